Context: an optimization exercise on an open-source flow, tuned for small area, a short achievable clock period and few clock cycles. The choices shown serve that exercise and are no tape-out recipe. Where RTL was checked, it was by simulation tests only, not by an equivalence proof against the original. The runs stand in the order in which they began. Some may have run side by side, so a run need not build on the results above it, and the first need not be the original design. The series may have gaps, and a smaller design here may also do less where the tests do not look. Only the layout flow was run in runs 3 to 10; the RTL was not checked for function there. Power and IR drop assume default switching activity.

==> design.v <==
module gf_inv6 (
  input  wire [5:0] x,
  output reg  [7:0] y
);
  always @(*) begin
    case (x)
      6'd1: y = 8'h01;
      6'd2: y = 8'h8E;
      6'd3: y = 8'hF4;
      6'd4: y = 8'h47;
      6'd5: y = 8'hA7;
      6'd6: y = 8'h7A;
      6'd7: y = 8'hBA;
      6'd8: y = 8'hAD;
      6'd9: y = 8'h9D;
      6'd10: y = 8'hDD;
      6'd11: y = 8'h98;
      6'd12: y = 8'h3D;
      6'd13: y = 8'hAA;
      6'd14: y = 8'h5D;
      6'd15: y = 8'h96;
      6'd16: y = 8'hD8;
      6'd17: y = 8'h72;
      6'd18: y = 8'hC0;
      6'd19: y = 8'h58;
      6'd20: y = 8'hE0;
      6'd21: y = 8'h3E;
      6'd22: y = 8'h4C;
      6'd23: y = 8'h66;
      6'd24: y = 8'h90;
      6'd25: y = 8'hDE;
      6'd26: y = 8'h55;
      6'd27: y = 8'h80;
      6'd28: y = 8'hA0;
      6'd29: y = 8'h83;
      6'd30: y = 8'h4B;
      6'd31: y = 8'h2A;
      6'd32: y = 8'h6C;
      6'd33: y = 8'hED;
      6'd34: y = 8'h39;
      6'd35: y = 8'h51;
      6'd36: y = 8'h60;
      6'd37: y = 8'h56;
      6'd38: y = 8'h2C;
      6'd39: y = 8'h8A;
      6'd40: y = 8'h70;
      6'd41: y = 8'hD0;
      6'd42: y = 8'h1F;
      6'd43: y = 8'h4A;
      6'd44: y = 8'h26;
      6'd45: y = 8'h8B;
      6'd46: y = 8'h33;
      6'd47: y = 8'h6E;
      6'd48: y = 8'h48;
      6'd49: y = 8'h89;
      6'd50: y = 8'h6F;
      6'd51: y = 8'h2E;
      6'd52: y = 8'hA4;
      6'd53: y = 8'hC3;
      6'd54: y = 8'h40;
      6'd55: y = 8'h5E;
      6'd56: y = 8'h50;
      6'd57: y = 8'h22;
      6'd58: y = 8'hCF;
      6'd59: y = 8'hA9;
      6'd60: y = 8'hAB;
      6'd61: y = 8'h0C;
      6'd62: y = 8'h15;
      6'd63: y = 8'hE1;
      default: y = 8'h00;
    endcase
  end
endmodule
module gf_mul (
  input  wire [7:0] a,
  input  wire [7:0] b,
  output wire [7:0] p
);
  wire [7:0] ax [0:7];    
  assign ax[0] = a;
  genvar n;
  generate
    for (n = 1; n < 8; n = n + 1) begin : g_shift
      assign ax[n] = {ax[n-1][6:0], 1'b0} ^ (ax[n-1][7] ? 8'h1D : 8'h00);
    end
  endgenerate
  assign p = (b[0] ? ax[0] : 8'h00) ^ (b[1] ? ax[1] : 8'h00)
           ^ (b[2] ? ax[2] : 8'h00) ^ (b[3] ? ax[3] : 8'h00)
           ^ (b[4] ? ax[4] : 8'h00) ^ (b[5] ? ax[5] : 8'h00)
           ^ (b[6] ? ax[6] : 8'h00) ^ (b[7] ? ax[7] : 8'h00);
endmodule
module rs_parity_enc (
  input  wire        clk,
  input  wire        rst,        
  input  wire [5:0]  cfg_k,      
  input  wire [4:0]  cfg_m,      
  input  wire        in_valid,
  output wire        in_ready,
  input  wire [15:0] in_data,
  output wire        out_valid,
  input  wire        out_ready,
  output wire [15:0] out_data,
  output wire        out_last
);
  localparam ROWS = 16;
  reg  [4:0]  j;           
  reg  [5:0]  k_q;         
  reg  [4:0]  m_q;
  reg         sending;     
  reg  [3:0]  row;         
  reg  [15:0] acc [0:ROWS-1];
  wire        first = (j == 5'd0);
  wire [5:0]  k_cur = first ? cfg_k : k_q;
  wire [4:0]  m_cur = first ? cfg_m : m_q;
  wire        take  = in_valid && in_ready;
  wire        give  = out_valid && out_ready;
  wire        last_word = ({1'b0, j} == k_cur - 6'd1);
  assign in_ready  = !sending;
  assign out_valid = sending;
  assign out_data  = acc[row];
  assign out_last  = ({1'b0, row} == m_q - 5'd1);
  wire [15:0] prod [0:ROWS-1];
  genvar i, n;
  generate
    for (i = 0; i < ROWS; i = i + 1) begin : g_row
      wire [5:0] k_row = k_cur + i;    
      wire [5:0] sel   = k_row ^ {1'b0, j};
      wire [7:0] coef;
      gf_inv6 u_inv (.x(sel), .y(coef));
      for (n = 0; n < 2; n = n + 1) begin : g_lane
        gf_mul u_mul (.a(in_data[8*n +: 8]), .b(coef), .p(prod[i][8*n +: 8]));
      end
      always @(posedge clk) begin
        if (take)
          acc[i] <= first ? prod[i] : (acc[i] ^ prod[i]);
      end
    end
  endgenerate
  always @(posedge clk) begin
    if (rst) begin
      j       <= 5'd0;
      sending <= 1'b0;
      row     <= 4'd0;
    end else begin
      if (take) begin
        if (first) begin
          k_q <= cfg_k;
          m_q <= cfg_m;
        end
        if (last_word) begin
          j <= 5'd0;
          if (m_cur != 5'd0) begin
            sending <= 1'b1;
            row     <= 4'd0;
          end
        end else begin
          j <= j + 5'd1;
        end
      end
      if (give) begin
        if (out_last)
          sending <= 1'b0;
        else
          row <= row + 4'd1;
      end
    end
  end
endmodule
==> run.sh <==
#!/bin/bash
# synth_recipe.tcl (not shown) runs the flow's synth.tcl, then flattens the netlist and writes it again
# the make line also repeats each setting of config.mk as NAME=value (left out here)
make -C /OpenROAD-flow-scripts/flow DESIGN_CONFIG=/design/flow/config.mk WORK_HOME=/design/flow/orfs CLKGATE_MAP_FILE= SYNTH_SCRIPT=/design/flow/synth_recipe.tcl finish
==> config.mk <==
export PLATFORM = sky130hd
export DESIGN_NAME = rs_parity_enc
export DESIGN_NICKNAME = rs_parity_enc
export VERILOG_FILES = /design/flow/design.v
export SDC_FILE = /design/flow/constraint.sdc
export NUM_CORES = 4
export LEC_CHECK = 0
export CAP_MARGIN = 20
export CORE_MARGIN = 2
export CORE_UTILIZATION = 30
export SLEW_MARGIN = 20
==> constraint.sdc <==
create_clock -name core_clock -period 7.0 [get_ports {clk}]
set_input_delay 1.4000 -clock core_clock [delete_from_list [all_inputs] [get_ports {clk}]]
set_output_delay 1.4000 -clock core_clock [all_outputs]
set_load 0.01 [all_outputs]
==> run notes, run 1 <==
Unique masters post-synth=115; clock tree buffer depth=3; number of max-cap violations=0; full die area=0.206 mm2; Clock transition at path regs=60 ps; Mapped Cells=9,057; final non-filler cell total=11,500; EDFF count, synth=267; GRT busiest layer=met2; Layout Nets=8,880; initial antenna violation count=33; met3 usage=0.135; Synth Flop Type=edfxtp_1; Die W=454 um; fin crit share=0.971; final hold viol count=0; Die H=454 um; Storage cell area=0.00822 mm2; PortBufs=49; CTS resizes=0; hold buffer count at cts=0; final wirelength=411 mm; DR iter-0 viols=14,200; worst path arrival time=5400 ps; Min Clock Period, post-route=6800 ps; fillers=21,600; outcome=no timing/DRC/antenna violations; Synth Net Count=9,139; CTS tree=built; H-tree depth=2; Final Skew=46.7 ps; M1 GR Usage=0.469; R2R Path Start=j[0]; Worst Setup Path Type=reg2out; unrepaired setup endpoints after global routing=no; GRT Total Usage=0.380; worst slew pin tran=1280 ps; clk latency of the worst-skew pair=720 ps; Cell Count Post-Placement=11,400; Synth Register Bits=277; router iterations before antenna repair=10; reg2reg end=acc[10][12]; Slew Limit Fails=0; share of cells above drive strength 1=0.116; Worst Path Required=5600 ps; CP startpoint kind=flip-flop; met2 global-route usage=0.538; Setup crit end kind=primary output; relative slew slack=0.142; postcts setup bufs=0; Sinks on Clock Net=277; fmax=147 MHz; largest net degree at the start of global routing=138; drc violations=0; synth warn=5; Setup crit end=out_data[14]; core area=0.202 mm2; DRT antenna net count=0; RD Place Congestion=1.09; vias per inst=6.60; Max FO, Critical Path=12; Synth Cell Area=0.0608 mm2; row cnt=165; Hold Crit Class=reg2reg; IO Count=50; multi-input logic area=0.0493 mm2; Starting Density=0.301; TritonCTS buffer count=46; first-pass GRT wire length=562 mm; Avg Inst Size Synth=6.71 um2; ys async rst share=0; R2R depth=20; Via Count=76,100; area delta synth->final=12.0%; R2R setup slack=360 ps; vias in the first global route=68,500; Crit. Startpoint=row[3]; DR WL/cell=35.6 um; Setup Total Neg Slack=0 ps; DP Wirelength=283 mm; GRT Residual Overflow=0; final setup vio count=0; Seq/Total Area, Yosys=0.135; root cell of the clock tree=clkbuf_16
==> synth_stat cells (all sizes together) (114+ instances only) <==
cell | n | area [um2]
clkbuf | 653 | 2450
nand3 | 134 | 671
a22oi | 184 | 1390
xnor2 | 1372 | 12000
mux2i | 125 | 1340
nor2 | 961 | 3620
buf | 332 | 1680
a21oi | 659 | 3330
nor3 | 164 | 858
xor2 | 346 | 3030
a221oi | 114 | 1030
edfxtp | 267 | 8020
a211oi | 164 | 1270
o21ai | 674 | 3400
nand2 | 1602 | 6020
o22ai | 167 | 1060
==> layout make-up <==
| cell class | instances | share of cell area |
|---|---|---|
| clock inverters | 25 | 0.00312 |
| diodes | 24 | 0.000882 |
| multi-input cells | 7729 | 0.724 |
| clock buffers | 59 | 0.0181 |
| repair buffers | 678 | 0.0801 |
| flip-flops and latches | 277 | 0.121 |
| inverters | 66 | 0.00371 |
| well taps | 2672 | 0.0491 |
==> how the worst min path moves through the flow <==
stage,from,end,slack (ps),cells after the start
floorplan,sending,sending,520,2
global placement,sending,sending,500,2
detailed placement,sending,sending,500,2
CTS,sending,sending,510,2
global route,sending,sending,530,2
finish,sending,sending,500,2
==> kinds of logic (layout without fill, tap and decap cells) <==
group                    count (synthesis)  in the layout  synth area share
AO/OA/AOI/OAI                         2635           2635             0.284
AND/OR/NAND/NOR                       3153           3153             0.215
XOR/XNOR                              1726           1726             0.251
buffers and inverters                 1051            828            0.0721
multiplexers                           160            160            0.0314
adder cells (fa/ha/maj)                 55             55            0.0112
flip-flops                             277            277             0.135
other                                    0             24                 0
==> layout by cell type (no fill, tap or decap), drive strengths merged, types with 24 or more instances in the layout <==
master and n:
o21ai 674, a211oi 164, buf 645, edfxtp 267
diode 24, o211ai 98, inv 61, nand3 134
a311oi 40, ha 51, nand4 30, nor3 164
clkinv 25, nor2b 25, a32oi 32, a222oi 54
and3 35, xnor2 1372, clkbuf 59, mux2i 125
a21o 29, o311ai 26, o32ai 27, nand2 1602
or2 33, and2 50, o31ai 28, a22oi 184
nand2b 63, a21oi 659, a31oi 64, clkdlybuf4s50 33
nor2 961, o221ai 54, xor2 346, o22ai 167
a221oi 114
==> registers in the layout (all words and copies together), names as in the netlist <==
signal,count
j,5
row,4
m_q,5
sending,1
k_q,6
acc,256
==> per-stage QoR <==
step | setup slack (ps) | util | hold WS, ps | instance area [um2]
floorplan | 56.4 | - | 517 | 60800
global placement | 301 | 0.330 | 498 | 66500
detailed placement | 322 | 0.330 | 499 | 66600
CTS | 494 | 0.337 | 509 | 68000
global route | 64.4 | 0.337 | 530 | 68000
finish | 201 | 0.337 | 503 | 68100
==> metal layers <==
metal	wire, um	part of all wire
met5	229	0.00056
met4	39200	0.095
met3	60700	0.15
met2	162000	0.39
met1	149000	0.36
==> worst max-delay path, stage by stage (launching register included) <==
cell and delay [ps]:
dfxtp_1 960, nor2b_1 460, and2_1 990, a22oi_1 580, nand3_1 330, nor2_1 130
a21oi_1 450, clkdlybuf4s50_1 780
Testbench counts, summed over its fixed seeds: cycles 55,780.
Power of run 1 is not shown: the default activity estimate is doubtful for this run.
==> run 2, diff against run 1 <==
==> design.v (replaced) <==
module gf_inv6 (
  input  wire [5:0] x,
  output reg  [7:0] y
);
  always @(*) begin
    case (x)
      6'd1: y = 8'h01;
      6'd2: y = 8'h8E;
      6'd3: y = 8'hF4;
      6'd4: y = 8'h47;
      6'd5: y = 8'hA7;
      6'd6: y = 8'h7A;
      6'd7: y = 8'hBA;
      6'd8: y = 8'hAD;
      6'd9: y = 8'h9D;
      6'd10: y = 8'hDD;
      6'd11: y = 8'h98;
      6'd12: y = 8'h3D;
      6'd13: y = 8'hAA;
      6'd14: y = 8'h5D;
      6'd15: y = 8'h96;
      6'd16: y = 8'hD8;
      6'd17: y = 8'h72;
      6'd18: y = 8'hC0;
      6'd19: y = 8'h58;
      6'd20: y = 8'hE0;
      6'd21: y = 8'h3E;
      6'd22: y = 8'h4C;
      6'd23: y = 8'h66;
      6'd24: y = 8'h90;
      6'd25: y = 8'hDE;
      6'd26: y = 8'h55;
      6'd27: y = 8'h80;
      6'd28: y = 8'hA0;
      6'd29: y = 8'h83;
      6'd30: y = 8'h4B;
      6'd31: y = 8'h2A;
      6'd32: y = 8'h6C;
      6'd33: y = 8'hED;
      6'd34: y = 8'h39;
      6'd35: y = 8'h51;
      6'd36: y = 8'h60;
      6'd37: y = 8'h56;
      6'd38: y = 8'h2C;
      6'd39: y = 8'h8A;
      6'd40: y = 8'h70;
      6'd41: y = 8'hD0;
      6'd42: y = 8'h1F;
      6'd43: y = 8'h4A;
      6'd44: y = 8'h26;
      6'd45: y = 8'h8B;
      6'd46: y = 8'h33;
      6'd47: y = 8'h6E;
      6'd48: y = 8'h48;
      6'd49: y = 8'h89;
      6'd50: y = 8'h6F;
      6'd51: y = 8'h2E;
      6'd52: y = 8'hA4;
      6'd53: y = 8'hC3;
      6'd54: y = 8'h40;
      6'd55: y = 8'h5E;
      6'd56: y = 8'h50;
      6'd57: y = 8'h22;
      6'd58: y = 8'hCF;
      6'd59: y = 8'hA9;
      6'd60: y = 8'hAB;
      6'd61: y = 8'h0C;
      6'd62: y = 8'h15;
      6'd63: y = 8'hE1;
      default: y = 8'h00;
    endcase
  end
endmodule
module gf_xmul (
  input  wire [7:0]  b,
  output wire [63:0] bx
);
  assign bx[7:0] = b;
  genvar n;
  generate
    for (n = 1; n < 8; n = n + 1) begin : g_shift
      assign bx[8*n +: 8] = {bx[8*n-2 -: 7], 1'b0} ^ (bx[8*n-1] ? 8'h1D : 8'h00);
    end
  endgenerate
endmodule
module gf_mul_x (
  input  wire [7:0]  a,
  input  wire [63:0] bx,
  output wire [7:0]  p
);
  assign p = (a[0] ? bx[ 7: 0] : 8'h00) ^ (a[1] ? bx[15: 8] : 8'h00)
           ^ (a[2] ? bx[23:16] : 8'h00) ^ (a[3] ? bx[31:24] : 8'h00)
           ^ (a[4] ? bx[39:32] : 8'h00) ^ (a[5] ? bx[47:40] : 8'h00)
           ^ (a[6] ? bx[55:48] : 8'h00) ^ (a[7] ? bx[63:56] : 8'h00);
endmodule
module rs_parity_enc (
  input  wire        clk,
  input  wire        rst,        
  input  wire [5:0]  cfg_k,      
  input  wire [4:0]  cfg_m,      
  input  wire        in_valid,
  output wire        in_ready,
  input  wire [15:0] in_data,
  output wire        out_valid,
  input  wire        out_ready,
  output wire [15:0] out_data,
  output wire        out_last
);
  localparam LANES = 4;
  localparam SLOTS = 4;
  localparam ROWS  = LANES * SLOTS;
  localparam PW    = 2;          
  localparam LW    = 2;          
  reg         rdy_q;             
  reg  [4:0]  jn;                
  wire        take     = in_valid && rdy_q;
  wire        first_in = (jn == 5'd0);
  reg  [5:0]  g_k;
  reg  [2:0]  g_np;              
  reg  [LW-1:0] g_ll;            
  reg  [PW-1:0] g_base;          
  wire [5:0]  k_in  = first_in ? cfg_k : g_k;
  wire        last_in = ({1'b0, jn} == k_in - 6'd1);
  reg         ir_v;
  reg  [15:0] ir_d;
  reg  [4:0]  ir_j;
  reg         ir_first, ir_last;
  reg  [PW-1:0] ir_p;            
  reg  [PW-1:0] wr_ptr;          
  reg  [PW:0]   used;            
  wire        alloc     = ir_first && (ir_p == {PW{1'b0}});
  wire        alloc_ok  = ({1'b0, used} + {1'b0, g_np}) <= SLOTS;
  wire        issue     = ir_v && (g_np != 3'd0) && (!alloc || alloc_ok);
  wire        last_pass = ({1'b0, ir_p} == g_np - 3'd1);
  wire        ir_done   = ir_v && ((g_np == 3'd0) || (issue && last_pass));
  wire [PW-1:0] base    = alloc ? wr_ptr : g_base;
  wire [PW-1:0] op_slot = base + ir_p;
  reg         c_v;
  reg  [15:0] c_d;
  reg  [7:0]  c_coef [0:LANES-1];
  reg  [PW-1:0] c_slot;
  reg         c_first, c_lastw, c_slast;
  reg  [LW-1:0] c_ll;
  wire [7:0]  coef [0:LANES-1];
  genvar l;
  generate
    for (l = 0; l < LANES; l = l + 1) begin : g_coef
      wire [5:0] row_k = g_k + {ir_p, 2'b00} + l;    
      gf_inv6 u_inv (.x(row_k ^ {1'b0, ir_j}), .y(coef[l]));
    end
  endgenerate
  reg  [15:0] acc [0:ROWS-1];
  reg         s_rdy  [0:SLOTS-1];    
  reg         s_last [0:SLOTS-1];    
  reg  [LW-1:0] s_ll [0:SLOTS-1];    
  wire [63:0] dx_lo, dx_hi;
  gf_xmul u_xlo (.b(c_d[7:0]),  .bx(dx_lo));
  gf_xmul u_xhi (.b(c_d[15:8]), .bx(dx_hi));
  wire [15:0] upd [0:LANES-1];
  generate
    for (l = 0; l < LANES; l = l + 1) begin : g_mac
      wire [15:0] prod;
      gf_mul_x u_lo (.a(c_coef[l]), .bx(dx_lo), .p(prod[7:0]));
      gf_mul_x u_hi (.a(c_coef[l]), .bx(dx_hi), .p(prod[15:8]));
      wire [15:0] old = acc[c_slot * LANES + l];
      assign upd[l] = (c_first ? 16'h0000 : old) ^ prod;
    end
  endgenerate
  reg         ov, ol;
  reg  [15:0] od;
  reg  [PW-1:0] rd_slot;
  reg  [LW-1:0] rd_lane;
  wire        out_go   = s_rdy[rd_slot] && (!ov || out_ready);
  wire        rd_end   = (rd_lane == s_ll[rd_slot]);
  wire        freed    = out_go && rd_end;
  assign in_ready  = rdy_q;
  assign out_valid = ov;
  assign out_data  = od;
  assign out_last  = ol;
  wire        ir_v_n     = take || (ir_v && !ir_done);
  wire        ir_first_n = take ? first_in : ir_first;
  wire [PW-1:0] ir_p_n   = take ? {PW{1'b0}} : (issue ? (last_pass ? {PW{1'b0}} : ir_p + 1'b1) : ir_p);
  wire [2:0]  g_np_n     = (take && first_in) ? ((cfg_m + 5'd3) >> 2) : g_np;
  wire [PW:0] used_n     = used + ((issue && alloc) ? g_np : 3'd0) - (freed ? 3'd1 : 3'd0);
  wire        alloc_n    = ir_first_n && (ir_p_n == {PW{1'b0}});
  wire        issue_n    = ir_v_n && (g_np_n != 3'd0) &&
                           (!alloc_n || (({1'b0, used_n} + {1'b0, g_np_n}) <= SLOTS));
  wire        last_pass_n = ({1'b0, ir_p_n} == g_np_n - 3'd1);
  wire        rdy_n      = !ir_v_n || (g_np_n == 3'd0) || (issue_n && last_pass_n);
  integer s, q;
  always @(posedge clk) begin
    if (take) begin
      ir_d     <= in_data;
      ir_j     <= jn;
      ir_first <= first_in;
      ir_last  <= last_in;
      if (first_in) begin
        g_k  <= cfg_k;
        g_np <= (cfg_m + 5'd3) >> 2;
        g_ll <= cfg_m[1:0] - 2'd1;
      end
    end
    if (issue) begin
      c_d     <= ir_d;
      for (q = 0; q < LANES; q = q + 1)
        c_coef[q] <= coef[q];
      c_slot  <= op_slot;
      c_first <= ir_first;
      c_lastw <= ir_last;
      c_slast <= last_pass;
      c_ll    <= last_pass ? g_ll : {LW{1'b1}};
      if (alloc)
        g_base <= wr_ptr;
    end
    if (c_v) begin
      for (q = 0; q < LANES; q = q + 1)
        acc[c_slot * LANES + q] <= upd[q];
      if (c_lastw) begin
        s_last[c_slot] <= c_slast;
        s_ll[c_slot]   <= c_ll;
      end
    end
    if (out_go) begin
      od <= acc[{rd_slot, rd_lane}];
      ol <= s_last[rd_slot] && rd_end;
    end
    if (rst) begin
      rdy_q   <= 1'b1;
      jn      <= 5'd0;
      ir_v    <= 1'b0;
      ir_p    <= {PW{1'b0}};
      c_v     <= 1'b0;
      wr_ptr  <= {PW{1'b0}};
      used    <= {(PW+1){1'b0}};
      rd_slot <= {PW{1'b0}};
      rd_lane <= {LW{1'b0}};
      ov      <= 1'b0;
      for (s = 0; s < SLOTS; s = s + 1)
        s_rdy[s] <= 1'b0;
    end else begin
      rdy_q <= rdy_n;
      if (take)
        jn <= last_in ? 5'd0 : jn + 5'd1;
      ir_v <= ir_v_n;
      ir_p <= ir_p_n;
      c_v  <= issue;
      if (issue && alloc)
        wr_ptr <= wr_ptr + g_np[PW-1:0];
      used <= used_n;
      for (s = 0; s < SLOTS; s = s + 1) begin
        if (c_v && c_lastw && c_slot == s)
          s_rdy[s] <= 1'b1;
        else if (freed && rd_slot == s)
          s_rdy[s] <= 1'b0;
      end
      if (out_go) begin
        ov <= 1'b1;
        if (rd_end) begin
          rd_lane <= {LW{1'b0}};
          rd_slot <= rd_slot + 1'b1;
        end else begin
          rd_lane <= rd_lane + 1'b1;
        end
      end else if (out_ready) begin
        ov <= 1'b0;
      end
    end
  end
endmodule
==> run notes, run 2 <==
synth warn=6; worst slew pin tran=1200 ps; area delta synth->final=11.3%; GRT Total Usage=0.168; row cnt=116; Largest regs=acc (256), c_coef (32); vias in the first global route=21,400; cell taking the most area after synthesis=edfxtp_1; top cells by area, synth=edfxtp_1, xnor2_1, mux4_2; Worst Setup Path Type=reg2reg; CTS tree=built; RD Place Congestion=0.860; DR iter-0 viols=2,614; Worst Path Required=7510 ps; Synth Net Count=2,965; WP buf/inv=3; top-area cell type share of the netlist area=0.372; Die W=321 um; fin crit share=0.712; initial antenna violation count=0; first-pass GRT wire length=135 mm; share of cells above drive strength 1=0.125; unrepaired setup endpoints after global routing=no; Final Skew=31.6 ps; Hold Crit Class=reg2reg; IO Count=50; core area=0.100 mm2; vias per inst=5.30; Synth Flop Type=edfxtp_1; Synth Register Bits=404; Sinks on Clock Net=404; H-tree depth=2; full die area=0.103 mm2; CTS resizes=0; relative slew slack=0.199; clock tree buffer depth=3; Seq/Total Area, Yosys=0.392; pre-CTS setup slack=1470 ps; Max FO, Critical Path=7; DRT antenna net count=0; Synth Cell Area=0.0302 mm2; Post-synth top cells=nand2_1, xnor2_1, edfxtp_1; Min Clock Period, post-route=4980 ps; Setup Total Neg Slack=0 ps; largest net degree at the start of global routing=67; Setup crit end kind=flip-flop; Layout Nets=2,902; fmax=201 MHz; postcts setup bufs=0; Via Count=21,900; delay of the slowest critical-path stage=520 ps; Slew Limit Fails=0; Mapped Cells=2,863; multi-input logic area=0.0173 mm2; router iterations before antenna repair=6; Clock transition at path regs=60 ps; Unique masters post-synth=77; final hold viol count=0; DR WL/cell=21.1 um; number of max-cap violations=0; clk latency of the worst-skew pair=610 ps; ys async rst share=0; hold buffer count at cts=0; CP startpoint kind=flip-flop; GRT Residual Overflow=0; worst path arrival time=5490 ps; max reg flops=256; cell mode on critical path=ha_1; EDFF count, synth=375; CP cell instances=ha_1, inv_1, fa_1, nand2b_1, a221o_1, nor3_1, nand2_1, ha_1, inv_1, ha_1, inv_1, fa_1, xor2_1, xnor2_1, xnor2_1, ha_1, xor2_1, o21ai_0, a22o_1, nand2_1, mux2_2, o311ai_1; outcome=no timing/DRC/antenna violations; most flop-heavy register=acc; Starting Density=0.302; final setup vio count=0; Storage cell area=0.0118 mm2; root cell of the clock tree=clkbuf_16; TritonCTS buffer count=47; DP Wirelength=56.7 mm; fillers=9,890; slowest CP cell=edfxtp_1; diodes inserted=0; Die H=321 um; most frequent cell after synthesis=nand2_1; PortBufs=49; Final WS setup=2020 ps; most frequent cells in the layout=nand2_1, xnor2_1, edfxtp_1, mux4_2, nor2_1; drc violations=0; CP top delay family=adder cells; commonest non-fill, non-tap cell in the layout=nand2_1; Avg Inst Size Synth=10.6 um2; final wirelength=87.3 mm
## run 2: stage by stage
stage	utilization	hold WS, ps	instances	cell area [um2]
finish	0.337	414	4134	33700
global placement	0.320	401	4046	32000
floorplan	-	400	2863	30200
detailed placement	0.320	407	4046	32000
global route	0.337	424	4134	33700
CTS	0.336	418	4131	33600
## run 2: cell families after synthesis
group / Yosys count / synth area share
muxes: 211 / 0.133
xor gates and xnor gates: 588 / 0.188
buffers and inverters: 301 / 0.0396
AOI/OAI and AO/OA: 422 / 0.0928
and+or+nand+nor: 865 / 0.124
adders and majority gates: 72 / 0.0307
DFF: 404 / 0.392
## run 2: metal layers
metal,share of wire,track usage,up-vias
li1,-,-,10000
met1,0.42,0.231,10800
met2,0.47,0.273,937
met3,0.077,0.0270,158
met4,0.029,0.0507,0
met5,0,0,-
## run 2: cell type report
type / count / share of cell area
Multi-Input combinational cell: 2158 / 0.514
Sequential cell: 404 / 0.352
Tap cell: 1298 / 0.0483
Clock buffer: 60 / 0.0370
Timing Repair Buffer: 129 / 0.0340
Clock inverter: 25 / 0.00818
Inverter: 60 / 0.00669
## run 2: path summary, 6_finish.rpt
kind	start	end	slack [ps]	cells past startpoint
min	ir_d[12]	c_d[12]	410	0
max reg2reg	g_np[0]	rdy_q	2020	22
min reg2reg	ir_d[12]	c_d[12]	410	0
max	g_np[0]	rdy_q	2020	22
Testbench counts for the RTL of run 2, summed over its fixed seeds: cycles 88,264.
Power of run 2 is not shown: the default activity estimate is doubtful for this run.
==> run 3, diff against run 2 <==
--- a/design.v
+++ b/design.v
@@ -111,4 +111,2 @@
   localparam ROWS  = LANES * SLOTS;
-  localparam PW    = 2;          
-  localparam LW    = 2;          
   reg         rdy_q;             
@@ -117,8 +115,10 @@
   wire        first_in = (jn == 5'd0);
+  reg  [4:0]  g_km1;             
   reg  [5:0]  g_k;
   reg  [2:0]  g_np;              
-  reg  [LW-1:0] g_ll;            
-  reg  [PW-1:0] g_base;          
-  wire [5:0]  k_in  = first_in ? cfg_k : g_k;
-  wire        last_in = ({1'b0, jn} == k_in - 6'd1);
+  reg  [1:0]  g_npm1;            
+  reg  [1:0]  g_ll;              
+  reg  [1:0]  g_base;            
+  wire        last_in = first_in ? (cfg_k == 6'd1) : (jn == g_km1);
+  wire [2:0]  np_cfg  = (cfg_m + 5'd3) >> 2;
   reg         ir_v;
@@ -127,12 +127,11 @@
   reg         ir_first, ir_last;
-  reg  [PW-1:0] ir_p;            
-  reg  [PW-1:0] wr_ptr;          
-  reg  [PW:0]   used;            
-  wire        alloc     = ir_first && (ir_p == {PW{1'b0}});
-  wire        alloc_ok  = ({1'b0, used} + {1'b0, g_np}) <= SLOTS;
-  wire        issue     = ir_v && (g_np != 3'd0) && (!alloc || alloc_ok);
-  wire        last_pass = ({1'b0, ir_p} == g_np - 3'd1);
+  reg  [1:0]  ir_p;              
+  reg  [5:0]  ir_kp;             
+  reg  [1:0]  wr_ptr;            
+  reg  [2:0]  free;              
+  wire        alloc     = ir_first && (ir_p == 2'd0);
+  wire        issue     = ir_v && (g_np != 3'd0) && (!alloc || (free >= g_np));
+  wire        last_pass = (ir_p == g_npm1);
   wire        ir_done   = ir_v && ((g_np == 3'd0) || (issue && last_pass));
-  wire [PW-1:0] base    = alloc ? wr_ptr : g_base;
-  wire [PW-1:0] op_slot = base + ir_p;
+  wire [1:0]  op_slot   = (alloc ? wr_ptr : g_base) + ir_p;
   reg         c_v;
@@ -140,5 +139,5 @@
   reg  [7:0]  c_coef [0:LANES-1];
-  reg  [PW-1:0] c_slot;
+  reg  [1:0]  c_slot;
   reg         c_first, c_lastw, c_slast;
-  reg  [LW-1:0] c_ll;
+  reg  [1:0]  c_ll;
   wire [7:0]  coef [0:LANES-1];
@@ -147,3 +146,3 @@
     for (l = 0; l < LANES; l = l + 1) begin : g_coef
-      wire [5:0] row_k = g_k + {ir_p, 2'b00} + l;    
+      wire [5:0] row_k = ir_kp + l;    
       gf_inv6 u_inv (.x(row_k ^ {1'b0, ir_j}), .y(coef[l]));
@@ -152,5 +151,5 @@
   reg  [15:0] acc [0:ROWS-1];
-  reg         s_rdy  [0:SLOTS-1];    
-  reg         s_last [0:SLOTS-1];    
-  reg  [LW-1:0] s_ll [0:SLOTS-1];    
+  reg  [SLOTS-1:0] s_rdy;            
+  reg  [SLOTS-1:0] s_last;           
+  reg  [1:0]  s_ll [0:SLOTS-1];      
   wire [63:0] dx_lo, dx_hi;
@@ -170,4 +169,4 @@
   reg  [15:0] od;
-  reg  [PW-1:0] rd_slot;
-  reg  [LW-1:0] rd_lane;
+  reg  [1:0]  rd_slot;
+  reg  [1:0]  rd_lane;
   wire        out_go   = s_rdy[rd_slot] && (!ov || out_ready);
@@ -179,13 +178,21 @@
   assign out_last  = ol;
-  wire        ir_v_n     = take || (ir_v && !ir_done);
-  wire        ir_first_n = take ? first_in : ir_first;
-  wire [PW-1:0] ir_p_n   = take ? {PW{1'b0}} : (issue ? (last_pass ? {PW{1'b0}} : ir_p + 1'b1) : ir_p);
-  wire [2:0]  g_np_n     = (take && first_in) ? ((cfg_m + 5'd3) >> 2) : g_np;
-  wire [PW:0] used_n     = used + ((issue && alloc) ? g_np : 3'd0) - (freed ? 3'd1 : 3'd0);
-  wire        alloc_n    = ir_first_n && (ir_p_n == {PW{1'b0}});
-  wire        issue_n    = ir_v_n && (g_np_n != 3'd0) &&
-                           (!alloc_n || (({1'b0, used_n} + {1'b0, g_np_n}) <= SLOTS));
-  wire        last_pass_n = ({1'b0, ir_p_n} == g_np_n - 3'd1);
-  wire        rdy_n      = !ir_v_n || (g_np_n == 3'd0) || (issue_n && last_pass_n);
-  integer s, q;
+  wire        alloc_now = issue && alloc;
+  reg         rdy_n;
+  always @(*) begin
+    if (take) begin
+      if (first_in)
+        rdy_n = (cfg_m == 5'd0) ||
+                (np_cfg == 3'd1 && !alloc_now && (free != 3'd0));
+      else
+        rdy_n = (g_np == 3'd0) || (g_np == 3'd1);
+    end else if (ir_v && !ir_done) begin
+      if (issue)
+        rdy_n = (ir_p + 2'd1 == g_npm1);
+      else
+        rdy_n = last_pass && (!alloc || (free >= g_np));
+    end else begin
+      rdy_n = 1'b1;
+    end
+  end
+  integer q;
   always @(posedge clk) begin
@@ -196,7 +203,12 @@
       ir_last  <= last_in;
+      ir_kp    <= first_in ? cfg_k : g_k;
       if (first_in) begin
-        g_k  <= cfg_k;
-        g_np <= (cfg_m + 5'd3) >> 2;
-        g_ll <= cfg_m[1:0] - 2'd1;
-      end
+        g_k    <= cfg_k;
+        g_km1  <= cfg_k[4:0] - 5'd1;
+        g_np   <= np_cfg;
+        g_npm1 <= np_cfg[1:0] - 2'd1;
+        g_ll   <= cfg_m[1:0] - 2'd1;
+      end
+    end else if (issue) begin
+      ir_kp    <= ir_kp + 6'd4;
     end
@@ -210,3 +222,3 @@
       c_slast <= last_pass;
-      c_ll    <= last_pass ? g_ll : {LW{1'b1}};
+      c_ll    <= last_pass ? g_ll : 2'd3;
       if (alloc)
@@ -223,3 +235,3 @@
     if (out_go) begin
-      od <= acc[{rd_slot, rd_lane}];
+      od <= acc[rd_slot * LANES + rd_lane];
       ol <= s_last[rd_slot] && rd_end;
@@ -230,11 +242,10 @@
       ir_v    <= 1'b0;
-      ir_p    <= {PW{1'b0}};
+      ir_p    <= 2'd0;
       c_v     <= 1'b0;
-      wr_ptr  <= {PW{1'b0}};
-      used    <= {(PW+1){1'b0}};
-      rd_slot <= {PW{1'b0}};
-      rd_lane <= {LW{1'b0}};
+      wr_ptr  <= 2'd0;
+      free    <= 3'd4;
+      rd_slot <= 2'd0;
+      rd_lane <= 2'd0;
       ov      <= 1'b0;
-      for (s = 0; s < SLOTS; s = s + 1)
-        s_rdy[s] <= 1'b0;
+      s_rdy   <= {SLOTS{1'b0}};
     end else begin
@@ -243,13 +254,16 @@
         jn <= last_in ? 5'd0 : jn + 5'd1;
-      ir_v <= ir_v_n;
-      ir_p <= ir_p_n;
+      ir_v <= take || (ir_v && !ir_done);
+      if (take)
+        ir_p <= 2'd0;
+      else if (issue)
+        ir_p <= last_pass ? 2'd0 : ir_p + 2'd1;
       c_v  <= issue;
-      if (issue && alloc)
-        wr_ptr <= wr_ptr + g_np[PW-1:0];
-      used <= used_n;
-      for (s = 0; s < SLOTS; s = s + 1) begin
-        if (c_v && c_lastw && c_slot == s)
-          s_rdy[s] <= 1'b1;
-        else if (freed && rd_slot == s)
-          s_rdy[s] <= 1'b0;
+      if (alloc_now)
+        wr_ptr <= wr_ptr + g_np[1:0];
+      free <= free - (alloc_now ? g_np : 3'd0) + (freed ? 3'd1 : 3'd0);
+      for (q = 0; q < SLOTS; q = q + 1) begin
+        if (c_v && c_lastw && c_slot == q)
+          s_rdy[q] <= 1'b1;
+        else if (freed && rd_slot == q)
+          s_rdy[q] <= 1'b0;
       end
@@ -258,6 +272,6 @@
         if (rd_end) begin
-          rd_lane <= {LW{1'b0}};
-          rd_slot <= rd_slot + 1'b1;
+          rd_lane <= 2'd0;
+          rd_slot <= rd_slot + 2'd1;
         end else begin
-          rd_lane <= rd_lane + 1'b1;
+          rd_lane <= rd_lane + 2'd1;
         end
--- a/config.mk
+++ b/config.mk
@@ -7,5 +7,7 @@
 export LEC_CHECK = 0
+export ABC_CLOCK_PERIOD_IN_PS = 2500
 export CAP_MARGIN = 20
 export CORE_MARGIN = 2
-export CORE_UTILIZATION = 30
+export CORE_UTILIZATION = 50
+export SETUP_SLACK_MARGIN = 4.2
 export SLEW_MARGIN = 20
==> run notes, run 3 <==
R2R depth=14; worst slew pin tran=1230 ps; router iterations before antenna repair=5; Largest regs=acc (256), c_coef (32); Unique masters post-synth=74; Slew Limit Fails=0; pre-CTS setup slack=2340 ps; Worst Path Required=7500 ps; TritonCTS buffer count=47; most frequent cell after synthesis=nand2_1; Hold Crit Depth=0; H-tree depth=2; peak supply drop=0.224 mV; Setup crit end kind=flip-flop; Post-synth top cells=nand2_1, xnor2_1, edfxtp_1; synth warn=4; clk latency of the worst-skew pair=620 ps; DR iter-0 viols=2,145; Synth Net Count=2,879; fmax=333 MHz; most flop-heavy register=acc; root cell of the clock tree=clkbuf_16; DR WL/cell=23.8 um; PortBufs=49; Synth Flop Type=edfxtp_1; final wirelength=86.0 mm; Layout Nets=2,906; final cell area excluding filler cells=0.0340 mm2; fin crit share=0.429; Mapped Cells=2,781; share of cells above drive strength 1=0.184; max reg flops=256; unrepaired setup endpoints after global routing=yes; Hold Crit Class=reg2reg; number of max-cap violations=0; Via Count=22,000; ys async rst share=0; DP Wirelength=52.6 mm; outcome=no timing/DRC/antenna violations; Avg Inst Size Synth=10.7 um2; most frequent cells in the layout=nand2_1, xnor2_1, edfxtp_1, mux4_2, buf_4; slowest CP cell=edfxtp_1; cell taking the most area after synthesis=edfxtp_1; CTS tree=built; Final WS setup=3990 ps; CP top delay family=adder cells; CP cell instances=ha_1, nand2b_4, a21o_1, a21o_1, and3_4, ha_4, inv_4, ha_4, inv_2, fa_2, xor2_2, xnor2_1, a21oi_1, or3_1; Static Leak=11.8 nW; largest net degree at the start of global routing=68; row cnt=89; Starting Density=0.505; final setup vio count=0; GRT Residual Overflow=0; Max FO, Critical Path=3; minimum hold slack=417 ps; final non-filler cell total=3,618; clock tree buffer depth=3; drc violations=0; Setup Total Neg Slack=0 ps; critical path depth=14; commonest non-fill, non-tap cell in the layout=nand2_1; DRT antenna net count=0; GRT Total Usage=0.279; Worst Setup Path Type=reg2reg; Final Skew=26.4 ps; area delta synth->final=14.4%; Min Clock Period, post-route=3010 ps; top-area cell type share of the netlist area=0.392; delay of the slowest critical-path stage=400 ps; WP buf/inv=2; final hold viol count=0; Die H=248 um; RD Place Congestion=0.928; Seq/Total Area, Yosys=0.411; core area=0.0589 mm2; Synth Register Bits=417; vias per inst=6.07; IO Count=50; initial antenna violation count=1; first-pass GRT wire length=130 mm; Power per Cell Area=402 mW/mm2; relative slew slack=0.178; Post-DP Area=0.0309 mm2; CP startpoint kind=flip-flop; EDFF count, synth=389; Cell Count Post-Placement=3,448; full die area=0.0615 mm2; vias in the first global route=21,300; Sinks on Clock Net=417; Clock transition at path regs=60 ps; worst path arrival time=3510 ps; Die W=248 um; top cells by area, synth=edfxtp_1, xnor2_1, mux4_2; Synth Cell Area=0.0298 mm2
[run 3: kinds of logic after synthesis]
family	count (synthesis)	share of synthesized area
buf+inv	281	0.0380
mux	196	0.134
flops	417	0.411
simple gates	877	0.125
compound gates	339	0.0752
xor+xnor	604	0.188
fa+ha+maj	67	0.0284
[run 3: through the flow]
| step | power [mW] | util |
|---|---|---|
| 2_1_floorplan | 9.08 | - |
| 3_3_place_gp | 10.5 | 0.525 |
| 3_5_place_dp | 10.6 | 0.525 |
| 4_1_cts | 13.3 | 0.563 |
| 5_1_grt | 14.4 | 0.578 |
| 6_report | 13.7 | 0.578 |
[run 3: report_power, final]
group	total [mW]	internal (mW)	switching, mW
Clock	2.49	1.44	1.05
Combinational	7.02	2.94	4.08
Sequential	4.16	3.91	0.247
Total	13.7	8.29	5.37
[run 3: cell type report]
class	instances	area, um2
Timing Repair Buffer	193	1780
Tap cell	773	967
Antenna cell	1	2.50
Sequential cell	417	12300
Clock inverter	27	317
Multi-Input combinational cell	2090	17200
Fill cell	4859	24900
Inverter	59	254
Clock buffer	58	1260
[run 3: repair_timing]
item / CTS / global route
hold endpoints to repair: 0 / 0
setup buffers: 36 / 36
setup endpoints to repair: 472 / 207
hold buffers: 0 / 0
cloned: 4 / 7
pin swaps: 17 / 20
gates resized for setup: 93 / 80
[run 3: final timing paths]
kind,endpoint,from,slack [ps]
worst min register to register,c_d[11],ir_d[11],420
worst max-delay path,free[2],g_np[0],3990
worst max register to register,free[2],g_np[0],3990
worst min-delay path,c_d[11],ir_d[11],420
[run 3: per-layer routing]
metal | GRT usage | wire (um) | share of wire | vias to the layer above
met1 | 0.380 | 34800 | 0.40 | 10900
li1 | - | - | - | 9839
met2 | 0.451 | 41000 | 0.48 | 1029
met4 | 0.106 | 3370 | 0.039 | 0
met5 | 0 | 0 | 0 | -
met3 | 0.0425 | 6860 | 0.080 | 204
==> run 4, diff against run 3 <==
--- a/config.mk
+++ b/config.mk
@@ -7,7 +7,7 @@
 export LEC_CHECK = 0
-export ABC_CLOCK_PERIOD_IN_PS = 2500
+export ABC_CLOCK_PERIOD_IN_PS = 3000
 export CAP_MARGIN = 20
 export CORE_MARGIN = 2
-export CORE_UTILIZATION = 50
-export SETUP_SLACK_MARGIN = 4.2
+export CORE_UTILIZATION = 30
+export SETUP_SLACK_MARGIN = 4
 export SLEW_MARGIN = 20
==> run notes, run 4 <==
clock tree buffer depth=3; fraction of synthesized cell area in xor and xnor cells=0.188; PortBufs=49; unrepaired setup endpoints after global routing=yes; commonest non-fill, non-tap cell in the layout=nand2_1; drc violations=0; Clk pwr share=0.175; worst hold path endpoint=c_d[0]; EDFF count, synth=389; RD Place Congestion=0.875; CP startpoint kind=flip-flop; Setup crit end kind=flip-flop; Final WS setup=3980 ps; pre-CTS setup slack=2370 ps; initial antenna violation count=0; Max FO, Critical Path=3; CP top delay family=adder cells; DRT antenna net count=0; Post-synth top cells=nand2_1, xnor2_1, edfxtp_1; Starting Density=0.302; P_sw=5.21 mW; R2R depth=14; GRT Total Usage=0.163; Synth Cell Area=0.0298 mm2; Comb power frac=0.505; relative slew slack=0.194; Hold Crit Start=ir_d[0]; fin crit share=0.431; minimum hold slack=412 ps; Synth Net Count=2,879; area delta synth->final=13.1%; Setup Total Neg Slack=0 ps; vias per inst=5.18; P_int=7.98 mW; Power per Cell Area=392 mW/mm2; final hold viol count=0; Largest regs=acc (256), c_coef (32); fmax=331 MHz; R2R setup slack=3980 ps; most frequent cells in the layout=nand2_1, xnor2_1, edfxtp_1, mux4_2; Die W=319 um; largest net degree at the start of global routing=68; top cells by area, synth=edfxtp_1, xnor2_1, mux4_2; Synth Register Bits=417; R2R Path Start=g_np[0]; Final Skew=27.4 ps; most flop-heavy register=acc; Synth Flop Type=edfxtp_1; IO Count=50; Slew Limit Fails=0; Total Power=13.2 mW; Seq/Total Area, Yosys=0.411; switching part of the total=0.395; most frequent cell after synthesis=nand2_1; Die H=319 um; CP cell instances=ha_1, nand2b_1, a21o_1, a21o_1, and3_4, ha_4, inv_4, ha_4, inv_2, fa_2, xor2_2, xnor2_1, and3_1, or3_1; top-area cell type share of the netlist area=0.392; ys async rst share=0; Worst Setup Path Type=reg2reg; Min Clock Period, post-route=3020 ps; Avg Inst Size Synth=10.7 um2; full die area=0.102 mm2; root cell of the clock tree=clkbuf_16; Layout Nets=2,874; main combinational cell family by area after synthesis=XOR/XNOR gates; first-pass GRT wire length=129 mm; Hold Crit Depth=0; adder-cell share of the synthesized area=0.0284; Crit. Startpoint=g_np[0]; number of max-cap violations=0; max reg flops=256; Via Count=21,200; clk latency of the worst-skew pair=580 ps; simple-gate share of the synthesized area=0.125; Static Leak=11.4 nW; DR WL/cell=20.5 um; vias in the first global route=20,800; WP buf/inv=2; router iterations before antenna repair=6; Clock transition at path regs=60 ps; cell taking the most area after synthesis=edfxtp_1; outcome=no timing/DRC/antenna violations; peak supply drop=0.155 mV; row cnt=115; hold buffer count at cts=0; CTS tree=built; Worst Path Required=7460 ps; TritonCTS buffer count=47; reg2reg end=free[2]; final setup vio count=0; GRT Residual Overflow=0; worst path arrival time=3480 ps; DP Wirelength=52.9 mm; synth warn=4; H-tree depth=2; Sinks on Clock Net=417; Unique masters post-synth=74; slowest CP cell=edfxtp_1; compound-gate portion of the synthesized area=0.0752; DR iter-0 viols=2,427; Mapped Cells=2,781; share of cells above drive strength 1=0.159; final wirelength=84.2 mm; worst slew pin tran=1210 ps; sequential fraction of design power=0.320; core area=0.0984 mm2; mux cell area share after synthesis=0.134; Hold Crit Class=reg2reg; delay of the slowest critical-path stage=400 ps; diodes inserted=0
run 4: cell type report:
type / count / area, um2
Fill cell: 9805 / 64700
Multi-Input combinational cell: 2085 / 16700
Sequential cell: 417 / 12200
Tap cell: 1287 / 1610
Timing Repair Buffer: 166 / 1460
Clock buffer: 57 / 1210
Inverter: 59 / 256
Clock inverter: 29 / 211
run 4: timing repair:
item | 4_1_cts | 5_1_grt
gates cloned | 2 | 1
resized for setup | 22 | 37
setup buffers | 19 | 33
pin swaps | 5 | 8
endpoints found under the setup margin | 348 | 95
run 4: kinds of logic (layout without fill, tap and decap cells):
group | count (synthesis) | in the layout
AO/OA/AOI/OAI | 339 | 339
adder cells (fa/ha/maj) | 67 | 67
AND/OR/NAND/NOR | 877 | 877
buffers and inverters | 281 | 311
XOR/XNOR | 604 | 606
flip-flops | 417 | 417
multiplexers | 196 | 196
run 4: per-layer routing:
| layer | global-route usage | share of wire |
|---|---|---|
| met1 | 0.216 | 0.41 |
| met2 | 0.275 | 0.49 |
| met3 | 0.0241 | 0.077 |
| met4 | 0.0517 | 0.030 |
| met5 | 0 | 0 |
run 4: how the worst max path moves through the flow:
| stage | cells after the start | slack (ps) | endpoint |
|---|---|---|---|
| final | 14 | 3980 | free[2] |
| after CTS | 14 | 3790 | free[2] |
| after floorplan | 13 | 3340 | free[2] |
| after global routing | 13 | 3840 | free[2] |
| after global placement | 14 | 2340 | free[2] |
| after detailed placement | 14 | 2370 | free[2] |
run 4: power by group through the flow:
stage | logic [mW] | clock network, mW | registers [mW]
CTS | 6.48 | 2.37 | 4.24
finish | 6.66 | 2.30 | 4.22
floorplan | 5.04 | 0 | 4.02
detailed placement | 6.38 | 0 | 4.30
global route | 7.24 | 2.46 | 4.24
global placement | 6.30 | 0 | 4.30
run 4: metrics by stage:
stage                util  area, um2  cells
floorplan               -      29800   2781
global placement    0.320      31500   3958
detailed placement  0.320      31500   3958
CTS                 0.338      33300   4065
global route        0.342      33700   4100
finish              0.342      33700   4100
run 4: worst register-to-register path: cells and delay by family (launching register included):
family	cells	cell delay (ps)
AOI/OAI and AO/OA	2	350
DFF	1	400
adders and majority gates	4	980
and+or+nand+nor	4	790
xor gates and xnor gates	2	300
buffers and inverters	2	80
==> run 5, diff against run 4 <==
--- a/design.v
+++ b/design.v
@@ -131,7 +131,7 @@
   reg  [2:0]  free;              
-  wire        alloc     = ir_first && (ir_p == 2'd0);
-  wire        issue     = ir_v && (g_np != 3'd0) && (!alloc || (free >= g_np));
+  wire        alloc     = ir_first;      
+  wire        issue     = ir_v && (g_np != 3'd0) && (!alloc || (free != 3'd0));
   wire        last_pass = (ir_p == g_npm1);
   wire        ir_done   = ir_v && ((g_np == 3'd0) || (issue && last_pass));
-  wire [1:0]  op_slot   = (alloc ? wr_ptr : g_base) + ir_p;
+  wire [1:0]  op_slot   = alloc ? wr_ptr : g_base + ir_p;
   reg         c_v;
@@ -189,5 +189,5 @@
       if (issue)
-        rdy_n = (ir_p + 2'd1 == g_npm1);
+        rdy_n = (ir_p + 2'd1 == g_npm1) && (!alloc || (free >= 3'd2));
       else
-        rdy_n = last_pass && (!alloc || (free >= g_np));
+        rdy_n = last_pass && (free != 3'd0);
     end else begin
@@ -223,3 +223,3 @@
       c_ll    <= last_pass ? g_ll : 2'd3;
-      if (alloc)
+      if (alloc && ir_p == 2'd0)
         g_base <= wr_ptr;
@@ -261,4 +261,4 @@
       if (alloc_now)
-        wr_ptr <= wr_ptr + g_np[1:0];
-      free <= free - (alloc_now ? g_np : 3'd0) + (freed ? 3'd1 : 3'd0);
+        wr_ptr <= wr_ptr + 2'd1;
+      free <= free - (alloc_now ? 3'd1 : 3'd0) + (freed ? 3'd1 : 3'd0);
       for (q = 0; q < SLOTS; q = q + 1) begin
--- a/config.mk
+++ b/config.mk
@@ -7,7 +7,7 @@
 export LEC_CHECK = 0
-export ABC_CLOCK_PERIOD_IN_PS = 3000
+export ABC_CLOCK_PERIOD_IN_PS = 2800
 export CAP_MARGIN = 20
 export CORE_MARGIN = 2
-export CORE_UTILIZATION = 30
-export SETUP_SLACK_MARGIN = 4
+export CORE_UTILIZATION = 40
+export SETUP_SLACK_MARGIN = 4.4
 export SLEW_MARGIN = 20
==> run notes, run 5 <==
outcome=no timing/DRC/antenna violations; synth warn=4; DP Wirelength=52.4 mm; fmax=368 MHz; unrepaired setup endpoints after global routing=yes; Largest regs=acc (256), c_coef (32); Final Skew=25.3 ps; Synth Register Bits=417; DR WL/cell=23.3 um; router iterations before antenna repair=6; worst slew pin tran=1260 ps; GRT Residual Overflow=0; Post-DP Area=0.0313 mm2; Static Leak=12.2 nW; cell taking the most area after synthesis=edfxtp_1; root cell of the clock tree=clkbuf_16; Worst Setup Path Type=reg2reg; DRT antenna net count=0; final cell area excluding filler cells=0.0353 mm2; clock tree buffer depth=3; Die H=277 um; CTS tree=built; number of max-cap violations=0; core area=0.0741 mm2; top cells by area, synth=edfxtp_1, xnor2_1, mux4_2; PortBufs=49; Worst Path Required=7420 ps; full die area=0.0767 mm2; relative slew slack=0.158; area delta synth->final=18.6%; largest net degree at the start of global routing=65; R2R Path Start=ir_kp[1]; GRT Total Usage=0.226; Seq/Total Area, Yosys=0.411; Min Clock Period, post-route=2720 ps; Die W=277 um; Crit. Startpoint=ir_kp[1]; row cnt=100; Setup Total Neg Slack=0 ps; commonest non-fill, non-tap cell in the layout=nand2_1; RD Place Congestion=0.849; TritonCTS buffer count=45; CP top delay family=simple AND/OR/NAND/NOR gates; most frequent cell after synthesis=nand2_1; CP cell instances=buf_4, ha_4, nand2_2, xnor2_2, buf_6, nand2_1, and3_1, o311a_1, a311oi_2; Synth Flop Type=edfxtp_1; Via Count=22,400; fin crit share=0.388; final hold viol count=0; final wirelength=90.1 mm; IO Count=50; Synth Net Count=2,877; ys async rst share=0; Hold Crit Class=reg2reg; H-tree depth=2; most flop-heavy register=acc; Hold Crit Start=ir_d[8]; max reg flops=256; first-pass GRT wire length=135 mm; Clock transition at path regs=70 ps; EDFF count, synth=389; Power per Cell Area=424 mW/mm2; Slew Limit Fails=0; final setup vio count=0; Max FO, Critical Path=29; slowest CP cell=edfxtp_1; vias in the first global route=22,300; Starting Density=0.402; share of cells above drive strength 1=0.231; initial antenna violation count=1; final non-filler cell total=3,871; worst path arrival time=3130 ps; Mapped Cells=2,784; fillers=6,665; Synth Cell Area=0.0298 mm2; Layout Nets=2,962; Cell Count Post-Placement=3,645; drc violations=0; top-area cell type share of the netlist area=0.392; DR iter-0 viols=2,343; clk latency of the worst-skew pair=590 ps; vias per inst=5.79; Setup crit end kind=flip-flop; most frequent cells in the layout=nand2_1, xnor2_1, edfxtp_1, mux4_2, buf_4; Post-synth top cells=nand2_1, xnor2_1, edfxtp_1; CP startpoint kind=flip-flop; peak supply drop=0.206 mV; delay of the slowest critical-path stage=480 ps; Sinks on Clock Net=417; Avg Inst Size Synth=10.7 um2; WP buf/inv=2; Unique masters post-synth=71
## run 5: layout make-up
type	instances	area [um2]	share of cell area
multi-input cells	2084	17500	0.496
flip-flops and latches	417	12300	0.347
repair buffers	252	2520	0.0714
well taps	969	1210	0.0343
clock buffers	54	1190	0.0337
inverters	62	317	0.00896
clock inverters	25	244	0.00690
repair inverters	7	51.3	0.00145
diodes	1	2.50	0.0000708
## run 5: metrics by stage
step / setup slack, ps / hold WS, ps / utilization / total power, mW
global route: 4200 / 422 / 0.477 / 15.7
global placement: 2980 / 403 / 0.422 / 11.3
CTS: 4310 / 415 / 0.463 / 14.4
floorplan: 3900 / 400 / - / 9.77
finish: 4280 / 413 / 0.477 / 15.0
detailed placement: 2960 / 405 / 0.423 / 11.5
## run 5: logic make-up after synthesis
group,synth area share
AO/OA/AOI/OAI,0.0792
AND/OR/NAND/NOR,0.124
multiplexers,0.133
flip-flops,0.411
XOR/XNOR,0.187
adder cells (fa/ha/maj),0.0263
buffers and inverters,0.0395
## run 5: metal layers
metal	GRT usage	wire [um]	share of wire	up-vias
li1	-	-	-	9991
met1	0.297	35800	0.40	11000
met2	0.381	43400	0.48	1191
met3	0.0313	7370	0.082	263
met4	0.0847	3570	0.040	0
met5	0	0	0	-
## run 5: worst paths after layout
check | cells after the start | end | slack (ps)
hold / removal | 0 | c_d[8] | 410
setup reg to reg | 9 | c_coef[1][4] | 4280
hold reg to reg | 0 | c_d[8] | 410
setup / recovery | 9 | c_coef[1][4] | 4280
## run 5: repair_timing
action,in CTS,in global routing
cloned,14,4
endpoints found under the setup margin,581,223
pin swaps,25,27
setup buffers,82,45
hold buffers,0,0
resized for setup,216,115
## run 5: where the power goes
group / internal (mW) / leakage [nW] / total, mW / switching (mW)
combinational: 3.64 / 7.72 / 8.30 / 4.66
sequential: 4.05 / 3.78 / 4.37 / 0.316
clock: 1.33 / 0.696 / 2.33 / 0.999
==> run 6, diff against run 5 <==
--- a/config.mk
+++ b/config.mk
@@ -7,7 +7,7 @@
 export LEC_CHECK = 0
-export ABC_CLOCK_PERIOD_IN_PS = 2800
+export ABC_CLOCK_PERIOD_IN_PS = 2500
 export CAP_MARGIN = 20
 export CORE_MARGIN = 2
-export CORE_UTILIZATION = 40
-export SETUP_SLACK_MARGIN = 4.4
+export CORE_UTILIZATION = 30
+export SETUP_SLACK_MARGIN = 5
 export SLEW_MARGIN = 20
==> run notes, run 6 <==
Worst Setup Path Type=reg2reg; Unique masters post-synth=71; main combinational cell family by area after synthesis=XOR/XNOR gates; first-pass GRT wire length=156 mm; Die H=319 um; Seq/Total Area, Yosys=0.411; CP cell instances=buf_4, xor2_2, buf_6, xnor2_2, buf_6, mux4_2, nand2_2, o311a_1, a311oi_2; compound-gate portion of the synthesized area=0.0792; full die area=0.102 mm2; Largest regs=acc (256), c_coef (32); ys async rst share=0; clk latency of the worst-skew pair=610 ps; Mapped Cells=2,784; pre-CTS setup slack=2910 ps; fraction of synthesized cell area in xor and xnor cells=0.187; cell mode on critical path=buf_6; fillers=8,516; relative slew slack=0.426; Avg Inst Size Synth=10.7 um2; Static Leak=16.2 nW; R2R depth=9; most frequent cells in the layout=nand2_1, edfxtp_1, buf_4, xnor2_1, xnor2_2; Synth Cell Area=0.0298 mm2; GRT Residual Overflow=0; Setup Total Neg Slack=0 ps; DR WL/cell=24.9 um; Final WS setup=4360 ps; Cell Count Post-Placement=3,968; largest net degree at the start of global routing=67; top-area cell type share of the netlist area=0.392; final cell area excluding filler cells=0.0437 mm2; Synth Flop Type=edfxtp_1; drc violations=0; GRT Total Usage=0.201; Clock transition at path regs=60 ps; Worst Path Required=7320 ps; CTS tree=built; Hold Crit Start=ir_d[11]; worst path arrival time=2960 ps; vias in the first global route=24,100; Slew Limit Fails=0; Layout Nets=3,265; Via Count=25,300; final setup vio count=0; top cells by area, synth=edfxtp_1, xnor2_1, mux4_2; fmax=379 MHz; M1 GR Usage=0.265; DR iter-0 viols=3,515; TritonCTS buffer count=47; Storage cell area=0.0123 mm2; CP top delay family=buffers and inverters; DP Wirelength=53.5 mm; core area=0.0984 mm2; Power per Cell Area=424 mW/mm2; final hold viol count=0; cell taking the most area after synthesis=edfxtp_1; outcome=no timing/DRC/antenna violations; WP buf/inv=3; Crit. Startpoint=ir_kp[3]; Final Skew=22.2 ps; Starting Density=0.303; fin crit share=0.377; share of cells above drive strength 1=0.437; max reg flops=256; commonest non-fill, non-tap cell in the layout=nand2_1; Min Clock Period, post-route=2640 ps; simple-gate share of the synthesized area=0.124; most frequent cell after synthesis=nand2_1; Setup crit end kind=flip-flop; RD Place Congestion=0.888; worst slew pin tran=859 ps; vias per inst=5.62; synth warn=4; Synth Net Count=2,877; final wirelength=112 mm; diodes inserted=0; peak supply drop=0.212 mV; PortBufs=49; clock tree buffer depth=3; adder-cell share of the synthesized area=0.0263; IO Count=50; Post-DP Area=0.0326 mm2; mux cell area share after synthesis=0.133; critical path depth=9; delay of the slowest critical-path stage=540 ps; Hold Crit Class=reg2reg; Sinks on Clock Net=417; slowest CP cell=mux4_2; unrepaired setup endpoints after global routing=yes; root cell of the clock tree=clkbuf_16; router iterations before antenna repair=7; number of max-cap violations=0; Synth Register Bits=417; H-tree depth=2; Max FO, Critical Path=24; CP startpoint kind=flip-flop; EDFF count, synth=389; met2 global-route usage=0.316; final non-filler cell total=4,493; multi-input logic area=0.0214 mm2; most flop-heavy register=acc; initial antenna violation count=1; Die W=319 um; Hold Crit Depth=0; DRT antenna net count=0; R2R Path Start=ir_kp[3]; Post-synth top cells=nand2_1, xnor2_1, edfxtp_1; area delta synth->final=46.5%; met3 usage=0.0424; GRT busiest layer=met2; row cnt=115
==> run 6: cell count changes in the layout (fill, tap and decap cells not counted), sizes merged, moves of 2 or more <==
| cell | before | now |
|---|---|---|
| inv | 55 | 57 |
| clkdlybuf4s50 | 29 | 16 |
| clkinvlp | 19 | 12 |
| buf | 210 | 494 |
| bufbuf | 5 | 15 |
| clkbuf | 58 | 76 |
| xor3 | 3 | 5 |
| and2 | 13 | 19 |
==> run 6: where the power goes <==
group	switching, mW	internal (mW)	leakage, nW
Sequential	0.154	4.05	3.79
Combinational	6.22	5.66	11.7
Clock	1.03	1.38	0.726
Total	7.40	11.1	16.2
==> run 6: per-layer routing <==
metal	up-vias	part of all wire
met1	12400	0.37
li1	10600	-
met3	486	0.11
met5	-	0.00012
met4	2	0.063
met2	1698	0.45
==> run 6: layout make-up <==
cell class,instances,area share
tap,1287,0.0369
clock inverter,21,0.00481
sequential,417,0.281
timing repair buffer,545,0.149
multi-input combinational,2094,0.490
inverter,62,0.00868
clock buffer,62,0.0289
timing repair inverter,5,0.000802
==> run 6: final timing paths <==
path / endpoint / slack [ps]
min reg2reg: c_d[11] / 420
min: c_d[11] / 420
max reg2reg: c_coef[1][4] / 4360
max: c_coef[1][4] / 4360
==> run 6: what timing repair did <==
action                     in CTS  in global routing
gates resized for setup       697                337
hold buffers                    0                  0
hold endpoints to repair        0                  0
gates cloned                   49                 14
setup endpoints to repair     683                471
setup buffers                 309                 70
pin swaps                     237                233
==> run 6: logic make-up (layout without fill, tap and decap cells) <==
family                   after synthesis  in the layout
adder cells (fa/ha/maj)               62             62
AO/OA/AOI/OAI                        364            364
buffers and inverters                284            695
AND/OR/NAND/NOR                      865            871
flip-flops                           417            417
XOR/XNOR                             598            603
multiplexers                         194            194
==> run 6: worst register-to-register path, stage by stage, from the launching register on <==
cell	delay, ps
edfxtp_1	520
buf_4	200
xor2_2	130
buf_6	240
xnor2_2	160
buf_6	270
mux4_2	550
nand2_2	80
o311a_1	180
a311oi_2	50
==> run 6: metrics by stage <==
stage	utilization	hold slack, ps	total power, mW
floorplan	-	400	10.0
CTS	0.416	422	17.0
finish	0.444	421	18.5
detailed placement	0.331	408	11.8
global placement	0.331	401	11.7
global route	0.444	430	19.2
==> run 7, diff against run 6 <==
--- a/design.v
+++ b/design.v
@@ -118,3 +118,2 @@
   reg  [2:0]  g_np;              
-  reg  [1:0]  g_npm1;            
   reg  [1:0]  g_ll;              
@@ -123,15 +122,20 @@
   wire [2:0]  np_cfg  = (cfg_m + 5'd3) >> 2;
-  reg         ir_v;
-  reg  [15:0] ir_d;
-  reg  [4:0]  ir_j;
-  reg         ir_first, ir_last;
-  reg  [1:0]  ir_p;              
-  reg  [5:0]  ir_kp;             
+  wire [2:0]  np_in   = first_in ? np_cfg : g_np;
+  wire [1:0]  ll_in   = first_in ? cfg_m[1:0] - 2'd1 : g_ll;
+  reg  [2:0]  rem;               
+  reg  [1:0]  w_p;               
+  reg  [4:0]  w_j;
+  reg  [5:0]  w_kp;              
+  reg         w_first, w_last;
   reg  [1:0]  wr_ptr;            
   reg  [2:0]  free;              
-  wire        alloc     = ir_first;      
-  wire        issue     = ir_v && (g_np != 3'd0) && (!alloc || (free != 3'd0));
-  wire        last_pass = (ir_p == g_npm1);
-  wire        ir_done   = ir_v && ((g_np == 3'd0) || (issue && last_pass));
-  wire [1:0]  op_slot   = alloc ? wr_ptr : g_base + ir_p;
+  wire        cont      = (rem != 3'd0);
+  wire        cont_go   = cont && (!w_first || (free != 3'd0));
+  wire        take_go   = take && (np_in != 3'd0);
+  wire        issue     = cont ? cont_go : take_go;
+  wire        op_first  = cont ? w_first : first_in;
+  wire        op_lastw  = cont ? w_last  : last_in;
+  wire        op_slast  = cont ? (rem == 3'd1) : (np_in == 3'd1);
+  wire        alloc_now = issue && op_first;
+  wire [1:0]  op_slot   = op_first ? wr_ptr : (g_base + (cont ? w_p : 2'd0));
   reg         c_v;
@@ -142,2 +146,3 @@
   reg  [1:0]  c_ll;
+  wire [5:0]  k_in = first_in ? cfg_k : g_k;
   wire [7:0]  coef [0:LANES-1];
@@ -146,4 +151,5 @@
     for (l = 0; l < LANES; l = l + 1) begin : g_coef
-      wire [5:0] row_k = ir_kp + l;    
-      gf_inv6 u_inv (.x(row_k ^ {1'b0, ir_j}), .y(coef[l]));
+      wire [5:0] sel_in   = (k_in + l) ^ {1'b0, jn};     
+      wire [5:0] sel_cont = (w_kp + l) ^ {1'b0, w_j};    
+      gf_inv6 u_inv (.x(cont ? sel_cont : sel_in), .y(coef[l]));
     end
@@ -178,20 +184,7 @@
   assign out_last  = ol;
-  wire        alloc_now = issue && alloc;
-  reg         rdy_n;
-  always @(*) begin
-    if (take) begin
-      if (first_in)
-        rdy_n = (cfg_m == 5'd0) ||
-                (np_cfg == 3'd1 && !alloc_now && (free != 3'd0));
-      else
-        rdy_n = (g_np == 3'd0) || (g_np == 3'd1);
-    end else if (ir_v && !ir_done) begin
-      if (issue)
-        rdy_n = (ir_p + 2'd1 == g_npm1) && (!alloc || (free >= 3'd2));
-      else
-        rdy_n = last_pass && (free != 3'd0);
-    end else begin
-      rdy_n = 1'b1;
-    end
-  end
+  wire [2:0]  rem_n   = take ? ((np_in == 3'd0) ? 3'd0 : np_in - 3'd1)
+                             : (cont_go ? rem - 3'd1 : rem);
+  wire        first_n = take ? last_in : first_in;
+  wire        rdy_n   = (rem_n == 3'd0) &&
+                        (!first_n || (free > (alloc_now ? 3'd1 : 3'd0)));
   integer q;
@@ -199,19 +192,19 @@
     if (take) begin
-      ir_d     <= in_data;
-      ir_j     <= jn;
-      ir_first <= first_in;
-      ir_last  <= last_in;
-      ir_kp    <= first_in ? cfg_k : g_k;
+      w_j     <= jn;
+      w_kp    <= k_in + 6'd4;
+      w_first <= first_in;
+      w_last  <= last_in;
+      w_p     <= 2'd1;
+      c_d     <= in_data;
       if (first_in) begin
-        g_k    <= cfg_k;
-        g_km1  <= cfg_k[4:0] - 5'd1;
-        g_np   <= np_cfg;
-        g_npm1 <= np_cfg[1:0] - 2'd1;
-        g_ll   <= cfg_m[1:0] - 2'd1;
-      end
-    end else if (issue) begin
-      ir_kp    <= ir_kp + 6'd4;
+        g_k   <= cfg_k;
+        g_km1 <= cfg_k[4:0] - 5'd1;
+        g_np  <= np_cfg;
+        g_ll  <= cfg_m[1:0] - 2'd1;
+      end
+    end else if (cont_go) begin
+      w_kp    <= w_kp + 6'd4;
+      w_p     <= w_p + 2'd1;
     end
     if (issue) begin
-      c_d     <= ir_d;
       for (q = 0; q < LANES; q = q + 1)
@@ -219,9 +212,9 @@
       c_slot  <= op_slot;
-      c_first <= ir_first;
-      c_lastw <= ir_last;
-      c_slast <= last_pass;
-      c_ll    <= last_pass ? g_ll : 2'd3;
-      if (alloc && ir_p == 2'd0)
-        g_base <= wr_ptr;
-    end
+      c_first <= op_first;
+      c_lastw <= op_lastw;
+      c_slast <= op_slast;
+      c_ll    <= op_slast ? (cont ? g_ll : ll_in) : 2'd3;
+    end
+    if (take_go && first_in)
+      g_base <= wr_ptr;
     if (c_v) begin
@@ -241,4 +234,3 @@
       jn      <= 5'd0;
-      ir_v    <= 1'b0;
-      ir_p    <= 2'd0;
+      rem     <= 3'd0;
       c_v     <= 1'b0;
@@ -254,7 +246,3 @@
         jn <= last_in ? 5'd0 : jn + 5'd1;
-      ir_v <= take || (ir_v && !ir_done);
-      if (take)
-        ir_p <= 2'd0;
-      else if (issue)
-        ir_p <= last_pass ? 2'd0 : ir_p + 2'd1;
+      rem  <= rem_n;
       c_v  <= issue;
--- a/config.mk
+++ b/config.mk
@@ -7,7 +7,6 @@
 export LEC_CHECK = 0
-export ABC_CLOCK_PERIOD_IN_PS = 2500
 export CAP_MARGIN = 20
 export CORE_MARGIN = 2
-export CORE_UTILIZATION = 30
-export SETUP_SLACK_MARGIN = 5
+export CORE_UTILIZATION = 40
+export SETUP_SLACK_MARGIN = 4.4
 export SLEW_MARGIN = 20
==> run notes, run 7 <==
Synth Cell Area=0.0299 mm2; final wirelength=105 mm; worst path arrival time=4070 ps; Final Skew=29.1 ps; ys async rst share=0; Hold Crit Depth=2; R2R depth=15; Seq/Total Area, Yosys=0.391; Max FO, Critical Path=23; R2R setup slack=3270 ps; multi-input logic area=0.0208 mm2; final setup vio count=0; Min Clock Period, post-route=3730 ps; top-area cell type share of the netlist area=0.371; Sinks on Clock Net=399; DP Wirelength=59.5 mm; synth warn=4; row cnt=100; Unique masters post-synth=89; DRT antenna net count=0; Setup crit end kind=flip-flop; first-pass GRT wire length=151 mm; DR iter-0 viols=3,347; unrepaired setup endpoints after global routing=yes; DR WL/cell=25.1 um; Synth Flop Type=edfxtp_1; Synth Net Count=3,038; H-tree depth=2; CP startpoint kind=flip-flop; initial antenna violation count=0; Mapped Cells=2,938; router iterations before antenna repair=6; relative slew slack=0.0741; vias per inst=6.03; TritonCTS buffer count=47; vias in the first global route=24,600; fmax=268 MHz; number of max-cap violations=0; most frequent cell after synthesis=nand2_1; share of cells above drive strength 1=0.368; minimum hold slack=488 ps; max reg flops=256; Post-synth top cells=nand2_1, xnor2_1, edfxtp_1; worst hold path endpoint=s_rdy[1]; core area=0.0742 mm2; Storage cell area=0.0117 mm2; final hold viol count=0; clk latency of the worst-skew pair=610 ps; Slew Limit Fails=0; area delta synth->final=34.9%; Worst Setup Path Type=reg2reg; GRT Total Usage=0.256; Die H=277 um; largest net degree at the start of global routing=65; Die W=277 um; hold buffer count at cts=0; Avg Inst Size Synth=10.2 um2; full die area=0.0768 mm2; most frequent cells in the layout=nand2_1, edfxtp_1, xnor2_1, buf_4, mux4_2; RD Place Congestion=0.896; EDFF count, synth=369; Setup Total Neg Slack=0 ps; PortBufs=49; Synth Register Bits=399; Layout Nets=3,289; commonest non-fill, non-tap cell in the layout=nand2_1; fin crit share=0.532; GRT Residual Overflow=0; cell taking the most area after synthesis=edfxtp_1; IO Count=50; top cells by area, synth=edfxtp_1, xnor2_1, mux4_2; Hold Crit Class=reg2reg; most flop-heavy register=acc; Clock transition at path regs=60 ps; Hold Crit Start=s_rdy[1]; reg2reg end=c_coef[3][7]; drc violations=0; Largest regs=acc (256), c_coef (32); Worst Path Required=7340 ps; Final Core Density=0.543; clock tree buffer depth=3; CTS tree=built; outcome=no timing/DRC/antenna violations; Via Count=25,300; Starting Density=0.402; R2R Path Start=jn[0]; fillers=5,979; root cell of the clock tree=clkbuf_16; worst slew pin tran=1370 ps
run 7: cell types whose count changed in the layout (fill, tap and decap cells not counted), sizes merged, moves of 12 or more:
cell / change
o221ai: -13
a21o: +15
xor2: +12
buf: -110
edfxtp: -20
a31oi: +12
a21oi: +13
xnor3: -14
nand2: +60
nor2b: -15
nand2b: +31
run 7: cell type report:
type / instances / share of cell area
Clock inverter: 28 / 0.00628
Antenna cell: 1 / 0.0000621
Tap cell: 969 / 0.0301
Timing Repair inverter: 8 / 0.00183
Clock buffer: 57 / 0.0322
Sequential cell: 399 / 0.291
Timing Repair Buffer: 424 / 0.113
Multi-Input combinational cell: 2257 / 0.516
Inverter: 52 / 0.00926
run 7: per-layer routing:
layer / track usage / wire length, um / part of all wire
met1: 0.328 / 40100 / 0.38
met2: 0.427 / 49600 / 0.47
met5: 0 / 0 / 0
met4: 0.116 / 6540 / 0.062
met3: 0.0397 / 9260 / 0.088
run 7: metrics by stage:
stage | cell area [um2] | instances | setup slack [ps]
5_1_grt | 40300 | 4194 | 3130
3_5_place_dp | 31500 | 3771 | 1880
4_1_cts | 37200 | 4073 | 3390
3_3_place_gp | 31500 | 3771 | 1910
2_1_floorplan | 30700 | 2938 | 3210
6_report | 40300 | 4195 | 3270
run 7: cell families after synthesis:
kind of cell	count (synthesis)	synth area share
AO/OA/AOI/OAI	417	0.0938
XOR/XNOR	603	0.178
adder cells (fa/ha/maj)	69	0.0292
buffers and inverters	289	0.0399
flip-flops	399	0.391
multiplexers	185	0.126
AND/OR/NAND/NOR	976	0.142
run 7: worst max path at each step:
stage | slack [ps] | depth (start not counted) | end | from
after floorplan | 3210 | 12 | c_coef[3][5] | cfg_k[0]
after global placement | 1910 | 13 | c_coef[3][7] | cfg_k[0]
after detailed placement | 1880 | 9 | c_coef[1][4] | cfg_k[3]
after CTS | 3390 | 16 | c_coef[3][5] | jn[0]
after global routing | 3130 | 15 | c_coef[3][7] | jn[0]
final | 3270 | 15 | c_coef[3][7] | jn[0]
run 7: critical path, stage by stage (launching register included):
cell and delay [ps]:
dfxtp_4 350, inv_4 50, ha_4 120, or4b_4 540, inv_12 120, mux2i_4 270, inv_2 70, ha_4 180
and2_1 140, a31oi_1 280, and2_2 310, clkinv_8 160, or3_4 420, a21oi_2 170, nor4_2 70, o32a_1 200
run 7: timing repair:
action,4_1_cts,5_1_grt
setup buffers,193,112
gates resized for setup,508,373
pin swaps,104,180
setup endpoints to repair,606,377
cloned,24,8
Power of run 7 is not shown: default switching activity piles up to over one toggle a cycle in this logic, so the estimate is an artifact.
==> run 8, diff against run 7 <==
--- a/config.mk
+++ b/config.mk
@@ -7,2 +7,3 @@
 export LEC_CHECK = 0
+export ABC_CLOCK_PERIOD_IN_PS = 3500
 export CAP_MARGIN = 20
==> run notes, run 8 <==
Max FO, Critical Path=23; R2R depth=15; met3 usage=0.0397; worst slew pin tran=1370 ps; cell taking the most area after synthesis=edfxtp_1; CP top delay family=simple AND/OR/NAND/NOR gates; final wirelength=105 mm; clk latency of the worst-skew pair=610 ps; synth warn=4; Setup Total Neg Slack=0 ps; CP startpoint kind=flip-flop; Die W=277 um; drc violations=0; hold buffer count at cts=0; fillers=5,979; IO Count=50; CP cell instances=inv_4, ha_4, or4b_4, inv_12, mux2i_4, inv_2, ha_4, and2_1, a31oi_1, and2_2, clkinv_8, or3_4, a21oi_2, nor4_2, o32a_1; GRT busiest layer=met2; area delta synth->final=34.9%; GRT Total Usage=0.256; Layout Nets=3,289; Avg Inst Size Synth=10.2 um2; router iterations before antenna repair=6; most flop-heavy register=acc; most frequent cells in the layout=nand2_1, edfxtp_1, xnor2_1, buf_4, mux4_2; delay of the slowest critical-path stage=540 ps; Synth Net Count=3,038; final setup vio count=0; Unique masters post-synth=89; PortBufs=49; outcome=no timing/DRC/antenna violations; DRT antenna net count=0; Sinks on Clock Net=399; first-pass GRT wire length=151 mm; EDFF count, synth=369; slowest CP cell=or4b_4; Die H=277 um; DR WL/cell=25.1 um; worst path arrival time=4070 ps; initial antenna violation count=0; CTS tree=built; root cell of the clock tree=clkbuf_16; GRT Residual Overflow=0; final hold viol count=0; top cells by area, synth=edfxtp_1, xnor2_1, mux4_2; relative slew slack=0.0741; fin crit share=0.532; DR iter-0 viols=3,347; Hold Crit Class=reg2reg; Synth Flop Type=edfxtp_1; most frequent cell after synthesis=nand2_1; Post-synth top cells=nand2_1, xnor2_1, edfxtp_1; Worst Path Required=7340 ps; max reg flops=256; commonest non-fill, non-tap cell in the layout=nand2_1; Storage cell area=0.0117 mm2; TritonCTS buffer count=47; critical path depth=15; met2 global-route usage=0.427; WP buf/inv=4; Via Count=25,300; multi-input logic area=0.0208 mm2; cell mode on critical path=ha_4; full die area=0.0768 mm2; vias in the first global route=24,600; Clock transition at path regs=60 ps; largest net degree at the start of global routing=65; M1 GR Usage=0.328; unrepaired setup endpoints after global routing=yes; Setup crit end kind=flip-flop; DP Wirelength=59.5 mm; H-tree depth=2; vias per inst=6.03; Worst Setup Path Type=reg2reg; Synth Register Bits=399; fmax=268 MHz; core area=0.0742 mm2; number of max-cap violations=0; Seq/Total Area, Yosys=0.391; Synth Cell Area=0.0299 mm2; row cnt=100; top-area cell type share of the netlist area=0.371; Final Skew=29.1 ps; Hold Crit Depth=2; ys async rst share=0; Slew Limit Fails=0; RD Place Congestion=0.896; share of cells above drive strength 1=0.368; Mapped Cells=2,938; Largest regs=acc (256), c_coef (32); Starting Density=0.402; Min Clock Period, post-route=3730 ps; clock tree buffer depth=3
==> run 8: cell counts in the layout (fill, tap and decap cells not counted) <==
Identical to the previous run, type by type.
==> run 8: logic make-up after synthesis <==
group / after synthesis / synth area share
AND/OR/NAND/NOR: 976 / 0.142
XOR/XNOR: 603 / 0.178
AO/OA/AOI/OAI: 417 / 0.0938
flip-flops: 399 / 0.391
buffers and inverters: 289 / 0.0399
multiplexers: 185 / 0.126
adder cells (fa/ha/maj): 69 / 0.0292
==> run 8: tightest hold or removal path: cells and delay by family (launching register included) <==
kind | cells | cell delay [ps]
and+or+nand+nor | 1 | 70
DFF | 1 | 330
AOI/OAI and AO/OA | 1 | 60
==> run 8: path summary, 6_finish.rpt <==
check | from | end | slack [ps]
worst max-delay path | jn[0] | c_coef[3][7] | 3270
worst max register to register | jn[0] | c_coef[3][7] | 3270
worst min-delay path | s_rdy[1] | s_rdy[1] | 490
worst min register to register | s_rdy[1] | s_rdy[1] | 490
==> run 8: per-stage QoR <==
step | instances | hold WS [ps] | area (um2) | utilization | worst slack [ps]
6_report | 4195 | 488 | 40300 | 0.543 | 3270
5_1_grt | 4194 | 505 | 40300 | 0.543 | 3130
4_1_cts | 4073 | 480 | 37200 | 0.501 | 3390
3_5_place_dp | 3771 | 465 | 31500 | 0.425 | 1880
3_3_place_gp | 3771 | 467 | 31500 | 0.425 | 1910
2_1_floorplan | 2938 | 427 | 30700 | - | 3210
==> run 8: cell type report <==
class	count	share of cell area
Clock inverter	28	0.00628
Timing Repair inverter	8	0.00183
Antenna cell	1	0.0000621
Multi-Input combinational cell	2257	0.516
Inverter	52	0.00926
Sequential cell	399	0.291
Timing Repair Buffer	424	0.113
Tap cell	969	0.0301
Clock buffer	57	0.0322
==> run 8: per-layer routing <==
layer,share of wire,routed length (um)
met3,0.088,9260
met4,0.062,6540
met1,0.38,40100
met5,0,0
met2,0.47,49600
==> run 8: repair_timing <==
| item | 4_1_cts | 5_1_grt |
|---|---|---|
| setup buffers | 193 | 112 |
| gates cloned | 24 | 8 |
| pin swaps | 104 | 180 |
| setup endpoints to repair | 606 | 377 |
| resized for setup | 508 | 373 |
Power of run 8 is left out for the same reason.
==> run 9, diff against run 8 <==
--- a/design.v
+++ b/design.v
@@ -113,4 +113,4 @@
   reg  [4:0]  jn;                
+  reg         first_in;          
   wire        take     = in_valid && rdy_q;
-  wire        first_in = (jn == 5'd0);
   reg  [4:0]  g_km1;             
@@ -125,2 +125,3 @@
   reg  [2:0]  rem;               
+  reg         cont;              
   reg  [1:0]  w_p;               
@@ -131,3 +132,2 @@
   reg  [2:0]  free;              
-  wire        cont      = (rem != 3'd0);
   wire        cont_go   = cont && (!w_first || (free != 3'd0));
@@ -146,3 +146,5 @@
   reg  [1:0]  c_ll;
-  wire [5:0]  k_in = first_in ? cfg_k : g_k;
+  wire [5:0]  k_in  = first_in ? cfg_k : g_k;
+  wire [5:0]  op_kp = cont ? w_kp : k_in;    
+  wire [4:0]  op_j  = cont ? w_j  : jn;
   wire [7:0]  coef [0:LANES-1];
@@ -151,5 +153,4 @@
     for (l = 0; l < LANES; l = l + 1) begin : g_coef
-      wire [5:0] sel_in   = (k_in + l) ^ {1'b0, jn};     
-      wire [5:0] sel_cont = (w_kp + l) ^ {1'b0, w_j};    
-      gf_inv6 u_inv (.x(cont ? sel_cont : sel_in), .y(coef[l]));
+      wire [5:0] sel = (op_kp + l) ^ {1'b0, op_j};    
+      gf_inv6 u_inv (.x(sel), .y(coef[l]));
     end
@@ -208,11 +209,9 @@
     end
-    if (issue) begin
-      for (q = 0; q < LANES; q = q + 1)
-        c_coef[q] <= coef[q];
-      c_slot  <= op_slot;
-      c_first <= op_first;
-      c_lastw <= op_lastw;
-      c_slast <= op_slast;
-      c_ll    <= op_slast ? (cont ? g_ll : ll_in) : 2'd3;
-    end
+    for (q = 0; q < LANES; q = q + 1)
+      c_coef[q] <= coef[q];
+    c_slot  <= op_slot;
+    c_first <= op_first;
+    c_lastw <= op_lastw;
+    c_slast <= op_slast;
+    c_ll    <= op_slast ? (cont ? g_ll : ll_in) : 2'd3;
     if (take_go && first_in)
@@ -235,2 +234,4 @@
       rem     <= 3'd0;
+      cont    <= 1'b0;
+      first_in <= 1'b1;
       c_v     <= 1'b0;
@@ -244,5 +245,8 @@
       rdy_q <= rdy_n;
-      if (take)
-        jn <= last_in ? 5'd0 : jn + 5'd1;
+      if (take) begin
+        jn       <= last_in ? 5'd0 : jn + 5'd1;
+        first_in <= last_in;
+      end
       rem  <= rem_n;
+      cont <= (rem_n != 3'd0);
       c_v  <= issue;
--- a/config.mk
+++ b/config.mk
@@ -7,3 +7,3 @@
 export LEC_CHECK = 0
-export ABC_CLOCK_PERIOD_IN_PS = 3500
+export ABC_AREA = 1
 export CAP_MARGIN = 20
==> run notes, run 9 <==
DR iter-0 viols=3,534; full die area=0.0818 mm2; Worst Setup Path Type=in2reg; Synth Register Bits=399; GRT Residual Overflow=0; unrepaired setup endpoints after global routing=yes; clock tree buffer depth=3; Setup crit end kind=flip-flop; R2R setup slack=4110 ps; most frequent cell after synthesis=nand2_1; Seq/Total Area, Yosys=0.355; GRT Total Usage=0.273; Layout Nets=4,820; IO Count=50; outcome=no timing/DRC/antenna violations; R2R depth=15; Setup Total Neg Slack=0 ps; worst slew pin tran=930 ps; Max FO, Critical Path=3; synth warn=4; Hold Crit Class=reg2reg; Synth Flop Type=edfxtp_1; main combinational cell family by area after synthesis=simple AND/OR/NAND/NOR gates; worst hold path endpoint=w_j[4]; most frequent cells in the layout=nand2_1, nor2_1, inv_1, nand3_1, edfxtp_1; Via Count=32,000; final wirelength=118 mm; hold buffer count at cts=0; max reg flops=256; H-tree depth=2; TritonCTS buffer count=45; GRT busiest layer=met2; met3 usage=0.0437; fin crit share=0.471; clk latency of the worst-skew pair=590 ps; adder-cell share of the synthesized area=0.0250; Largest regs=acc (256), c_coef (32); DP Wirelength=71.6 mm; Synth Net Count=4,663; Slew Limit Fails=0; largest net degree at the start of global routing=109; simple-gate share of the synthesized area=0.319; Unique masters post-synth=49; top cells by area, synth=edfxtp_1, nand2_1, nand3_1; most flop-heavy register=acc; fraction of synthesized cell area in xor and xnor cells=0.105; Storage cell area=0.0113 mm2; R2R Path Start=first_in; fmax=303 MHz; root cell of the clock tree=clkbuf_16; CTS tree=built; Die H=286 um; commonest non-fill, non-tap cell in the layout=nand2_1; vias per inst=5.51; compound-gate portion of the synthesized area=0.112; met2 global-route usage=0.428; relative slew slack=0.379; Post-synth top cells=nand2_1, nor2_1, nand3_1; router iterations before antenna repair=9; number of max-cap violations=0; fillers=7,506; RD Place Congestion=0.929; final hold viol count=0; vias in the first global route=29,200; mux cell area share after synthesis=0; Hold Crit Depth=0; CP startpoint kind=input port; first-pass GRT wire length=174 mm; drc violations=0; Crit. Startpoint=cfg_m[1]; core area=0.0789 mm2; Hold Crit Start=jn[4]; EDFF count, synth=330; top-area cell type share of the netlist area=0.311; Worst Path Required=7470 ps; Sinks on Clock Net=399; Final Skew=21.3 ps; multi-input logic area=0.0204 mm2; Starting Density=0.403; DRT antenna net count=0; Die W=286 um; worst path arrival time=3760 ps; M1 GR Usage=0.379; reg2reg end=rdy_q; share of cells above drive strength 1=0.183; cell taking the most area after synthesis=edfxtp_1; Synth Cell Area=0.0318 mm2; DR WL/cell=20.3 um; area delta synth->final=24.1%; Mapped Cells=4,569; row cnt=103; diodes inserted=0; ys async rst share=0; final setup vio count=0; Clock transition at path regs=60 ps; PortBufs=49; Avg Inst Size Synth=6.96 um2; initial antenna violation count=2; Min Clock Period, post-route=3300 ps
## run 9: cell types whose count changed in the layout (fill, tap and decap cells not counted), moves of 75 or more
cell / change
nand2_1: +743
nor2_1: +387
inv_1: +320
nand3_1: +305
o21ai_0: +230
xnor2_1: -168
mux4_2: -151
xnor2_2: -137
a21oi_1: +121
xor2_1: +79
nand2b_1: -75
## run 9: cells by family (layout without fill, tap and decap cells)
| kind of cell | after synthesis | after routing |
|---|---|---|
| compound gates | 649 | 649 |
| fa+ha+maj | 63 | 63 |
| xor+xnor | 352 | 354 |
| flops | 399 | 399 |
| simple gates | 2457 | 2473 |
| buf+inv | 649 | 824 |
## run 9: timing repair
item | CTS | global route
cloned | 17 | 11
setup endpoints to repair | 593 | 392
gates resized for setup | 432 | 252
pin swaps | 95 | 117
setup buffers | 144 | 80
## run 9: layout make-up
type,count,share of cell area
Multi-Input combinational cell,3539,0.516
Sequential cell,399,0.287
Timing Repair Buffer,315,0.0784
Inverter,422,0.0457
Tap cell,1050,0.0333
Clock buffer,58,0.0321
Clock inverter,25,0.00618
Timing Repair inverter,4,0.00114
## run 9: stage by stage
step / utilization / hold WS [ps] / cell area, um2 / cells / worst slack, ps
detailed placement: 0.422 / 423 / 33300 / 5477 / 2430
finish: 0.501 / 431 / 39500 / 5812 / 3700
global route: 0.501 / 438 / 39500 / 5812 / 3620
global placement: 0.422 / 417 / 33300 / 5477 / 2440
floorplan: - / 408 / 32300 / 4569 / 3360
CTS: 0.477 / 436 / 37700 / 5721 / 3850
## run 9: worst max-delay path by stage
stage,endpoint,slack (ps)
floorplan,free[1],3360
global placement,c_coef[1][2],2440
detailed placement,c_coef[1][7],2430
CTS,free[1],3850
global route,free[1],3620
finish,rdy_q,3700
## run 9: metal layers
layer / part of all wire / vias up
li1: - / 15200
met1: 0.42 / 14900
met2: 0.44 / 1593
met4: 0.043 / 2
met5: 0.000093 / -
met3: 0.092 / 353
## run 9: worst max-delay path: stages
cell and delay, ps:
buf_12 110, inv_12 40, ha_4 140, nor2_4 40
xnor2_2 120, o21ai_2 180, inv_1 70, ha_2 180
or2_4 250, o21ai_4 170, nand2_2 100, buf_4 150
buf_4 120, buf_4 120, buf_4 130, nand2_1 50
nand3_1 110, a21oi_2 210, nor2_1 70
Power of run 9 is not shown: the default activity estimate is doubtful for this run.
==> run 10, diff against run 9 <==
--- a/config.mk
+++ b/config.mk
@@ -7,3 +7,2 @@
 export LEC_CHECK = 0
-export ABC_AREA = 1
 export CAP_MARGIN = 20
==> run notes, run 10 <==
Hold Crit Class=reg2reg; IO Count=50; Starting Density=0.403; DRT antenna net count=0; share of cells above drive strength 1=0.281; top cells by area, synth=edfxtp_1, xnor2_1, mux4_2; R2R setup slack=3560 ps; core area=0.0726 mm2; adder-cell share of the synthesized area=0.0272; H-tree depth=2; GRT Residual Overflow=0; final wirelength=93.2 mm; Hold Crit Start=s_rdy[2]; Layout Nets=3,035; initial antenna violation count=0; most frequent cell after synthesis=nand2_1; reg2reg end=c_coef[1][3]; ys async rst share=0; RD Place Congestion=0.887; WP buf/inv=5; fraction of synthesized cell area in xor and xnor cells=0.184; CP startpoint kind=input port; Mapped Cells=2,809; fillers=6,291; most frequent cells in the layout=nand2_1, xnor2_1, edfxtp_1, mux4_2, buf_4; PortBufs=49; Setup crit end kind=flip-flop; Seq/Total Area, Yosys=0.386; Storage cell area=0.0113 mm2; top-area cell type share of the netlist area=0.339; Hold Crit Depth=2; Worst Setup Path Type=in2reg; fmax=282 MHz; clock tree buffer depth=3; root cell of the clock tree=clkbuf_16; delay of the slowest critical-path stage=560 ps; Synth Flop Type=edfxtp_1; Synth Cell Area=0.0292 mm2; vias in the first global route=23,000; CP top delay family=compound AO/OA/AOI/OAI gates; full die area=0.0752 mm2; GRT Total Usage=0.239; final setup vio count=0; cell taking the most area after synthesis=edfxtp_1; largest net degree at the start of global routing=67; Die H=274 um; Final Skew=23.0 ps; Worst Path Required=7510 ps; number of max-cap violations=0; drc violations=0; first-pass GRT wire length=139 mm; DR WL/cell=23.6 um; Die W=274 um; R2R Path Start=first_in; Unique masters post-synth=87; EDFF count, synth=330; max reg flops=256; worst hold path endpoint=s_rdy[2]; DR iter-0 viols=2,310; diodes inserted=0; Avg Inst Size Synth=10.4 um2; Post-synth top cells=nand2_1, xnor2_1, edfxtp_1; hold buffer count at cts=0; clk latency of the worst-skew pair=600 ps; Clock transition at path regs=60 ps; CP cell instances=buf_8, mux2_4, mux2i_4, inv_4, buf_4, buf_4, buf_6, xnor3_4, o21ai_1, a21oi_1, or3_1, a32oi_1; Min Clock Period, post-route=3550 ps; unrepaired setup endpoints after global routing=yes; commonest non-fill, non-tap cell in the layout=nand2_1; TritonCTS buffer count=47; area delta synth->final=24.5%; slowest CP cell=xnor3_4; main combinational cell family by area after synthesis=XOR/XNOR gates; compound-gate portion of the synthesized area=0.0908; final hold viol count=0; worst slew pin tran=1100 ps; cell mode on critical path=buf_4; DP Wirelength=55.2 mm; Slew Limit Fails=0; Setup Total Neg Slack=0 ps; Via Count=23,100; row cnt=99; R2R depth=12; Max FO, Critical Path=6; fin crit share=0.507; multi-input logic area=0.0189 mm2; Sinks on Clock Net=399; simple-gate share of the synthesized area=0.130; CTS tree=built; Synth Register Bits=399; worst path arrival time=4060 ps; mux cell area share after synthesis=0.141; vias per inst=5.87; relative slew slack=0.267; router iterations before antenna repair=6; most flop-heavy register=acc; Largest regs=acc (256), c_coef (32); Synth Net Count=2,903; synth warn=4; outcome=no timing/DRC/antenna violations
-- run 10: changes by cell type in the layout (fill, tap and decap cells not counted), moves of 73 or more --
cell / before / now
a21oi_1: 185 / 72
xor2_1: 156 / 65
inv_1: 347 / 45
o21ai_0: 297 / 54
nor2_1: 475 / 81
nand3_1: 341 / 30
xnor2_1: 158 / 416
nand2_4: 79 / 6
nand2_2: 97 / 7
nand2_1: 1291 / 533
mux4_2: 0 / 158
-- run 10: worst max-delay path by stage --
stage,from,endpoint,slack [ps],depth (start not counted)
3_5_place_dp,cfg_k[2],c_coef[1][5],1710,12
2_1_floorplan,cfg_k[2],c_coef[2][4],3060,11
4_1_cts,cfg_k[2],c_coef[1][5],3570,13
3_3_place_gp,cfg_k[2],c_coef[1][5],1830,12
5_1_grt,cfg_k[2],c_coef[1][3],3450,12
6_report,cfg_k[2],c_coef[1][3],3450,12
-- run 10: logic make-up after synthesis --
| logic type | count (synthesis) |
|---|---|
| and+or+nand+nor | 865 |
| xor gates and xnor gates | 590 |
| DFF | 399 |
| AOI/OAI and AO/OA | 392 |
| buffers and inverters | 292 |
| muxes | 208 |
| adders and majority gates | 63 |
-- run 10: area by class of cell --
cell class / instances / share of cell area
repair buffers: 304 / 0.0849
flip-flops and latches: 399 / 0.311
multi-input cells: 2127 / 0.518
well taps: 959 / 0.0330
inverters: 61 / 0.00801
clock buffers: 54 / 0.0342
clock inverters: 34 / 0.00998
repair inverters: 1 / 0.000241
-- run 10: tightest hold or removal path, cell delays in order, from the launching register on --
cell,delay [ps]
dfxtp_1,320
a21oi_1,60
nor2_1,70
-- run 10: stage by stage --
step                cells   util  instance area, um2  worst slack, ps  hold slack, ps
floorplan            2809      -               29700             3060             406
global placement     3649  0.424               30800             1830             464
detailed placement   3649  0.424               30800             1710             475
CTS                  3877  0.482               35000             3570             489
global route         3939  0.501               36400             3450             514
finish               3939  0.501               36400             3450             484
-- run 10: routing by layer --
metal	vias to the layer above	routed length (um)	track usage
met2	1181	44800	0.399
met3	280	7360	0.0349
li1	10200	-	-
met4	0	3720	0.0904
met5	-	0	0
met1	11400	37300	0.316
-- run 10: what timing repair did --
action,4_1_cts,5_1_grt
setup buffers,131,55
resized for setup,372,159
pin swaps,61,70
gates cloned,9,7
endpoints found under the setup margin,551,234
endpoints found under the hold margin,0,0
Power of run 10 is left out: the tool's default activity adds up to more than one toggle a clock period on the data nets, which glitch-free logic cannot reach.
==> run 11, diff against run 10 <==
--- a/design.v
+++ b/design.v
@@ -118,2 +118,3 @@
   reg  [2:0]  g_np;              
+  reg  [1:0]  g_npm1;            
   reg  [1:0]  g_ll;              
@@ -122,20 +123,15 @@
   wire [2:0]  np_cfg  = (cfg_m + 5'd3) >> 2;
-  wire [2:0]  np_in   = first_in ? np_cfg : g_np;
-  wire [1:0]  ll_in   = first_in ? cfg_m[1:0] - 2'd1 : g_ll;
-  reg  [2:0]  rem;               
-  reg         cont;              
-  reg  [1:0]  w_p;               
-  reg  [4:0]  w_j;
-  reg  [5:0]  w_kp;              
-  reg         w_first, w_last;
+  reg         ir_v;
+  reg  [15:0] ir_d;
+  reg  [4:0]  ir_j;
+  reg         ir_first, ir_last;
+  reg  [1:0]  ir_p;              
+  reg  [5:0]  ir_kp;             
   reg  [1:0]  wr_ptr;            
   reg  [2:0]  free;              
-  wire        cont_go   = cont && (!w_first || (free != 3'd0));
-  wire        take_go   = take && (np_in != 3'd0);
-  wire        issue     = cont ? cont_go : take_go;
-  wire        op_first  = cont ? w_first : first_in;
-  wire        op_lastw  = cont ? w_last  : last_in;
-  wire        op_slast  = cont ? (rem == 3'd1) : (np_in == 3'd1);
-  wire        alloc_now = issue && op_first;
-  wire [1:0]  op_slot   = op_first ? wr_ptr : (g_base + (cont ? w_p : 2'd0));
+  wire        alloc     = ir_first;      
+  wire        issue     = ir_v && (g_np != 3'd0) && (!alloc || (free != 3'd0));
+  wire        last_pass = (ir_p == g_npm1);
+  wire        ir_done   = ir_v && ((g_np == 3'd0) || (issue && last_pass));
+  wire [1:0]  op_slot   = alloc ? wr_ptr : g_base + ir_p;
   reg         c_v;
@@ -146,5 +142,2 @@
   reg  [1:0]  c_ll;
-  wire [5:0]  k_in  = first_in ? cfg_k : g_k;
-  wire [5:0]  op_kp = cont ? w_kp : k_in;    
-  wire [4:0]  op_j  = cont ? w_j  : jn;
   wire [7:0]  coef [0:LANES-1];
@@ -153,4 +146,4 @@
     for (l = 0; l < LANES; l = l + 1) begin : g_coef
-      wire [5:0] sel = (op_kp + l) ^ {1'b0, op_j};    
-      gf_inv6 u_inv (.x(sel), .y(coef[l]));
+      wire [5:0] row_k = ir_kp + l;    
+      gf_inv6 u_inv (.x(row_k ^ {1'b0, ir_j}), .y(coef[l]));
     end
@@ -185,7 +178,20 @@
   assign out_last  = ol;
-  wire [2:0]  rem_n   = take ? ((np_in == 3'd0) ? 3'd0 : np_in - 3'd1)
-                             : (cont_go ? rem - 3'd1 : rem);
-  wire        first_n = take ? last_in : first_in;
-  wire        rdy_n   = (rem_n == 3'd0) &&
-                        (!first_n || (free > (alloc_now ? 3'd1 : 3'd0)));
+  wire        alloc_now = issue && alloc;
+  reg         rdy_n;
+  always @(*) begin
+    if (take) begin
+      if (first_in)
+        rdy_n = (cfg_m == 5'd0) ||
+                (np_cfg == 3'd1 && !alloc_now && (free != 3'd0));
+      else
+        rdy_n = (g_np == 3'd0) || (g_np == 3'd1);
+    end else if (ir_v && !ir_done) begin
+      if (issue)
+        rdy_n = (ir_p + 2'd1 == g_npm1) && (!alloc || (free >= 3'd2));
+      else
+        rdy_n = last_pass && (free != 3'd0);
+    end else begin
+      rdy_n = 1'b1;
+    end
+  end
   integer q;
@@ -193,18 +199,18 @@
     if (take) begin
-      w_j     <= jn;
-      w_kp    <= k_in + 6'd4;
-      w_first <= first_in;
-      w_last  <= last_in;
-      w_p     <= 2'd1;
-      c_d     <= in_data;
+      ir_d     <= in_data;
+      ir_j     <= jn;
+      ir_first <= first_in;
+      ir_last  <= last_in;
+      ir_kp    <= first_in ? cfg_k : g_k;
       if (first_in) begin
-        g_k   <= cfg_k;
-        g_km1 <= cfg_k[4:0] - 5'd1;
-        g_np  <= np_cfg;
-        g_ll  <= cfg_m[1:0] - 2'd1;
-      end
-    end else if (cont_go) begin
-      w_kp    <= w_kp + 6'd4;
-      w_p     <= w_p + 2'd1;
-    end
+        g_k    <= cfg_k;
+        g_km1  <= cfg_k[4:0] - 5'd1;
+        g_np   <= np_cfg;
+        g_npm1 <= np_cfg[1:0] - 2'd1;
+        g_ll   <= cfg_m[1:0] - 2'd1;
+      end
+    end else if (issue) begin
+      ir_kp    <= ir_kp + 6'd4;
+    end
+    c_d     <= ir_d;
     for (q = 0; q < LANES; q = q + 1)
@@ -212,7 +218,7 @@
     c_slot  <= op_slot;
-    c_first <= op_first;
-    c_lastw <= op_lastw;
-    c_slast <= op_slast;
-    c_ll    <= op_slast ? (cont ? g_ll : ll_in) : 2'd3;
-    if (take_go && first_in)
+    c_first <= ir_first;
+    c_lastw <= ir_last;
+    c_slast <= last_pass;
+    c_ll    <= last_pass ? g_ll : 2'd3;
+    if (issue && alloc && ir_p == 2'd0)
       g_base <= wr_ptr;
@@ -233,5 +239,5 @@
       jn      <= 5'd0;
-      rem     <= 3'd0;
-      cont    <= 1'b0;
       first_in <= 1'b1;
+      ir_v    <= 1'b0;
+      ir_p    <= 2'd0;
       c_v     <= 1'b0;
@@ -249,4 +255,7 @@
       end
-      rem  <= rem_n;
-      cont <= (rem_n != 3'd0);
+      ir_v <= take || (ir_v && !ir_done);
+      if (take)
+        ir_p <= 2'd0;
+      else if (issue)
+        ir_p <= last_pass ? 2'd0 : ir_p + 2'd1;
       c_v  <= issue;
--- a/config.mk
+++ b/config.mk
@@ -10,3 +10,3 @@
 export CORE_UTILIZATION = 40
-export SETUP_SLACK_MARGIN = 4.4
+export SETUP_SLACK_MARGIN = 4.0
 export SLEW_MARGIN = 20
==> run notes, run 11 <==
outcome=no timing/DRC/antenna violations; fmax=344 MHz; adder-cell share of the synthesized area=0.0269; root cell of the clock tree=clkbuf_16; Hold Crit Class=reg2reg; RD Place Congestion=0.885; slowest CP cell=clkdlybuf4s50_1; vias per inst=5.70; critical path depth=1; worst path arrival time=1510 ps; Max FO, Critical Path=2; R2R depth=10; final setup vio count=0; Unique masters post-synth=72; worst slew pin tran=1160 ps; CTS tree=built; diodes inserted=0; initial antenna violation count=0; number of max-cap violations=0; Power per Cell Area=475 mW/mm2; simple-gate share of the synthesized area=0.126; GRT Residual Overflow=0; commonest non-fill, non-tap cell in the layout=nand2_1; router iterations before antenna repair=7; final cell area excluding filler cells=0.0323 mm2; Post-DP Area=0.0304 mm2; share of cells above drive strength 1=0.145; Synth Register Bits=416; Avg Inst Size Synth=10.6 um2; DRT antenna net count=0; CP top delay family=buffers and inverters; area delta synth->final=11.1%; most frequent cells in the layout=nand2_1, xnor2_1, edfxtp_1, mux4_2, xor2_1; top cells by area, synth=edfxtp_1, xnor2_1, mux4_2; drc violations=0; compound-gate portion of the synthesized area=0.0750; EDFF count, synth=334; most frequent cell after synthesis=nand2_1; unrepaired setup endpoints after global routing=yes; Static Leak=10.9 nW; PortBufs=49; main combinational cell family by area after synthesis=XOR/XNOR gates; Synth Flop Type=edfxtp_1; max reg flops=256; largest net degree at the start of global routing=67; Worst Setup Path Type=reg2out; Mapped Cells=2,741; fin crit share=0.416; final wirelength=83.2 mm; DR iter-0 viols=1,846; TritonCTS buffer count=47; mux cell area share after synthesis=0.136; Largest regs=acc (256), c_coef (32); CP cell instances=clkdlybuf4s50_1; Setup Total Neg Slack=0 ps; DR WL/cell=22.5 um; Starting Density=0.405; DP Wirelength=51.2 mm; Die W=273 um; row cnt=98; Sinks on Clock Net=416; cell taking the most area after synthesis=edfxtp_1; vias in the first global route=21,600; Synth Net Count=2,833; fraction of synthesized cell area in xor and xnor cells=0.196; delay of the slowest critical-path stage=550 ps; H-tree depth=2; clk latency of the worst-skew pair=610 ps; synth warn=4; Clock transition at path regs=60 ps; top-area cell type share of the netlist area=0.346; first-pass GRT wire length=129 mm; Via Count=21,100; Final Skew=24.0 ps; peak supply drop=0.211 mV; core area=0.0716 mm2; CP startpoint kind=flip-flop; relative slew slack=0.225; most flop-heavy register=acc; clock tree buffer depth=3; Min Clock Period, post-route=2910 ps; Setup crit end kind=primary output; WP buf/inv=1; Worst Path Required=5600 ps; Post-synth top cells=nand2_1, xnor2_1, edfxtp_1; GRT Total Usage=0.224; Slew Limit Fails=0; IO Count=50; Hold Crit Depth=0; final hold viol count=0; Synth Cell Area=0.0290 mm2; Seq/Total Area, Yosys=0.402; full die area=0.0747 mm2; Die H=273 um; ys async rst share=0; Layout Nets=2,801
run 11: layout make-up:
cell class / instances / area [um2]
clock inverter: 27 / 198
sequential: 416 / 11700
fill: 6602 / 39400
timing repair buffer: 138 / 1220
multi-input combinational: 2047 / 16400
timing repair inverter: 1 / 7.51
tap: 950 / 1190
clock buffer: 60 / 1300
inverter: 58 / 234
run 11: timing repair:
item	in CTS	in global routing
cloned	2	0
hold endpoints to repair	0	0
pin swaps	2	0
resized for setup	15	16
hold buffers	0	0
setup buffers	17	0
endpoints found under the setup margin	291	119
run 11: logic make-up after synthesis:
family                   count (synthesis)
AO/OA/AOI/OAI                          331
adder cells (fa/ha/maj)                 62
AND/OR/NAND/NOR                        855
buffers and inverters                  278
flip-flops                             416
XOR/XNOR                               609
multiplexers                           190
run 11: per-layer routing:
metal | wire length [um] | part of all wire | track usage | up-vias
met5 | 0 | 0 | 0 | -
met1 | 33900 | 0.41 | 0.292 | 10400
met4 | 3180 | 0.038 | 0.0903 | 0
met3 | 6200 | 0.075 | 0.0339 | 204
met2 | 39900 | 0.48 | 0.373 | 928
li1 | - | - | - | 9529
run 11: stage by stage:
| step | cells | utilization | total power [mW] | setup slack [ps] | hold slack (ps) |
|---|---|---|---|---|---|
| detailed placement | 3590 | 0.425 | 12.8 | 2960 | 327 |
| finish | 3697 | 0.450 | 15.3 | 4090 | 334 |
| CTS | 3696 | 0.449 | 15.3 | 4020 | 337 |
| floorplan | 2741 | - | 10.7 | 3890 | 323 |
| global placement | 3589 | 0.425 | 12.6 | 2940 | 325 |
| global route | 3697 | 0.450 | 16.2 | 3900 | 345 |
run 11: path summary, 6_finish.rpt:
check	from	end	slack, ps
setup reg to reg	ir_kp[0]	c_coef[1][4]	4130
hold reg to reg	ir_d[3]	c_d[3]	330
hold / removal	ir_d[3]	c_d[3]	330
setup / recovery	ov	out_valid	4090
run 11: power breakdown:
group | switching [mW] | internal (mW)
Combinational | 4.96 | 3.37
Sequential | 0.346 | 4.28
Clock | 1.05 | 1.33
Total | 6.36 | 8.97
Testbench counts for the RTL of run 11, summed over its fixed seeds: cycles 87,735.
==> run 12, diff against run 11 <==
--- a/config.mk
+++ b/config.mk
@@ -10,3 +10,3 @@
 export CORE_UTILIZATION = 40
-export SETUP_SLACK_MARGIN = 4.0
+export SETUP_SLACK_MARGIN = 4.6
 export SLEW_MARGIN = 20
==> run notes, run 12 <==
outcome=no timing/DRC/antenna violations; Hold Crit Depth=0; Hold Crit Start=ir_d[1]; Unique masters post-synth=72; clk latency of the worst-skew pair=610 ps; CTS tree=built; Die W=273 um; most flop-heavy register=acc; share of cells above drive strength 1=0.268; cell mode on critical path=ha_4; Synth Flop Type=edfxtp_1; Hold Crit Class=reg2reg; Comb power frac=0.578; hold buffer count at cts=0; R2R Path Start=ir_kp[1]; root cell of the clock tree=clkbuf_16; R2R depth=10; Clock transition at path regs=60 ps; commonest non-fill, non-tap cell in the layout=nand2_1; router iterations before antenna repair=8; Clk pwr share=0.148; Power per Cell Area=479 mW/mm2; vias per inst=5.74; most frequent cell after synthesis=nand2_1; GRT Total Usage=0.230; PortBufs=49; Synth Register Bits=416; area delta synth->final=23.5%; H-tree depth=2; Worst Path Required=7490 ps; initial antenna violation count=1; max reg flops=256; reg2reg end=c_coef[1][4]; number of max-cap violations=0; Static Leak=12.5 nW; worst path arrival time=3040 ps; R2R setup slack=4450 ps; sequential fraction of design power=0.273; vias in the first global route=21,400; Sinks on Clock Net=416; clock tree buffer depth=3; final setup vio count=0; P_sw=7.05 mW; P_int=10.1 mW; DP Wirelength=51.3 mm; final cell area excluding filler cells=0.0358 mm2; Synth Net Count=2,833; Seq/Total Area, Yosys=0.402; GRT Residual Overflow=0; unrepaired setup endpoints after global routing=yes; Min Clock Period, post-route=2550 ps; TritonCTS buffer count=48; Synth Cell Area=0.0290 mm2; full die area=0.0747 mm2; CP cell instances=inv_2, ha_4, xor2_4, buf_12, clkinv_16, ha_4, mux4_2, nor2_2, a31oi_1, a221oi_1; slowest CP cell=edfxtp_1; first-pass GRT wire length=131 mm; Final Skew=23.6 ps; Post-synth top cells=nand2_1, xnor2_1, edfxtp_1; DR WL/cell=23.6 um; largest net degree at the start of global routing=68; Slew Limit Fails=0; final wirelength=90.3 mm; Die H=273 um; synth warn=4; top-area cell type share of the netlist area=0.346; relative slew slack=0.201; Layout Nets=2,933; row cnt=98; Via Count=22,000; Starting Density=0.405; peak supply drop=0.221 mV; drc violations=0; Setup Total Neg Slack=0 ps; DRT antenna net count=0; Worst Setup Path Type=reg2reg; final non-filler cell total=3,831; IO Count=50; most frequent cells in the layout=nand2_1, xnor2_1, edfxtp_1, mux4_2, buf_4; CP startpoint kind=flip-flop; worst slew pin tran=1200 ps; Largest regs=acc (256), c_coef (32); RD Place Congestion=0.854; core area=0.0716 mm2; DR iter-0 viols=2,116; Cell Count Post-Placement=3,586; EDFF count, synth=334; top cells by area, synth=edfxtp_1, xnor2_1, mux4_2; Max FO, Critical Path=5; delay of the slowest critical-path stage=480 ps; cell taking the most area after synthesis=edfxtp_1; Crit. Startpoint=ir_kp[1]; switching part of the total=0.411; final hold viol count=0; Setup crit end kind=flip-flop; Mapped Cells=2,741; fin crit share=0.365; diodes inserted=0; Avg Inst Size Synth=10.6 um2; ys async rst share=0; fmax=392 MHz; Post-DP Area=0.0306 mm2; worst hold path endpoint=c_d[1]
## run 12: timing repair
action | 4_1_cts | 5_1_grt
setup buffers | 79 | 54
pin swaps | 40 | 86
cloned | 12 | 10
endpoints found under the setup margin | 576 | 330
gates resized for setup | 274 | 232
hold endpoints to repair | 0 | 0
## run 12: logic make-up (layout without fill, tap and decap cells)
kind of cell,count (synthesis),after routing,synth area share
flops,416,416,0.402
mux,190,190,0.136
fa+ha+maj,62,62,0.0269
compound gates,331,331,0.0750
simple gates,855,857,0.126
xor+xnor,609,613,0.196
buf+inv,278,412,0.0385
## run 12: per-stage QoR
step	setup slack [ps]	util	total power, mW	hold WS [ps]
after floorplan	3890	-	10.8	323
after global placement	2940	0.428	12.7	327
after detailed placement	2920	0.428	12.9	329
after CTS	4400	0.475	16.1	340
after global routing	4360	0.501	17.9	346
final	4450	0.501	17.2	342
## run 12: per-layer routing
metal / global-route usage / vias to the layer above / wire, um
li1: - / 9797 / -
met1: 0.304 / 10800 / 36000
met2: 0.380 / 1124 / 42600
met3: 0.0357 / 259 / 7100
met4: 0.0867 / 0 / 4590
met5: 0 / - / 0
## run 12: area by class of cell
| class | instances | area, um2 |
|---|---|---|
| timing repair buffer | 261 | 2780 |
| sequential | 416 | 11700 |
| tap | 950 | 1190 |
| clock buffer | 54 | 1240 |
| fill | 6197 | 35800 |
| clock inverter | 36 | 363 |
| multi-input combinational | 2053 | 18200 |
| timing repair inverter | 3 | 25.0 |
| inverter | 58 | 318 |
## run 12: worst max path at each step
stage,slack [ps],depth (start not counted),endpoint
3_5_place_dp,2920,10,free[1]
2_1_floorplan,3890,9,free[1]
5_1_grt,4360,11,c_coef[1][5]
4_1_cts,4400,1,out_data[3]
3_3_place_gp,2940,11,free[2]
6_report,4450,10,c_coef[1][4]
## run 12: power by group through the flow
stage | Combinational (mW) | Clock (mW) | Sequential (mW)
floorplan | 6.37 | 0 | 4.40
global placement | 7.94 | 0 | 4.73
detailed placement | 8.15 | 0 | 4.74
CTS | 8.81 | 2.59 | 4.68
global route | 10.5 | 2.69 | 4.71
finish | 9.92 | 2.54 | 4.69
## run 12: critical path, delay by kind of cell (launching register included)
family                   cells  cell delay, ps
XOR/XNOR                     1             220
AO/OA/AOI/OAI                2             330
flip-flops                   1             480
adder cells (fa/ha/maj)      2             500
multiplexers                 1             460
buffers and inverters        3             340
AND/OR/NAND/NOR              1             100
==> run 13, diff against run 12 <==
--- a/config.mk
+++ b/config.mk
@@ -9,4 +9,4 @@
 export CORE_MARGIN = 2
-export CORE_UTILIZATION = 40
-export SETUP_SLACK_MARGIN = 4.6
+export CORE_UTILIZATION = 50
+export SETUP_SLACK_MARGIN = 4.8
 export SLEW_MARGIN = 20
==> run notes, run 13 <==
PortBufs=49; Synth Flop Type=edfxtp_1; share of cells above drive strength 1=0.370; IO Count=50; CTS tree=built; clock tree buffer depth=3; Min Clock Period, post-route=2570 ps; vias in the first global route=23,200; worst path arrival time=1170 ps; clk latency of the worst-skew pair=610 ps; DP Wirelength=50.7 mm; Max FO, Critical Path=1; unrepaired setup endpoints after global routing=yes; Post-synth top cells=nand2_1, xnor2_1, edfxtp_1; CP top delay family=flip-flops; TritonCTS buffer count=45; Worst Setup Path Type=reg2out; hold buffer count at cts=0; minimum hold slack=341 ps; area delta synth->final=34.0%; root cell of the clock tree=clkbuf_16; GRT Total Usage=0.314; Final Skew=17.7 ps; core area=0.0576 mm2; Clock transition at path regs=60 ps; Die W=245 um; slowest CP cell=edfxtp_1; Largest regs=acc (256), c_coef (32); CP cell instances=buf_2; Via Count=23,400; max reg flops=256; final hold viol count=0; fmax=389 MHz; cell taking the most area after synthesis=edfxtp_1; diodes inserted=0; router iterations before antenna repair=6; largest net degree at the start of global routing=67; RD Place Congestion=0.848; Starting Density=0.504; GRT Residual Overflow=0; DR iter-0 viols=2,761; number of max-cap violations=0; drc violations=0; Sinks on Clock Net=416; first-pass GRT wire length=142 mm; fin crit share=0.367; DR WL/cell=25.9 um; Cell Count Post-Placement=3,399; delay of the slowest critical-path stage=400 ps; Synth Cell Area=0.0290 mm2; final setup vio count=0; Setup crit end kind=primary output; top cells by area, synth=edfxtp_1, xnor2_1, mux4_2; worst slew pin tran=986 ps; EDFF count, synth=334; commonest non-fill, non-tap cell in the layout=nand2_1; Worst Path Required=5600 ps; relative slew slack=0.343; Die H=245 um; row cnt=88; Layout Nets=3,060; synth warn=4; Hold Crit Class=reg2reg; outcome=no timing/DRC/antenna violations; Avg Inst Size Synth=10.6 um2; Setup Total Neg Slack=0 ps; ys async rst share=0; most flop-heavy register=acc; final wirelength=97.5 mm; Slew Limit Fails=0; DRT antenna net count=0; Seq/Total Area, Yosys=0.402; Power per Cell Area=477 mW/mm2; Mapped Cells=2,741; most frequent cell after synthesis=nand2_1; WP buf/inv=1; full die area=0.0600 mm2; Total Power=18.5 mW; initial antenna violation count=0; peak supply drop=0.265 mV; final cell area excluding filler cells=0.0389 mm2; Static Leak=14.4 nW; CP startpoint kind=flip-flop; Post-DP Area=0.0306 mm2; final non-filler cell total=3,770; H-tree depth=2; most frequent cells in the layout=nand2_1, edfxtp_1, xnor2_1, buf_4, xnor2_2; Synth Net Count=2,833; Synth Register Bits=416; top-area cell type share of the netlist area=0.346; vias per inst=6.20; Unique masters post-synth=72
-- run 13: cell counts after synthesis --
Identical to the previous run, type by type.
-- run 13: final timing paths --
check | startpoint | end | slack (ps) | cells past startpoint
worst max-delay path | od[2] | out_data[2] | 4430 | 1
worst min-delay path | ir_d[4] | c_d[4] | 340 | 0
worst max register to register | ir_kp[3] | c_coef[1][3] | 4460 | 9
worst min register to register | ir_d[4] | c_d[4] | 340 | 0
-- run 13: cell type report --
class	count	area [um2]
fill	4051	18700
timing repair inverter	3	26.3
tap	765	957
multi-input combinational	2053	19700
sequential	416	11800
clock inverter	34	390
clock buffer	50	1160
inverter	58	380
timing repair buffer	391	4490
-- run 13: what timing repair did --
item / in CTS / in global routing
setup buffers: 170 / 78
pin swaps: 119 / 199
resized for setup: 479 / 348
gates cloned: 32 / 7
setup endpoints to repair: 617 / 382
-- run 13: cell families after synthesis --
kind of cell / after synthesis / share of synthesized area
AND/OR/NAND/NOR: 855 / 0.126
AO/OA/AOI/OAI: 331 / 0.0750
XOR/XNOR: 609 / 0.196
adder cells (fa/ha/maj): 62 / 0.0269
flip-flops: 416 / 0.402
multiplexers: 190 / 0.136
buffers and inverters: 278 / 0.0385
-- run 13: per-layer routing --
layer | vias up | global-route usage | part of all wire
met1 | 11500 | 0.398 | 0.37
met5 | - | 0 | 0
met2 | 1430 | 0.517 | 0.48
li1 | 10100 | - | -
met4 | 0 | 0.175 | 0.062
met3 | 370 | 0.0461 | 0.087
-- run 13: power by group --
| part | total [mW] | internal, mW | switching (mW) |
|---|---|---|---|
| Clock | 2.50 | 1.42 | 1.08 |
| Combinational | 11.4 | 5.21 | 6.21 |
| Sequential | 4.63 | 4.27 | 0.356 |
-- run 13: metrics by stage --
step | worst slack [ps] | utilization
6_report | 4430 | 0.675
5_1_grt | 4390 | 0.675
3_3_place_gp | 2940 | 0.531
2_1_floorplan | 3890 | -
4_1_cts | 4410 | 0.629
3_5_place_dp | 2930 | 0.531
==> run 14, diff against run 13 <==
--- a/config.mk
+++ b/config.mk
@@ -9,4 +9,4 @@
 export CORE_MARGIN = 2
-export CORE_UTILIZATION = 50
-export SETUP_SLACK_MARGIN = 4.8
+export CORE_UTILIZATION = 40
+export SETUP_SLACK_MARGIN = 4.4
 export SLEW_MARGIN = 20
==> run notes, run 14 <==
Power per Cell Area=475 mW/mm2; full die area=0.0747 mm2; CTS tree=built; clk latency of the worst-skew pair=600 ps; unrepaired setup endpoints after global routing=yes; top-area cell type share of the netlist area=0.346; first-pass GRT wire length=130 mm; Via Count=21,500; CP cell instances=buf_4, xor2_4, clkinv_1, buf_12, ha_4, mux4_2, nor2_1, a31oi_1, a221oi_1; CP top delay family=buffers and inverters; H-tree depth=2; TritonCTS buffer count=47; Clk pwr share=0.149; P_int=9.39 mW; max reg flops=256; Unique masters post-synth=72; Post-synth top cells=nand2_1, xnor2_1, edfxtp_1; GRT Residual Overflow=0; Worst Setup Path Type=reg2reg; vias in the first global route=21,300; outcome=no timing/DRC/antenna violations; Total Power=16.0 mW; top cells by area, synth=edfxtp_1, xnor2_1, mux4_2; compound-gate portion of the synthesized area=0.0750; Synth Flop Type=edfxtp_1; initial antenna violation count=0; fraction of synthesized cell area in xor and xnor cells=0.196; simple-gate share of the synthesized area=0.126; mux cell area share after synthesis=0.136; final wirelength=86.8 mm; row cnt=98; DP Wirelength=52.3 mm; Hold Crit Class=reg2reg; final setup vio count=0; commonest non-fill, non-tap cell in the layout=nand2_1; Final Skew=19.9 ps; PortBufs=49; hold buffer count at cts=0; worst slew pin tran=1110 ps; clock tree buffer depth=3; Avg Inst Size Synth=10.6 um2; most frequent cell after synthesis=nand2_1; CP startpoint kind=flip-flop; core area=0.0716 mm2; Synth Net Count=2,833; Synth Register Bits=416; main combinational cell family by area after synthesis=XOR/XNOR gates; root cell of the clock tree=clkbuf_16; delay of the slowest critical-path stage=450 ps; worst path arrival time=3140 ps; IO Count=50; synth warn=4; final hold viol count=0; relative slew slack=0.258; drc violations=0; Clock transition at path regs=60 ps; Comb power frac=0.558; Static Leak=11.6 nW; adder-cell share of the synthesized area=0.0269; slowest CP cell=edfxtp_1; vias per inst=5.69; Slew Limit Fails=0; Min Clock Period, post-route=2640 ps; EDFF count, synth=334; Seq/Total Area, Yosys=0.402; Sinks on Clock Net=416; DRT antenna net count=0; peak supply drop=0.212 mV; Max FO, Critical Path=22; ys async rst share=0; DR WL/cell=23.0 um; share of cells above drive strength 1=0.205; area delta synth->final=16.1%; sequential fraction of design power=0.293; switching part of the total=0.413; diodes inserted=0; Setup Total Neg Slack=0 ps; Starting Density=0.405; GRT Total Usage=0.227; Die H=273 um; Setup crit end kind=flip-flop; Largest regs=acc (256), c_coef (32); router iterations before antenna repair=5; most flop-heavy register=acc; fin crit share=0.377; Worst Path Required=7500 ps; Mapped Cells=2,741; WP buf/inv=3; DR iter-0 viols=2,283; Die W=273 um; number of max-cap violations=0; largest net degree at the start of global routing=65; fmax=379 MHz; Synth Cell Area=0.0290 mm2; P_sw=6.61 mW; most frequent cells in the layout=nand2_1, xnor2_1, edfxtp_1, mux4_2, buf_4; fillers=6,532; cell taking the most area after synthesis=edfxtp_1; RD Place Congestion=0.853; Layout Nets=2,882
==> run 14: cell counts after synthesis <==
No cell type changed its count.
==> run 14: metal layers <==
layer	wire length (um)	track usage	vias up
li1	-	-	9694
met2	42400	0.388	945
met5	0	0	-
met1	35200	0.296	10600
met3	5960	0.0307	190
met4	3200	0.0810	0
==> run 14: worst reg2reg max path: cells and delay by family (launching register included) <==
family                   cells  cell delay (ps)
buffers and inverters        3              690
flip-flops                   1              450
multiplexers                 1              450
AO/OA/AOI/OAI                2              370
XOR/XNOR                     1              270
adder cells (fa/ha/maj)      1              170
AND/OR/NAND/NOR              1              130
==> run 14: path summary, 6_finish.rpt <==
check,from,endpoint,slack (ps),depth (start not counted)
worst max register to register,ir_kp[0],c_coef[1][4],4360,9
worst max-delay path,ir_kp[0],c_coef[1][4],4360,9
worst min-delay path,ir_d[5],c_d[5],340,0
worst min register to register,ir_d[5],c_d[5],340,0
==> run 14: repair_timing <==
item,4_1_cts,5_1_grt
gates resized for setup,158,107
endpoints found under the setup margin,546,246
setup buffers,59,30
gates cloned,7,6
pin swaps,17,10
==> run 14: layout make-up <==
cell class	count	area [um2]	area share
clock buffer	59	1300	0.0386
clock inverter	24	188	0.00557
inverter	58	269	0.00798
multi-input combinational	2051	17100	0.507
sequential	416	11700	0.347
tap	950	1190	0.0353
timing repair buffer	213	1950	0.0579
timing repair inverter	3	18.8	0.000557
==> run 14: through the flow <==
step                hold WS, ps   util  setup WS (ps)  instance area [um2]  std cells
floorplan                   323      -           3890                29200       2741
global placement            326  0.425           2920                30500       3588
detailed placement          328  0.425           2910                30500       3588
CTS                         341  0.459           4390                32900       3737
global route                344  0.471           4300                33700       3774
finish                      337  0.471           4360                33700       3774
==> run 14: cell families (layout without fill, tap and decap cells) <==
family / Yosys count / after routing
AND/OR/NAND/NOR: 855 / 855
AO/OA/AOI/OAI: 331 / 331
multiplexers: 190 / 190
XOR/XNOR: 609 / 613
adder cells (fa/ha/maj): 62 / 62
buffers and inverters: 278 / 357
flip-flops: 416 / 416
==> run 14: power by group through the flow <==
stage	Sequential, mW	Combinational, mW	Clock [mW]
global route	4.71	9.58	2.53
floorplan	4.40	6.30	0
finish	4.68	8.94	2.39
global placement	4.73	7.87	0
CTS	4.67	8.38	2.43
detailed placement	4.75	8.08	0
==> run 15, diff against run 14 <==
--- a/config.mk
+++ b/config.mk
@@ -10,2 +10,4 @@
 export CORE_UTILIZATION = 40
+export CTS_CLUSTER_DIAMETER = 80
+export CTS_CLUSTER_SIZE = 30
 export SETUP_SLACK_MARGIN = 4.4
==> run notes, run 15 <==
outcome=no timing/DRC/antenna violations; DRT antenna net count=0; cell mode on critical path=buf_4; Synth Net Count=2,833; Setup Total Neg Slack=0 ps; top cells by area, synth=edfxtp_1, xnor2_1, mux4_2; Synth Flop Type=edfxtp_1; area delta synth->final=14.1%; Setup crit end kind=flip-flop; root cell of the clock tree=clkbuf_16; Worst Path Required=7470 ps; Unique masters post-synth=72; number of max-cap violations=0; Largest regs=acc (256), c_coef (32); full die area=0.0747 mm2; largest net degree at the start of global routing=65; row cnt=98; fmax=383 MHz; Layout Nets=2,852; worst slew pin tran=1120 ps; RD Place Congestion=0.853; delay of the slowest critical-path stage=540 ps; hold buffer count at cts=0; router iterations before antenna repair=6; CTS tree=built; top-area cell type share of the netlist area=0.346; DR iter-0 viols=2,096; Min Clock Period, post-route=2610 ps; final wirelength=85.8 mm; slowest CP cell=mux4_2; mux cell area share after synthesis=0.136; main combinational cell family by area after synthesis=XOR/XNOR gates; vias in the first global route=21,200; share of cells above drive strength 1=0.196; Starting Density=0.405; CP cell instances=buf_4, ha_1, nor2b_2, xnor2_1, buf_4, mux4_2, a211oi_1, a31oi_1; Via Count=21,200; worst path arrival time=3080 ps; Synth Register Bits=416; Slew Limit Fails=0; Seq/Total Area, Yosys=0.402; clock tree buffer depth=3; adder-cell share of the synthesized area=0.0269; IO Count=50; unrepaired setup endpoints after global routing=yes; Max FO, Critical Path=16; H-tree depth=1; Cell Count Post-Placement=3,588; vias per inst=5.69; Final Skew=25.6 ps; Static Leak=11.3 nW; synth warn=4; fin crit share=0.373; core area=0.0716 mm2; commonest non-fill, non-tap cell in the layout=nand2_1; PortBufs=49; clk latency of the worst-skew pair=610 ps; Avg Inst Size Synth=10.6 um2; CP startpoint kind=flip-flop; Die W=273 um; Die H=273 um; peak supply drop=0.227 mV; TritonCTS buffer count=26; cell taking the most area after synthesis=edfxtp_1; first-pass GRT wire length=129 mm; most frequent cells in the layout=nand2_1, xnor2_1, edfxtp_1, mux4_2, buf_4; simple-gate share of the synthesized area=0.126; max reg flops=256; ys async rst share=0; DR WL/cell=23.0 um; compound-gate portion of the synthesized area=0.0750; diodes inserted=0; EDFF count, synth=334; Mapped Cells=2,741; final non-filler cell total=3,730; Power per Cell Area=464 mW/mm2; Worst Setup Path Type=reg2reg; final setup vio count=0; Post-synth top cells=nand2_1, xnor2_1, edfxtp_1; Synth Cell Area=0.0290 mm2; most flop-heavy register=acc; fraction of synthesized cell area in xor and xnor cells=0.196; DP Wirelength=52.3 mm; Hold Crit Class=reg2reg; final hold viol count=0; most frequent cell after synthesis=nand2_1; relative slew slack=0.255; drc violations=0; initial antenna violation count=0; Clock transition at path regs=100 ps; Sinks on Clock Net=416; GRT Total Usage=0.225; GRT Residual Overflow=0
-- run 15: cell counts after synthesis --
No cell type changed its count.
-- run 15: cell type report --
| type | instances | area, um2 |
|---|---|---|
| flip-flops and latches | 416 | 11700 |
| multi-input cells | 2051 | 17100 |
| well taps | 950 | 1190 |
| clock buffers | 32 | 727 |
| fillers | 6567 | 38500 |
| repair inverters | 3 | 18.8 |
| inverters | 58 | 265 |
| clock inverters | 16 | 275 |
| repair buffers | 204 | 1890 |
-- run 15: logic make-up after synthesis --
| family | count (synthesis) |
|---|---|
| buffers and inverters | 278 |
| DFF | 416 |
| muxes | 190 |
| and+or+nand+nor | 855 |
| xor gates and xnor gates | 609 |
| adders and majority gates | 62 |
| AOI/OAI and AO/OA | 331 |
-- run 15: repair_timing --
action,CTS,global route
pin swaps,17,9
resized for setup,158,107
setup buffers,59,22
endpoints found under the setup margin,544,259
hold endpoints to repair,0,0
gates cloned,8,4
-- run 15: critical path, delay by kind of cell (launching register included) --
kind | cells | cell delay [ps]
muxes | 1 | 540
DFF | 1 | 490
buffers and inverters | 2 | 460
AOI/OAI and AO/OA | 2 | 320
adders and majority gates | 1 | 280
and+or+nand+nor | 1 | 210
xor gates and xnor gates | 1 | 160
-- run 15: metal layers --
| metal | GRT usage | wire length (um) | vias up |
|---|---|---|---|
| met3 | 0.0261 | 5910 | 207 |
| met4 | 0.0787 | 3310 | 0 |
| met2 | 0.384 | 42000 | 872 |
| met5 | 0 | 0 | - |
| li1 | - | - | 9609 |
| met1 | 0.295 | 34500 | 10500 |
-- run 15: through the flow --
stage                     utilization  total power, mW  hold slack (ps)  setup slack (ps)  instance area [um2]
after floorplan                     -             10.7              323              3890                29200
after global placement          0.425             12.6              326              2920                30500
after detailed placement        0.425             12.8              328              2910                30500
after CTS                       0.452             14.9              338              4330                32400
after global routing            0.463             16.2              330              4270                33100
final                           0.463             15.4              333              4390                33100
-- run 15: where the power goes --
group | switching (mW) | internal [mW]
Combinational | 5.14 | 3.74
Clock | 0.988 | 0.820
Sequential | 0.401 | 4.27
-- run 15: final timing paths --
check | startpoint | end | slack (ps) | cells after the start
worst max register to register | ir_kp[2] | c_coef[3][5] | 4390 | 8
worst max-delay path | ir_kp[2] | c_coef[3][5] | 4390 | 8
worst min register to register | ir_d[4] | c_d[4] | 330 | 0
worst min-delay path | ir_d[4] | c_d[4] | 330 | 0
==> run 16, diff against run 15 <==
--- a/config.mk
+++ b/config.mk
@@ -12,3 +12,3 @@
 export CTS_CLUSTER_SIZE = 30
-export SETUP_SLACK_MARGIN = 4.4
+export SETUP_SLACK_MARGIN = 4.3
 export SLEW_MARGIN = 20
==> run notes, run 16 <==
outcome=no timing/DRC/antenna violations; peak supply drop=0.206 mV; RD Place Congestion=0.862; Layout Nets=2,830; Hold Crit Class=reg2reg; Worst Setup Path Type=reg2reg; fillers=6,588; share of cells above drive strength 1=0.177; Min Clock Period, post-route=2700 ps; Mapped Cells=2,741; most frequent cells in the layout=nand2_1, xnor2_1, edfxtp_1, mux4_2, xor2_1; Via Count=21,100; GRT Total Usage=0.217; worst path arrival time=3130 ps; Hold Crit Depth=0; CP top delay family=buffers and inverters; core area=0.0716 mm2; Final Core Density=0.458; router iterations before antenna repair=5; Avg Inst Size Synth=10.6 um2; most flop-heavy register=acc; pre-CTS setup slack=2920 ps; Top Layer Used=met4; WP buf/inv=4; root cell of the clock tree=clkbuf_16; final wirelength=83.3 mm; Final Skew=50.8 ps; synth warn=4; H-tree depth=1; Setup crit end kind=flip-flop; Power per Cell Area=464 mW/mm2; Synth Cell Area=0.0290 mm2; cell taking the most area after synthesis=edfxtp_1; unrepaired setup endpoints after global routing=yes; number of max-cap violations=0; ys async rst share=0; R2R depth=10; CTS tree=built; CP cell instances=buf_4, ha_1, xnor2_2, buf_6, clkinvlp_4, buf_4, nor2_1, nor2_1, o22a_1, mux4_2; Synth Register Bits=416; vias per inst=5.69; diodes inserted=0; TritonCTS buffer count=27; routed length on met3=5.69 mm; vias in the first global route=20,900; commonest non-fill, non-tap cell in the layout=nand2_1; EDFF count, synth=334; Die W=273 um; worst slew pin tran=1140 ps; Starting Density=0.405; hold buffer count at cts=0; Slew Limit Fails=0; top cells by area, synth=edfxtp_1, xnor2_1, mux4_2; met2 WL post-DR=40.1 mm; Final WS setup=4300 ps; delay of the slowest critical-path stage=540 ps; Max FO, Critical Path=7; Unique masters post-synth=72; Setup Total Neg Slack=0 ps; Largest regs=acc (256), c_coef (32); DP Wirelength=51.2 mm; Die H=273 um; drc violations=0; slowest CP cell=mux4_2; fmax=371 MHz; relative slew slack=0.240; IO Count=50; row cnt=98; clk latency of the worst-skew pair=630 ps; DR iter-0 viols=2,057; max reg flops=256; area delta synth->final=13.0%; full die area=0.0747 mm2; GRT Residual Overflow=0; most frequent cell after synthesis=nand2_1; CP startpoint kind=flip-flop; critical path depth=10; clock tree buffer depth=3; Worst Path Required=7440 ps; Sinks on Clock Net=416; Static Leak=11.2 nW; DRT antenna net count=0; final setup vio count=0; Seq/Total Area, Yosys=0.402; final hold viol count=0; fin crit share=0.385; Clock transition at path regs=110 ps; top-area cell type share of the netlist area=0.346; first-pass GRT wire length=126 mm; Synth Net Count=2,833; initial antenna violation count=0; minimum hold slack=329 ps; PortBufs=49; Synth Flop Type=edfxtp_1; DR WL/cell=22.5 um; Post-synth top cells=nand2_1, xnor2_1, edfxtp_1; WL met1=33.9 mm; largest net degree at the start of global routing=69
-- run 16: cell types whose count changed in the layout (fill, tap and decap cells not counted), moves of 6 or more --
cell / before / now
dfxtp_1: 63 / 71
xnor2_2: 29 / 21
buf_2: 20 / 3
dfxtp_2: 15 / 9
clkdlybuf4s15_1: 0 / 12
buf_4: 117 / 104
xnor2_1: 425 / 433
buf_6: 21 / 14
-- run 16: report_power, final --
| part | internal, mW | total (mW) | switching, mW |
|---|---|---|---|
| registers | 4.27 | 4.60 | 0.335 |
| logic | 3.61 | 8.73 | 5.12 |
| clock network | 0.836 | 1.88 | 1.05 |
| total | 8.71 | 15.2 | 6.50 |
-- run 16: kinds of logic (layout without fill, tap and decap cells) --
family / after synthesis / in the layout / share of synthesized area
compound gates: 331 / 331 / 0.0750
simple gates: 855 / 855 / 0.126
buf+inv: 278 / 294 / 0.0385
flops: 416 / 416 / 0.402
xor+xnor: 609 / 611 / 0.196
mux: 190 / 190 / 0.136
fa+ha+maj: 62 / 62 / 0.0269
-- run 16: what timing repair did --
item / in CTS / in global routing
setup buffers: 32 / 31
pin swaps: 7 / 12
setup endpoints to repair: 528 / 226
cloned: 4 / 3
resized for setup: 90 / 96
-- run 16: per-layer routing --
| layer | vias to the layer above | track usage |
|---|---|---|
| met5 | - | 0 |
| met4 | 0 | 0.0847 |
| met3 | 191 | 0.0245 |
| met2 | 884 | 0.364 |
| met1 | 10500 | 0.289 |
| li1 | 9573 | - |
-- run 16: final cells by class --
class | instances | area, um2 | area share
timing repair inverter | 1 | 5.00 | 0.000153
clock inverter | 22 | 398 | 0.0121
multi-input combinational | 2049 | 16900 | 0.514
sequential | 416 | 11700 | 0.356
tap | 950 | 1190 | 0.0362
timing repair buffer | 185 | 1720 | 0.0524
inverter | 58 | 260 | 0.00793
clock buffer | 28 | 701 | 0.0214
-- run 16: worst reg2reg max path, cell delays in order (launching register included) --
cell	delay, ps
edfxtp_1	500
buf_4	180
ha_1	300
xnor2_2	210
buf_6	150
clkinvlp_4	140
buf_4	200
nor2_1	90
nor2_1	50
o22a_1	180
mux4_2	540
-- run 16: worst paths after layout --
| check | slack [ps] | from | to |
|---|---|---|---|
| min | 330 | ir_d[4] | c_d[4] |
| min reg2reg | 330 | ir_d[4] | c_d[4] |
| max | 4300 | ir_kp[2] | c_coef[2][6] |
| max reg2reg | 4300 | ir_kp[2] | c_coef[2][6] |
-- run 16: stage by stage --
stage | total power [mW] | instance area (um2) | std cells
4_1_cts | 14.8 | 32100 | 3673
6_report | 15.2 | 32800 | 3709
5_1_grt | 16.0 | 32800 | 3709
2_1_floorplan | 10.7 | 29100 | 2741
3_3_place_gp | 12.6 | 30400 | 3587
3_5_place_dp | 12.8 | 30400 | 3587
==> run 17, diff against run 16 <==
--- a/design.v
+++ b/design.v
@@ -129,2 +129,3 @@
   reg  [5:0]  ir_kp;             
+  reg  [5:0]  ir_sel [0:LANES-1];   
   reg  [1:0]  wr_ptr;            
@@ -146,4 +147,11 @@
     for (l = 0; l < LANES; l = l + 1) begin : g_coef
-      wire [5:0] row_k = ir_kp + l;    
-      gf_inv6 u_inv (.x(row_k ^ {1'b0, ir_j}), .y(coef[l]));
+      gf_inv6 u_inv (.x(ir_sel[l]), .y(coef[l]));
+      wire [5:0] k_take = first_in ? cfg_k : g_k;
+      wire [5:0] sel_take = (k_take + l) ^ {1'b0, jn};
+      wire [5:0] sel_next = (ir_kp + (4 + l)) ^ {1'b0, ir_j};
+      always @(posedge clk)
+        if (take)
+          ir_sel[l] <= sel_take;
+        else if (issue)
+          ir_sel[l] <= sel_next;
     end
--- a/config.mk
+++ b/config.mk
@@ -12,3 +12,3 @@
 export CTS_CLUSTER_SIZE = 30
-export SETUP_SLACK_MARGIN = 4.3
+export SETUP_SLACK_MARGIN = 4.5
 export SLEW_MARGIN = 20
==> run notes, run 17 <==
outcome=no timing/DRC/antenna violations; final setup vio count=0; main combinational cell family by area after synthesis=XOR/XNOR gates; ys async rst share=0; final hold viol count=0; H-tree depth=1; Avg Inst Size Synth=10.5 um2; Seq/Total Area, Yosys=0.406; CP cell instances=buf_2; share of cells above drive strength 1=0.164; Die H=279 um; Layout Nets=2,947; final wirelength=86.2 mm; Final Skew=24.0 ps; vias per inst=5.69; Sinks on Clock Net=437; drc violations=0; area delta synth->final=11.5%; max reg flops=256; Via Count=21,800; Slew Limit Fails=0; Cell Count Post-Placement=3,729; clock tree buffer depth=3; most flop-heavy register=acc; vias in the first global route=21,900; final non-filler cell total=3,837; top cells by area, synth=edfxtp_1, xnor2_1, mux4_2; most frequent cells in the layout=nand2_1, xnor2_1, edfxtp_1, mux4_2, a21oi_1; most frequent cell after synthesis=nand2_1; core area=0.0747 mm2; CTS tree=built; Largest regs=acc (256), c_coef (32), ir_sel (22); diodes inserted=0; first-pass GRT wire length=131 mm; Max FO, Critical Path=1; Unique masters post-synth=72; DRT antenna net count=0; top-area cell type share of the netlist area=0.352; Hold Crit Start=ir_d[3]; adder-cell share of the synthesized area=0.0278; RD Place Congestion=0.881; Synth Register Bits=437; reg2reg end=acc[9][13]; Synth Cell Area=0.0303 mm2; unrepaired setup endpoints after global routing=yes; R2R depth=6; row cnt=100; synth warn=6; Starting Density=0.406; fillers=6,785; Final WS setup=4420 ps; worst hold path endpoint=c_d[3]; WP buf/inv=1; largest net degree at the start of global routing=65; Synth Net Count=2,981; Synth Flop Type=edfxtp_1; GRT Residual Overflow=0; TritonCTS buffer count=25; peak supply drop=0.186 mV; Worst Setup Path Type=reg2out; mux cell area share after synthesis=0.132; IO Count=50; fmax=387 MHz; delay of the slowest critical-path stage=430 ps; minimum hold slack=344 ps; CP startpoint kind=flip-flop; worst path arrival time=1180 ps; DR WL/cell=22.5 um; worst slew pin tran=1020 ps; CP top delay family=flip-flops; Worst Path Required=5600 ps; R2R Path Start=c_slot[1]; relative slew slack=0.319; Power per Cell Area=456 mW/mm2; initial antenna violation count=0; clk latency of the worst-skew pair=600 ps; simple-gate share of the synthesized area=0.125; Hold Crit Class=reg2reg; slowest CP cell=edfxtp_1; GRT Total Usage=0.217; DP Wirelength=54.1 mm; root cell of the clock tree=clkbuf_16; Setup Total Neg Slack=0 ps; EDFF count, synth=355; Clock transition at path regs=100 ps; compound-gate portion of the synthesized area=0.0805; fin crit share=0.369; fraction of synthesized cell area in xor and xnor cells=0.186; Post-synth top cells=nand2_1, xnor2_1, edfxtp_1; Setup crit end kind=primary output; Hold Crit Depth=0; PortBufs=49; DR iter-0 viols=2,088; commonest non-fill, non-tap cell in the layout=nand2_1; router iterations before antenna repair=6; Min Clock Period, post-route=2580 ps; pre-CTS setup slack=3150 ps; Static Leak=11.7 nW; full die area=0.0780 mm2; Mapped Cells=2,884; cell taking the most area after synthesis=edfxtp_1; number of max-cap violations=0; Die W=279 um; R2R setup slack=4570 ps
[run 17: repair_timing]
action | in CTS | in global routing
cloned | 2 | 2
resized for setup | 153 | 68
pin swaps | 10 | 10
hold buffers | 0 | 0
setup buffers | 37 | 22
endpoints found under the setup margin | 533 | 231
[run 17: final cells by class]
class,count,area (um2),share of cell area
inverter,79,315,0.00933
multi-input combinational,2136,17300,0.513
timing repair buffer,171,1670,0.0494
tap,969,1210,0.0359
sequential,437,12300,0.365
clock inverter,17,263,0.00778
clock buffer,28,647,0.0191
[run 17: worst max-delay path by stage]
stage	depth (start not counted)	from	endpoint
finish	1	od[1]	out_data[1]
global route	1	od[8]	out_data[8]
CTS	1	od[8]	out_data[8]
detailed placement	11	out_ready	free[2]
global placement	11	out_ready	free[2]
floorplan	11	out_ready	free[2]
[run 17: per-stage QoR]
step / instance area, um2 / util / power (mW)
global placement: 31600 / 0.423 / 12.8
detailed placement: 31600 / 0.423 / 13.1
CTS: 33200 / 0.444 / 15.1
global route: 33800 / 0.452 / 16.2
floorplan: 30500 / - / 10.9
finish: 33800 / 0.452 / 15.4
[run 17: metal layers]
| metal | vias up | track usage | part of all wire |
|---|---|---|---|
| li1 | 9954 | - | - |
| met1 | 10800 | 0.284 | 0.41 |
| met2 | 890 | 0.372 | 0.49 |
| met3 | 205 | 0.0248 | 0.067 |
| met4 | 0 | 0.0765 | 0.041 |
| met5 | - | 0 | 0 |
[run 17: kinds of logic (layout without fill, tap and decap cells)]
| family | count (synthesis) | in the layout |
|---|---|---|
| buffers and inverters | 313 | 295 |
| xor gates and xnor gates | 616 | 617 |
| and+or+nand+nor | 859 | 860 |
| muxes | 201 | 201 |
| adders and majority gates | 67 | 67 |
| DFF | 437 | 437 |
| AOI/OAI and AO/OA | 391 | 391 |
[run 17: power by group]
part | total (mW) | switching (mW) | internal, mW | leakage (nW)
clock | 1.76 | 0.957 | 0.799 | 0.439
combinational | 8.82 | 5.17 | 3.64 | 7.34
sequential | 4.83 | 0.339 | 4.49 | 3.93
Testbench counts for the RTL of run 17, summed over its fixed seeds: cycles 87,735.
==> run 18, diff against run 17 <==
--- a/config.mk
+++ b/config.mk
@@ -12,3 +12,3 @@
 export CTS_CLUSTER_SIZE = 30
-export SETUP_SLACK_MARGIN = 4.5
+export SETUP_SLACK_MARGIN = 4.6
 export SLEW_MARGIN = 20
==> run notes, run 18 <==
outcome=no timing/DRC/antenna violations; Unique masters post-synth=72; fin crit share=0.370; Total Power=15.8 mW; DR iter-0 viols=2,314; CP startpoint kind=flip-flop; relative slew slack=0.312; top cells by area, synth=edfxtp_1, xnor2_1, mux4_2; number of max-cap violations=0; initial antenna violation count=1; final hold viol count=0; worst path arrival time=1190 ps; Synth Register Bits=437; Power per Cell Area=460 mW/mm2; Worst Setup Path Type=reg2out; most frequent cells in the layout=nand2_1, xnor2_1, edfxtp_1, mux4_2, a21oi_1; pre-CTS setup slack=3190 ps; final wirelength=87.0 mm; Synth Net Count=2,981; fillers=6,748; commonest non-fill, non-tap cell in the layout=nand2_1; TritonCTS buffer count=26; DR WL/cell=22.6 um; CP top delay family=flip-flops; Max FO, Critical Path=1; Final WS setup=4410 ps; clock tree buffer depth=3; area delta synth->final=13.5%; final setup vio count=0; Worst Path Required=5600 ps; GRT Total Usage=0.217; ys async rst share=0; Post-synth top cells=nand2_1, xnor2_1, edfxtp_1; Avg Inst Size Synth=10.5 um2; root cell of the clock tree=clkbuf_16; cell taking the most area after synthesis=edfxtp_1; Sinks on Clock Net=437; peak supply drop=0.280 mV; top-area cell type share of the netlist area=0.352; most flop-heavy register=acc; Largest regs=acc (256), c_coef (32), ir_sel (22); Layout Nets=2,960; slowest CP cell=edfxtp_1; CTS tree=built; Slew Limit Fails=0; router iterations before antenna repair=6; WP buf/inv=1; Die W=279 um; Final Skew=34.1 ps; Synth Flop Type=edfxtp_1; Via Count=22,000; clk latency of the worst-skew pair=610 ps; Static Leak=12.0 nW; GRT Residual Overflow=0; Clock transition at path regs=100 ps; Synth Cell Area=0.0303 mm2; CP cell instances=buf_2; row cnt=100; first-pass GRT wire length=131 mm; H-tree depth=1; Hold Crit Class=reg2reg; Die H=279 um; fmax=386 MHz; Seq/Total Area, Yosys=0.406; Mapped Cells=2,884; share of cells above drive strength 1=0.184; DP Wirelength=53.5 mm; vias in the first global route=21,900; Starting Density=0.406; delay of the slowest critical-path stage=420 ps; vias per inst=5.70; Min Clock Period, post-route=2590 ps; full die area=0.0780 mm2; RD Place Congestion=0.846; PortBufs=49; synth warn=6; most frequent cell after synthesis=nand2_1; largest net degree at the start of global routing=66; unrepaired setup endpoints after global routing=yes; hold buffer count at cts=0; drc violations=0; EDFF count, synth=355; IO Count=50; max reg flops=256; core area=0.0747 mm2; DRT antenna net count=0; Setup Total Neg Slack=0 ps; diodes inserted=0; Setup crit end kind=primary output; worst slew pin tran=1030 ps
[run 18: layer usage]
| layer | track usage | routed length, um | vias to the layer above |
|---|---|---|---|
| li1 | - | - | 9987 |
| met2 | 0.369 | 42500 | 982 |
| met4 | 0.0806 | 3450 | 0 |
| met1 | 0.287 | 34800 | 10800 |
| met5 | 0 | 0 | - |
| met3 | 0.0233 | 6190 | 174 |
[run 18: worst paths after layout]
check / startpoint / endpoint / slack (ps) / cells past startpoint
setup reg to reg: flip-flop / free[1] / 4620 / 9
hold / removal: ir_d[3] / c_d[3] / 320 / 0
setup / recovery: od[11] / out_data[11] / 4410 / 1
hold reg to reg: ir_d[3] / c_d[3] / 320 / 0
[run 18: cell type report]
cell class	instances	area (um2)	share of cell area
clock buffer	27	676	0.0196
clock inverter	21	332	0.00964
inverter	79	339	0.00986
multi-input combinational	2136	17700	0.514
sequential	437	12400	0.359
tap	969	1210	0.0353
timing repair buffer	183	1810	0.0527
[run 18: kinds of logic after synthesis]
kind of cell               after synthesis  share of synthesized area
AOI/OAI and AO/OA                      391                     0.0805
xor gates and xnor gates               616                      0.186
adders and majority gates               67                     0.0278
buffers and inverters                  313                     0.0433
DFF                                    437                      0.406
muxes                                  201                      0.132
and+or+nand+nor                        859                      0.125
[run 18: timing repair]
item,CTS,global route
setup buffers,48,21
cloned,4,4
gates resized for setup,181,93
pin swaps,18,21
hold endpoints to repair,0,0
endpoints found under the setup margin,578,294
[run 18: stage by stage]
stage	hold WS [ps]	cell area, um2	cells	util
floorplan	323	30500	2884	-
global placement	328	31700	3727	0.424
CTS	323	33600	3827	0.450
finish	320	34400	3852	0.460
detailed placement	327	31700	3727	0.424
global route	330	34400	3852	0.460
[run 18: report_power, final]
group	internal (mW)	total (mW)	switching [mW]
registers	4.50	4.89	0.393
logic	3.85	9.10	5.26
clock network	0.823	1.83	1.01
==> run 19, diff against run 18 <==
--- a/config.mk
+++ b/config.mk
@@ -10,5 +10,5 @@
 export CORE_UTILIZATION = 40
-export CTS_CLUSTER_DIAMETER = 80
-export CTS_CLUSTER_SIZE = 30
-export SETUP_SLACK_MARGIN = 4.6
+export CTS_CLUSTER_DIAMETER = 150
+export CTS_CLUSTER_SIZE = 32
+export SETUP_SLACK_MARGIN = 4.7
 export SLEW_MARGIN = 20
==> run notes, run 19 <==
Power per Cell Area=448 mW/mm2; multi-input logic area=0.0182 mm2; CP cell instances=buf_2; switching part of the total=0.421; TritonCTS buffer count=17; Seq/Total Area, Yosys=0.406; cell taking the most area after synthesis=edfxtp_1; Clock transition at path regs=120 ps; P_sw=6.61 mW; Die H=279 um; commonest non-fill, non-tap cell in the layout=nand2_1; final hold viol count=0; synth warn=6; Setup Total Neg Slack=0 ps; Min Clock Period, post-route=2570 ps; max reg flops=256; DRT antenna net count=0; vias in the first global route=21,900; Worst Path Required=5600 ps; most frequent cell after synthesis=nand2_1; Max FO, Critical Path=1; area delta synth->final=15.6%; most frequent cells in the layout=nand2_1, xnor2_1, edfxtp_1, mux4_2, a21oi_1; number of max-cap violations=0; CP top delay family=flip-flops; Synth Register Bits=437; clk latency of the worst-skew pair=570 ps; relative slew slack=0.324; final wirelength=89.0 mm; Via Count=22,200; Clk pwr share=0.081; Slew Limit Fails=0; DR WL/cell=23.0 um; IO Count=50; PortBufs=49; peak supply drop=0.190 mV; Storage cell area=0.0124 mm2; first-pass GRT wire length=133 mm; fin crit share=0.367; P_int=9.08 mW; Largest regs=acc (256), c_coef (32), ir_sel (22); largest net degree at the start of global routing=66; vias per inst=5.73; Synth Net Count=2,981; DR iter-0 viols=2,566; clock tree buffer depth=3; fillers=6,692; CTS tree=built; Mapped Cells=2,884; Setup crit end kind=primary output; WP buf/inv=1; Post-synth top cells=nand2_1, xnor2_1, edfxtp_1; Worst Setup Path Type=reg2out; core area=0.0747 mm2; top cells by area, synth=edfxtp_1, xnor2_1, mux4_2; Unique masters post-synth=72; Avg Inst Size Synth=10.5 um2; EDFF count, synth=355; Hold Crit Class=reg2reg; full die area=0.0780 mm2; Final Core Density=0.469; Static Leak=12.4 nW; Synth Flop Type=edfxtp_1; Starting Density=0.406; unrepaired setup endpoints after global routing=yes; share of cells above drive strength 1=0.212; fmax=389 MHz; top-area cell type share of the netlist area=0.352; final setup vio count=0; RD Place Congestion=0.874; Synth Cell Area=0.0303 mm2; CP startpoint kind=flip-flop; H-tree depth=1; Sinks on Clock Net=437; root cell of the clock tree=clkbuf_16; GRT Total Usage=0.220; Layout Nets=2,990; slowest CP cell=edfxtp_1; worst path arrival time=1170 ps; sequential fraction of design power=0.316; worst slew pin tran=1010 ps; router iterations before antenna repair=6; Die W=279 um; row cnt=100; Final Skew=13.5 ps; GRT Residual Overflow=0; drc violations=0; Comb power frac=0.603; delay of the slowest critical-path stage=430 ps; ys async rst share=0; R2R setup slack=4630 ps; outcome=no timing/DRC/antenna violations; initial antenna violation count=0; most flop-heavy register=acc; DP Wirelength=54.0 mm
-- run 19: cell type report --
class,count,share of cell area
tap,969,0.0346
timing repair buffer,221,0.0685
sequential,437,0.353
inverter,79,0.00968
multi-input combinational,2136,0.520
clock buffer,27,0.0132
antenna,1,0.0000714
clock inverter,3,0.000643
timing repair inverter,1,0.000250
-- run 19: cells by family (layout without fill, tap and decap cells) --
| kind of cell | after synthesis | after routing | share of synthesized area |
|---|---|---|---|
| multiplexers | 201 | 201 | 0.132 |
| other | 0 | 1 | 0 |
| AND/OR/NAND/NOR | 859 | 860 | 0.125 |
| XOR/XNOR | 616 | 617 | 0.186 |
| AO/OA/AOI/OAI | 391 | 391 | 0.0805 |
| flip-flops | 437 | 437 | 0.406 |
| buffers and inverters | 313 | 331 | 0.0433 |
| adder cells (fa/ha/maj) | 67 | 67 | 0.0278 |
-- run 19: path summary, 6_finish.rpt --
check                               start           to  cells past startpoint
worst max register to register  flip-flop      free[1]                      9
worst min register to register    ir_d[3]       c_d[3]                      0
worst max-delay path                od[2]  out_data[2]                      1
worst min-delay path              ir_d[3]       c_d[3]                      0
-- run 19: per-stage QoR --
step           setup WS (ps)  hold WS, ps  power, mW  cells  area, um2
4_1_cts                 4400          352       14.9   3824      33700
6_report                4430          347       15.7   3874      35000
5_1_grt                 4390          361       16.5   3873      35000
2_1_floorplan           3990          323       10.9   2884      30600
3_5_place_dp            3120          327       13.0   3724      31700
3_3_place_gp            3200          327       12.8   3724      31700
-- run 19: timing repair --
| item | CTS | global route |
|---|---|---|
| gates resized for setup | 248 | 142 |
| cloned | 7 | 8 |
| endpoints found under the setup margin | 588 | 318 |
| pin swaps | 24 | 58 |
| hold buffers | 0 | 0 |
| setup buffers | 63 | 41 |
-- run 19: power groups by stage --
| stage | registers (mW) | clock network (mW) | logic [mW] |
|---|---|---|---|
| 2_1_floorplan | 4.67 | 0 | 6.25 |
| 3_3_place_gp | 5.07 | 0 | 7.74 |
| 4_1_cts | 4.96 | 1.30 | 8.62 |
| 3_5_place_dp | 5.09 | 0 | 7.96 |
| 6_report | 4.97 | 1.27 | 9.46 |
| 5_1_grt | 5.01 | 1.39 | 10.1 |
-- run 19: per-layer routing --
layer | GRT usage | routed length (um) | vias to the layer above
met1 | 0.290 | 36200 | 11000
met3 | 0.0212 | 5970 | 209
met2 | 0.376 | 43000 | 921
met4 | 0.0782 | 3880 | 0
li1 | - | - | 10000
met5 | 0 | 0 | -
==> run 20, diff against run 19 <==
--- a/config.mk
+++ b/config.mk
@@ -7,8 +7,8 @@
 export LEC_CHECK = 0
-export CAP_MARGIN = 20
+export CAP_MARGIN = 5
 export CORE_MARGIN = 2
 export CORE_UTILIZATION = 40
-export CTS_CLUSTER_DIAMETER = 150
-export CTS_CLUSTER_SIZE = 32
-export SETUP_SLACK_MARGIN = 4.7
-export SLEW_MARGIN = 20
+export CTS_CLUSTER_DIAMETER = 80
+export CTS_CLUSTER_SIZE = 30
+export SETUP_SLACK_MARGIN = 4.5
+export SLEW_MARGIN = 5
==> run notes, run 20 <==
Setup Total Neg Slack=0 ps; GRT Residual Overflow=0; DR iter-0 viols=2,255; full die area=0.0780 mm2; router iterations before antenna repair=7; top-area cell type share of the netlist area=0.352; DP Wirelength=54.1 mm; PortBufs=49; worst slew pin tran=1010 ps; final wirelength=86.1 mm; largest net degree at the start of global routing=65; Synth Register Bits=437; commonest non-fill, non-tap cell in the layout=nand2_1; GRT Total Usage=0.217; delay of the slowest critical-path stage=430 ps; Layout Nets=2,945; max reg flops=256; Worst Setup Path Type=reg2out; first-pass GRT wire length=131 mm; reg2reg end=acc[9][13]; Starting Density=0.406; diodes inserted=0; slowest CP cell=edfxtp_1; Synth Net Count=2,981; clock tree buffer depth=3; H-tree depth=1; Hold Crit Class=reg2reg; Synth Cell Area=0.0303 mm2; Total Power=15.4 mW; minimum hold slack=344 ps; Static Leak=11.7 nW; initial antenna violation count=0; unrepaired setup endpoints after global routing=yes; Crit. Startpoint=od[1]; top cells by area, synth=edfxtp_1, xnor2_1, mux4_2; IO Count=50; Power per Cell Area=456 mW/mm2; Avg Inst Size Synth=10.5 um2; R2R setup slack=4570 ps; outcome=no timing/DRC/antenna violations; fin crit share=0.369; Mapped Cells=2,884; peak supply drop=0.186 mV; EDFF count, synth=355; R2R Path Start=c_slot[1]; Storage cell area=0.0123 mm2; Setup crit end=out_data[1]; Min Clock Period, post-route=2580 ps; DR WL/cell=22.4 um; number of max-cap violations=0; drc violations=0; worst path arrival time=1180 ps; TritonCTS buffer count=25; most flop-heavy register=acc; root cell of the clock tree=clkbuf_16; Final Core Density=0.452; RD Place Congestion=0.881; multi-input logic area=0.0173 mm2; share of cells above drive strength 1=0.163; CP cell instances=buf_2; Seq/Total Area, Yosys=0.406; most frequent cell after synthesis=nand2_1; fillers=6,788; Worst Path Required=5600 ps; DRT antenna net count=0; row cnt=100; clk latency of the worst-skew pair=600 ps; Slew Limit Fails=0; vias per inst=5.68; relative slew slack=0.326; Setup crit end kind=primary output; Sinks on Clock Net=437; vias in the first global route=21,900; final setup vio count=0; Synth Flop Type=edfxtp_1; Post-DP Area=0.0316 mm2; synth warn=6; R2R depth=6; cell taking the most area after synthesis=edfxtp_1; critical path depth=1; Clock transition at path regs=100 ps; CP startpoint kind=flip-flop; Post-synth top cells=nand2_1, xnor2_1, edfxtp_1; Largest regs=acc (256), c_coef (32), ir_sel (22); Max FO, Critical Path=1; CP top delay family=flip-flops; final hold viol count=0; ys async rst share=0; Die W=279 um; core area=0.0747 mm2; fmax=387 MHz; final cell area excluding filler cells=0.0338 mm2; WP buf/inv=1; Via Count=21,800; most frequent cells in the layout=nand2_1, xnor2_1, edfxtp_1, mux4_2, a21oi_1; Die H=279 um; area delta synth->final=11.4%; CTS tree=built; Final Skew=22.5 ps; Unique masters post-synth=72
==> run 20: layer usage <==
| metal | global-route usage | share of wire | vias to the layer above |
|---|---|---|---|
| met5 | 0 | 0 | - |
| met3 | 0.0248 | 0.066 | 186 |
| li1 | - | - | 9955 |
| met2 | 0.372 | 0.49 | 866 |
| met4 | 0.0765 | 0.040 | 0 |
| met1 | 0.284 | 0.41 | 10800 |
==> run 20: cells by family after synthesis <==
family                   count (synthesis)  share of synthesized area
flip-flops                             437                      0.406
XOR/XNOR                               616                      0.186
AND/OR/NAND/NOR                        859                      0.125
AO/OA/AOI/OAI                          391                     0.0805
buffers and inverters                  313                     0.0433
adder cells (fa/ha/maj)                 67                     0.0278
multiplexers                           201                      0.132
==> run 20: where the power goes <==
group          total, mW  switching, mW  internal (mW)  leakage (nW)
clock               1.75          0.955          0.800         0.439
sequential          4.83          0.340           4.49          3.93
combinational       8.81           5.17           3.64          7.32
total               15.4           6.46           8.93          11.7
==> run 20: layout make-up <==
| type | instances | area share |
|---|---|---|
| Inverter | 79 | 0.00934 |
| Sequential cell | 437 | 0.366 |
| Multi-Input combinational cell | 2136 | 0.513 |
| Clock inverter | 17 | 0.00778 |
| Timing Repair Buffer | 169 | 0.0490 |
| Tap cell | 969 | 0.0359 |
| Clock buffer | 28 | 0.0192 |
==> run 20: worst min path at each step <==
stage	slack, ps	endpoint	depth (start not counted)	startpoint
after floorplan	320	c_d[0]	0	ir_d[0]
after global placement	330	c_d[6]	0	ir_d[6]
after detailed placement	330	c_d[12]	0	ir_d[12]
after CTS	340	c_d[3]	0	ir_d[3]
after global routing	350	c_d[7]	0	ir_d[7]
final	340	c_d[3]	0	ir_d[3]
==> run 20: per-stage QoR <==
| step | setup WS, ps | std cells |
|---|---|---|
| 2_1_floorplan | 3970 | 2884 |
| 3_3_place_gp | 3150 | 3729 |
| 3_5_place_dp | 3150 | 3729 |
| 4_1_cts | 4360 | 3813 |
| 5_1_grt | 4370 | 3835 |
| 6_report | 4420 | 3835 |
==> run 20: what timing repair did <==
action,in CTS,in global routing
pin swaps,10,9
resized for setup,153,68
setup buffers,37,20
cloned,2,2
setup endpoints to repair,533,231
hold buffers,0,0
==> run 21, diff against run 20 <==
--- a/config.mk
+++ b/config.mk
@@ -7,3 +7,4 @@
 export LEC_CHECK = 0
-export CAP_MARGIN = 5
+export ABC_AREA = 1
+export CAP_MARGIN = 20
 export CORE_MARGIN = 2
@@ -13,2 +14,2 @@
 export SETUP_SLACK_MARGIN = 4.5
-export SLEW_MARGIN = 5
+export SLEW_MARGIN = 20
==> run notes, run 21 <==
outcome=no timing/DRC/antenna violations; unrepaired setup endpoints after global routing=yes; pre-CTS setup slack=2680 ps; final hold viol count=0; top cells by area, synth=edfxtp_1, nand2_1, o21ai_0; fmax=379 MHz; first-pass GRT wire length=157 mm; Post-synth top cells=nand2_1, nor2_1, inv_1; most frequent cells in the layout=nand2_1, nor2_1, inv_1, o21ai_0, edfxtp_1; delay of the slowest critical-path stage=440 ps; worst hold path endpoint=c_d[6]; Unique masters post-synth=57; Slew Limit Fails=0; diodes inserted=0; Hold Crit Depth=0; Setup Total Neg Slack=0 ps; core area=0.0804 mm2; area delta synth->final=12.5%; EDFF count, synth=355; Final WS setup=4360 ps; Hold Crit Class=reg2reg; drc violations=0; M1 GR Usage=0.350; worst slew pin tran=871 ps; Static Leak=15.5 nW; met2 global-route usage=0.383; CTS tree=built; CP top delay family=flip-flops; Largest regs=acc (256), c_coef (32), ir_sel (22); Die H=289 um; number of max-cap violations=0; Synth Flop Type=edfxtp_1; PortBufs=49; H-tree depth=1; met3 usage=0.0242; final setup vio count=0; Via Count=30,100; Synth Cell Area=0.0324 mm2; reg2reg end=acc[2][6]; commonest non-fill, non-tap cell in the layout=nand2_1; most flop-heavy register=acc; Hold Crit Start=ir_d[6]; cell taking the most area after synthesis=edfxtp_1; most frequent cell after synthesis=nand2_1; row cnt=104; Clock transition at path regs=110 ps; RD Place Congestion=0.904; clock tree buffer depth=3; vias per inst=5.43; hold buffer count at cts=0; Seq/Total Area, Yosys=0.380; Setup crit end kind=primary output; CP startpoint kind=flip-flop; GRT Total Usage=0.240; GRT busiest layer=met2; initial antenna violation count=1; Mapped Cells=4,472; fin crit share=0.377; Starting Density=0.403; Die W=289 um; vias in the first global route=27,000; DRT antenna net count=0; final wirelength=106 mm; router iterations before antenna repair=6; R2R Path Start=c_coef[2][7]; share of cells above drive strength 1=0.104; ys async rst share=0; synth warn=6; WP buf/inv=1; root cell of the clock tree=clkbuf_16; clk latency of the worst-skew pair=640 ps; largest net degree at the start of global routing=98; R2R setup slack=4520 ps; DR iter-0 viols=3,564; Layout Nets=4,556; IO Count=50; DR WL/cell=19.2 um; top-area cell type share of the netlist area=0.329; max reg flops=256; R2R depth=6; Power per Cell Area=406 mW/mm2; TritonCTS buffer count=26; worst path arrival time=1240 ps; fillers=8,096; peak supply drop=0.193 mV; Worst Setup Path Type=reg2out; GRT Residual Overflow=0; Avg Inst Size Synth=7.24 um2; CP cell instances=buf_2; Synth Register Bits=437; Sinks on Clock Net=437; slowest CP cell=edfxtp_1; Min Clock Period, post-route=2640 ps; DP Wirelength=69.1 mm; Synth Net Count=4,569; Max FO, Critical Path=1; Worst Path Required=5600 ps; relative slew slack=0.416; Final Skew=39.6 ps; full die area=0.0833 mm2
[run 21: cell types whose count changed in the layout (fill, tap and decap cells not counted), moves of 29 or more]
cell / change
nand2_1: +621
nor2_1: +419
inv_1: +333
o21ai_0: +295
xnor2_1: -264
nand3_1: +214
mux4_2: -157
a21oi_1: +103
nand2b_1: -86
nand2_2: +66
xor2_1: +60
nor2b_1: -43
xnor2_2: -34
mux2i_1: -29
[run 21: report_power, final]
group          total [mW]  internal [mW]  leakage [nW]  switching (mW)
clock network        1.86          0.811         0.470            1.05
logic                8.38           2.75          11.1            5.63
registers            4.54           3.92          3.94           0.617
total                14.8           7.49          15.5            7.30
[run 21: metrics by stage]
stage | power (mW) | hold slack [ps] | instance area, um2 | utilization | instances
floorplan | 9.99 | 323 | 32600 | - | 4472
CTS | 14.3 | 350 | 35100 | 0.436 | 5460
detailed placement | 12.3 | 329 | 33600 | 0.417 | 5385
global route | 15.8 | 358 | 36500 | 0.453 | 5539
global placement | 12.2 | 327 | 33600 | 0.417 | 5385
finish | 14.8 | 347 | 36500 | 0.453 | 5539
[run 21: area by class of cell]
class                   count  area, um2  share of cell area
flip-flops and latches    437      12400               0.340
multi-input cells        3355      18000               0.494
clock inverters            18        287             0.00786
clock buffers              30        707              0.0194
inverters                 454       1790              0.0492
well taps                1060       1330              0.0364
repair buffers            184       1920              0.0528
repair inverters            1       5.00            0.000137
[run 21: worst max path at each step]
| stage | from | endpoint | depth (start not counted) |
|---|---|---|---|
| floorplan | out_ready | free[1] | 11 |
| global placement | out_ready | free[1] | 12 |
| detailed placement | out_ready | free[1] | 12 |
| CTS | od[14] | out_data[14] | 1 |
| global route | od[14] | out_data[14] | 1 |
| finish | od[14] | out_data[14] | 1 |
[run 21: logic make-up (layout without fill, tap and decap cells)]
logic type / after synthesis / in the layout / share of synthesized area
AO/OA/AOI/OAI: 807 / 807 / 0.138
buffers and inverters: 684 / 687 / 0.0859
adder cells (fa/ha/maj): 66 / 66 / 0.0257
flip-flops: 437 / 437 / 0.380
XOR/XNOR: 369 / 369 / 0.105
AND/OR/NAND/NOR: 2109 / 2113 / 0.265
[run 21: metal layers]
metal | wire (um) | up-vias
li1 | - | 14600
met2 | 47600 | 1314
met3 | 8330 | 169
met4 | 2460 | 0
met1 | 47900 | 14000
met5 | 0 | -
[run 21: repair_timing]
item	CTS	global route
setup buffers	25	65
gates cloned	2	14
pin swaps	6	29
endpoints found under the setup margin	602	270
gates resized for setup	186	167
[run 21: worst register-to-register path, cell delays in order, from the launching register on]
cell and delay [ps]:
dfxtp_1 880, clkinv_2 450, nor2_1 250, xor2_1 320
nand3_1 120, nand2_1 120, inv_1 90

afterwards: timing with drivers on the ports:
No port has a modelled driver above. Below, the same layouts with a new extraction and two added sets of constraints.
Step 1 assumes that a clkbuf_16 drives the clock port and a buf_2 every other input.
Step 2 adds t to the input delays and takes it off the output delays; t is the mean of the earliest and latest rising clock arrival at the registers after step 1. Input paths then give back, and output paths get back, about the clock's delay inside the block.
a / b / c = ideal ports / drivers / drivers and shift; a / b = the first two.
run	t, ns	slack for setup (ns)	hold slack, ns	worst setup path after step 2
run 1	0.795	0.201 / 0.098 / 0.104	0.503 / 0.503 / 0.503	input to register
run 2	0.667	2.016 / 2.016 / 1.461	0.414 / 0.414 / 0.414	input to register
run 3	0.671	3.994 / 3.994 / 3.382	0.417 / 0.417 / 0.417	input to register
run 4	0.637	3.983 / 3.983 / 3.408	0.412 / 0.412 / 0.412	input to register
run 5	0.644	4.283 / 4.283 / 3.876	0.413 / 0.413 / 0.413	input to register
run 6	0.661	4.364 / 4.352 / 3.978	0.421 / 0.421 / 0.421	input to register
run 7	0.665	3.273 / 3.273 / 2.777	0.488 / 0.488 / 0.488	input to register
run 8	0.665	3.273 / 3.273 / 2.777	0.488 / 0.488 / 0.488	input to register
run 9	0.649	3.703 / 3.722 / 3.073	0.431 / 0.431 / 0.431	input to register
run 10	0.652	3.453 / 3.479 / 2.827	0.484 / 0.484 / 0.484	input to register
run 11	0.659	4.091 / 4.026 / 3.562	0.334 / 0.334 / 0.334	input to register
run 12	0.658	4.448 / 4.383 / 3.937	0.342 / 0.342 / 0.342	input to register
run 13	0.665	4.431 / 4.366 / 3.899	0.341 / 0.341 / 0.341	input to register
run 14	0.658	4.359 / 4.359 / 3.830	0.337 / 0.337 / 0.337	input to register
run 15	0.656	4.391 / 4.384 / 3.821	0.333 / 0.333 / 0.333	input to register
run 16	0.662	4.303 / 4.274 / 3.768	0.329 / 0.329 / 0.329	input to register
run 17	0.653	4.415 / 4.349 / 3.890	0.344 / 0.344 / 0.344	input to register
run 18	0.661	4.409 / 4.343 / 3.941	0.320 / 0.320 / 0.320	input to register
run 19	0.630	4.432 / 4.366 / 4.013	0.347 / 0.347 / 0.347	input to register
run 20	0.651	4.419 / 4.353 / 3.901	0.344 / 0.344 / 0.344	input to register
run 21	0.677	4.361 / 4.299 / 3.900	0.347 / 0.347 / 0.347	input to register
After both steps setup and hold are still met in every run listed. For run 9, which loses most, drivers alone change the setup slack by +0.019 ns; drivers and shift together by -0.630 ns.
